Background: an optimization exercise with open tools, aiming at small area, a short achievable clock period and few clock cycles per item. Do not read the settings as production practice.
The RTL was checked by simulation tests, not by an equivalence proof against the original design.
The runs stand in the order in which they began. Some may have run side by side, so a run need not build on the results above it, and the first need not be the original design.
Not every run is shown, and edits may drop behaviour that the tests do not exercise.

$ cat design/flow/config.mk
export PLATFORM = sky130hd
export DESIGN_NAME = blaze_unit
export DESIGN_NICKNAME = blaze_unit
export VERILOG_FILES = /design/flow/design.v
export SDC_FILE = /design/flow/constraint.sdc
export NUM_CORES = 4
export LEC_CHECK = 0
export CAP_MARGIN = 20
export CORE_MARGIN = 2
export CORE_UTILIZATION = 40
export PLACE_DENSITY = 0.6
export SLEW_MARGIN = 20
$ cat design/flow/constraint.sdc
create_clock -name core_clock -period 10.0 [get_ports {clk}]
set_input_delay 2.0000 -clock core_clock [delete_from_list [all_inputs] [get_ports {clk}]]
set_output_delay 2.0000 -clock core_clock [all_outputs]
set_load 0.01 [all_outputs]
$ cat design/flow/design.v
module blaze_unit (
    input  wire        clk,
    input  wire        rst,
    input  wire        reg_valid,
    input  wire        reg_write,
    input  wire [5:0]  reg_addr,       
    input  wire [31:0] reg_wdata,
    output wire        reg_ready,
    output reg  [31:0] reg_rdata,      
    output wire        mem_req,
    output wire [20:0] mem_addr,       
    input  wire        mem_gnt,
    input  wire        mem_rvalid,
    input  wire [31:0] mem_rdata,
    input  wire        mem_rerr
);
    localparam A_UCFG     = 6'd0;
    localparam A_UCMD     = 6'd1;
    localparam A_USTAT    = 6'd2;
    localparam A_UOWN     = 6'd3;
    localparam A_URUN_LO  = 6'd4;
    localparam A_URUN_HI  = 6'd5;
    localparam A_URES_LO  = 6'd6;
    localparam A_URES_HI  = 6'd7;
    localparam A_UDATA32  = 6'd8;
    localparam A_UDATA8   = 6'd9;
    localparam A_UADDR    = 6'd10;
    localparam A_ULEN     = 6'd11;
    localparam A_UDONE    = 6'd12;
    localparam A_UKEY_SEQ = 6'd13;
    localparam A_UKEY_OLO = 6'd14;
    localparam A_UKEY_OHI = 6'd15;
    localparam A_UTRAIL   = 6'd16;
    localparam P_CRC32  = 2'd0;
    localparam P_CRC32C = 2'd1;
    localparam P_CRC16  = 2'd2;
    localparam P_CRC64  = 2'd3;
    localparam S_IDLE  = 3'd0;
    localparam S_HOST  = 3'd1;    
    localparam S_REQ   = 3'd2;    
    localparam S_WAIT  = 3'd3;    
    localparam S_FOLD  = 3'd4;    
    localparam S_DRAIN = 3'd5;    
    reg  [2:0]  state;
    reg  [1:0]  poly;
    reg  [63:0] run;              
    reg         refused;
    reg         err;
    reg  [22:0] uaddr;
    reg  [23:0] ulen;
    reg  [23:0] udone;
    reg  [31:0] key_seq;
    reg  [31:0] key_org_lo;
    reg  [2:0]  key_org_hi;
    reg  [31:0] hbuf;             
    reg  [2:0]  hcnt;
    reg  [23:0] raddr;            
    reg  [23:0] rleft;            
    reg  [31:0] wbuf;             
    wire busy   = (state == S_REQ) || (state == S_WAIT) ||
                  (state == S_FOLD) || (state == S_DRAIN);
    assign reg_ready = (state != S_HOST);
    wire acc    = reg_valid && reg_ready;
    wire wr     = acc && reg_write;
    wire cmd_init  = wr && (reg_addr == A_UCMD) && reg_wdata[0];
    wire cmd_run   = wr && (reg_addr == A_UCMD) && reg_wdata[1];
    wire cmd_abort = wr && (reg_addr == A_UCMD) && reg_wdata[2];
    wire wr_guarded = wr && ((reg_addr == A_UCFG)    || (reg_addr == A_UDATA32) ||
                             (reg_addr == A_UDATA8)  || (reg_addr == A_UADDR)   ||
                             (reg_addr == A_ULEN)    || (reg_addr == A_URUN_LO) ||
                             (reg_addr == A_URUN_HI));
    reg [63:0] preset;
    always @(*) begin
        case (poly)
            P_CRC32, P_CRC32C: preset = 64'h0000_0000_FFFF_FFFF;
            P_CRC16:           preset = 64'h0000_0000_0000_FFFF;
            default:           preset = 64'h0;
        endcase
    end
    reg  [7:0]  fold_byte;
    reg  [63:0] fold_next;
    reg  [31:0] c32;
    reg  [15:0] c16;
    reg  [63:0] c64;
    integer i;
    always @(*) begin
        fold_next = run;
        c32 = run[31:0] ^ {24'h0, fold_byte};
        c16 = run[15:0] ^ {fold_byte, 8'h0};
        c64 = run ^ {fold_byte, 56'h0};
        for (i = 0; i < 8; i = i + 1) begin
            if (poly == P_CRC32)
                c32 = c32[0] ? ((c32 >> 1) ^ 32'hEDB8_8320) : (c32 >> 1);
            else
                c32 = c32[0] ? ((c32 >> 1) ^ 32'h82F6_3B78) : (c32 >> 1);
            c16 = c16[15] ? ((c16 << 1) ^ 16'h1021) : (c16 << 1);
            c64 = c64[63] ? ((c64 << 1) ^ 64'h42F0_E1EB_A9EA_3693) : (c64 << 1);
        end
        case (poly)
            P_CRC32, P_CRC32C: fold_next[31:0] = c32;
            P_CRC16:           fold_next[15:0] = c16;
            default:           fold_next       = c64;
        endcase
    end
    reg [7:0] mem_byte;
    always @(*) begin
        case (raddr[1:0])
            2'd0: mem_byte = wbuf[7:0];
            2'd1: mem_byte = wbuf[15:8];
            2'd2: mem_byte = wbuf[23:16];
            default: mem_byte = wbuf[31:24];
        endcase
    end
    reg fold_en;
    always @(*) begin
        fold_en   = 1'b0;
        fold_byte = 8'h0;
        if (state == S_HOST) begin
            fold_en   = 1'b1;
            fold_byte = hbuf[31:24];
        end else if (state == S_FOLD && !cmd_abort) begin
            fold_en   = 1'b1;
            fold_byte = mem_byte;
        end else if (state == S_IDLE && wr && reg_addr == A_UDATA8) begin
            fold_en   = 1'b1;
            fold_byte = reg_wdata[7:0];
        end
    end
    assign mem_req  = (state == S_REQ) && !raddr[23] && !cmd_abort;
    assign mem_addr = raddr[22:2];
    always @(posedge clk) begin
        if (rst) begin
            state      <= S_IDLE;
            poly       <= P_CRC32C;
            run        <= 64'h0000_0000_FFFF_FFFF;
            refused    <= 1'b0;
            err        <= 1'b0;
            uaddr      <= 23'h0;
            ulen       <= 24'h0;
            udone      <= 24'h0;
            key_seq    <= 32'h0;
            key_org_lo <= 32'h0;
            key_org_hi <= 3'h0;
            hbuf       <= 32'h0;
            hcnt       <= 3'h0;
            raddr      <= 24'h0;
            rleft      <= 24'h0;
            wbuf       <= 32'h0;
        end else begin
            if (fold_en)
                run <= fold_next;
            if (wr && reg_addr == A_UKEY_SEQ) key_seq    <= reg_wdata;
            if (wr && reg_addr == A_UKEY_OLO) key_org_lo <= reg_wdata;
            if (wr && reg_addr == A_UKEY_OHI) key_org_hi <= reg_wdata[2:0];
            if (busy) begin
                if (wr_guarded)
                    refused <= 1'b1;
            end
            case (state)
            S_IDLE: begin
                if (wr) begin
                    case (reg_addr)
                    A_UCFG:    poly  <= reg_wdata[1:0];
                    A_URUN_LO: run[31:0]  <= reg_wdata;
                    A_URUN_HI: run[63:32] <= reg_wdata;
                    A_UADDR:   uaddr <= reg_wdata[22:0];
                    A_ULEN:    ulen  <= reg_wdata[23:0];
                    A_UDATA32: begin
                        hbuf  <= reg_wdata;
                        hcnt  <= 3'd4;
                        state <= S_HOST;
                    end
                    A_UCMD: begin
                        if (cmd_init) begin
                            run     <= preset;
                            refused <= 1'b0;
                            err     <= 1'b0;
                        end
                        if (cmd_run) begin
                            raddr <= {1'b0, uaddr};
                            rleft <= (ulen == 24'h0) ? 24'h1 : ulen;
                            udone <= 24'h0;
                            err   <= 1'b0;
                            state <= S_REQ;
                        end
                    end
                    default: ;
                    endcase
                end
            end
            S_HOST: begin
                hbuf <= {hbuf[23:0], 8'h0};
                hcnt <= hcnt - 3'd1;
                if (hcnt == 3'd1)
                    state <= S_IDLE;
            end
            S_REQ: begin
                if (cmd_abort) begin
                    state <= S_IDLE;
                end else if (raddr[23]) begin
                    err   <= 1'b1;
                    state <= S_IDLE;
                end else if (mem_gnt) begin
                    state <= S_WAIT;
                end
            end
            S_WAIT: begin
                if (cmd_abort) begin
                    state <= mem_rvalid ? S_IDLE : S_DRAIN;
                end else if (mem_rvalid) begin
                    if (mem_rerr) begin
                        err   <= 1'b1;
                        state <= S_IDLE;
                    end else begin
                        wbuf  <= mem_rdata;
                        state <= S_FOLD;
                    end
                end
            end
            S_FOLD: begin
                if (cmd_abort) begin
                    state <= S_IDLE;
                end else begin
                    raddr <= raddr + 24'd1;
                    rleft <= rleft - 24'd1;
                    udone <= udone + 24'd1;
                    if (rleft == 24'd1)
                        state <= S_IDLE;
                    else if (raddr[1:0] == 2'd3)
                        state <= S_REQ;
                end
            end
            S_DRAIN: begin
                if (mem_rvalid)
                    state <= S_IDLE;
            end
            default: state <= S_IDLE;
            endcase
        end
    end
    reg [63:0] res;
    always @(*) begin
        case (poly)
            P_CRC32, P_CRC32C: res = {32'h0, run[31:0] ^ 32'hFFFF_FFFF};
            P_CRC16:           res = {48'h0, run[15:0]};
            default:           res = run;
        endcase
    end
    wire [31:0] trail_key = {key_org_lo[24:0], key_org_lo[31:25]} ^
                            {key_org_hi, 29'h0} ^ key_seq;
    wire [31:0] trail = (poly == P_CRC32C) ? (res[31:0] ^ trail_key) : 32'h0;
    always @(*) begin
        case (reg_addr)
            A_UCFG:     reg_rdata = {30'h0, poly};
            A_USTAT:    reg_rdata = {29'h0, err, refused, busy};
            A_URUN_LO:  reg_rdata = run[31:0];
            A_URUN_HI:  reg_rdata = run[63:32];
            A_URES_LO:  reg_rdata = res[31:0];
            A_URES_HI:  reg_rdata = res[63:32];
            A_UADDR:    reg_rdata = {9'h0, uaddr};
            A_ULEN:     reg_rdata = {8'h0, ulen};
            A_UDONE:    reg_rdata = {8'h0, udone};
            A_UKEY_SEQ: reg_rdata = key_seq;
            A_UKEY_OLO: reg_rdata = key_org_lo;
            A_UKEY_OHI: reg_rdata = {29'h0, key_org_hi};
            A_UTRAIL:   reg_rdata = trail;
            default:    reg_rdata = 32'h0;
        endcase
    end
endmodule
$ cat design/flow/run.sh
#!/bin/bash
# synth_recipe.tcl (not shown) runs the flow's synth.tcl, then flattens the netlist and writes it again
# the make line also repeats each setting of config.mk as NAME=value (left out here)
make -C /OpenROAD-flow-scripts/flow DESIGN_CONFIG=/design/flow/config.mk WORK_HOME=/design/flow/orfs CLKGATE_MAP_FILE= SYNTH_SCRIPT=/design/flow/synth_recipe.tcl finish
==> run_results.csv, run 1 <==
group,metric,value,unit
run_status,status,"no timing/DRC/antenna violations",
drt,firstDrtPassIters,6,
finish,multiInputGateArea,13900,sq um
timing,rsz0062_at_grt,"no",
drt,routed_wirelength,97600,um
worst_setup_path,cp_top_family,"buffers and inverters",
drt,first_iter_violations,3262,
logic_synthesis,syn_inst,2891,
floorplan,die-height,236,um
global_route,grt_max_degree,159,
timing,fmax,0.126,GHz
finish,drive_above_1_share,0.0660,
finish,fill_cells,5374,
clock_network,cts.sinks,324,
floorplan,die_area,55800,sq um
global_route,grt_pass1_vias,20500,
logic_synthesis,ys_ff_latch,324,
run,drv_cap,0,
worst_setup_path,critPathMaxStageDelay,0.81,ns
timing,hold_viol,0,
logic_synthesis,syn_nets,2978,
floorplan,start_util,0.403,
finish,finalNetCount,2949,
timing,skew,0.0164,ns
worst_setup_path,critPathSlowestCell,"a21oi_4",
global_route,overflow,0,
clock_network,h-tree-depth,2,
logic_synthesis,synth_area,21600,sq um
logic_synthesis,synth-seq-area-share,0.300,
clock_network,clock_latency,0.58,ns
drt,via_per_inst,6.31,
clock_network,ctsHoldBuffers,0,
drt,vias,22700,
clock_network,clk_path_buf_depth,3,
place,placed_cell_area,23200,sq um
worst_setup_path,critPathRequiredTime,8.00,ns
clock_network,cts-root-buf,"clkbuf_16",
hold_path,hold_path_class,"reg2reg",
logic_synthesis,ys.warnings.count,1,
global_route,grt_pass1_wl,141000,um
global_route,antenna_found_initial,7,
drt,drc,0,
floorplan,num_rows,85,
worst_setup_path,endpoint_kind,"output port",
worst_setup_path,path_class,"in2out",
logic_synthesis,synth.avg_cell_area,7.47,sq um
drt,drtAntennaViolNets,0,
floorplan,die_w,236,um
timing,drv_slew,0,
global_route,grtUsageTotal,0.338,
drt,wl_per_cell,27.2,um
place,gp_congestion,1.02,
timing,worstMarginPinSlew,1.23,ns
timing,finalSetupTns,0,ns
logic_synthesis,synthArstFlopShare,0,
logic_synthesis,synth_edf_count,0,
finish,syn2layout_area_growth,14.0,%
worst_setup_path,cp-start-kind,"input port",
finish,final-seq-area,6490,sq um
timing,post-route-period-util,0.797,
logic_synthesis,synth_cell_types,86,
logic_synthesis,synthFlopType,"dfxtp_1",
timing,slew_headroom,0.178,
worst_setup_path,crit_chain,"clkdlybuf4s50_1 > buf_4 > inv_1 > nor2_1 > nand3_1 > a21oi_4 > a222oi_1 > o21ai_0 > a221oi_1 > o21ai_0 > clkdlybuf4s50_1",
worst_setup_path,path_max_fanout,32,
floorplan,core,53600,sq um
finish,fin_area,24600,sq um
timing,setup_violations,0,
place,dp_worst_setup_slack,2.18,ns
clock_network,cts_tree,"done",
clock_network,cts_repair_resize_count,0,
worst_setup_path,arrival,5.97,ns
place,portBuffers,131,
floorplan,pin_count,132,
clock_network,cts.clk_slew.worst_paths,0.05,ns
timing,fin_crit,7.97,ns
timing,worst_slack,2.03,ns
place,hpwl,69100,um
clock_network,cts_made_buffers,39,
clock_network,cts_setup_buffers,0,
worst_setup_path,path_buf_inv,4,
[stage by stage]
stage / util / hold WS (ns) / std cells
2_1_floorplan: - / 0.436 / 2891
3_3_place_gp: 0.433 / 0.443 / 3516
3_5_place_dp: 0.433 / 0.447 / 3517
4_1_cts: 0.459 / 0.456 / 3588
5_1_grt: 0.459 / 0.468 / 3588
6_report: 0.459 / 0.454 / 3594
[logic make-up after synthesis]
family | count (synthesis) | synth area share
flip-flops | 324 | 0.300
AO/OA/AOI/OAI | 787 | 0.237
adder cells (fa/ha/maj) | 10 | 0.00580
XOR/XNOR | 349 | 0.158
buffers and inverters | 305 | 0.0592
multiplexers | 42 | 0.0201
AND/OR/NAND/NOR | 1074 | 0.220
[worst paths after layout]
check | from | to | slack [ns] | cells past startpoint
setup reg to reg | state[0]$_SDFFE_PP0P_ | run[38]$_SDFF_PP0_ | 4.22 | 13
hold / removal | wbuf[23]$_SDFFE_PP0P_ | wbuf[23]$_SDFFE_PP0P_ | 0.45 | 2
setup / recovery | reg_addr[2] | reg_rdata[21] | 2.03 | 11
hold reg to reg | wbuf[23]$_SDFFE_PP0P_ | wbuf[23]$_SDFFE_PP0P_ | 0.45 | 2
[tightest hold or removal path, cell delays in order, from the launching register on]
cell and delay (ns):
dfxtp_1 0.31, nand2_1 0.05, a21oi_1 0.05
[sequential cells by signal, indices dropped and copies added (netlist names), 23 cells and up]
| signal | count |
|---|---|
| run | 64 |
| hbuf | 32 |
| key_org_lo | 32 |
| key_seq | 32 |
| wbuf | 32 |
| raddr | 24 |
| rleft | 24 |
| udone | 24 |
| ulen | 24 |
| uaddr | 23 |
[layer usage]
layer  up-vias  GRT usage  share of wire
met5         -          0       0.000082
met4         2      0.191          0.061
met3       269     0.0902           0.12
met2      1419      0.486           0.41
met1     10900      0.456           0.41
li1      10100          -              -
[synth_stat cells (21+ instances only)]
cell type / number / share of area
a21oi_1: 295 / 0.068
a221oi_1: 28 / 0.011
nand3_1: 43 / 0.010
o21ai_0: 121 / 0.028
buf_4: 23 / 0.0080
clkbuf_1: 211 / 0.037
a311oi_1: 26 / 0.011
xor2_1: 106 / 0.043
a222oi_1: 51 / 0.024
o211ai_1: 23 / 0.0080
o21ai_1: 29 / 0.0067
nor2_1: 277 / 0.048
mux2i_1: 31 / 0.014
nand3b_1: 21 / 0.0073
and3_1: 27 / 0.0078
a211oi_1: 41 / 0.014
xnor2_1: 216 / 0.088
inv_1: 36 / 0.0063
dfxtp_1: 324 / 0.30
a22oi_1: 47 / 0.016
nand2_1: 537 / 0.093
nor3_1: 46 / 0.011
[layout by cell type (no fill, tap or decap), types with 16 or more instances in the layout]
master           instances
a211oi_1                38
a21oi_1                294
a221oi_1                28
a222oi_1                51
a22oi_1                 47
a311oi_1                26
and3_1                  27
buf_4                   65
clkbuf_16               41
clkdlybuf4s50_1        130
dfxtp_1                323
inv_1                   36
mux2i_1                 31
nand2_1                537
nand3_1                 43
nand3b_1                21
nand4_1                 18
nor2_1                 271
nor3_1                  39
nor4_1                  18
o211ai_1                23
o21ai_0                121
o21ai_1                 28
xnor2_1                216
xnor3_1                 16
xor2_1                 106
[layout make-up]
class,count,area share
Clock buffer,56,0.0477
Clock inverter,15,0.00717
Timing Repair Buffer,196,0.0733
Tap cell,696,0.0354
Multi-Input combinational cell,2262,0.566
Antenna cell,6,0.000610
Sequential cell,324,0.264
Inverter,39,0.00595
Testbench counts, summed over its fixed seeds: cycles 1,481,367, bytes 812,402.
Power of run 1 is not shown: the default activity estimate is doubtful for this run.
==> run 2, diff against run 1 <==
==> design/flow/design.v (replaced) <==
module blaze_unit (
    input  wire        clk,
    input  wire        rst,
    input  wire        reg_valid,
    input  wire        reg_write,
    input  wire [5:0]  reg_addr,       
    input  wire [31:0] reg_wdata,
    output wire        reg_ready,
    output wire [31:0] reg_rdata,      
    output wire        mem_req,
    output wire [20:0] mem_addr,       
    input  wire        mem_gnt,
    input  wire        mem_rvalid,
    input  wire [31:0] mem_rdata,
    input  wire        mem_rerr
);
    localparam A_UCFG     = 6'd0;
    localparam A_UCMD     = 6'd1;
    localparam A_USTAT    = 6'd2;
    localparam A_URUN_LO  = 6'd4;
    localparam A_URUN_HI  = 6'd5;
    localparam A_URES_LO  = 6'd6;
    localparam A_URES_HI  = 6'd7;
    localparam A_UDATA32  = 6'd8;
    localparam A_UDATA8   = 6'd9;
    localparam A_UADDR    = 6'd10;
    localparam A_ULEN     = 6'd11;
    localparam A_UDONE    = 6'd12;
    localparam A_UKEY_SEQ = 6'd13;
    localparam A_UKEY_OLO = 6'd14;
    localparam A_UKEY_OHI = 6'd15;
    localparam A_UTRAIL   = 6'd16;
    localparam P_CRC32  = 2'd0;
    localparam P_CRC32C = 2'd1;
    localparam P_CRC16  = 2'd2;
    localparam P_CRC64  = 2'd3;
    function [31:0] t_crc32(input [31:0] y);
        begin
            t_crc32[0] = ^{y[5], y[8], y[9], y[11], y[15], y[23], y[24], y[25], y[27], y[28], y[29], y[30], y[31]};
            t_crc32[1] = ^{y[4], y[7], y[8], y[10], y[14], y[22], y[23], y[24], y[26], y[27], y[28], y[29], y[30]};
            t_crc32[2] = ^{y[3], y[6], y[7], y[9], y[13], y[21], y[22], y[23], y[25], y[26], y[27], y[28], y[29], y[31]};
            t_crc32[3] = ^{y[2], y[5], y[6], y[8], y[12], y[20], y[21], y[22], y[24], y[25], y[26], y[27], y[28], y[30]};
            t_crc32[4] = ^{y[1], y[4], y[5], y[7], y[11], y[19], y[20], y[21], y[23], y[24], y[25], y[26], y[27], y[29]};
            t_crc32[5] = ^{y[0], y[3], y[4], y[6], y[10], y[18], y[19], y[20], y[22], y[23], y[24], y[25], y[26], y[28], y[31]};
            t_crc32[6] = ^{y[2], y[3], y[8], y[11], y[15], y[17], y[18], y[19], y[21], y[22], y[28], y[29], y[31]};
            t_crc32[7] = ^{y[1], y[2], y[7], y[10], y[14], y[16], y[17], y[18], y[20], y[21], y[27], y[28], y[30]};
            t_crc32[8] = ^{y[0], y[1], y[6], y[9], y[13], y[15], y[16], y[17], y[19], y[20], y[26], y[27], y[29], y[31]};
            t_crc32[9] = ^{y[0], y[9], y[11], y[12], y[14], y[16], y[18], y[19], y[23], y[24], y[26], y[27], y[29], y[31]};
            t_crc32[10] = ^{y[5], y[9], y[10], y[13], y[17], y[18], y[22], y[24], y[26], y[27], y[29], y[31]};
            t_crc32[11] = ^{y[4], y[8], y[9], y[12], y[16], y[17], y[21], y[23], y[25], y[26], y[28], y[30]};
            t_crc32[12] = ^{y[3], y[7], y[8], y[11], y[15], y[16], y[20], y[22], y[24], y[25], y[27], y[29]};
            t_crc32[13] = ^{y[2], y[6], y[7], y[10], y[14], y[15], y[19], y[21], y[23], y[24], y[26], y[28], y[31]};
            t_crc32[14] = ^{y[1], y[5], y[6], y[9], y[13], y[14], y[18], y[20], y[22], y[23], y[25], y[27], y[30], y[31]};
            t_crc32[15] = ^{y[0], y[4], y[5], y[8], y[12], y[13], y[17], y[19], y[21], y[22], y[24], y[26], y[29], y[30]};
            t_crc32[16] = ^{y[3], y[4], y[5], y[7], y[8], y[9], y[12], y[15], y[16], y[18], y[20], y[21], y[24], y[27], y[30]};
            t_crc32[17] = ^{y[2], y[3], y[4], y[6], y[7], y[8], y[11], y[14], y[15], y[17], y[19], y[20], y[23], y[26], y[29]};
            t_crc32[18] = ^{y[1], y[2], y[3], y[5], y[6], y[7], y[10], y[13], y[14], y[16], y[18], y[19], y[22], y[25], y[28], y[31]};
            t_crc32[19] = ^{y[0], y[1], y[2], y[4], y[5], y[6], y[9], y[12], y[13], y[15], y[17], y[18], y[21], y[24], y[27], y[30], y[31]};
            t_crc32[20] = ^{y[0], y[1], y[3], y[4], y[9], y[12], y[14], y[15], y[16], y[17], y[20], y[24], y[25], y[26], y[27], y[28], y[31]};
            t_crc32[21] = ^{y[0], y[2], y[3], y[5], y[9], y[13], y[14], y[16], y[19], y[26], y[28], y[29], y[31]};
            t_crc32[22] = ^{y[1], y[2], y[4], y[5], y[9], y[11], y[12], y[13], y[18], y[23], y[24], y[29]};
            t_crc32[23] = ^{y[0], y[1], y[3], y[4], y[8], y[10], y[11], y[12], y[17], y[22], y[23], y[28], y[31]};
            t_crc32[24] = ^{y[0], y[2], y[3], y[5], y[7], y[8], y[10], y[15], y[16], y[21], y[22], y[23], y[24], y[25], y[28], y[29]};
            t_crc32[25] = ^{y[1], y[2], y[4], y[5], y[6], y[7], y[8], y[11], y[14], y[20], y[21], y[22], y[25], y[29], y[30]};
            t_crc32[26] = ^{y[0], y[1], y[3], y[4], y[5], y[6], y[7], y[10], y[13], y[19], y[20], y[21], y[24], y[28], y[29]};
            t_crc32[27] = ^{y[0], y[2], y[3], y[4], y[6], y[8], y[11], y[12], y[15], y[18], y[19], y[20], y[24], y[25], y[29], y[30], y[31]};
            t_crc32[28] = ^{y[1], y[2], y[3], y[7], y[8], y[9], y[10], y[14], y[15], y[17], y[18], y[19], y[25], y[27], y[31]};
            t_crc32[29] = ^{y[0], y[1], y[2], y[6], y[7], y[8], y[9], y[13], y[14], y[16], y[17], y[18], y[24], y[26], y[30], y[31]};
            t_crc32[30] = ^{y[0], y[1], y[6], y[7], y[9], y[11], y[12], y[13], y[16], y[17], y[24], y[27], y[28]};
            t_crc32[31] = ^{y[0], y[6], y[9], y[10], y[12], y[16], y[24], y[25], y[26], y[28], y[29], y[30], y[31]};
        end
    endfunction
    function [31:0] t_crc32c(input [31:0] y);
        begin
            t_crc32c[0] = ^{y[3], y[4], y[5], y[6], y[7], y[8], y[11], y[15], y[16], y[17], y[20], y[22], y[24], y[25], y[26], y[27], y[29], y[30]};
            t_crc32c[1] = ^{y[2], y[3], y[4], y[5], y[6], y[7], y[10], y[14], y[15], y[16], y[19], y[21], y[23], y[24], y[25], y[26], y[28], y[29]};
            t_crc32c[2] = ^{y[1], y[2], y[3], y[4], y[5], y[6], y[9], y[13], y[14], y[15], y[18], y[20], y[22], y[23], y[24], y[25], y[27], y[28]};
            t_crc32c[3] = ^{y[0], y[1], y[2], y[3], y[4], y[5], y[8], y[12], y[13], y[14], y[17], y[19], y[21], y[22], y[23], y[24], y[26], y[27], y[31]};
            t_crc32c[4] = ^{y[0], y[1], y[2], y[5], y[6], y[8], y[12], y[13], y[15], y[17], y[18], y[21], y[23], y[24], y[27], y[29], y[31]};
            t_crc32c[5] = ^{y[0], y[1], y[3], y[6], y[8], y[12], y[14], y[15], y[23], y[24], y[25], y[27], y[28], y[29], y[31]};
            t_crc32c[6] = ^{y[0], y[2], y[3], y[4], y[6], y[8], y[13], y[14], y[15], y[16], y[17], y[20], y[23], y[25], y[28], y[29]};
            t_crc32c[7] = ^{y[1], y[2], y[4], y[6], y[8], y[11], y[12], y[13], y[14], y[17], y[19], y[20], y[25], y[26], y[28], y[29], y[30], y[31]};
            t_crc32c[8] = ^{y[0], y[1], y[3], y[5], y[7], y[10], y[11], y[12], y[13], y[16], y[18], y[19], y[24], y[25], y[27], y[28], y[29], y[30]};
            t_crc32c[9] = ^{y[0], y[2], y[3], y[5], y[7], y[8], y[9], y[10], y[12], y[16], y[18], y[20], y[22], y[23], y[25], y[28], y[30], y[31]};
            t_crc32c[10] = ^{y[1], y[2], y[3], y[5], y[9], y[16], y[19], y[20], y[21], y[25], y[26]};
            t_crc32c[11] = ^{y[0], y[1], y[2], y[4], y[8], y[15], y[18], y[19], y[20], y[24], y[25], y[31]};
            t_crc32c[12] = ^{y[0], y[1], y[4], y[5], y[6], y[8], y[11], y[14], y[15], y[16], y[18], y[19], y[20], y[22], y[23], y[25], y[26], y[27], y[29]};
            t_crc32c[13] = ^{y[0], y[6], y[8], y[10], y[11], y[13], y[14], y[16], y[18], y[19], y[20], y[21], y[27], y[28], y[29], y[30], y[31]};
            t_crc32c[14] = ^{y[3], y[4], y[6], y[8], y[9], y[10], y[11], y[12], y[13], y[16], y[18], y[19], y[22], y[24], y[25], y[28]};
            t_crc32c[15] = ^{y[2], y[3], y[5], y[7], y[8], y[9], y[10], y[11], y[12], y[15], y[17], y[18], y[21], y[23], y[24], y[27], y[31]};
            t_crc32c[16] = ^{y[1], y[2], y[4], y[6], y[7], y[8], y[9], y[10], y[11], y[14], y[16], y[17], y[20], y[22], y[23], y[26], y[30], y[31]};
            t_crc32c[17] = ^{y[0], y[1], y[3], y[5], y[6], y[7], y[8], y[9], y[10], y[13], y[15], y[16], y[19], y[21], y[22], y[25], y[29], y[30]};
            t_crc32c[18] = ^{y[0], y[2], y[3], y[9], y[11], y[12], y[14], y[16], y[17], y[18], y[21], y[22], y[25], y[26], y[27], y[28], y[30], y[31]};
            t_crc32c[19] = ^{y[1], y[2], y[3], y[4], y[5], y[6], y[7], y[10], y[13], y[21], y[22]};
            t_crc32c[20] = ^{y[0], y[1], y[2], y[3], y[4], y[5], y[6], y[9], y[12], y[20], y[21]};
            t_crc32c[21] = ^{y[0], y[1], y[2], y[6], y[7], y[15], y[16], y[17], y[19], y[22], y[24], y[25], y[26], y[27], y[29], y[30]};
            t_crc32c[22] = ^{y[0], y[1], y[3], y[4], y[7], y[8], y[11], y[14], y[17], y[18], y[20], y[21], y[22], y[23], y[27], y[28], y[30], y[31]};
            t_crc32c[23] = ^{y[0], y[2], y[4], y[5], y[8], y[10], y[11], y[13], y[15], y[19], y[21], y[24], y[25]};
            t_crc32c[24] = ^{y[1], y[5], y[6], y[8], y[9], y[10], y[11], y[12], y[14], y[15], y[16], y[17], y[18], y[22], y[23], y[25], y[26], y[27], y[29], y[30], y[31]};
            t_crc32c[25] = ^{y[0], y[4], y[5], y[7], y[8], y[9], y[10], y[11], y[13], y[14], y[15], y[16], y[17], y[21], y[22], y[24], y[25], y[26], y[28], y[29], y[30]};
            t_crc32c[26] = ^{y[5], y[9], y[10], y[11], y[12], y[13], y[14], y[17], y[21], y[22], y[23], y[26], y[28], y[30], y[31]};
            t_crc32c[27] = ^{y[4], y[8], y[9], y[10], y[11], y[12], y[13], y[16], y[20], y[21], y[22], y[25], y[27], y[29], y[30], y[31]};
            t_crc32c[28] = ^{y[3], y[7], y[8], y[9], y[10], y[11], y[12], y[15], y[19], y[20], y[21], y[24], y[26], y[28], y[29], y[30], y[31]};
            t_crc32c[29] = ^{y[2], y[6], y[7], y[8], y[9], y[10], y[11], y[14], y[18], y[19], y[20], y[23], y[25], y[27], y[28], y[29], y[30]};
            t_crc32c[30] = ^{y[1], y[5], y[6], y[7], y[8], y[9], y[10], y[13], y[17], y[18], y[19], y[22], y[24], y[26], y[27], y[28], y[29], y[31]};
            t_crc32c[31] = ^{y[0], y[4], y[5], y[6], y[7], y[8], y[9], y[12], y[16], y[17], y[18], y[21], y[23], y[25], y[26], y[27], y[28], y[30], y[31]};
        end
    endfunction
    function [15:0] t_crc16(input [31:0] y);
        begin
            t_crc16[0] = ^{y[0], y[4], y[8], y[11], y[12], y[19], y[20], y[22], y[26], y[27], y[28]};
            t_crc16[1] = ^{y[1], y[5], y[9], y[12], y[13], y[20], y[21], y[23], y[27], y[28], y[29]};
            t_crc16[2] = ^{y[2], y[6], y[10], y[13], y[14], y[21], y[22], y[24], y[28], y[29], y[30]};
            t_crc16[3] = ^{y[3], y[7], y[11], y[14], y[15], y[22], y[23], y[25], y[29], y[30], y[31]};
            t_crc16[4] = ^{y[4], y[8], y[12], y[15], y[16], y[23], y[24], y[26], y[30], y[31]};
            t_crc16[5] = ^{y[0], y[4], y[5], y[8], y[9], y[11], y[12], y[13], y[16], y[17], y[19], y[20], y[22], y[24], y[25], y[26], y[28], y[31]};
            t_crc16[6] = ^{y[1], y[5], y[6], y[9], y[10], y[12], y[13], y[14], y[17], y[18], y[20], y[21], y[23], y[25], y[26], y[27], y[29]};
            t_crc16[7] = ^{y[2], y[6], y[7], y[10], y[11], y[13], y[14], y[15], y[18], y[19], y[21], y[22], y[24], y[26], y[27], y[28], y[30]};
            t_crc16[8] = ^{y[3], y[7], y[8], y[11], y[12], y[14], y[15], y[16], y[19], y[20], y[22], y[23], y[25], y[27], y[28], y[29], y[31]};
            t_crc16[9] = ^{y[4], y[8], y[9], y[12], y[13], y[15], y[16], y[17], y[20], y[21], y[23], y[24], y[26], y[28], y[29], y[30]};
            t_crc16[10] = ^{y[5], y[9], y[10], y[13], y[14], y[16], y[17], y[18], y[21], y[22], y[24], y[25], y[27], y[29], y[30], y[31]};
            t_crc16[11] = ^{y[6], y[10], y[11], y[14], y[15], y[17], y[18], y[19], y[22], y[23], y[25], y[26], y[28], y[30], y[31]};
            t_crc16[12] = ^{y[0], y[4], y[7], y[8], y[15], y[16], y[18], y[22], y[23], y[24], y[28], y[29], y[31]};
            t_crc16[13] = ^{y[1], y[5], y[8], y[9], y[16], y[17], y[19], y[23], y[24], y[25], y[29], y[30]};
            t_crc16[14] = ^{y[2], y[6], y[9], y[10], y[17], y[18], y[20], y[24], y[25], y[26], y[30], y[31]};
            t_crc16[15] = ^{y[3], y[7], y[10], y[11], y[18], y[19], y[21], y[25], y[26], y[27], y[31]};
        end
    endfunction
    function [63:0] t_crc64(input [31:0] y);
        begin
            t_crc64[0] = ^{y[0], y[2], y[4], y[6], y[7], y[8], y[9], y[13], y[14], y[16], y[19], y[21], y[24], y[25], y[26], y[28]};
            t_crc64[1] = ^{y[0], y[1], y[2], y[3], y[4], y[5], y[6], y[10], y[13], y[15], y[16], y[17], y[19], y[20], y[21], y[22], y[24], y[27], y[28], y[29]};
            t_crc64[2] = ^{y[1], y[2], y[3], y[4], y[5], y[6], y[7], y[11], y[14], y[16], y[17], y[18], y[20], y[21], y[22], y[23], y[25], y[28], y[29], y[30]};
            t_crc64[3] = ^{y[2], y[3], y[4], y[5], y[6], y[7], y[8], y[12], y[15], y[17], y[18], y[19], y[21], y[22], y[23], y[24], y[26], y[29], y[30], y[31]};
            t_crc64[4] = ^{y[0], y[2], y[3], y[5], y[14], y[18], y[20], y[21], y[22], y[23], y[26], y[27], y[28], y[30], y[31]};
            t_crc64[5] = ^{y[1], y[3], y[4], y[6], y[15], y[19], y[21], y[22], y[23], y[24], y[27], y[28], y[29], y[31]};
            t_crc64[6] = ^{y[2], y[4], y[5], y[7], y[16], y[20], y[22], y[23], y[24], y[25], y[28], y[29], y[30]};
            t_crc64[7] = ^{y[0], y[2], y[3], y[4], y[5], y[7], y[9], y[13], y[14], y[16], y[17], y[19], y[23], y[28], y[29], y[30], y[31]};
            t_crc64[8] = ^{y[1], y[3], y[4], y[5], y[6], y[8], y[10], y[14], y[15], y[17], y[18], y[20], y[24], y[29], y[30], y[31]};
            t_crc64[9] = ^{y[0], y[5], y[8], y[11], y[13], y[14], y[15], y[18], y[24], y[26], y[28], y[30], y[31]};
            t_crc64[10] = ^{y[0], y[1], y[2], y[4], y[7], y[8], y[12], y[13], y[15], y[21], y[24], y[26], y[27], y[28], y[29], y[31]};
            t_crc64[11] = ^{y[1], y[2], y[3], y[5], y[8], y[9], y[13], y[14], y[16], y[22], y[25], y[27], y[28], y[29], y[30]};
            t_crc64[12] = ^{y[0], y[3], y[7], y[8], y[10], y[13], y[15], y[16], y[17], y[19], y[21], y[23], y[24], y[25], y[29], y[30], y[31]};
            t_crc64[13] = ^{y[0], y[1], y[2], y[6], y[7], y[11], y[13], y[17], y[18], y[19], y[20], y[21], y[22], y[28], y[30], y[31]};
            t_crc64[14] = ^{y[1], y[2], y[3], y[7], y[8], y[12], y[14], y[18], y[19], y[20], y[21], y[22], y[23], y[29], y[31]};
            t_crc64[15] = ^{y[2], y[3], y[4], y[8], y[9], y[13], y[15], y[19], y[20], y[21], y[22], y[23], y[24], y[30]};
            t_crc64[16] = ^{y[3], y[4], y[5], y[9], y[10], y[14], y[16], y[20], y[21], y[22], y[23], y[24], y[25], y[31]};
            t_crc64[17] = ^{y[0], y[2], y[5], y[7], y[8], y[9], y[10], y[11], y[13], y[14], y[15], y[16], y[17], y[19], y[22], y[23], y[28]};
            t_crc64[18] = ^{y[1], y[3], y[6], y[8], y[9], y[10], y[11], y[12], y[14], y[15], y[16], y[17], y[18], y[20], y[23], y[24], y[29]};
            t_crc64[19] = ^{y[0], y[6], y[8], y[10], y[11], y[12], y[14], y[15], y[17], y[18], y[26], y[28], y[30]};
            t_crc64[20] = ^{y[1], y[7], y[9], y[11], y[12], y[13], y[15], y[16], y[18], y[19], y[27], y[29], y[31]};
            t_crc64[21] = ^{y[0], y[4], y[6], y[7], y[9], y[10], y[12], y[17], y[20], y[21], y[24], y[25], y[26], y[30]};
            t_crc64[22] = ^{y[0], y[1], y[2], y[4], y[5], y[6], y[9], y[10], y[11], y[14], y[16], y[18], y[19], y[22], y[24], y[27], y[28], y[31]};
            t_crc64[23] = ^{y[0], y[1], y[3], y[4], y[5], y[8], y[9], y[10], y[11], y[12], y[13], y[14], y[15], y[16], y[17], y[20], y[21], y[23], y[24], y[26], y[29]};
            t_crc64[24] = ^{y[0], y[1], y[5], y[7], y[8], y[10], y[11], y[12], y[15], y[17], y[18], y[19], y[22], y[26], y[27], y[28], y[30]};
            t_crc64[25] = ^{y[1], y[2], y[6], y[8], y[9], y[11], y[12], y[13], y[16], y[18], y[19], y[20], y[23], y[27], y[28], y[29], y[31]};
            t_crc64[26] = ^{y[2], y[3], y[7], y[9], y[10], y[12], y[13], y[14], y[17], y[19], y[20], y[21], y[24], y[28], y[29], y[30]};
            t_crc64[27] = ^{y[0], y[2], y[3], y[6], y[7], y[9], y[10], y[11], y[15], y[16], y[18], y[19], y[20], y[22], y[24], y[26], y[28], y[29], y[30], y[31]};
            t_crc64[28] = ^{y[1], y[3], y[4], y[7], y[8], y[10], y[11], y[12], y[16], y[17], y[19], y[20], y[21], y[23], y[25], y[27], y[29], y[30], y[31]};
            t_crc64[29] = ^{y[0], y[5], y[6], y[7], y[11], y[12], y[14], y[16], y[17], y[18], y[19], y[20], y[22], y[25], y[30], y[31]};
            t_crc64[30] = ^{y[1], y[6], y[7], y[8], y[12], y[13], y[15], y[17], y[18], y[19], y[20], y[21], y[23], y[26], y[31]};
            t_crc64[31] = ^{y[0], y[4], y[6], y[18], y[20], y[22], y[25], y[26], y[27], y[28]};
            t_crc64[32] = ^{y[0], y[1], y[2], y[4], y[5], y[6], y[8], y[9], y[13], y[14], y[16], y[23], y[24], y[25], y[27], y[29]};
            t_crc64[33] = ^{y[0], y[1], y[3], y[4], y[5], y[8], y[10], y[13], y[15], y[16], y[17], y[19], y[21], y[30]};
            t_crc64[34] = ^{y[1], y[2], y[4], y[5], y[6], y[9], y[11], y[14], y[16], y[17], y[18], y[20], y[22], y[31]};
            t_crc64[35] = ^{y[0], y[3], y[4], y[5], y[8], y[9], y[10], y[12], y[13], y[14], y[15], y[16], y[17], y[18], y[23], y[24], y[25], y[26], y[28]};
            t_crc64[36] = ^{y[1], y[4], y[5], y[6], y[9], y[10], y[11], y[13], y[14], y[15], y[16], y[17], y[18], y[19], y[24], y[25], y[26], y[27], y[29]};
            t_crc64[37] = ^{y[0], y[4], y[5], y[8], y[9], y[10], y[11], y[12], y[13], y[15], y[17], y[18], y[20], y[21], y[24], y[27], y[30]};
            t_crc64[38] = ^{y[0], y[1], y[2], y[4], y[5], y[7], y[8], y[10], y[11], y[12], y[18], y[22], y[24], y[26], y[31]};
            t_crc64[39] = ^{y[0], y[1], y[3], y[4], y[5], y[7], y[11], y[12], y[14], y[16], y[21], y[23], y[24], y[26], y[27], y[28]};
            t_crc64[40] = ^{y[0], y[1], y[5], y[7], y[9], y[12], y[14], y[15], y[16], y[17], y[19], y[21], y[22], y[26], y[27], y[29]};
            t_crc64[41] = ^{y[1], y[2], y[6], y[8], y[10], y[13], y[15], y[16], y[17], y[18], y[20], y[22], y[23], y[27], y[28], y[30]};
            t_crc64[42] = ^{y[2], y[3], y[7], y[9], y[11], y[14], y[16], y[17], y[18], y[19], y[21], y[23], y[24], y[28], y[29], y[31]};
            t_crc64[43] = ^{y[3], y[4], y[8], y[10], y[12], y[15], y[17], y[18], y[19], y[20], y[22], y[24], y[25], y[29], y[30]};
            t_crc64[44] = ^{y[4], y[5], y[9], y[11], y[13], y[16], y[18], y[19], y[20], y[21], y[23], y[25], y[26], y[30], y[31]};
            t_crc64[45] = ^{y[0], y[2], y[4], y[5], y[7], y[8], y[9], y[10], y[12], y[13], y[16], y[17], y[20], y[22], y[25], y[27], y[28], y[31]};
            t_crc64[46] = ^{y[0], y[1], y[2], y[3], y[4], y[5], y[7], y[10], y[11], y[16], y[17], y[18], y[19], y[23], y[24], y[25], y[29]};
            t_crc64[47] = ^{y[0], y[1], y[3], y[5], y[7], y[9], y[11], y[12], y[13], y[14], y[16], y[17], y[18], y[20], y[21], y[28], y[30]};
            t_crc64[48] = ^{y[1], y[2], y[4], y[6], y[8], y[10], y[12], y[13], y[14], y[15], y[17], y[18], y[19], y[21], y[22], y[29], y[31]};
            t_crc64[49] = ^{y[2], y[3], y[5], y[7], y[9], y[11], y[13], y[14], y[15], y[16], y[18], y[19], y[20], y[22], y[23], y[30]};
            t_crc64[50] = ^{y[3], y[4], y[6], y[8], y[10], y[12], y[14], y[15], y[16], y[17], y[19], y[20], y[21], y[23], y[24], y[31]};
            t_crc64[51] = ^{y[4], y[5], y[7], y[9], y[11], y[13], y[15], y[16], y[17], y[18], y[20], y[21], y[22], y[24], y[25]};
            t_crc64[52] = ^{y[0], y[2], y[4], y[5], y[7], y[9], y[10], y[12], y[13], y[17], y[18], y[22], y[23], y[24], y[28]};
            t_crc64[53] = ^{y[0], y[1], y[2], y[3], y[4], y[5], y[7], y[9], y[10], y[11], y[16], y[18], y[21], y[23], y[26], y[28], y[29]};
            t_crc64[54] = ^{y[0], y[1], y[3], y[5], y[7], y[9], y[10], y[11], y[12], y[13], y[14], y[16], y[17], y[21], y[22], y[25], y[26], y[27], y[28], y[29], y[30]};
            t_crc64[55] = ^{y[0], y[1], y[7], y[9], y[10], y[11], y[12], y[15], y[16], y[17], y[18], y[19], y[21], y[22], y[23], y[24], y[25], y[27], y[29], y[30], y[31]};
            t_crc64[56] = ^{y[1], y[2], y[8], y[10], y[11], y[12], y[13], y[16], y[17], y[18], y[19], y[20], y[22], y[23], y[24], y[25], y[26], y[28], y[30], y[31]};
            t_crc64[57] = ^{y[0], y[3], y[4], y[6], y[7], y[8], y[11], y[12], y[16], y[17], y[18], y[20], y[23], y[27], y[28], y[29], y[31]};
            t_crc64[58] = ^{y[1], y[4], y[5], y[7], y[8], y[9], y[12], y[13], y[17], y[18], y[19], y[21], y[24], y[28], y[29], y[30]};
            t_crc64[59] = ^{y[2], y[5], y[6], y[8], y[9], y[10], y[13], y[14], y[18], y[19], y[20], y[22], y[25], y[29], y[30], y[31]};
            t_crc64[60] = ^{y[3], y[6], y[7], y[9], y[10], y[11], y[14], y[15], y[19], y[20], y[21], y[23], y[26], y[30], y[31]};
            t_crc64[61] = ^{y[4], y[7], y[8], y[10], y[11], y[12], y[15], y[16], y[20], y[21], y[22], y[24], y[27], y[31]};
            t_crc64[62] = ^{y[0], y[2], y[4], y[5], y[6], y[7], y[11], y[12], y[14], y[17], y[19], y[22], y[23], y[24], y[26]};
            t_crc64[63] = ^{y[1], y[3], y[5], y[6], y[7], y[8], y[12], y[13], y[15], y[18], y[20], y[23], y[24], y[25], y[27]};
        end
    endfunction
    function [31:0] bitrev32(input [31:0] v);
        integer j;
        begin
            for (j = 0; j < 32; j = j + 1)
                bitrev32[j] = v[31 - j];
        end
    endfunction
    reg  [1:0]  poly;
    reg  [63:0] run;              
    reg         refused;
    reg         err;
    reg  [22:0] uaddr;
    reg  [23:0] ulen;
    reg  [23:0] udone;
    reg  [31:0] key_seq;
    reg  [31:0] key_org_lo;
    reg  [2:0]  key_org_hi;
    reg         rq_pend;          
    reg  [31:0] rdata_q;
    reg  [31:0] rdata_next;       
    reg         act;              
    reg  [21:0] rq_addr;          
    reg  [22:0] rq_left;          
    reg         rq_more;          
    reg         rq_past;          
    reg  [3:0]  out_cnt;          
    reg         first;            
    reg  [23:0] f_left;           
    reg  [23:0] hi3;              
    reg  [31:0] grp;
    reg  [1:0]  gk;               
    reg         gv;               
    reg         grun;             
    wire busy = act || gv || (out_cnt != 4'd0);
    assign reg_ready = rq_pend;
    assign reg_rdata = rdata_q;
    wire cap = reg_valid && !rq_pend;
    wire wr  = cap && reg_write;
    wire cmd       = wr && (reg_addr == A_UCMD);
    wire cmd_init  = cmd && reg_wdata[0] && !busy;
    wire cmd_run   = cmd && reg_wdata[1] && !busy;
    wire cmd_abort = cmd && reg_wdata[2] && busy;
    wire wr_guarded = wr && ((reg_addr == A_UCFG)    || (reg_addr == A_UDATA32) ||
                             (reg_addr == A_UDATA8)  || (reg_addr == A_UADDR)   ||
                             (reg_addr == A_ULEN)    || (reg_addr == A_URUN_LO) ||
                             (reg_addr == A_URUN_HI));
    wire wr_idle = wr && !busy;
    assign mem_req  = act && rq_more && !out_cnt[3];
    assign mem_addr = rq_addr[20:0];
    wire   taken    = mem_req && mem_gnt;
    reg [63:0] preset;
    always @(*) begin
        case (poly)
            P_CRC32, P_CRC32C: preset = 64'h0000_0000_FFFF_FFFF;
            P_CRC16:           preset = 64'h0000_0000_0000_FFFF;
            default:           preset = 64'h0;
        endcase
    end
    wire [1:0]  s     = uaddr[1:0];
    wire [23:0] llen  = (ulen == 24'h0) ? 24'h1 : ulen;
    wire [24:0] lsum  = {1'b0, llen} + ((s != 2'd0) ? 25'd7 : 25'd3);
    wire [31:0] gb = {grp[7:0], grp[15:8], grp[23:16], grp[31:24]};
    wire [31:0] z  = poly[1] ? ((poly[0] ? run[63:32] : {run[15:0], 16'h0}) ^ gb)
                             : bitrev32(run[31:0] ^ grp);
    reg  [31:0] y;
    reg  [31:0] p32;
    reg  [15:0] p16;
    reg  [63:0] p64;
    always @(*) begin
        case (gk)
            2'd1: begin y = z >> 24; p32 = run[31:0] >> 8;  p16 = {run[7:0], 8'h0}; p64 = run << 8;  end
            2'd2: begin y = z >> 16; p32 = run[31:0] >> 16; p16 = 16'h0;            p64 = run << 16; end
            2'd3: begin y = z >> 8;  p32 = run[31:0] >> 24; p16 = 16'h0;            p64 = run << 24; end
            default: begin y = z;    p32 = 32'h0;           p16 = 16'h0;            p64 = run << 32; end
        endcase
    end
    reg [63:0] fold_next;
    always @(*) begin
        case (poly)
            P_CRC32:  fold_next = {run[63:32], t_crc32(y) ^ p32};
            P_CRC32C: fold_next = {run[63:32], t_crc32c(y) ^ p32};
            P_CRC16:  fold_next = {run[63:16], t_crc16(y) ^ p16};
            default:  fold_next = t_crc64(y) ^ p64;
        endcase
    end
    reg [31:0] algn;
    always @(*) begin
        case (s)
            2'd1:    algn = {mem_rdata[7:0],  hi3};
            2'd2:    algn = {mem_rdata[15:0], hi3[23:8]};
            2'd3:    algn = {mem_rdata[23:0], hi3[23:16]};
            default: algn = mem_rdata;
        endcase
    end
    wire [2:0] s_neg = {1'b0, 2'd0 - s};
    wire need = first || (s == 2'd0) || (f_left[23:3] != 21'h0) || (f_left[2:0] > s_neg);
    wire past = rq_past && (out_cnt == 4'd1);
    wire f_gt4 = (f_left[23:3] != 21'h0) || (f_left[2:0] > 3'd4);
    wire f_ge4 = (f_left[23:2] != 22'h0);
    always @(posedge clk) begin
        if (rst) begin
            poly       <= P_CRC32C;
            run        <= 64'h0000_0000_FFFF_FFFF;
            refused    <= 1'b0;
            err        <= 1'b0;
            uaddr      <= 23'h0;
            ulen       <= 24'h0;
            udone      <= 24'h0;
            key_seq    <= 32'h0;
            key_org_lo <= 32'h0;
            key_org_hi <= 3'h0;
            rq_pend    <= 1'b0;
            rdata_q    <= 32'h0;
            act        <= 1'b0;
            rq_addr    <= 22'h0;
            rq_left    <= 23'h0;
            rq_more    <= 1'b0;
            rq_past    <= 1'b0;
            out_cnt    <= 4'h0;
            first      <= 1'b0;
            f_left     <= 24'h0;
            hi3        <= 24'h0;
            grp        <= 32'h0;
            gk         <= 2'd0;
            gv         <= 1'b0;
            grun       <= 1'b0;
        end else begin
            rq_pend <= cap;
            gv <= 1'b0;
            if (gv) begin
                run <= fold_next;
                if (grun)
                    udone <= udone + {21'h0, gk == 2'd0, gk};
            end
            out_cnt <= out_cnt + {3'h0, taken} - {3'h0, mem_rvalid};
            if (taken) begin
                rq_addr <= rq_addr + 22'd1;
                rq_left <= rq_left - 23'd1;
                rq_more <= (rq_left != 23'd1) && !rq_addr[21];
                rq_past <= rq_addr[21];
            end
            if (mem_rvalid && act) begin
                first <= 1'b0;
                hi3   <= mem_rdata[31:8];
                if ((mem_rerr || past) && need) begin
                    err <= 1'b1;
                    act <= 1'b0;
                    if (s != 2'd0 && !first) begin
                        grp  <= algn;
                        gk   <= 2'd0 - s;
                        gv   <= 1'b1;
                        grun <= 1'b1;
                    end
                end else if (s == 2'd0 || !first) begin
                    grp    <= algn;
                    gk     <= f_ge4 ? 2'd0 : f_left[1:0];
                    gv     <= 1'b1;
                    grun   <= 1'b1;
                    f_left <= f_left - 24'd4;
                    if (!f_gt4)
                        act <= 1'b0;
                end
            end
            if (wr && reg_addr == A_UKEY_SEQ) key_seq    <= reg_wdata;
            if (wr && reg_addr == A_UKEY_OLO) key_org_lo <= reg_wdata;
            if (wr && reg_addr == A_UKEY_OHI) key_org_hi <= reg_wdata[2:0];
            if (busy && wr_guarded)
                refused <= 1'b1;
            if (wr_idle) begin
                case (reg_addr)
                A_UCFG:    poly       <= reg_wdata[1:0];
                A_URUN_LO: run[31:0]  <= reg_wdata;
                A_URUN_HI: run[63:32] <= reg_wdata;
                A_UADDR:   uaddr      <= reg_wdata[22:0];
                A_ULEN:    ulen       <= reg_wdata[23:0];
                A_UDATA32: begin
                    grp  <= {reg_wdata[7:0], reg_wdata[15:8], reg_wdata[23:16], reg_wdata[31:24]};
                    gk   <= 2'd0;
                    gv   <= 1'b1;
                    grun <= 1'b0;
                end
                A_UDATA8: begin
                    grp  <= {24'h0, reg_wdata[7:0]};
                    gk   <= 2'd1;
                    gv   <= 1'b1;
                    grun <= 1'b0;
                end
                default: ;
                endcase
            end
            if (cmd_init) begin
                run     <= preset;
                refused <= 1'b0;
                err     <= 1'b0;
            end
            if (cmd_run) begin
                act     <= 1'b1;
                rq_addr <= {1'b0, uaddr[22:2]};
                rq_left <= lsum[24:2];
                rq_more <= 1'b1;
                rq_past <= 1'b0;
                first   <= 1'b1;
                f_left  <= llen;
                udone   <= 24'h0;
                err     <= 1'b0;
            end
            if (cmd_abort)
                act <= 1'b0;
            if (cap)
                rdata_q <= rdata_next;
        end
    end
    reg [63:0] res;
    always @(*) begin
        case (poly)
            P_CRC32, P_CRC32C: res = {32'h0, run[31:0] ^ 32'hFFFF_FFFF};
            P_CRC16:           res = {48'h0, run[15:0]};
            default:           res = run;
        endcase
    end
    wire [31:0] trail_key = {key_org_lo[24:0], key_org_lo[31:25]} ^
                            {key_org_hi, 29'h0} ^ key_seq;
    wire [31:0] trail = (poly == P_CRC32C) ? (res[31:0] ^ trail_key) : 32'h0;
    always @(*) begin
        case (reg_addr)
            A_UCFG:     rdata_next = {30'h0, poly};
            A_USTAT:    rdata_next = {29'h0, err, refused, busy};
            A_URUN_LO:  rdata_next = run[31:0];
            A_URUN_HI:  rdata_next = run[63:32];
            A_URES_LO:  rdata_next = res[31:0];
            A_URES_HI:  rdata_next = res[63:32];
            A_UADDR:    rdata_next = {9'h0, uaddr};
            A_ULEN:     rdata_next = {8'h0, ulen};
            A_UDONE:    rdata_next = {8'h0, udone};
            A_UKEY_SEQ: rdata_next = key_seq;
            A_UKEY_OLO: rdata_next = key_org_lo;
            A_UKEY_OHI: rdata_next = {29'h0, key_org_hi};
            A_UTRAIL:   rdata_next = trail;
            default:    rdata_next = 32'h0;
        endcase
    end
endmodule
==> run 2 against run 1 <==
Against the previous run: still clean on timing, DRC and antenna; worst hold slack hardly changed; count of clock-buffer cells in the layout increased by 2; critical path depth is 1 higher; synthesized cell count is 49% higher; first-iteration DRC count rose by 78%; maximum frequency is 46% higher; critical endpoint is now run[1]$_SDFF_PP1_.
==> run_results.csv, run 2 <==
group,metric,value,unit
drt,first_iter_violations,5810,
logic_synthesis,synth.avg_cell_area,7.89,sq um
clock_network,clk_path_buf_depth,3,
timing,worst_slack,4.54,ns
timing,slew_headroom,0.208,
finish,final_common_cell,"xnor2_1",
logic_synthesis,syn_inst,4316,
place,gp_congestion,1.09,
finish,fin_area,38200,sq um
clock_network,cts.sinks,376,
logic_synthesis,synth_cell_types,91,
timing,post-route-period-util,0.546,
global_route,grt_pass1_vias,32300,
place,placed_cell_area,36700,sq um
timing,fmax,0.183,GHz
clock_network,cts_tree,"done",
place,dp_worst_setup_slack,4.24,ns
run,drv_cap,0,
clock_network,ctsHoldBuffers,0,
worst_setup_path,endpoint_kind,"flip-flop",
floorplan,die_w,296,um
drt,drtAntennaViolNets,0,
drt,routed_wirelength,191000,um
logic_synthesis,synthFlopType,"dfxtp_1",
logic_synthesis,synth_area,34000,sq um
worst_setup_path,critPathRequiredTime,10.40,ns
clock_network,cts_setup_buffers,0,
floorplan,start_util,0.405,
finish,fill_cells,8450,
floorplan,num_rows,106,
global_route,grt_max_degree,189,
drt,drc,0,
timing,finalSetupTns,0,ns
floorplan,die-height,296,um
floorplan,die_area,87400,sq um
timing,rsz0062_at_grt,"no",
clock_network,cts-root-buf,"clkbuf_16",
timing,hold_viol,0,
logic_synthesis,synth_edf_count,0,
hold_path,hold_path_class,"reg2reg",
finish,largest_register_ffs,64,
worst_setup_path,cp-start-kind,"flip-flop",
clock_network,h-tree-depth,2,
timing,skew,0.0438,ns
logic_synthesis,synth-seq-area-share,0.221,
timing,drv_slew,0,
worst_setup_path,path_max_fanout,37,
logic_synthesis,synth_largest_area_cell,"dfxtp_1",
clock_network,cts_made_buffers,44,
drt,vias,35400,
finish,drive_above_1_share,0.0891,
clock_network,cts_repair_resize_count,0,
logic_synthesis,synth_top_cell_area_share,0.221,
clock_network,cts.clk_slew.worst_paths,0.07,ns
floorplan,core,84000,sq um
logic_synthesis,synthArstFlopShare,0,
global_route,antenna_found_initial,14,
logic_synthesis,yosysMostFrequentCell,"xnor2_1",
finish,regMostFlops,"run",
run_status,status,"no timing/DRC/antenna violations",
logic_synthesis,ys.warnings.count,1,
global_route,overflow,0,
finish,syn2layout_area_growth,12.1,%
drt,firstDrtPassIters,10,
timing,setup_violations,0,
worst_setup_path,arrival,5.86,ns
timing,fin_crit,5.46,ns
logic_synthesis,synthTopCellsByCount,"743 x xnor2_1, 588 x nand2_1, 376 x dfxtp_1",
drt,wl_per_cell,34.9,um
place,portBuffers,131,
floorplan,pin_count,132,
global_route,grtUsageTotal,0.425,
finish,finalNetCount,4394,
finish,layout.cells.most_common_list,"738 x xnor2_1, 587 x nand2_1, 372 x dfxtp_1, 356 x nor2_1, 356 x a21oi_1",
worst_setup_path,path_class,"reg2reg",
global_route,grt_pass1_wl,261000,um
logic_synthesis,ys_ff_latch,376,
logic_synthesis,netlist_top_cells_area,"dfxtp_1 22%, xnor2_1 19%, xor2_1 6.9%, nand2_1 6.5%, a21oi_1 5.3%",
logic_synthesis,syn_nets,4414,
clock_network,clock_latency,0.61,ns
timing,worstMarginPinSlew,1.18,ns
drt,via_per_inst,6.47,
place,hpwl,141000,um
-- run 2: cell count changes after synthesis, sizes merged, moves of 46 or more --
cell,before,now
a21oi,295,364
xor2,107,276
nor2,277,366
dfxtp,324,376
nand2,537,588
xnor2,222,769
o21ai,150,232
clkbuf,217,263
-- run 2: cell type report --
type | count | area [sq um] | area share
Tap cell | 1134 | 1420 | 0.0372
Inverter | 42 | 158 | 0.00413
Sequential cell | 376 | 7540 | 0.198
Antenna cell | 7 | 17.5 | 0.000459
Clock buffer | 58 | 1200 | 0.0315
Multi-Input combinational cell | 3541 | 25000 | 0.656
Clock inverter | 22 | 269 | 0.00705
Timing Repair Buffer | 291 | 2530 | 0.0663
-- run 2: logic make-up (layout without fill, tap and decap cells) --
kind of cell | Yosys count | count (layout) | synth area share
flops | 376 | 376 | 0.221
simple gates | 1235 | 1235 | 0.155
other cells | 0 | 7 | 0
xor+xnor | 1097 | 1097 | 0.312
buf+inv | 399 | 413 | 0.0491
fa+ha+maj | 21 | 21 | 0.00816
compound gates | 1074 | 1074 | 0.205
mux | 114 | 114 | 0.0499
-- run 2: final timing paths --
kind	from	end	slack (ns)	depth (start not counted)
hold reg to reg	hi3[1]$_SDFFE_PP0P_	hi3[1]$_SDFFE_PP0P_	0.45	2
hold / removal	hi3[1]$_SDFFE_PP0P_	hi3[1]$_SDFFE_PP0P_	0.45	2
setup / recovery	poly[1]$_SDFFE_PP0P_	run[1]$_SDFF_PP1_	4.54	12
setup reg to reg	poly[1]$_SDFFE_PP0P_	run[1]$_SDFF_PP1_	4.54	12
-- run 2: critical path: stages (launching register included) --
cell and delay (ns):
dfxtp_4 0.46, inv_2 0.44, buf_4 0.57, mux2i_1 0.17
buf_4 0.19, mux4_2 0.81, xnor2_2 0.95, xnor2_1 0.31
xnor2_1 0.37, xnor2_1 0.14, xnor2_1 0.25, a221oi_1 0.43
a22oi_1 0.11
-- run 2: through the flow --
stage / hold WS (ns) / utilization / std cells
after floorplan: 0.436 / - / 4316
after global placement: 0.444 / 0.436 / 5382
after global routing: 0.471 / 0.454 / 5464
final: 0.454 / 0.455 / 5471
after CTS: 0.457 / 0.454 / 5464
after detailed placement: 0.448 / 0.437 / 5384
-- run 2: routing by layer --
layer,track usage,routed length [um],up-vias
li1,-,-,15000
met1,0.565,75300,17000
met2,0.586,74800,2810
met3,0.158,27400,610
met4,0.242,13100,8
met5,0.000554,55,-
Testbench counts for the RTL of run 2, summed over its fixed seeds: cycles 290,062, bytes 812,402.
Power of run 2 is not shown: the default activity estimate is doubtful for this run.
==> run 3, diff against run 2 <==
--- a/design/flow/design.v
+++ b/design/flow/design.v
@@ -202,23 +202,42 @@
         end
     endfunction
+    function [21:0] inc22(input [21:0] v);
+        integer i;
+        begin
+            for (i = 0; i < 22; i = i + 1)
+                inc22[i] = v[i] ^ (&(v | ~((22'd1 << i) - 22'd1)));
+        end
+    endfunction
+    function [21:0] dec22(input [21:0] v);
+        integer i;
+        begin
+            for (i = 0; i < 22; i = i + 1)
+                dec22[i] = v[i] ^ ~(|(v & ((22'd1 << i) - 22'd1)));
+        end
+    endfunction
     reg  [1:0]  poly;
     reg  [63:0] run;              
+    reg  [31:0] zr;               
     reg         refused;
     reg         err;
     reg  [22:0] uaddr;
     reg  [23:0] ulen;
-    reg  [23:0] udone;
+    reg  [21:0] udone_hi;         
+    reg  [1:0]  udone_lo;         
     reg  [31:0] key_seq;
     reg  [31:0] key_org_lo;
     reg  [2:0]  key_org_hi;
-    reg         rq_pend;          
+    reg         seen_rd;          
+    reg         ready_q;          
+    reg  [5:0]  addr_q;           
+    reg         wr_q;             
+    reg  [2:0]  cmdb_q;
     reg  [31:0] rdata_q;
-    reg  [31:0] rdata_next;       
+    reg  [31:0] rdata_next;
     reg         act;              
     reg  [21:0] rq_addr;          
-    reg  [22:0] rq_left;          
-    reg         rq_more;          
     reg         rq_past;          
     reg  [3:0]  out_cnt;          
+    reg         mreq;
     reg         first;            
     reg  [23:0] f_left;           
@@ -227,22 +246,24 @@
     reg  [1:0]  gk;               
     reg         gv;               
-    reg         grun;             
-    wire busy = act || gv || (out_cnt != 4'd0);
-    assign reg_ready = rq_pend;
+    reg         sv;               
+    reg         pf;               
+    reg         pfr;              
+    wire busy = act || gv || sv || pf || (out_cnt != 4'd0);
+    assign reg_ready = ready_q;
     assign reg_rdata = rdata_q;
-    wire cap = reg_valid && !rq_pend;
-    wire wr  = cap && reg_write;
-    wire cmd       = wr && (reg_addr == A_UCMD);
-    wire cmd_init  = cmd && reg_wdata[0] && !busy;
-    wire cmd_run   = cmd && reg_wdata[1] && !busy;
-    wire cmd_abort = cmd && reg_wdata[2] && busy;
-    wire wr_guarded = wr && ((reg_addr == A_UCFG)    || (reg_addr == A_UDATA32) ||
-                             (reg_addr == A_UDATA8)  || (reg_addr == A_UADDR)   ||
-                             (reg_addr == A_ULEN)    || (reg_addr == A_URUN_LO) ||
-                             (reg_addr == A_URUN_HI));
-    wire wr_idle = wr && !busy;
-    assign mem_req  = act && rq_more && !out_cnt[3];
-    assign mem_addr = rq_addr[20:0];
-    wire   taken    = mem_req && mem_gnt;
+    assign mem_req   = mreq;
+    assign mem_addr  = rq_addr[20:0];
+    wire ap      = ready_q && wr_q;
+    wire ap_idle = ap && !busy;
+    wire cmd     = ap && (addr_q == A_UCMD);
+    wire cmd_init  = cmd && cmdb_q[0] && !busy;
+    wire cmd_run   = cmd && cmdb_q[1] && !busy;
+    wire cmd_abort = cmd && cmdb_q[2] && busy;
+    wire wr_guarded = (addr_q == A_UCFG)    || (addr_q == A_UDATA32) ||
+                      (addr_q == A_UDATA8)  || (addr_q == A_UADDR)   ||
+                      (addr_q == A_ULEN)    || (addr_q == A_URUN_LO) ||
+                      (addr_q == A_URUN_HI);
+    wire host32 = ap_idle && (addr_q == A_UDATA32);
+    wire host8  = ap_idle && (addr_q == A_UDATA8);
     reg [63:0] preset;
     always @(*) begin
@@ -253,20 +274,34 @@
         endcase
     end
-    wire [1:0]  s     = uaddr[1:0];
-    wire [23:0] llen  = (ulen == 24'h0) ? 24'h1 : ulen;
-    wire [24:0] lsum  = {1'b0, llen} + ((s != 2'd0) ? 25'd7 : 25'd3);
-    wire [31:0] gb = {grp[7:0], grp[15:8], grp[23:16], grp[31:24]};
-    wire [31:0] z  = poly[1] ? ((poly[0] ? run[63:32] : {run[15:0], 16'h0}) ^ gb)
-                             : bitrev32(run[31:0] ^ grp);
-    reg  [31:0] y;
+    function [31:0] zsel(input [1:0] p, input [63:0] r);
+        begin
+            case (p)
+                P_CRC32, P_CRC32C: zsel = bitrev32(r[31:0]);
+                P_CRC16:           zsel = {r[15:0], 16'h0};
+                default:           zsel = r[63:32];
+            endcase
+        end
+    endfunction
+    wire [1:0]  s    = uaddr[1:0];
+    wire [23:0] llen = (ulen == 24'h0) ? 24'h1 : ulen;
+    wire        fold_en = gv || pf || host32;
+    wire [31:0] g_o = poly[1] ? {grp[7:0], grp[15:8], grp[23:16], grp[31:24]}
+                              : bitrev32(grp);
+    wire [31:0] y   = zr ^ (pf ? 32'h0 : g_o);
+    reg  [31:0] y_sh;
     reg  [31:0] p32;
     reg  [15:0] p16;
     reg  [63:0] p64;
     always @(*) begin
-        case (gk)
-            2'd1: begin y = z >> 24; p32 = run[31:0] >> 8;  p16 = {run[7:0], 8'h0}; p64 = run << 8;  end
-            2'd2: begin y = z >> 16; p32 = run[31:0] >> 16; p16 = 16'h0;            p64 = run << 16; end
-            2'd3: begin y = z >> 8;  p32 = run[31:0] >> 24; p16 = 16'h0;            p64 = run << 24; end
-            default: begin y = z;    p32 = 32'h0;           p16 = 16'h0;            p64 = run << 32; end
+        case (host8 ? 2'd1 : gk)
+            2'd1:    y_sh = (zr ^ g_o) >> 24;
+            2'd2:    y_sh = (zr ^ g_o) >> 16;
+            default: y_sh = (zr ^ g_o) >> 8;
+        endcase
+        case (pf ? gk : 2'd0)
+            2'd1: begin p32 = run[31:0] >> 8;  p16 = {run[7:0], 8'h0}; p64 = run << 8;  end
+            2'd2: begin p32 = run[31:0] >> 16; p16 = 16'h0;            p64 = run << 16; end
+            2'd3: begin p32 = run[31:0] >> 24; p16 = 16'h0;            p64 = run << 24; end
+            default: begin p32 = 32'h0;        p16 = 16'h0;            p64 = run << 32; end
         endcase
     end
@@ -280,4 +315,6 @@
         endcase
     end
+    wire [63:0] run_wr = (addr_q == A_URUN_LO) ? {run[63:32], reg_wdata}
+                                               : {reg_wdata, run[31:0]};
     reg [31:0] algn;
     always @(*) begin
@@ -290,96 +327,118 @@
     end
     wire [2:0] s_neg = {1'b0, 2'd0 - s};
-    wire need = first || (s == 2'd0) || (f_left[23:3] != 21'h0) || (f_left[2:0] > s_neg);
-    wire past = rq_past && (out_cnt == 4'd1);
-    wire f_gt4 = (f_left[23:3] != 21'h0) || (f_left[2:0] > 3'd4);
+    wire f_big = (f_left[23:3] != 21'h0);
+    wire f_gt4 = f_big || (f_left[2:0] > 3'd4);
     wire f_ge4 = (f_left[23:2] != 22'h0);
+    wire need  = first || (s == 2'd0) || f_big || (f_left[2:0] > s_neg);
+    wire past  = rq_past && (out_cnt == 4'd1);
+    wire rsp   = mem_rvalid && act;
+    wire bad   = (mem_rerr || past) && need;
+    wire form  = rsp && !bad && (s == 2'd0 || !first);    
+    wire part  = rsp && bad && (s != 2'd0) && !first;      
+    wire stop  = (rsp && bad) || (form && !f_gt4);
+    wire       extra = first && (s != 2'd0);
+    wire       w_big = (f_left[23:6] != 18'h0);
+    wire [4:0] c4    = {1'b0, f_left[5:2]} + {4'h0, f_left[1:0] != 2'd0};
+    wire [5:0] wq    = {1'b0, c4} + {5'h0, extra} + 6'd8 - {2'b0, out_cnt};    
+    wire w_gt0 = w_big || (wq > 6'd8);
+    wire w_gt1 = w_big || (wq > 6'd9);
+    wire       taken   = mreq && mem_gnt;
+    wire [3:0] out_n   = out_cnt + {3'h0, taken} - {3'h0, mem_rvalid};
+    wire       past_n  = rq_past || (taken && rq_addr[21]);
+    wire       act_n   = act && !stop && !cmd_abort;
+    wire       mreq_n  = cmd_run || (act_n && !past_n && !out_n[3] && (taken ? w_gt1 : w_gt0));
+    wire seen = reg_valid && !ready_q && !seen_rd;
     always @(posedge clk) begin
+        addr_q  <= reg_addr;
+        wr_q    <= reg_write;
+        cmdb_q  <= reg_wdata[2:0];
+        rdata_q <= rdata_next;
+        grp     <= act ? algn : {reg_wdata[7:0], reg_wdata[15:8], reg_wdata[23:16],
+                                 reg_addr[0] ? reg_wdata[7:0] : reg_wdata[31:24]};
         if (rst) begin
             poly       <= P_CRC32C;
             run        <= 64'h0000_0000_FFFF_FFFF;
+            zr         <= 32'hFFFF_FFFF;
             refused    <= 1'b0;
             err        <= 1'b0;
             uaddr      <= 23'h0;
             ulen       <= 24'h0;
-            udone      <= 24'h0;
+            udone_hi   <= 22'h0;
+            udone_lo   <= 2'h0;
             key_seq    <= 32'h0;
             key_org_lo <= 32'h0;
             key_org_hi <= 3'h0;
-            rq_pend    <= 1'b0;
-            rdata_q    <= 32'h0;
+            seen_rd    <= 1'b0;
+            ready_q    <= 1'b0;
             act        <= 1'b0;
             rq_addr    <= 22'h0;
-            rq_left    <= 23'h0;
-            rq_more    <= 1'b0;
             rq_past    <= 1'b0;
             out_cnt    <= 4'h0;
+            mreq       <= 1'b0;
             first      <= 1'b0;
             f_left     <= 24'h0;
             hi3        <= 24'h0;
-            grp        <= 32'h0;
             gk         <= 2'd0;
             gv         <= 1'b0;
-            grun       <= 1'b0;
+            sv         <= 1'b0;
+            pf         <= 1'b0;
+            pfr        <= 1'b0;
         end else begin
-            rq_pend <= cap;
-            gv <= 1'b0;
-            if (gv) begin
+            seen_rd <= seen && !reg_write;
+            ready_q <= (seen && reg_write) || seen_rd;
+            if (fold_en) begin
                 run <= fold_next;
-                if (grun)
-                    udone <= udone + {21'h0, gk == 2'd0, gk};
-            end
-            out_cnt <= out_cnt + {3'h0, taken} - {3'h0, mem_rvalid};
-            if (taken) begin
-                rq_addr <= rq_addr + 22'd1;
-                rq_left <= rq_left - 23'd1;
-                rq_more <= (rq_left != 23'd1) && !rq_addr[21];
-                rq_past <= rq_addr[21];
+                zr  <= zsel(poly, fold_next);
+            end else if (sv || host8) begin
+                zr  <= y_sh;
             end
-            if (mem_rvalid && act) begin
+            if (gv)
+                udone_hi <= inc22(udone_hi);
+            if (pf && pfr)
+                udone_lo <= gk;
+            pf  <= sv || host8;
+            pfr <= sv;
+            sv  <= 1'b0;
+            act     <= act_n;
+            out_cnt <= out_n;
+            rq_past <= past_n;
+            mreq    <= mreq_n;
+            if (taken)
+                rq_addr <= inc22(rq_addr);
+            gv <= form && f_ge4;
+            if (rsp) begin
                 first <= 1'b0;
                 hi3   <= mem_rdata[31:8];
-                if ((mem_rerr || past) && need) begin
-                    err <= 1'b1;
-                    act <= 1'b0;
-                    if (s != 2'd0 && !first) begin
-                        grp  <= algn;
-                        gk   <= 2'd0 - s;
-                        gv   <= 1'b1;
-                        grun <= 1'b1;
-                    end
-                end else if (s == 2'd0 || !first) begin
-                    grp    <= algn;
-                    gk     <= f_ge4 ? 2'd0 : f_left[1:0];
-                    gv     <= 1'b1;
-                    grun   <= 1'b1;
-                    f_left <= f_left - 24'd4;
-                    if (!f_gt4)
-                        act <= 1'b0;
-                end
             end
-            if (wr && reg_addr == A_UKEY_SEQ) key_seq    <= reg_wdata;
-            if (wr && reg_addr == A_UKEY_OLO) key_org_lo <= reg_wdata;
-            if (wr && reg_addr == A_UKEY_OHI) key_org_hi <= reg_wdata[2:0];
-            if (busy && wr_guarded)
+            if (rsp && bad)
+                err <= 1'b1;
+            if (form) begin
+                gk     <= f_left[1:0];
+                sv     <= !f_ge4;
+                f_left <= {dec22(f_left[23:2]), f_left[1:0]};
+            end
+            if (part) begin
+                gk <= 2'd0 - s;
+                sv <= 1'b1;
+            end
+            if (ap && addr_q == A_UKEY_SEQ) key_seq    <= reg_wdata;
+            if (ap && addr_q == A_UKEY_OLO) key_org_lo <= reg_wdata;
+            if (ap && addr_q == A_UKEY_OHI) key_org_hi <= reg_wdata[2:0];
+            if (ap && busy && wr_guarded)
                 refused <= 1'b1;
-            if (wr_idle) begin
-                case (reg_addr)
-                A_UCFG:    poly       <= reg_wdata[1:0];
-                A_URUN_LO: run[31:0]  <= reg_wdata;
-                A_URUN_HI: run[63:32] <= reg_wdata;
-                A_UADDR:   uaddr      <= reg_wdata[22:0];
-                A_ULEN:    ulen       <= reg_wdata[23:0];
-                A_UDATA32: begin
-                    grp  <= {reg_wdata[7:0], reg_wdata[15:8], reg_wdata[23:16], reg_wdata[31:24]};
-                    gk   <= 2'd0;
-                    gv   <= 1'b1;
-                    grun <= 1'b0;
+            if (host8)
+                gk <= 2'd1;
+            if (ap_idle) begin
+                case (addr_q)
+                A_UCFG: begin
+                    poly <= reg_wdata[1:0];
+                    zr   <= zsel(reg_wdata[1:0], run);
                 end
-                A_UDATA8: begin
-                    grp  <= {24'h0, reg_wdata[7:0]};
-                    gk   <= 2'd1;
-                    gv   <= 1'b1;
-                    grun <= 1'b0;
+                A_URUN_LO, A_URUN_HI: begin
+                    run  <= run_wr;
+                    zr   <= zsel(poly, run_wr);
                 end
+                A_UADDR:   uaddr <= reg_wdata[22:0];
+                A_ULEN:    ulen  <= reg_wdata[23:0];
                 default: ;
                 endcase
@@ -387,22 +446,18 @@
             if (cmd_init) begin
                 run     <= preset;
+                zr      <= zsel(poly, preset);
                 refused <= 1'b0;
                 err     <= 1'b0;
             end
             if (cmd_run) begin
-                act     <= 1'b1;
-                rq_addr <= {1'b0, uaddr[22:2]};
-                rq_left <= lsum[24:2];
-                rq_more <= 1'b1;
-                rq_past <= 1'b0;
-                first   <= 1'b1;
-                f_left  <= llen;
-                udone   <= 24'h0;
-                err     <= 1'b0;
+                act      <= 1'b1;
+                rq_addr  <= {1'b0, uaddr[22:2]};
+                rq_past  <= 1'b0;
+                first    <= 1'b1;
+                f_left   <= llen;
+                udone_hi <= 22'h0;
+                udone_lo <= 2'h0;
+                err      <= 1'b0;
             end
-            if (cmd_abort)
-                act <= 1'b0;
-            if (cap)
-                rdata_q <= rdata_next;
         end
     end
@@ -419,5 +474,5 @@
     wire [31:0] trail = (poly == P_CRC32C) ? (res[31:0] ^ trail_key) : 32'h0;
     always @(*) begin
-        case (reg_addr)
+        case (addr_q)
             A_UCFG:     rdata_next = {30'h0, poly};
             A_USTAT:    rdata_next = {29'h0, err, refused, busy};
@@ -428,5 +483,5 @@
             A_UADDR:    rdata_next = {9'h0, uaddr};
             A_ULEN:     rdata_next = {8'h0, ulen};
-            A_UDONE:    rdata_next = {8'h0, udone};
+            A_UDONE:    rdata_next = {8'h0, udone_hi, udone_lo};
             A_UKEY_SEQ: rdata_next = key_seq;
             A_UKEY_OLO: rdata_next = key_org_lo;
--- a/design/flow/config.mk
+++ b/design/flow/config.mk
@@ -10,3 +10,4 @@
 export CORE_UTILIZATION = 40
 export PLACE_DENSITY = 0.6
+export SETUP_SLACK_MARGIN = 5
 export SLEW_MARGIN = 20
==> run 3 against run 2 <==
Against the previous run: die area rose by 3.5%; first-iteration DRC count rose by 2.6%; critical path depth fell by 1; register-to-register slack improved by 0.31 ns; synthesized area rose by 3.5%; utilization barely moved; setup slack improved by 0.31 ns; critical endpoint is now zr[3]$_SDFF_PP1_.
==> run_results.csv, run 3 <==
group,metric,value,unit
finish,syn2layout_area_growth,12.1,%
logic_synthesis,synth_cell_types,75,
finish,multiInputGateArea,25900,sq um
global_route,antenna_found_initial,2,
hold_path,hold_depth,2,
drt,routed_wirelength,189000,um
logic_synthesis,ys.warnings.count,1,
worst_setup_path,path_max_fanout,38,
clock_network,ctsHoldBuffers,0,
place,placed_cell_area,37900,sq um
drt,firstDrtPassIters,11,
timing,fmax,0.194,GHz
worst_setup_path,cpMostUsedCell,"xnor2_2",
place,portBuffers,131,
timing,slew_headroom,0.183,
finish,layout.cells.most_common_list,"715 x xnor2_1, 611 x nand2_1, 392 x dfxtp_1, 342 x a21oi_1, 288 x nor2_1",
place,dp_worst_setup_slack,4.80,ns
logic_synthesis,synthFlopType,"dfxtp_1",
drt,via_per_inst,6.52,
drt,wl_per_cell,34.3,um
logic_synthesis,synthTopCellsByCount,"738 x xnor2_1, 612 x nand2_1, 398 x dfxtp_1",
run_status,status,"no timing/DRC/antenna violations",
logic_synthesis,syn_nets,4464,
floorplan,die-height,301,um
hold_path,hold_path_class,"reg2reg",
finish,regMostFlops,"run",
logic_synthesis,synth_edf_count,0,
finish,final-seq-area,7980,sq um
worst_setup_path,critPathMaxStageDelay,0.75,ns
timing,finalSetupTns,0,ns
finish,final_common_cell,"xnor2_1",
drt,vias,36000,
timing,hold_viol,0,
logic_synthesis,yosysMostFrequentCell,"xnor2_1",
global_route,grtUsageTotal,0.404,
finish,finalNetCount,4432,
timing,skew,0.0183,ns
finish,largest_register_ffs,64,
clock_network,clock_latency,0.61,ns
logic_synthesis,synth.avg_cell_area,8.10,sq um
global_route,grt_pass1_vias,32700,
run,drv_cap,0,
finish,fin_area,39500,sq um
worst_setup_path,arrival,5.59,ns
clock_network,cts-root-buf,"clkbuf_16",
timing,post-route-period-util,0.514,
worst_setup_path,r2r_cells,11,
floorplan,die_w,301,um
drt,drc,0,
logic_synthesis,synth_area,35200,sq um
worst_setup_path,endpoint_kind,"flip-flop",
floorplan,num_rows,108,
timing,worstMarginPinSlew,1.22,ns
logic_synthesis,synth_largest_area_cell,"dfxtp_1",
finish,fill_cells,8626,
logic_synthesis,synthArstFlopShare,0,
logic_synthesis,netlist_top_cells_area,"dfxtp_1 23%, xnor2_1 18%, nand2_1 6.5%, xor2_1 6.0%, a21oi_1 4.9%",
worst_setup_path,crit_chain,"mux2i_1 > nor2_1 > xnor2_2 > xnor2_2 > xnor2_2 > xnor3_1 > mux2i_2 > xor2_1 > o21ai_0 > a21oi_1 > o31ai_1",
logic_synthesis,syn_inst,4349,
worst_setup_path,cp-start-kind,"flip-flop",
drt,drtAntennaViolNets,0,
logic_synthesis,ys_ff_latch,398,
finish,utilization,0.454,
worst_setup_path,critPathSlowestCell,"xnor2_2",
floorplan,pin_count,132,
logic_synthesis,synth_top_cell_area_share,0.226,
logic_synthesis,synth-seq-area-share,0.226,
worst_setup_path,path_class,"reg2reg",
timing,worst_slack,4.86,ns
worst_setup_path,critPathRequiredTime,10.45,ns
floorplan,die_area,90500,sq um
global_route,overflow,0,
global_route,grt_max_degree,93,
floorplan,core,87000,sq um
place,hpwl,139000,um
timing,setup_violations,0,
floorplan,start_util,0.405,
clock_network,clk_path_buf_depth,3,
timing,fin_crit,5.14,ns
place,gp_congestion,1.14,
clock_network,cts.sinks,398,
finish,drive_above_1_share,0.0969,
clock_network,cts.clk_slew.worst_paths,0.07,ns
timing,drv_slew,0,
clock_network,h-tree-depth,2,
clock_network,cts_tree,"done",
timing,rsz0062_at_grt,"yes",
drt,first_iter_violations,5960,
global_route,grt_pass1_wl,259000,um
clock_network,cts_made_buffers,46,
-- run 3: cell types whose count changed in the layout (fill, tap and decap cells not counted), moves of 23 or more --
cell,delta
mux2_2,+33
mux2i_1,+74
mux4_2,-42
nand2_1,+24
nor2_1,-68
o21ai_0,-25
o221ai_1,+37
xnor2_1,-23
xnor2_2,+46
xor2_1,-30
-- run 3: worst paths after layout --
check / end / start / slack, ns
setup / recovery: zr[3]$_SDFF_PP1_ / poly[1]$_SDFFE_PP0P_ / 4.86
hold / removal: hi3[3]$_SDFFE_PP0P_ / hi3[3]$_SDFFE_PP0P_ / 0.45
setup reg to reg: zr[3]$_SDFF_PP1_ / poly[1]$_SDFFE_PP0P_ / 4.86
hold reg to reg: hi3[3]$_SDFFE_PP0P_ / hi3[3]$_SDFFE_PP0P_ / 0.45
-- run 3: stage by stage --
step                instances  hold WS (ns)
global placement         5417         0.444
global route             5509         0.471
CTS                      5503         0.454
floorplan                4349         0.436
detailed placement       5418         0.446
finish                   5510         0.454
-- run 3: final cells by class --
class | instances | share of cell area
tap | 1155 | 0.0366
multi-input combinational | 3537 | 0.655
sequential | 398 | 0.202
clock buffer | 69 | 0.0339
clock inverter | 16 | 0.00450
inverter | 42 | 0.00399
timing repair buffer | 292 | 0.0640
antenna | 1 | 0.0000633
-- run 3: critical path, delay by kind of cell (launching register included) --
family	cells	cell delay [ns]
AO/OA/AOI/OAI	3	0.89
XOR/XNOR	5	2.40
flip-flops	1	0.73
multiplexers	2	0.83
AND/OR/NAND/NOR	1	0.10
-- run 3: metal layers --
layer / vias to the layer above / share of wire / track usage
li1: 15000 / - / -
met1: 17100 / 0.38 / 0.517
met2: 3095 / 0.39 / 0.551
met3: 712 / 0.16 / 0.170
met4: 6 / 0.079 / 0.255
met5: - / 0.00060 / 0.00476
-- run 3: cells by family after synthesis --
family	synth area share
AO/OA/AOI/OAI	0.191
multiplexers	0.0516
AND/OR/NAND/NOR	0.139
flip-flops	0.226
XOR/XNOR	0.329
buffers and inverters	0.0488
adder cells (fa/ha/maj)	0.0141
-- run 3: timing repair --
| action | in CTS | in global routing |
|---|---|---|
| setup buffers | 0 | 4 |
| hold endpoints to repair | 0 | 0 |
| cloned | 0 | 0 |
| setup endpoints to repair | 5 | 9 |
| pin swaps | 0 | 1 |
| gates resized for setup | 3 | 5 |
Testbench counts for the RTL of run 3, summed over its fixed seeds: cycles 292,976, bytes 812,402.
Power of run 3 is not shown: the default activity estimate is doubtful for this run.
==> run 4, diff against run 3 <==
==> design/flow/design.v (replaced) <==
module blaze_unit (
    input  wire        clk,
    input  wire        rst,
    input  wire        reg_valid,
    input  wire        reg_write,
    input  wire [5:0]  reg_addr,       
    input  wire [31:0] reg_wdata,
    output wire        reg_ready,
    output wire [31:0] reg_rdata,      
    output wire        mem_req,
    output wire [20:0] mem_addr,       
    input  wire        mem_gnt,
    input  wire        mem_rvalid,
    input  wire [31:0] mem_rdata,
    input  wire        mem_rerr
);
    localparam A_UCFG     = 6'd0;
    localparam A_UCMD     = 6'd1;
    localparam A_USTAT    = 6'd2;
    localparam A_URUN_LO  = 6'd4;
    localparam A_URUN_HI  = 6'd5;
    localparam A_URES_LO  = 6'd6;
    localparam A_URES_HI  = 6'd7;
    localparam A_UDATA32  = 6'd8;
    localparam A_UDATA8   = 6'd9;
    localparam A_UADDR    = 6'd10;
    localparam A_ULEN     = 6'd11;
    localparam A_UDONE    = 6'd12;
    localparam A_UKEY_SEQ = 6'd13;
    localparam A_UKEY_OLO = 6'd14;
    localparam A_UKEY_OHI = 6'd15;
    localparam A_UTRAIL   = 6'd16;
    localparam P_CRC32  = 2'd0;
    localparam P_CRC32C = 2'd1;
    localparam P_CRC16  = 2'd2;
    localparam P_CRC64  = 2'd3;
    function [31:0] bitrev32(input [31:0] v);
        integer j;
        begin
            for (j = 0; j < 32; j = j + 1)
                bitrev32[j] = v[31 - j];
        end
    endfunction
    function [21:0] inc22(input [21:0] v);
        integer i;
        begin
            for (i = 0; i < 22; i = i + 1)
                inc22[i] = v[i] ^ (&(v | ~((22'd1 << i) - 22'd1)));
        end
    endfunction
    function [21:0] dec22(input [21:0] v);
        integer i;
        begin
            for (i = 0; i < 22; i = i + 1)
                dec22[i] = v[i] ^ ~(|(v & ((22'd1 << i) - 22'd1)));
        end
    endfunction
    reg  [1:0]  poly;
    reg  [63:0] run;              
    reg  [31:0] zr;               
    reg         refused;
    reg         err;
    reg  [22:0] uaddr;
    reg  [23:0] ulen;
    reg  [21:0] udone_hi;         
    reg  [1:0]  udone_lo;         
    reg  [31:0] key_seq;
    reg  [31:0] key_org_lo;
    reg  [2:0]  key_org_hi;
    reg         seen_rd;          
    reg         ready_q;          
    reg  [5:0]  addr_q;           
    reg         wr_q;             
    reg  [2:0]  cmdb_q;
    reg  [31:0] rdata_q;
    reg  [31:0] rdata_next;
    reg         act;              
    reg  [21:0] rq_addr;          
    reg         rq_past;          
    reg  [3:0]  out_cnt;          
    reg         mreq;
    reg         first;            
    reg  [23:0] f_left;           
    reg  [23:0] hi3;              
    reg  [31:0] grp;
    reg  [1:0]  gk;               
    reg         gv;               
    reg         sv;               
    reg         pf;               
    reg         pfr;              
    wire busy = act || gv || sv || pf || (out_cnt != 4'd0);
    assign reg_ready = ready_q;
    assign reg_rdata = rdata_q;
    assign mem_req   = mreq;
    assign mem_addr  = rq_addr[20:0];
    wire ap      = ready_q && wr_q;
    wire ap_idle = ap && !busy;
    wire cmd     = ap && (addr_q == A_UCMD);
    wire cmd_init  = cmd && cmdb_q[0] && !busy;
    wire cmd_run   = cmd && cmdb_q[1] && !busy;
    wire cmd_abort = cmd && cmdb_q[2] && busy;
    wire wr_guarded = (addr_q == A_UCFG)    || (addr_q == A_UDATA32) ||
                      (addr_q == A_UDATA8)  || (addr_q == A_UADDR)   ||
                      (addr_q == A_ULEN)    || (addr_q == A_URUN_LO) ||
                      (addr_q == A_URUN_HI);
    wire host32 = ap_idle && (addr_q == A_UDATA32);
    wire host8  = ap_idle && (addr_q == A_UDATA8);
    reg [63:0] preset;
    always @(*) begin
        case (poly)
            P_CRC32, P_CRC32C: preset = 64'h0000_0000_FFFF_FFFF;
            P_CRC16:           preset = 64'h0000_0000_0000_FFFF;
            default:           preset = 64'h0;
        endcase
    end
    function [31:0] zsel(input [1:0] p, input [63:0] r);
        begin
            case (p)
                P_CRC32, P_CRC32C: zsel = bitrev32(r[31:0]);
                P_CRC16:           zsel = {r[15:0], 16'h0};
                default:           zsel = r[63:32];
            endcase
        end
    endfunction
    wire [1:0]  s    = uaddr[1:0];
    wire [23:0] llen = (ulen == 24'h0) ? 24'h1 : ulen;
    wire        fold_en = gv || pf || host32;
    wire [31:0] g_o = poly[1] ? {grp[7:0], grp[15:8], grp[23:16], grp[31:24]}
                              : bitrev32(grp);
    wire [31:0] y   = zr ^ (pf ? 32'h0 : g_o);
    wire yx32 = y[4] ^ y[24];
    wire yx33 = y[9] ^ y[16];
    wire yx34 = y[18] ^ y[31];
    wire yx35 = y[8] ^ y[15];
    wire yx36 = y[5] ^ y[13];
    wire yx37 = y[12] ^ y[17];
    wire yx38 = y[0] ^ y[28];
    wire yx39 = y[19] ^ y[29];
    wire yx40 = y[7] ^ y[21];
    wire yx41 = y[22] ^ y[30];
    wire yx42 = y[1] ^ y[27];
    wire yx43 = y[3] ^ y[23];
    wire yx44 = y[6] ^ y[20];
    wire yx45 = y[2] ^ y[14];
    wire yx46 = y[10] ^ y[11];
    wire yx47 = y[25] ^ y[26];
    wire yx48 = yx32 ^ yx35;
    wire yx49 = yx33 ^ yx38;
    wire yx50 = yx34 ^ yx41;
    wire yx51 = yx36 ^ yx37;
    wire yx52 = yx39 ^ yx40;
    wire yx53 = y[7] ^ y[25];
    wire yx54 = y[22] ^ yx32;
    wire yx55 = y[23] ^ y[28];
    wire yx56 = y[31] ^ yx43;
    wire yx57 = y[4] ^ y[8];
    wire yx58 = y[11] ^ yx44;
    wire yx59 = y[2] ^ y[5];
    wire yx60 = y[6] ^ yx42;
    wire yx61 = y[10] ^ y[17];
    wire yx62 = y[14] ^ y[29];
    wire yx63 = y[18] ^ yx46;
    wire yx64 = y[24] ^ yx35;
    wire yx65 = y[28] ^ yx45;
    wire yx66 = y[9] ^ y[30];
    wire yx67 = y[11] ^ y[20];
    wire yx68 = y[25] ^ yx33;
    wire yx69 = y[0] ^ y[21];
    wire yx70 = y[1] ^ y[3];
    wire yx71 = y[7] ^ y[26];
    wire yx72 = yx47 ^ yx49;
    wire yx73 = y[6] ^ y[10];
    wire yx74 = y[16] ^ y[29];
    wire yx75 = y[17] ^ yx39;
    wire yx76 = y[19] ^ yx34;
    wire yx77 = y[20] ^ yx48;
    wire yx78 = y[22] ^ y[27];
    wire yx79 = y[8] ^ yx45;
    wire yx80 = y[9] ^ yx36;
    wire yx81 = y[12] ^ yx42;
    wire yx82 = y[13] ^ yx37;
    wire yx83 = y[14] ^ y[26];
    wire yx84 = y[16] ^ y[30];
    wire yx85 = yx34 ^ yx39;
    wire yx86 = yx38 ^ yx43;
    wire yx87 = y[1] ^ yx43;
    wire yx88 = y[5] ^ y[23];
    wire yx89 = y[10] ^ yx44;
    wire yx90 = y[15] ^ yx42;
    wire yx91 = y[21] ^ y[27];
    wire yx92 = y[26] ^ y[31];
    wire yx93 = yx40 ^ yx46;
    wire yx94 = yx51 ^ yx69;
    wire yx95 = y[0] ^ yx37;
    wire yx96 = y[2] ^ y[13];
    wire yx97 = y[3] ^ yx39;
    wire yx98 = y[4] ^ yx35;
    wire yx99 = y[5] ^ yx58;
    wire yx100 = y[6] ^ y[13];
    wire yx101 = y[15] ^ y[19];
    wire yx102 = y[18] ^ yx40;
    wire yx103 = y[30] ^ yx33;
    wire yx104 = yx36 ^ yx68;
    wire yx105 = yx37 ^ yx57;
    wire yx106 = yx46 ^ yx50;
    wire yx107 = y[1] ^ y[8];
    wire yx108 = y[1] ^ y[17];
    wire yx109 = y[2] ^ y[24];
    wire yx110 = y[3] ^ y[12];
    wire yx111 = y[8] ^ yx41;
    wire yx112 = y[10] ^ y[20];
    wire yx113 = y[12] ^ yx59;
    wire yx114 = y[14] ^ y[16];
    wire yx115 = y[15] ^ yx60;
    wire yx116 = y[18] ^ yx43;
    wire yx117 = y[19] ^ yx54;
    wire yx118 = y[21] ^ yx47;
    wire yx119 = y[22] ^ yx34;
    wire yx120 = y[24] ^ yx65;
    wire yx121 = y[25] ^ yx64;
    wire yx122 = y[29] ^ yx40;
    wire yx123 = y[31] ^ yx57;
    wire yx124 = yx32 ^ yx47;
    wire yx125 = yx36 ^ yx38;
    wire yx126 = yx36 ^ yx45;
    wire yx127 = yx44 ^ yx61;
    wire yx128 = y[0] ^ yx75;
    wire yx129 = y[1] ^ yx82;
    wire yx130 = y[2] ^ y[23];
    wire yx131 = y[2] ^ y[25];
    wire yx132 = y[3] ^ yx42;
    wire yx133 = y[7] ^ yx41;
    wire yx134 = y[7] ^ yx49;
    wire yx135 = y[8] ^ yx85;
    wire yx136 = y[9] ^ yx51;
    wire yx137 = y[11] ^ yx33;
    wire yx138 = y[12] ^ y[29];
    wire yx139 = y[12] ^ yx78;
    wire yx140 = y[13] ^ yx44;
    wire yx141 = y[17] ^ yx74;
    wire yx142 = y[18] ^ yx42;
    wire yx143 = y[19] ^ yx38;
    wire yx144 = y[20] ^ yx46;
    wire yx145 = y[20] ^ yx55;
    wire yx146 = y[21] ^ y[29];
    wire yx147 = y[21] ^ yx54;
    wire yx148 = y[22] ^ yx73;
    wire yx149 = y[23] ^ yx44;
    wire yx150 = y[24] ^ yx61;
    wire yx151 = y[25] ^ yx41;
    wire yx152 = y[25] ^ yx80;
    wire yx153 = y[26] ^ yx94;
    wire yx154 = y[27] ^ yx34;
    wire yx155 = y[27] ^ yx55;
    wire yx156 = y[28] ^ yx56;
    wire yx157 = y[31] ^ yx72;
    wire yx158 = yx33 ^ yx62;
    wire yx159 = yx35 ^ yx37;
    wire yx160 = yx36 ^ yx70;
    wire yx161 = yx40 ^ yx86;
    wire yx162 = yx41 ^ yx62;
    wire yx163 = yx43 ^ yx52;
    wire yx164 = yx45 ^ yx71;
    wire yx165 = yx47 ^ yx106;
    wire yx166 = yx50 ^ yx91;
    wire yx167 = yx52 ^ yx66;
    wire yx168 = yx53 ^ yx63;
    wire yx169 = yx61 ^ yx84;
    wire yx170 = y[0] ^ y[23];
    wire yx171 = y[0] ^ yx34;
    wire yx172 = y[0] ^ yx52;
    wire yx173 = y[0] ^ yx58;
    wire yx174 = y[3] ^ y[11];
    wire yx175 = y[3] ^ y[27];
    wire yx176 = y[4] ^ yx44;
    wire yx177 = y[4] ^ yx87;
    wire yx178 = y[5] ^ y[11];
    wire yx179 = y[5] ^ yx45;
    wire yx180 = y[6] ^ y[30];
    wire yx181 = y[7] ^ yx38;
    wire yx182 = y[8] ^ yx117;
    wire yx183 = y[9] ^ yx43;
    wire yx184 = y[10] ^ y[18];
    wire yx185 = y[13] ^ yx41;
    wire yx186 = y[14] ^ y[17];
    wire yx187 = y[14] ^ yx51;
    wire yx188 = y[16] ^ yx32;
    wire yx189 = y[16] ^ yx65;
    wire yx190 = y[16] ^ yx109;
    wire yx191 = y[16] ^ yx127;
    wire yx192 = y[18] ^ yx32;
    wire yx193 = y[19] ^ y[21];
    wire yx194 = y[19] ^ yx46;
    wire yx195 = y[23] ^ yx48;
    wire yx196 = y[23] ^ yx118;
    wire yx197 = y[24] ^ y[30];
    wire yx198 = y[26] ^ yx40;
    wire yx199 = y[26] ^ yx59;
    wire yx200 = y[27] ^ yx63;
    wire yx201 = y[28] ^ yx110;
    wire yx202 = y[29] ^ yx34;
    wire yx203 = y[29] ^ yx104;
    wire yx204 = y[30] ^ yx34;
    wire yx205 = yx32 ^ yx79;
    wire yx206 = yx32 ^ yx111;
    wire yx207 = yx33 ^ yx90;
    wire yx208 = yx33 ^ yx108;
    wire yx209 = yx34 ^ yx66;
    wire yx210 = yx35 ^ yx41;
    wire yx211 = yx35 ^ yx53;
    wire yx212 = yx36 ^ yx48;
    wire yx213 = yx37 ^ yx48;
    wire yx214 = yx37 ^ yx64;
    wire yx215 = yx38 ^ yx46;
    wire yx216 = yx39 ^ yx47;
    wire yx217 = yx39 ^ yx79;
    wire yx218 = yx39 ^ yx156;
    wire yx219 = yx40 ^ yx72;
    wire yx220 = yx41 ^ yx46;
    wire yx221 = yx42 ^ yx50;
    wire yx222 = yx42 ^ yx52;
    wire yx223 = yx44 ^ yx66;
    wire yx224 = yx44 ^ yx116;
    wire yx225 = yx45 ^ yx98;
    wire yx226 = yx45 ^ yx99;
    wire yx227 = yx46 ^ yx54;
    wire yx228 = yx47 ^ yx76;
    wire yx229 = yx47 ^ yx78;
    wire yx230 = yx47 ^ yx133;
    wire yx231 = yx49 ^ yx53;
    wire yx232 = yx49 ^ yx97;
    wire yx233 = yx52 ^ yx95;
    wire yx234 = yx53 ^ yx64;
    wire yx235 = yx55 ^ yx96;
    wire yx236 = yx55 ^ yx101;
    wire yx237 = yx55 ^ yx103;
    wire yx238 = yx56 ^ yx105;
    wire yx239 = yx56 ^ yx121;
    wire yx240 = yx57 ^ yx67;
    wire yx241 = yx59 ^ yx74;
    wire yx242 = yx63 ^ yx159;
    wire yx243 = yx65 ^ yx102;
    wire yx244 = yx67 ^ yx102;
    wire yx245 = yx71 ^ yx171;
    wire yx246 = yx72 ^ yx93;
    wire yx247 = yx80 ^ yx150;
    wire yx248 = yx85 ^ yx137;
    wire yx249 = yx87 ^ yx158;
    wire yx250 = yx97 ^ yx125;
    wire yx251 = yx99 ^ yx141;
    wire yx252 = yx105 ^ yx154;
    wire yx253 = yx112 ^ yx231;
    wire yx254 = yx126 ^ yx134;
    wire yx255 = yx148 ^ yx160;
    wire yx256 = yx162 ^ yx246;
    wire [31:0] t_crc32;
    wire [31:0] t_crc32c;
    wire [15:0] t_crc16;
    wire [63:0] t_crc64;
    assign t_crc32[0] = y[29] ^ y[31] ^ yx66 ^ yx121 ^ yx155 ^ yx178;
    assign t_crc32[1] = y[10] ^ yx62 ^ yx71 ^ yx155 ^ yx206;
    assign t_crc32[2] = y[9] ^ yx100 ^ yx122 ^ yx156 ^ yx229;
    assign t_crc32[3] = y[24] ^ y[28] ^ yx44 ^ yx47 ^ yx91 ^ yx111 ^ yx113;
    assign t_crc32[4] = yx67 ^ yx88 ^ yx124 ^ yx222;
    assign t_crc32[5] = yx54 ^ yx86 ^ yx89 ^ yx228;
    assign t_crc32[6] = y[2] ^ y[21] ^ y[28] ^ yx35 ^ yx75 ^ yx119 ^ yx174;
    assign t_crc32[7] = y[20] ^ yx42 ^ yx169 ^ yx243;
    assign t_crc32[8] = yx92 ^ yx128 ^ yx140 ^ yx207;
    assign t_crc32[9] = y[12] ^ y[24] ^ y[27] ^ yx83 ^ yx170 ^ yx248;
    assign t_crc32[10] = y[26] ^ yx78 ^ yx202 ^ yx247;
    assign t_crc32[11] = yx105 ^ yx118 ^ yx237;
    assign t_crc32[12] = y[3] ^ yx67 ^ yx74 ^ yx78 ^ yx234;
    assign t_crc32[13] = y[24] ^ yx40 ^ yx45 ^ yx73 ^ yx92 ^ yx236;
    assign t_crc32[14] = y[14] ^ yx149 ^ yx152 ^ yx221;
    assign t_crc32[15] = yx39 ^ yx153 ^ yx206;
    assign t_crc32[16] = y[5] ^ y[27] ^ yx77 ^ yx102 ^ yx103 ^ yx110;
    assign t_crc32[17] = yx43 ^ yx58 ^ yx75 ^ yx98 ^ yx164;
    assign t_crc32[18] = yx53 ^ yx76 ^ yx189 ^ yx255;
    assign t_crc32[19] = y[2] ^ yx32 ^ yx94 ^ yx115 ^ yx209;
    assign t_crc32[20] = y[3] ^ y[14] ^ y[20] ^ yx32 ^ yx37 ^ yx90 ^ yx157;
    assign t_crc32[21] = yx92 ^ yx126 ^ yx232;
    assign t_crc32[22] = y[1] ^ y[11] ^ yx80 ^ yx130 ^ yx138 ^ yx192;
    assign t_crc32[23] = y[1] ^ y[22] ^ yx215 ^ yx238;
    assign t_crc32[24] = y[10] ^ y[22] ^ yx121 ^ yx161 ^ yx241;
    assign t_crc32[25] = y[1] ^ yx57 ^ yx122 ^ yx151 ^ yx226;
    assign t_crc32[26] = yx32 ^ yx52 ^ yx70 ^ yx89 ^ yx125;
    assign t_crc32[27] = y[30] ^ yx48 ^ yx85 ^ yx110 ^ yx131 ^ yx173;
    assign t_crc32[28] = y[9] ^ yx45 ^ yx61 ^ yx76 ^ yx132 ^ yx211;
    assign t_crc32[29] = y[24] ^ yx79 ^ yx100 ^ yx103 ^ yx108 ^ yx245;
    assign t_crc32[30] = y[11] ^ y[24] ^ yx60 ^ yx82 ^ yx134;
    assign t_crc32[31] = yx73 ^ yx138 ^ yx157 ^ yx197;
    assign t_crc32c[0] = yx48 ^ yx175 ^ yx230 ^ yx251;
    assign t_crc32c[1] = y[5] ^ y[15] ^ yx73 ^ yx124 ^ yx163 ^ yx189;
    assign t_crc32c[2] = yx54 ^ yx65 ^ yx90 ^ yx152 ^ yx224;
    assign t_crc32c[3] = yx42 ^ yx56 ^ yx79 ^ yx117 ^ yx153;
    assign t_crc32c[4] = yx60 ^ yx64 ^ yx94 ^ yx130 ^ yx202;
    assign t_crc32c[5] = y[12] ^ yx38 ^ yx60 ^ yx62 ^ yx239;
    assign t_crc32c[6] = y[25] ^ yx86 ^ yx140 ^ yx141 ^ yx225;
    assign t_crc32c[7] = y[30] ^ yx58 ^ yx65 ^ yx123 ^ yx129 ^ yx216;
    assign t_crc32c[8] = y[24] ^ yx81 ^ yx84 ^ yx168 ^ yx250;
    assign t_crc32c[9] = y[8] ^ yx43 ^ yx50 ^ yx113 ^ yx253;
    assign t_crc32c[10] = y[19] ^ y[20] ^ yx33 ^ yx59 ^ yx70 ^ yx118;
    assign t_crc32c[11] = y[0] ^ y[1] ^ yx76 ^ yx77 ^ yx131;
    assign t_crc32c[12] = y[22] ^ yx88 ^ yx98 ^ yx114 ^ yx142 ^ yx173 ^ yx216;
    assign t_crc32c[13] = y[14] ^ yx84 ^ yx91 ^ yx135 ^ yx140 ^ yx215;
    assign t_crc32c[14] = yx63 ^ yx68 ^ yx100 ^ yx182 ^ yx201;
    assign t_crc32c[15] = yx59 ^ yx93 ^ yx154 ^ yx183 ^ yx214;
    assign t_crc32c[16] = yx123 ^ yx149 ^ yx164 ^ yx208 ^ yx220;
    assign t_crc32c[17] = yx70 ^ yx73 ^ yx104 ^ yx172 ^ yx210;
    assign t_crc32c[18] = yx37 ^ yx45 ^ yx72 ^ yx166 ^ yx174;
    assign t_crc32c[19] = y[2] ^ y[4] ^ yx40 ^ yx255;
    assign t_crc32c[20] = y[9] ^ yx69 ^ yx70 ^ yx113 ^ yx176;
    assign t_crc32c[21] = yx115 ^ yx128 ^ yx190 ^ yx230;
    assign t_crc32c[22] = yx161 ^ yx186 ^ yx221 ^ yx240;
    assign t_crc32c[23] = yx69 ^ yx131 ^ yx194 ^ yx212;
    assign t_crc32c[24] = yx60 ^ yx88 ^ yx158 ^ yx159 ^ yx165;
    assign t_crc32c[25] = y[17] ^ yx212 ^ yx256;
    assign t_crc32c[26] = y[21] ^ y[31] ^ yx55 ^ yx83 ^ yx136 ^ yx220;
    assign t_crc32c[27] = yx68 ^ yx91 ^ yx123 ^ yx138 ^ yx144 ^ yx185;
    assign t_crc32c[28] = yx64 ^ yx92 ^ yx144 ^ yx167 ^ yx201;
    assign t_crc32c[29] = yx155 ^ yx168 ^ yx217 ^ yx223;
    assign t_crc32c[30] = y[22] ^ y[28] ^ yx60 ^ yx71 ^ yx135 ^ yx247;
    assign t_crc32c[31] = yx88 ^ yx180 ^ yx219 ^ yx252;
    assign t_crc16[0] = y[26] ^ yx139 ^ yx143 ^ yx240;
    assign t_crc16[1] = yx80 ^ yx81 ^ yx145 ^ yx146;
    assign t_crc16[2] = yx73 ^ yx120 ^ yx146 ^ yx185;
    assign t_crc16[3] = y[11] ^ y[15] ^ yx53 ^ yx56 ^ yx162;
    assign t_crc16[4] = y[12] ^ yx84 ^ yx92 ^ yx195;
    assign t_crc16[5] = yx51 ^ yx67 ^ yx157 ^ yx182;
    assign t_crc16[6] = yx62 ^ yx89 ^ yx136 ^ yx142 ^ yx196;
    assign t_crc16[7] = yx41 ^ yx100 ^ yx101 ^ yx120 ^ yx198 ^ yx200;
    assign t_crc16[8] = yx67 ^ yx114 ^ yx139 ^ yx211 ^ yx218;
    assign t_crc16[9] = y[26] ^ yx77 ^ yx82 ^ yx146 ^ yx237;
    assign t_crc16[10] = yx62 ^ yx104 ^ yx150 ^ yx166;
    assign t_crc16[11] = y[6] ^ yx165 ^ yx186 ^ yx236;
    assign t_crc16[12] = yx74 ^ yx119 ^ yx181 ^ yx195;
    assign t_crc16[13] = yx68 ^ yx75 ^ yx88 ^ yx107 ^ yx197;
    assign t_crc16[14] = yx47 ^ yx109 ^ yx127 ^ yx209;
    assign t_crc16[15] = yx93 ^ yx175 ^ yx228;
    assign t_crc64[0] = y[19] ^ yx100 ^ yx205 ^ yx219;
    assign t_crc64[1] = y[2] ^ yx90 ^ yx147 ^ yx191 ^ yx250;
    assign t_crc64[2] = yx151 ^ yx177 ^ yx243 ^ yx251;
    assign t_crc64[3] = y[6] ^ yx50 ^ yx163 ^ yx199 ^ yx213;
    assign t_crc64[4] = y[20] ^ y[26] ^ yx86 ^ yx166 ^ yx179;
    assign t_crc64[5] = yx115 ^ yx147 ^ yx218;
    assign t_crc64[6] = yx32 ^ yx41 ^ yx53 ^ yx145 ^ yx241;
    assign t_crc64[7] = y[4] ^ y[30] ^ yx56 ^ yx75 ^ yx254;
    assign t_crc64[8] = y[5] ^ yx48 ^ yx62 ^ yx70 ^ yx127 ^ yx204;
    assign t_crc64[9] = y[11] ^ yx64 ^ yx83 ^ yx125 ^ yx204;
    assign t_crc64[10] = yx38 ^ yx48 ^ yx81 ^ yx92 ^ yx96 ^ yx122;
    assign t_crc64[11] = yx65 ^ yx111 ^ yx132 ^ yx203;
    assign t_crc64[12] = y[13] ^ yx169 ^ yx172 ^ yx239;
    assign t_crc64[13] = yx40 ^ yx50 ^ yx58 ^ yx96 ^ yx108 ^ yx143;
    assign t_crc64[14] = y[12] ^ y[20] ^ yx52 ^ yx79 ^ yx87 ^ yx119;
    assign t_crc64[15] = yx41 ^ yx77 ^ yx96 ^ yx183 ^ yx193;
    assign t_crc64[16] = y[5] ^ y[14] ^ yx56 ^ yx68 ^ yx112 ^ yx147;
    assign t_crc64[17] = y[17] ^ y[22] ^ y[23] ^ yx35 ^ yx194 ^ yx254;
    assign t_crc64[18] = yx44 ^ yx63 ^ yx214 ^ yx249;
    assign t_crc64[19] = yx38 ^ yx83 ^ yx180 ^ yx242;
    assign t_crc64[20] = y[7] ^ y[13] ^ y[15] ^ yx81 ^ yx248;
    assign t_crc64[21] = yx40 ^ yx66 ^ yx89 ^ yx95 ^ yx124;
    assign t_crc64[22] = yx49 ^ yx60 ^ yx76 ^ yx179 ^ yx227;
    assign t_crc64[23] = yx46 ^ yx77 ^ yx153 ^ yx249;
    assign t_crc64[24] = y[5] ^ yx41 ^ yx42 ^ yx71 ^ yx143 ^ yx242;
    assign t_crc64[25] = yx33 ^ yx58 ^ yx81 ^ yx135 ^ yx235;
    assign t_crc64[26] = y[3] ^ yx82 ^ yx112 ^ yx120 ^ yx167;
    assign t_crc64[27] = y[15] ^ yx44 ^ yx71 ^ yx106 ^ yx109 ^ yx232;
    assign t_crc64[28] = y[25] ^ yx84 ^ yx144 ^ yx222 ^ yx238;
    assign t_crc64[29] = y[19] ^ yx50 ^ yx53 ^ yx95 ^ yx99 ^ yx114;
    assign t_crc64[30] = yx35 ^ yx76 ^ yx129 ^ yx149 ^ yx198;
    assign t_crc64[31] = y[18] ^ yx38 ^ yx176 ^ yx229;
    assign t_crc64[32] = yx60 ^ yx170 ^ yx203 ^ yx205;
    assign t_crc64[33] = y[19] ^ yx69 ^ yx98 ^ yx160 ^ yx169;
    assign t_crc64[34] = y[4] ^ yx119 ^ yx208 ^ yx226;
    assign t_crc64[35] = y[10] ^ yx48 ^ yx72 ^ yx116 ^ yx187;
    assign t_crc64[36] = y[14] ^ yx33 ^ yx36 ^ yx63 ^ yx75 ^ yx115 ^ yx124;
    assign t_crc64[37] = yx66 ^ yx77 ^ yx94 ^ yx200;
    assign t_crc64[38] = yx107 ^ yx113 ^ yx227 ^ yx245;
    assign t_crc64[39] = yx81 ^ yx83 ^ yx161 ^ yx178 ^ yx188;
    assign t_crc64[40] = y[5] ^ y[22] ^ yx83 ^ yx207 ^ yx233;
    assign t_crc64[41] = yx142 ^ yx191 ^ yx210 ^ yx235;
    assign t_crc64[42] = y[17] ^ yx34 ^ yx120 ^ yx137 ^ yx163;
    assign t_crc64[43] = yx37 ^ yx77 ^ yx97 ^ yx151 ^ yx184;
    assign t_crc64[44] = y[4] ^ yx36 ^ yx67 ^ yx76 ^ yx103 ^ yx196;
    assign t_crc64[45] = y[2] ^ yx51 ^ yx78 ^ yx123 ^ yx253;
    assign t_crc64[46] = yx59 ^ yx87 ^ yx128 ^ yx168 ^ yx188;
    assign t_crc64[47] = y[30] ^ yx49 ^ yx70 ^ yx187 ^ yx244;
    assign t_crc64[48] = y[21] ^ yx85 ^ yx129 ^ yx148 ^ yx225;
    assign t_crc64[49] = yx33 ^ yx67 ^ yx101 ^ yx116 ^ yx126 ^ yx133;
    assign t_crc64[50] = yx56 ^ yx89 ^ yx114 ^ yx193 ^ yx213;
    assign t_crc64[51] = y[15] ^ y[17] ^ yx54 ^ yx104 ^ yx244;
    assign t_crc64[52] = yx54 ^ yx130 ^ yx136 ^ yx181 ^ yx184;
    assign t_crc64[53] = yx49 ^ yx63 ^ yx122 ^ yx177 ^ yx199;
    assign t_crc64[54] = yx51 ^ yx132 ^ yx256;
    assign t_crc64[55] = y[23] ^ y[24] ^ yx68 ^ yx90 ^ yx106 ^ yx233;
    assign t_crc64[56] = y[19] ^ yx82 ^ yx107 ^ yx145 ^ yx165 ^ yx190;
    assign t_crc64[57] = y[7] ^ yx58 ^ yx74 ^ yx86 ^ yx252;
    assign t_crc64[58] = y[28] ^ yx51 ^ yx107 ^ yx167 ^ yx192;
    assign t_crc64[59] = yx50 ^ yx89 ^ yx152 ^ yx217;
    assign t_crc64[60] = yx56 ^ yx83 ^ yx93 ^ yx101 ^ yx223;
    assign t_crc64[61] = y[16] ^ y[31] ^ yx77 ^ yx93 ^ yx139;
    assign t_crc64[62] = y[6] ^ y[11] ^ yx88 ^ yx95 ^ yx117 ^ yx164;
    assign t_crc64[63] = yx36 ^ yx81 ^ yx224 ^ yx234;
    reg  [31:0] y_sh;
    reg  [31:0] p32;
    reg  [15:0] p16;
    reg  [63:0] p64;
    always @(*) begin
        case (host8 ? 2'd1 : gk)
            2'd1:    y_sh = (zr ^ g_o) >> 24;
            2'd2:    y_sh = (zr ^ g_o) >> 16;
            default: y_sh = (zr ^ g_o) >> 8;
        endcase
        case (pf ? gk : 2'd0)
            2'd1: begin p32 = run[31:0] >> 8;  p16 = {run[7:0], 8'h0}; p64 = run << 8;  end
            2'd2: begin p32 = run[31:0] >> 16; p16 = 16'h0;            p64 = run << 16; end
            2'd3: begin p32 = run[31:0] >> 24; p16 = 16'h0;            p64 = run << 24; end
            default: begin p32 = 32'h0;        p16 = 16'h0;            p64 = run << 32; end
        endcase
    end
    reg [63:0] fold_next;
    always @(*) begin
        case (poly)
            P_CRC32:  fold_next = {run[63:32], t_crc32 ^ p32};
            P_CRC32C: fold_next = {run[63:32], t_crc32c ^ p32};
            P_CRC16:  fold_next = {run[63:16], t_crc16 ^ p16};
            default:  fold_next = t_crc64 ^ p64;
        endcase
    end
    reg [31:0] algn;
    always @(*) begin
        case (s)
            2'd1:    algn = {mem_rdata[7:0],  hi3};
            2'd2:    algn = {mem_rdata[15:0], hi3[23:8]};
            2'd3:    algn = {mem_rdata[23:0], hi3[23:16]};
            default: algn = mem_rdata;
        endcase
    end
    wire [2:0] s_neg = {1'b0, 2'd0 - s};
    wire f_big = (f_left[23:3] != 21'h0);
    wire f_gt4 = f_big || (f_left[2:0] > 3'd4);
    wire f_ge4 = (f_left[23:2] != 22'h0);
    wire need  = first || (s == 2'd0) || f_big || (f_left[2:0] > s_neg);
    wire past  = rq_past && (out_cnt == 4'd1);
    wire rsp   = mem_rvalid && act;
    wire bad   = (mem_rerr || past) && need;
    wire form  = rsp && !bad && (s == 2'd0 || !first);    
    wire part  = rsp && bad && (s != 2'd0) && !first;      
    wire stop  = (rsp && bad) || (form && !f_gt4);
    wire       extra = first && (s != 2'd0);
    wire       w_big = (f_left[23:6] != 18'h0);
    wire [4:0] c4    = {1'b0, f_left[5:2]} + {4'h0, f_left[1:0] != 2'd0};
    wire [5:0] wq    = {1'b0, c4} + {5'h0, extra} + 6'd8 - {2'b0, out_cnt};    
    wire w_gt0 = w_big || (wq > 6'd8);
    wire w_gt1 = w_big || (wq > 6'd9);
    wire       taken   = mreq && mem_gnt;
    wire [3:0] out_n   = out_cnt + {3'h0, taken} - {3'h0, mem_rvalid};
    wire       past_n  = rq_past || (taken && rq_addr[21]);
    wire       act_n   = act && !stop && !cmd_abort;
    wire       mreq_n  = cmd_run || (act_n && !past_n && !out_n[3] && (taken ? w_gt1 : w_gt0));
    wire seen = reg_valid && !ready_q && !seen_rd;
    always @(posedge clk) begin
        addr_q  <= reg_addr;
        wr_q    <= reg_write;
        cmdb_q  <= reg_wdata[2:0];
        rdata_q <= rdata_next;
        grp     <= act ? algn : {reg_wdata[7:0], reg_wdata[15:8], reg_wdata[23:16],
                                 reg_addr[0] ? reg_wdata[7:0] : reg_wdata[31:24]};
        if (rst) begin
            poly       <= P_CRC32C;
            run        <= 64'h0000_0000_FFFF_FFFF;
            zr         <= 32'hFFFF_FFFF;
            refused    <= 1'b0;
            err        <= 1'b0;
            uaddr      <= 23'h0;
            ulen       <= 24'h0;
            udone_hi   <= 22'h0;
            udone_lo   <= 2'h0;
            key_seq    <= 32'h0;
            key_org_lo <= 32'h0;
            key_org_hi <= 3'h0;
            seen_rd    <= 1'b0;
            ready_q    <= 1'b0;
            act        <= 1'b0;
            rq_addr    <= 22'h0;
            rq_past    <= 1'b0;
            out_cnt    <= 4'h0;
            mreq       <= 1'b0;
            first      <= 1'b0;
            f_left     <= 24'h0;
            hi3        <= 24'h0;
            gk         <= 2'd0;
            gv         <= 1'b0;
            sv         <= 1'b0;
            pf         <= 1'b0;
            pfr        <= 1'b0;
        end else begin
            seen_rd <= seen && !reg_write;
            ready_q <= (seen && reg_write) || seen_rd;
            if (fold_en) begin
                run <= fold_next;
                zr  <= zsel(poly, fold_next);
            end else if (sv || host8) begin
                zr  <= y_sh;
            end else begin
                zr  <= zsel(poly, run);
            end
            if (gv)
                udone_hi <= inc22(udone_hi);
            if (pf && pfr)
                udone_lo <= gk;
            pf  <= sv || host8;
            pfr <= sv;
            sv  <= 1'b0;
            act     <= act_n;
            out_cnt <= out_n;
            rq_past <= past_n;
            mreq    <= mreq_n;
            if (taken)
                rq_addr <= inc22(rq_addr);
            gv <= form && f_ge4;
            if (rsp) begin
                first <= 1'b0;
                hi3   <= mem_rdata[31:8];
            end
            if (rsp && bad)
                err <= 1'b1;
            if (form) begin
                gk     <= f_left[1:0];
                sv     <= !f_ge4;
                f_left <= {dec22(f_left[23:2]), f_left[1:0]};
            end
            if (part) begin
                gk <= 2'd0 - s;
                sv <= 1'b1;
            end
            if (ap && addr_q == A_UKEY_SEQ) key_seq    <= reg_wdata;
            if (ap && addr_q == A_UKEY_OLO) key_org_lo <= reg_wdata;
            if (ap && addr_q == A_UKEY_OHI) key_org_hi <= reg_wdata[2:0];
            if (ap && busy && wr_guarded)
                refused <= 1'b1;
            if (host8)
                gk <= 2'd1;
            if (ap_idle) begin
                case (addr_q)
                A_UCFG:    poly <= reg_wdata[1:0];
                A_URUN_LO: run[31:0]  <= reg_wdata;
                A_URUN_HI: run[63:32] <= reg_wdata;
                A_UADDR:   uaddr <= reg_wdata[22:0];
                A_ULEN:    ulen  <= reg_wdata[23:0];
                default: ;
                endcase
            end
            if (cmd_init) begin
                run     <= preset;
                refused <= 1'b0;
                err     <= 1'b0;
            end
            if (cmd_run) begin
                act      <= 1'b1;
                rq_addr  <= {1'b0, uaddr[22:2]};
                rq_past  <= 1'b0;
                first    <= 1'b1;
                f_left   <= llen;
                udone_hi <= 22'h0;
                udone_lo <= 2'h0;
                err      <= 1'b0;
            end
        end
    end
    reg [63:0] res;
    always @(*) begin
        case (poly)
            P_CRC32, P_CRC32C: res = {32'h0, run[31:0] ^ 32'hFFFF_FFFF};
            P_CRC16:           res = {48'h0, run[15:0]};
            default:           res = run;
        endcase
    end
    wire [31:0] trail_key = {key_org_lo[24:0], key_org_lo[31:25]} ^
                            {key_org_hi, 29'h0} ^ key_seq;
    wire [31:0] trail = (poly == P_CRC32C) ? (res[31:0] ^ trail_key) : 32'h0;
    always @(*) begin
        case (addr_q)
            A_UCFG:     rdata_next = {30'h0, poly};
            A_USTAT:    rdata_next = {29'h0, err, refused, busy};
            A_URUN_LO:  rdata_next = run[31:0];
            A_URUN_HI:  rdata_next = run[63:32];
            A_URES_LO:  rdata_next = res[31:0];
            A_URES_HI:  rdata_next = res[63:32];
            A_UADDR:    rdata_next = {9'h0, uaddr};
            A_ULEN:     rdata_next = {8'h0, ulen};
            A_UDONE:    rdata_next = {8'h0, udone_hi, udone_lo};
            A_UKEY_SEQ: rdata_next = key_seq;
            A_UKEY_OLO: rdata_next = key_org_lo;
            A_UKEY_OHI: rdata_next = {29'h0, key_org_hi};
            A_UTRAIL:   rdata_next = trail;
            default:    rdata_next = 32'h0;
        endcase
    end
endmodule
==> design/flow/flow/run.sh (new file) <==
#!/bin/bash
# The standard layout, with timing repair aimed below the 10 ns clock: the
# clock and constraints stay as given, but repair_timing treats any path with
# less than SETUP_SLACK_MARGIN ns of slack as failing and works on it.
set -euo pipefail
bash standard.sh synth > synth.log 2>&1
bash standard.sh SETUP_SLACK_MARGIN=6.6 finish > layout.log 2>&1
==> design/flow/standard.sh (new file) <==
#!/bin/bash
# synth_recipe.tcl (not shown) runs the flow's synth.tcl, then flattens the netlist and writes it again
# the make line also repeats each setting of config.mk as NAME=value (left out here)
make -C /OpenROAD-flow-scripts/flow DESIGN_CONFIG=/design/flow/config.mk WORK_HOME=/design/flow/orfs CLKGATE_MAP_FILE= SYNTH_SCRIPT=/design/flow/synth_recipe.tcl "${@:-finish}"
--- a/design/flow/config.mk
+++ b/design/flow/config.mk
@@ -10,4 +10,3 @@
 export CORE_UTILIZATION = 40
 export PLACE_DENSITY = 0.6
-export SETUP_SLACK_MARGIN = 5
 export SLEW_MARGIN = 20
removed: design/flow/run.sh
==> run 4 against run 3 <==
Against the previous run: wire length is 7.3% higher; sequential share of layout area is 3.2 points lower; first-iteration DRC count is 6.2% lower; count of clock-buffer cells in the layout is 16 lower; utilization is 13 points higher; register-to-register slack better by 1.1 ns; non-clock buffer count is 406 higher; global-route usage is 6.0 points higher; setup slack better by 1.1 ns; cell count is 0.22% lower; still clean.
==> run_results.csv, run 4 <==
group,metric,value,unit
logic_synthesis,ys.warnings.count,1,
finish,final-seq-area,7990,sq um
logic_synthesis,yosysMostFrequentCell,"xnor2_1",
clock_network,cts_made_buffers,42,
timing,setup_violations,0,
floorplan,die_w,290,um
timing,fin_crit,3.99,ns
finish,fill_cells,6966,
timing,post-route-period-util,0.399,
timing,fmax,0.250,GHz
clock_network,cts_tree,"done",
clock_network,clk_path_buf_depth,3,
run_status,status,"no timing/DRC/antenna violations",
floorplan,start_util,0.404,
place,hpwl,136000,um
logic_synthesis,synthArstFlopShare,0,
logic_synthesis,synth.avg_cell_area,8.24,sq um
worst_setup_path,critPathRequiredTime,10.37,ns
timing,hold_viol,0,
logic_synthesis,syn_inst,3959,
place,gp_congestion,1.13,
timing,slew_headroom,0.0966,
logic_synthesis,synthTopCellsByCount,"663 x xnor2_1, 563 x nand2_1, 398 x dfxtp_1",
logic_synthesis,syn_nets,4090,
worst_setup_path,path_class,"reg2reg",
global_route,overflow,0,
clock_network,cts.sinks,398,
drt,drtAntennaViolNets,0,
logic_synthesis,synth_top_cell_area_share,0.244,
finish,layout.cells.most_common_list,"542 x nand2_1, 411 x xnor2_1, 388 x dfxtp_1, 373 x buf_4, 284 x a21oi_1",
logic_synthesis,synth_edf_count,0,
drt,vias,35400,
finish,largest_register_ffs,64,
logic_synthesis,ys_ff_latch,398,
worst_setup_path,cp-start-kind,"flip-flop",
finish,syn2layout_area_growth,44.3,%
global_route,grt_max_degree,171,
logic_synthesis,netlist_top_cells_area,"dfxtp_1 24%, xnor2_1 18%, nand2_1 6.5%, xor2_1 5.9%, a21oi_1 4.7%",
timing,worstMarginPinSlew,1.35,ns
worst_setup_path,path_max_fanout,6,
logic_synthesis,synth_area,32600,sq um
finish,regMostFlops,"run",
drt,via_per_inst,6.43,
floorplan,die_area,83900,sq um
floorplan,num_rows,104,
place,portBuffers,131,
floorplan,core,80700,sq um
finish,final_common_cell,"nand2_1",
timing,finalSetupTns,0,ns
clock_network,h-tree-depth,2,
global_route,grt_pass1_wl,268000,um
worst_setup_path,endpoint_kind,"flip-flop",
timing,drv_slew,0,
finish,finalNetCount,4524,
drt,firstDrtPassIters,9,
finish,multiInputGateArea,28700,sq um
global_route,antenna_found_initial,21,
clock_network,clock_latency,0.58,ns
place,dp_worst_setup_slack,4.52,ns
drt,drc,0,
drt,wl_per_cell,36.9,um
drt,routed_wirelength,203000,um
logic_synthesis,synth_cell_types,74,
timing,rsz0062_at_grt,"yes",
logic_synthesis,synth-seq-area-share,0.244,
finish,drive_above_1_share,0.309,
clock_network,cts-root-buf,"clkbuf_16",
drt,first_iter_violations,5592,
floorplan,pin_count,132,
global_route,grt_pass1_vias,31500,
clock_network,ctsHoldBuffers,0,
global_route,grtUsageTotal,0.463,
hold_path,hold_path_class,"reg2reg",
timing,worst_slack,6.01,ns
floorplan,die-height,290,um
timing,skew,0.0231,ns
clock_network,cts.clk_slew.worst_paths,0.06,ns
worst_setup_path,arrival,4.37,ns
run,drv_cap,0,
logic_synthesis,synthFlopType,"dfxtp_1",
logic_synthesis,synth_largest_area_cell,"dfxtp_1",
run 4: area by class of cell:
| class | instances | share of cell area |
|---|---|---|
| Antenna cell | 14 | 0.000744 |
| Clock buffer | 53 | 0.0247 |
| Clock inverter | 22 | 0.00606 |
| Inverter | 47 | 0.00444 |
| Multi-Input combinational cell | 3205 | 0.609 |
| Sequential cell | 398 | 0.170 |
| Tap cell | 1060 | 0.0282 |
| Timing Repair Buffer | 698 | 0.157 |
| Timing Repair inverter | 1 | 0.000106 |
run 4: routing by layer:
| metal | global-route usage | part of all wire | vias up |
|---|---|---|---|
| li1 | - | - | 14500 |
| met2 | 0.676 | 0.41 | 2897 |
| met1 | 0.552 | 0.35 | 16900 |
| met5 | 0.00455 | 0.00063 | - |
| met3 | 0.146 | 0.12 | 1064 |
| met4 | 0.394 | 0.11 | 14 |
run 4: cells by family after synthesis:
kind of cell,synth area share
AO/OA/AOI/OAI,0.173
XOR/XNOR,0.327
adder cells (fa/ha/maj),0.0214
buffers and inverters,0.0476
flip-flops,0.244
multiplexers,0.0396
AND/OR/NAND/NOR,0.146
run 4: worst paths after layout:
kind / startpoint / endpoint / slack (ns) / depth (start not counted)
worst min-delay path: hi3[0]$_SDFFE_PP0P_ / hi3[0]$_SDFFE_PP0P_ / 0.46 / 2
worst max-delay path: poly[1]$_SDFFE_PP0P_ / zr[31]$_SDFF_PP1_ / 6.01 / 15
worst min register to register: hi3[0]$_SDFFE_PP0P_ / hi3[0]$_SDFFE_PP0P_ / 0.46 / 2
worst max register to register: poly[1]$_SDFFE_PP0P_ / zr[31]$_SDFF_PP1_ / 6.01 / 15
run 4: repair_timing:
action,in CTS,in global routing
pin swaps,115,195
gates resized for setup,621,457
endpoints found under the setup margin,201,109
setup buffers,214,221
gates cloned,7,4
run 4: through the flow:
stage	utilization	area [sq um]	std cells	hold slack, ns
after floorplan	-	32700	3959	0.432
after detailed placement	0.436	35200	4962	0.450
after global placement	0.436	35200	4962	0.446
after global routing	0.583	47000	5486	0.465
final	0.584	47100	5498	0.461
after CTS	0.523	42200	5258	0.460
run 4: worst max-delay path: stages, from the launching register on:
cell      delay (ns)
dfxtp_4         0.36
buf_12          0.14
buf_16          0.15
mux2i_4         0.25
nor2_2          0.07
xnor2_2         0.23
buf_12          0.17
buf_12          0.15
buf_12          0.12
xor2_1          0.30
xnor2_2         0.23
xnor2_2         0.18
xor2_2          0.32
o32ai_2         0.11
a31o_2          0.27
o211ai_1        0.73
Testbench counts for the RTL of run 4, summed over its fixed seeds: cycles 292,976, bytes 812,402.
Power of run 4 is not shown: the default activity estimate is doubtful for this run.
==> run 5, diff against run 4 <==
--- a/design/flow/design.v
+++ b/design/flow/design.v
@@ -68,5 +68,4 @@
     reg  [31:0] key_org_lo;
     reg  [2:0]  key_org_hi;
-    reg         seen_rd;          
     reg         ready_q;          
     reg  [5:0]  addr_q;           
@@ -87,7 +86,7 @@
     reg         gv;               
     reg         sv;               
+    reg         sc;               
     reg         pf;               
-    reg         pfr;              
-    wire busy = act || gv || sv || pf || (out_cnt != 4'd0);
+    wire busy = act || gv || sv || sc || pf || (out_cnt != 4'd0);
     assign reg_ready = ready_q;
     assign reg_rdata = rdata_q;
@@ -114,4 +113,9 @@
         endcase
     end
+    function [31:0] orient(input [1:0] p, input [31:0] g);
+        begin
+            orient = p[1] ? {g[7:0], g[15:8], g[23:16], g[31:24]} : bitrev32(g);
+        end
+    endfunction
     function [31:0] zsel(input [1:0] p, input [63:0] r);
         begin
@@ -126,7 +130,6 @@
     wire [23:0] llen = (ulen == 24'h0) ? 24'h1 : ulen;
     wire        fold_en = gv || pf || host32;
-    wire [31:0] g_o = poly[1] ? {grp[7:0], grp[15:8], grp[23:16], grp[31:24]}
-                              : bitrev32(grp);
-    wire [31:0] y   = zr ^ (pf ? 32'h0 : g_o);
+    wire        shift_in = sv || sc || host8;
+    wire [31:0] y   = zr ^ grp;      
     wire yx32 = y[4] ^ y[24];
     wire yx33 = y[9] ^ y[16];
@@ -502,21 +505,8 @@
     assign t_crc64[62] = y[6] ^ y[11] ^ yx88 ^ yx95 ^ yx117 ^ yx164;
     assign t_crc64[63] = yx36 ^ yx81 ^ yx224 ^ yx234;
-    reg  [31:0] y_sh;
-    reg  [31:0] p32;
-    reg  [15:0] p16;
-    reg  [63:0] p64;
-    always @(*) begin
-        case (host8 ? 2'd1 : gk)
-            2'd1:    y_sh = (zr ^ g_o) >> 24;
-            2'd2:    y_sh = (zr ^ g_o) >> 16;
-            default: y_sh = (zr ^ g_o) >> 8;
-        endcase
-        case (pf ? gk : 2'd0)
-            2'd1: begin p32 = run[31:0] >> 8;  p16 = {run[7:0], 8'h0}; p64 = run << 8;  end
-            2'd2: begin p32 = run[31:0] >> 16; p16 = 16'h0;            p64 = run << 16; end
-            2'd3: begin p32 = run[31:0] >> 24; p16 = 16'h0;            p64 = run << 24; end
-            default: begin p32 = 32'h0;        p16 = 16'h0;            p64 = run << 32; end
-        endcase
-    end
+    wire [31:0] y_sh = y >> 24;
+    wire [31:0] p32  = pf ? run[31:0] >> 8      : 32'h0;
+    wire [15:0] p16  = pf ? {run[7:0], 8'h0}    : 16'h0;
+    wire [63:0] p64  = pf ? run << 8            : run << 32;
     reg [63:0] fold_next;
     always @(*) begin
@@ -559,5 +549,5 @@
     wire       act_n   = act && !stop && !cmd_abort;
     wire       mreq_n  = cmd_run || (act_n && !past_n && !out_n[3] && (taken ? w_gt1 : w_gt0));
-    wire seen = reg_valid && !ready_q && !seen_rd;
+    wire seen = reg_valid && !ready_q;
     always @(posedge clk) begin
         addr_q  <= reg_addr;
@@ -565,10 +555,20 @@
         cmdb_q  <= reg_wdata[2:0];
         rdata_q <= rdata_next;
-        grp     <= act ? algn : {reg_wdata[7:0], reg_wdata[15:8], reg_wdata[23:16],
-                                 reg_addr[0] ? reg_wdata[7:0] : reg_wdata[31:24]};
+        if (shift_in)
+            grp <= 32'h0;
+        else if (pf && gk != 2'd0)
+            grp <= {hi3[15:8], 24'h0};
+        else
+            grp <= orient(poly, act ? algn : {reg_wdata[7:0], reg_wdata[15:8], reg_wdata[23:16],
+                                              reg_addr[0] ? reg_wdata[7:0] : reg_wdata[31:24]});
+        if (fold_en)
+            zr <= zsel(poly, fold_next);
+        else if (shift_in)
+            zr <= y_sh;
+        else
+            zr <= zsel(poly, run);
         if (rst) begin
             poly       <= P_CRC32C;
             run        <= 64'h0000_0000_FFFF_FFFF;
-            zr         <= 32'hFFFF_FFFF;
             refused    <= 1'b0;
             err        <= 1'b0;
@@ -580,5 +580,4 @@
             key_org_lo <= 32'h0;
             key_org_hi <= 3'h0;
-            seen_rd    <= 1'b0;
             ready_q    <= 1'b0;
             act        <= 1'b0;
@@ -594,23 +593,20 @@
             sv         <= 1'b0;
             pf         <= 1'b0;
-            pfr        <= 1'b0;
+            sc         <= 1'b0;
         end else begin
-            seen_rd <= seen && !reg_write;
-            ready_q <= (seen && reg_write) || seen_rd;
-            if (fold_en) begin
+            ready_q <= seen && (reg_write || !pf);
+            if (fold_en)
                 run <= fold_next;
-                zr  <= zsel(poly, fold_next);
-            end else if (sv || host8) begin
-                zr  <= y_sh;
-            end else begin
-                zr  <= zsel(poly, run);
-            end
             if (gv)
                 udone_hi <= inc22(udone_hi);
-            if (pf && pfr)
-                udone_lo <= gk;
-            pf  <= sv || host8;
-            pfr <= sv;
-            sv  <= 1'b0;
+            pf <= shift_in;
+            sv <= 1'b0;
+            sc <= pf && (gk != 2'd0);
+            if (shift_in)
+                gk <= gk - 2'd1;
+            if (sv)
+                hi3[15:0] <= grp[23:8];
+            if (pf)
+                hi3[15:0] <= {hi3[7:0], 8'h0};
             act     <= act_n;
             out_cnt <= out_n;
@@ -630,8 +626,11 @@
                 sv     <= !f_ge4;
                 f_left <= {dec22(f_left[23:2]), f_left[1:0]};
+                if (!f_ge4)
+                    udone_lo <= f_left[1:0];
             end
             if (part) begin
-                gk <= 2'd0 - s;
-                sv <= 1'b1;
+                gk       <= 2'd0 - s;
+                sv       <= 1'b1;
+                udone_lo <= 2'd0 - s;
             end
             if (ap && addr_q == A_UKEY_SEQ) key_seq    <= reg_wdata;
@@ -641,5 +640,5 @@
                 refused <= 1'b1;
             if (host8)
-                gk <= 2'd1;
+                gk <= 2'd0;
             if (ap_idle) begin
                 case (addr_q)
@@ -681,5 +680,5 @@
     wire [31:0] trail = (poly == P_CRC32C) ? (res[31:0] ^ trail_key) : 32'h0;
     always @(*) begin
-        case (addr_q)
+        case (reg_addr)
             A_UCFG:     rdata_next = {30'h0, poly};
             A_USTAT:    rdata_next = {29'h0, err, refused, busy};
--- a/design/flow/flow/run.sh
+++ b/design/flow/flow/run.sh
@@ -5,3 +5,3 @@
 set -euo pipefail
 bash standard.sh synth > synth.log 2>&1
-bash standard.sh SETUP_SLACK_MARGIN=6.6 finish > layout.log 2>&1
+bash standard.sh SETUP_SLACK_MARGIN=6.0 finish > layout.log 2>&1
--- a/design/flow/config.mk
+++ b/design/flow/config.mk
@@ -8,5 +8,5 @@
 export CAP_MARGIN = 20
 export CORE_MARGIN = 2
-export CORE_UTILIZATION = 40
-export PLACE_DENSITY = 0.6
+export CORE_UTILIZATION = 45
+export PLACE_DENSITY = 0.65
 export SLEW_MARGIN = 20
==> run 5 against run 4 <==
Against the previous run: still clean on timing, DRC and antenna; first-iteration DRC count shrank 3.7%; via count shrank 14%; non-clock buffer count shrank 427; count of clock-buffer cells in the layout grew 8; critical path depth shrank 5; die area shrank 12%; critical path type unchanged; critical endpoint is now zr[24]$_DFF_P_.
==> run_results.csv, run 5 <==
group,metric,value,unit
timing,setup_violations,0,
hold_path,hold_path_class,"reg2reg",
clock_network,ctsHoldBuffers,0,
logic_synthesis,synth_top_cell_area_share,0.247,
logic_synthesis,yosys.area_share.simple,0.132,
run,drv_cap,0,
logic_synthesis,synth_area,32200,sq um
timing,finalSetupTns,0,ns
drt,firstDrtPassIters,10,
finish,syn2layout_area_growth,14.0,%
place,placed_cell_area,34500,sq um
finish,stdcell_count,4612,
timing,rsz0062_at_grt,"yes",
hold_path,hold_depth,2,
worst_setup_path,critPathRequiredTime,10.34,ns
worst_setup_path,arrival,4.49,ns
worst_setup_path,path_max_fanout,38,
finish,final_common_cell,"xnor2_1",
floorplan,core,71100,sq um
global_route,grt_pass1_wl,226000,um
floorplan,pin_count,132,
worst_setup_path,cp-start-kind,"flip-flop",
finish,layout.cells.most_common_list,"522 x xnor2_1, 511 x nand2_1, 393 x dfxtp_1, 265 x a21oi_1, 220 x nor2_1",
drt,first_iter_violations,5386,
drt,drtAntennaViolNets,0,
global_route,grtUsageMet3,0.122,
clock_network,cts.sinks,397,
logic_synthesis,ys.warnings.count,1,
floorplan,num_rows,98,
timing,skew,0.0334,ns
timing,fmax,0.241,GHz
logic_synthesis,yosysMostFrequentCell,"xnor2_1",
finish,largest_register_ffs,64,
hold_path,min_from,"key_seq[15]$_SDFFE_PP0P_",
clock_network,cts-root-buf,"clkbuf_16",
logic_synthesis,synth.avg_cell_area,8.98,sq um
logic_synthesis,synth_comb_area_leader,"XOR/XNOR gates",
floorplan,start_util,0.452,
clock_network,cts_made_buffers,44,
drt,vias,30400,
drt,drc,0,
drt,routed_wirelength,166000,um
logic_synthesis,synthTopCellsByCount,"542 x xnor2_1, 512 x nand2_1, 397 x dfxtp_1",
worst_setup_path,ff2ff_setup_slack,5.85,ns
finish,drive_above_1_share,0.108,
logic_synthesis,synth-seq-area-share,0.247,
global_route,busiest_layer,"met2",
place,dp_cells,4498,
logic_synthesis,synth_compound_area_frac,0.162,
timing,slew_headroom,0.131,
global_route,overflow,0,
worst_setup_path,r2r-start,"pf$_SDFF_PP0_",
global_route,antenna_found_initial,10,
global_route,grt_max_degree,97,
clock_network,cts_tree,"done",
logic_synthesis,synth_fa_ha_area_frac,0.0159,
logic_synthesis,synth_edf_count,0,
place,gp_congestion,1.10,
logic_synthesis,netlist_top_cells_area,"dfxtp_1 25%, xnor2_1 15%, xnor3_1 12%, nand2_1 6.0%, a21oi_1 4.2%",
logic_synthesis,synth_xor_area_frac,0.347,
place,portBuffers,131,
timing,hold_viol,0,
drt,via_per_inst,6.59,
logic_synthesis,syn_nets,3696,
timing,fin_crit,4.15,ns
worst_setup_path,r2r_cells,10,
worst_setup_path,endpoint_kind,"flip-flop",
logic_synthesis,syn_inst,3580,
clock_network,cts.clk_slew.worst_paths,0.06,ns
timing,worstMarginPinSlew,1.30,ns
global_route,grtUsageMet2,0.634,
logic_synthesis,synthMuxAreaShare,0.0540,
finish,regMostFlops,"run",
worst_setup_path,worst_r2r_endpoint,"zr[24]$_DFF_P_",
timing,post-route-period-util,0.415,
place,hpwl,123000,um
run_status,status,"no timing/DRC/antenna violations",
drt,wl_per_cell,35.9,um
floorplan,die_w,271,um
finish,fin_area,36700,sq um
global_route,grtUsageTotal,0.439,
hold_path,holdPathEnd,"key_seq[15]$_SDFFE_PP0P_",
logic_synthesis,synthFlopType,"dfxtp_1",
finish,finalNetCount,3732,
floorplan,die_area,73600,sq um
timing,drv_slew,0,
logic_synthesis,synth_largest_area_cell,"dfxtp_1",
logic_synthesis,synthArstFlopShare,0,
clock_network,clk_path_buf_depth,3,
clock_network,h-tree-depth,2,
worst_setup_path,path_class,"reg2reg",
global_route,use_met1,0.559,
logic_synthesis,synth_cell_types,82,
floorplan,die-height,271,um
clock_network,clock_latency,0.61,ns
logic_synthesis,ys_ff_latch,397,
global_route,grt_pass1_vias,27600,
finish,utilization,0.516,
-- run 5: cell types whose count changed after synthesis, sizes merged, moves of 23 or more --
cell   previous run  this run
xnor2           717       589
xnor3            70       173
xor2            226       146
nor2            306       230
nand2           563       512
a21oi           307       267
nand3            72        32
o21ai           167       140
o22ai            30         4
mux4              1        24
-- run 5: logic make-up after synthesis --
family                     after synthesis
adders and majority gates               39
xor gates and xnor gates               918
DFF                                    397
and+or+nand+nor                        979
muxes                                  141
buffers and inverters                  318
AOI/OAI and AO/OA                      788
-- run 5: worst max-delay path by stage --
stage                  startpoint                   to  slack, ns  cells past startpoint
2_1_floorplan         reg_addr[3]  rdata_q[11]$_DFF_P_       6.30                      8
3_3_place_gp          reg_addr[0]  rdata_q[26]$_DFF_P_       4.95                      9
3_5_place_dp          reg_addr[0]  rdata_q[26]$_DFF_P_       4.87                      9
4_1_cts        grp[14]$_SDFF_PP0_       zr[13]$_DFF_P_       5.96                      8
5_1_grt         grp[6]$_SDFF_PP0_       zr[24]$_DFF_P_       5.88                      8
6_report            pf$_SDFF_PP0_       zr[24]$_DFF_P_       5.85                     10
-- run 5: through the flow --
step / worst slack [ns] / hold WS, ns
final: 5.85 / 0.472
after global routing: 5.88 / 0.496
after CTS: 5.96 / 0.468
after detailed placement: 4.87 / 0.459
after global placement: 4.95 / 0.459
after floorplan: 6.30 / 0.434
-- run 5: area by class of cell --
type                            instances  area, sq um
Tap cell                              950         1190
Inverter                               37          139
Timing Repair Buffer                  271         2410
Antenna cell                           11         27.5
Clock inverter                         20          299
Multi-Input combinational cell       2865        23400
Sequential cell                       397         7960
Clock buffer                           61         1260
Fill cell                            6691        34400
-- run 5: layer usage --
layer / up-vias / part of all wire
li1: 12600 / -
met1: 14600 / 0.37
met2: 2509 / 0.41
met3: 650 / 0.13
met4: 4 / 0.095
met5: - / 0.00016
-- run 5: worst max-delay path: stages (launching register included) --
cell and delay, ns:
dfxtp_4 0.57, buf_6 0.43, buf_6 0.43, mux2i_1 0.32, xnor2_1 0.20, xnor2_1 0.16
xnor3_1 0.49, xnor2_1 0.56, nor2_1 0.08, a31oi_1 0.22, o211ai_1 0.37
-- run 5: repair_timing --
item,CTS,global route
setup buffers,9,13
gates resized for setup,32,31
endpoints found under the setup margin,44,43
pin swaps,4,11
hold endpoints to repair,0,0
Testbench counts for the RTL of run 5, summed over its fixed seeds: cycles 292,905, bytes 812,402.
Power of run 5 is not shown: the default activity estimate is doubtful for this run.
==> run 6, diff against run 5 <==
--- a/design/flow/design.v
+++ b/design/flow/design.v
@@ -69,7 +69,7 @@
     reg  [2:0]  key_org_hi;
     reg         ready_q;          
-    reg  [5:0]  addr_q;           
-    reg         wr_q;             
-    reg  [2:0]  cmdb_q;
+    reg         d_cfg, d_run_lo, d_run_hi, d_uaddr, d_ulen;
+    reg         d_seq, d_olo, d_ohi, d_h32, d_h8;
+    reg         d_init, d_start, d_abort, d_refuse;
     reg  [31:0] rdata_q;
     reg  [31:0] rdata_next;
@@ -88,21 +88,21 @@
     reg         sc;               
     reg         pf;               
-    wire busy = act || gv || sv || sc || pf || (out_cnt != 4'd0);
+    reg         pfr;              
+    reg         pf32, pf16, pf64;  
+    wire busy = act || mreq || sv || sc || (pf && pfr) || (out_cnt != 4'd0);
     assign reg_ready = ready_q;
     assign reg_rdata = rdata_q;
     assign mem_req   = mreq;
     assign mem_addr  = rq_addr[20:0];
-    wire ap      = ready_q && wr_q;
-    wire ap_idle = ap && !busy;
-    wire cmd     = ap && (addr_q == A_UCMD);
-    wire cmd_init  = cmd && cmdb_q[0] && !busy;
-    wire cmd_run   = cmd && cmdb_q[1] && !busy;
-    wire cmd_abort = cmd && cmdb_q[2] && busy;
-    wire wr_guarded = (addr_q == A_UCFG)    || (addr_q == A_UDATA32) ||
-                      (addr_q == A_UDATA8)  || (addr_q == A_UADDR)   ||
-                      (addr_q == A_ULEN)    || (addr_q == A_URUN_LO) ||
-                      (addr_q == A_URUN_HI);
-    wire host32 = ap_idle && (addr_q == A_UDATA32);
-    wire host8  = ap_idle && (addr_q == A_UDATA8);
+    wire cmd_init  = ready_q && d_init;
+    wire cmd_run   = ready_q && d_start;
+    wire cmd_abort = ready_q && d_abort;
+    wire host32    = ready_q && d_h32;
+    wire host8     = ready_q && d_h8;
+    wire is_cmd     = reg_write && (reg_addr == A_UCMD);
+    wire wr_guarded = reg_write && ((reg_addr == A_UCFG)    || (reg_addr == A_UDATA32) ||
+                                    (reg_addr == A_UDATA8)  || (reg_addr == A_UADDR)   ||
+                                    (reg_addr == A_ULEN)    || (reg_addr == A_URUN_LO) ||
+                                    (reg_addr == A_URUN_HI));
     reg [63:0] preset;
     always @(*) begin
@@ -132,4 +132,8 @@
     wire        shift_in = sv || sc || host8;
     wire [31:0] y   = zr ^ grp;      
+    wire [31:0] y_sh = y >> 24;
+    wire [31:0] p32  = pf32 ? run[31:0] >> 8    : 32'h0;
+    wire [15:0] p16  = pf16 ? {run[7:0], 8'h0}  : 16'h0;
+    wire [63:0] p64  = pf64 ? run << 8          : run << 32;
     wire yx32 = y[4] ^ y[24];
     wire yx33 = y[9] ^ y[16];
@@ -361,159 +365,155 @@
     wire [15:0] t_crc16;
     wire [63:0] t_crc64;
-    assign t_crc32[0] = y[29] ^ y[31] ^ yx66 ^ yx121 ^ yx155 ^ yx178;
-    assign t_crc32[1] = y[10] ^ yx62 ^ yx71 ^ yx155 ^ yx206;
-    assign t_crc32[2] = y[9] ^ yx100 ^ yx122 ^ yx156 ^ yx229;
-    assign t_crc32[3] = y[24] ^ y[28] ^ yx44 ^ yx47 ^ yx91 ^ yx111 ^ yx113;
-    assign t_crc32[4] = yx67 ^ yx88 ^ yx124 ^ yx222;
-    assign t_crc32[5] = yx54 ^ yx86 ^ yx89 ^ yx228;
-    assign t_crc32[6] = y[2] ^ y[21] ^ y[28] ^ yx35 ^ yx75 ^ yx119 ^ yx174;
-    assign t_crc32[7] = y[20] ^ yx42 ^ yx169 ^ yx243;
-    assign t_crc32[8] = yx92 ^ yx128 ^ yx140 ^ yx207;
-    assign t_crc32[9] = y[12] ^ y[24] ^ y[27] ^ yx83 ^ yx170 ^ yx248;
-    assign t_crc32[10] = y[26] ^ yx78 ^ yx202 ^ yx247;
-    assign t_crc32[11] = yx105 ^ yx118 ^ yx237;
-    assign t_crc32[12] = y[3] ^ yx67 ^ yx74 ^ yx78 ^ yx234;
-    assign t_crc32[13] = y[24] ^ yx40 ^ yx45 ^ yx73 ^ yx92 ^ yx236;
-    assign t_crc32[14] = y[14] ^ yx149 ^ yx152 ^ yx221;
-    assign t_crc32[15] = yx39 ^ yx153 ^ yx206;
-    assign t_crc32[16] = y[5] ^ y[27] ^ yx77 ^ yx102 ^ yx103 ^ yx110;
-    assign t_crc32[17] = yx43 ^ yx58 ^ yx75 ^ yx98 ^ yx164;
-    assign t_crc32[18] = yx53 ^ yx76 ^ yx189 ^ yx255;
-    assign t_crc32[19] = y[2] ^ yx32 ^ yx94 ^ yx115 ^ yx209;
-    assign t_crc32[20] = y[3] ^ y[14] ^ y[20] ^ yx32 ^ yx37 ^ yx90 ^ yx157;
-    assign t_crc32[21] = yx92 ^ yx126 ^ yx232;
-    assign t_crc32[22] = y[1] ^ y[11] ^ yx80 ^ yx130 ^ yx138 ^ yx192;
-    assign t_crc32[23] = y[1] ^ y[22] ^ yx215 ^ yx238;
-    assign t_crc32[24] = y[10] ^ y[22] ^ yx121 ^ yx161 ^ yx241;
-    assign t_crc32[25] = y[1] ^ yx57 ^ yx122 ^ yx151 ^ yx226;
-    assign t_crc32[26] = yx32 ^ yx52 ^ yx70 ^ yx89 ^ yx125;
-    assign t_crc32[27] = y[30] ^ yx48 ^ yx85 ^ yx110 ^ yx131 ^ yx173;
-    assign t_crc32[28] = y[9] ^ yx45 ^ yx61 ^ yx76 ^ yx132 ^ yx211;
-    assign t_crc32[29] = y[24] ^ yx79 ^ yx100 ^ yx103 ^ yx108 ^ yx245;
-    assign t_crc32[30] = y[11] ^ y[24] ^ yx60 ^ yx82 ^ yx134;
-    assign t_crc32[31] = yx73 ^ yx138 ^ yx157 ^ yx197;
-    assign t_crc32c[0] = yx48 ^ yx175 ^ yx230 ^ yx251;
-    assign t_crc32c[1] = y[5] ^ y[15] ^ yx73 ^ yx124 ^ yx163 ^ yx189;
-    assign t_crc32c[2] = yx54 ^ yx65 ^ yx90 ^ yx152 ^ yx224;
-    assign t_crc32c[3] = yx42 ^ yx56 ^ yx79 ^ yx117 ^ yx153;
-    assign t_crc32c[4] = yx60 ^ yx64 ^ yx94 ^ yx130 ^ yx202;
-    assign t_crc32c[5] = y[12] ^ yx38 ^ yx60 ^ yx62 ^ yx239;
-    assign t_crc32c[6] = y[25] ^ yx86 ^ yx140 ^ yx141 ^ yx225;
-    assign t_crc32c[7] = y[30] ^ yx58 ^ yx65 ^ yx123 ^ yx129 ^ yx216;
-    assign t_crc32c[8] = y[24] ^ yx81 ^ yx84 ^ yx168 ^ yx250;
-    assign t_crc32c[9] = y[8] ^ yx43 ^ yx50 ^ yx113 ^ yx253;
-    assign t_crc32c[10] = y[19] ^ y[20] ^ yx33 ^ yx59 ^ yx70 ^ yx118;
-    assign t_crc32c[11] = y[0] ^ y[1] ^ yx76 ^ yx77 ^ yx131;
-    assign t_crc32c[12] = y[22] ^ yx88 ^ yx98 ^ yx114 ^ yx142 ^ yx173 ^ yx216;
-    assign t_crc32c[13] = y[14] ^ yx84 ^ yx91 ^ yx135 ^ yx140 ^ yx215;
-    assign t_crc32c[14] = yx63 ^ yx68 ^ yx100 ^ yx182 ^ yx201;
-    assign t_crc32c[15] = yx59 ^ yx93 ^ yx154 ^ yx183 ^ yx214;
-    assign t_crc32c[16] = yx123 ^ yx149 ^ yx164 ^ yx208 ^ yx220;
-    assign t_crc32c[17] = yx70 ^ yx73 ^ yx104 ^ yx172 ^ yx210;
-    assign t_crc32c[18] = yx37 ^ yx45 ^ yx72 ^ yx166 ^ yx174;
-    assign t_crc32c[19] = y[2] ^ y[4] ^ yx40 ^ yx255;
-    assign t_crc32c[20] = y[9] ^ yx69 ^ yx70 ^ yx113 ^ yx176;
-    assign t_crc32c[21] = yx115 ^ yx128 ^ yx190 ^ yx230;
-    assign t_crc32c[22] = yx161 ^ yx186 ^ yx221 ^ yx240;
-    assign t_crc32c[23] = yx69 ^ yx131 ^ yx194 ^ yx212;
-    assign t_crc32c[24] = yx60 ^ yx88 ^ yx158 ^ yx159 ^ yx165;
-    assign t_crc32c[25] = y[17] ^ yx212 ^ yx256;
-    assign t_crc32c[26] = y[21] ^ y[31] ^ yx55 ^ yx83 ^ yx136 ^ yx220;
-    assign t_crc32c[27] = yx68 ^ yx91 ^ yx123 ^ yx138 ^ yx144 ^ yx185;
-    assign t_crc32c[28] = yx64 ^ yx92 ^ yx144 ^ yx167 ^ yx201;
-    assign t_crc32c[29] = yx155 ^ yx168 ^ yx217 ^ yx223;
-    assign t_crc32c[30] = y[22] ^ y[28] ^ yx60 ^ yx71 ^ yx135 ^ yx247;
-    assign t_crc32c[31] = yx88 ^ yx180 ^ yx219 ^ yx252;
-    assign t_crc16[0] = y[26] ^ yx139 ^ yx143 ^ yx240;
-    assign t_crc16[1] = yx80 ^ yx81 ^ yx145 ^ yx146;
-    assign t_crc16[2] = yx73 ^ yx120 ^ yx146 ^ yx185;
-    assign t_crc16[3] = y[11] ^ y[15] ^ yx53 ^ yx56 ^ yx162;
-    assign t_crc16[4] = y[12] ^ yx84 ^ yx92 ^ yx195;
-    assign t_crc16[5] = yx51 ^ yx67 ^ yx157 ^ yx182;
-    assign t_crc16[6] = yx62 ^ yx89 ^ yx136 ^ yx142 ^ yx196;
-    assign t_crc16[7] = yx41 ^ yx100 ^ yx101 ^ yx120 ^ yx198 ^ yx200;
-    assign t_crc16[8] = yx67 ^ yx114 ^ yx139 ^ yx211 ^ yx218;
-    assign t_crc16[9] = y[26] ^ yx77 ^ yx82 ^ yx146 ^ yx237;
-    assign t_crc16[10] = yx62 ^ yx104 ^ yx150 ^ yx166;
-    assign t_crc16[11] = y[6] ^ yx165 ^ yx186 ^ yx236;
-    assign t_crc16[12] = yx74 ^ yx119 ^ yx181 ^ yx195;
-    assign t_crc16[13] = yx68 ^ yx75 ^ yx88 ^ yx107 ^ yx197;
-    assign t_crc16[14] = yx47 ^ yx109 ^ yx127 ^ yx209;
-    assign t_crc16[15] = yx93 ^ yx175 ^ yx228;
-    assign t_crc64[0] = y[19] ^ yx100 ^ yx205 ^ yx219;
-    assign t_crc64[1] = y[2] ^ yx90 ^ yx147 ^ yx191 ^ yx250;
-    assign t_crc64[2] = yx151 ^ yx177 ^ yx243 ^ yx251;
-    assign t_crc64[3] = y[6] ^ yx50 ^ yx163 ^ yx199 ^ yx213;
-    assign t_crc64[4] = y[20] ^ y[26] ^ yx86 ^ yx166 ^ yx179;
-    assign t_crc64[5] = yx115 ^ yx147 ^ yx218;
-    assign t_crc64[6] = yx32 ^ yx41 ^ yx53 ^ yx145 ^ yx241;
-    assign t_crc64[7] = y[4] ^ y[30] ^ yx56 ^ yx75 ^ yx254;
-    assign t_crc64[8] = y[5] ^ yx48 ^ yx62 ^ yx70 ^ yx127 ^ yx204;
-    assign t_crc64[9] = y[11] ^ yx64 ^ yx83 ^ yx125 ^ yx204;
-    assign t_crc64[10] = yx38 ^ yx48 ^ yx81 ^ yx92 ^ yx96 ^ yx122;
-    assign t_crc64[11] = yx65 ^ yx111 ^ yx132 ^ yx203;
-    assign t_crc64[12] = y[13] ^ yx169 ^ yx172 ^ yx239;
-    assign t_crc64[13] = yx40 ^ yx50 ^ yx58 ^ yx96 ^ yx108 ^ yx143;
-    assign t_crc64[14] = y[12] ^ y[20] ^ yx52 ^ yx79 ^ yx87 ^ yx119;
-    assign t_crc64[15] = yx41 ^ yx77 ^ yx96 ^ yx183 ^ yx193;
-    assign t_crc64[16] = y[5] ^ y[14] ^ yx56 ^ yx68 ^ yx112 ^ yx147;
-    assign t_crc64[17] = y[17] ^ y[22] ^ y[23] ^ yx35 ^ yx194 ^ yx254;
-    assign t_crc64[18] = yx44 ^ yx63 ^ yx214 ^ yx249;
-    assign t_crc64[19] = yx38 ^ yx83 ^ yx180 ^ yx242;
-    assign t_crc64[20] = y[7] ^ y[13] ^ y[15] ^ yx81 ^ yx248;
-    assign t_crc64[21] = yx40 ^ yx66 ^ yx89 ^ yx95 ^ yx124;
-    assign t_crc64[22] = yx49 ^ yx60 ^ yx76 ^ yx179 ^ yx227;
-    assign t_crc64[23] = yx46 ^ yx77 ^ yx153 ^ yx249;
-    assign t_crc64[24] = y[5] ^ yx41 ^ yx42 ^ yx71 ^ yx143 ^ yx242;
-    assign t_crc64[25] = yx33 ^ yx58 ^ yx81 ^ yx135 ^ yx235;
-    assign t_crc64[26] = y[3] ^ yx82 ^ yx112 ^ yx120 ^ yx167;
-    assign t_crc64[27] = y[15] ^ yx44 ^ yx71 ^ yx106 ^ yx109 ^ yx232;
-    assign t_crc64[28] = y[25] ^ yx84 ^ yx144 ^ yx222 ^ yx238;
-    assign t_crc64[29] = y[19] ^ yx50 ^ yx53 ^ yx95 ^ yx99 ^ yx114;
-    assign t_crc64[30] = yx35 ^ yx76 ^ yx129 ^ yx149 ^ yx198;
-    assign t_crc64[31] = y[18] ^ yx38 ^ yx176 ^ yx229;
-    assign t_crc64[32] = yx60 ^ yx170 ^ yx203 ^ yx205;
-    assign t_crc64[33] = y[19] ^ yx69 ^ yx98 ^ yx160 ^ yx169;
-    assign t_crc64[34] = y[4] ^ yx119 ^ yx208 ^ yx226;
-    assign t_crc64[35] = y[10] ^ yx48 ^ yx72 ^ yx116 ^ yx187;
-    assign t_crc64[36] = y[14] ^ yx33 ^ yx36 ^ yx63 ^ yx75 ^ yx115 ^ yx124;
-    assign t_crc64[37] = yx66 ^ yx77 ^ yx94 ^ yx200;
-    assign t_crc64[38] = yx107 ^ yx113 ^ yx227 ^ yx245;
-    assign t_crc64[39] = yx81 ^ yx83 ^ yx161 ^ yx178 ^ yx188;
-    assign t_crc64[40] = y[5] ^ y[22] ^ yx83 ^ yx207 ^ yx233;
-    assign t_crc64[41] = yx142 ^ yx191 ^ yx210 ^ yx235;
-    assign t_crc64[42] = y[17] ^ yx34 ^ yx120 ^ yx137 ^ yx163;
-    assign t_crc64[43] = yx37 ^ yx77 ^ yx97 ^ yx151 ^ yx184;
-    assign t_crc64[44] = y[4] ^ yx36 ^ yx67 ^ yx76 ^ yx103 ^ yx196;
-    assign t_crc64[45] = y[2] ^ yx51 ^ yx78 ^ yx123 ^ yx253;
-    assign t_crc64[46] = yx59 ^ yx87 ^ yx128 ^ yx168 ^ yx188;
-    assign t_crc64[47] = y[30] ^ yx49 ^ yx70 ^ yx187 ^ yx244;
-    assign t_crc64[48] = y[21] ^ yx85 ^ yx129 ^ yx148 ^ yx225;
-    assign t_crc64[49] = yx33 ^ yx67 ^ yx101 ^ yx116 ^ yx126 ^ yx133;
-    assign t_crc64[50] = yx56 ^ yx89 ^ yx114 ^ yx193 ^ yx213;
-    assign t_crc64[51] = y[15] ^ y[17] ^ yx54 ^ yx104 ^ yx244;
-    assign t_crc64[52] = yx54 ^ yx130 ^ yx136 ^ yx181 ^ yx184;
-    assign t_crc64[53] = yx49 ^ yx63 ^ yx122 ^ yx177 ^ yx199;
-    assign t_crc64[54] = yx51 ^ yx132 ^ yx256;
-    assign t_crc64[55] = y[23] ^ y[24] ^ yx68 ^ yx90 ^ yx106 ^ yx233;
-    assign t_crc64[56] = y[19] ^ yx82 ^ yx107 ^ yx145 ^ yx165 ^ yx190;
-    assign t_crc64[57] = y[7] ^ yx58 ^ yx74 ^ yx86 ^ yx252;
-    assign t_crc64[58] = y[28] ^ yx51 ^ yx107 ^ yx167 ^ yx192;
-    assign t_crc64[59] = yx50 ^ yx89 ^ yx152 ^ yx217;
-    assign t_crc64[60] = yx56 ^ yx83 ^ yx93 ^ yx101 ^ yx223;
-    assign t_crc64[61] = y[16] ^ y[31] ^ yx77 ^ yx93 ^ yx139;
-    assign t_crc64[62] = y[6] ^ y[11] ^ yx88 ^ yx95 ^ yx117 ^ yx164;
-    assign t_crc64[63] = yx36 ^ yx81 ^ yx224 ^ yx234;
-    wire [31:0] y_sh = y >> 24;
-    wire [31:0] p32  = pf ? run[31:0] >> 8      : 32'h0;
-    wire [15:0] p16  = pf ? {run[7:0], 8'h0}    : 16'h0;
-    wire [63:0] p64  = pf ? run << 8            : run << 32;
+    assign t_crc32[0] = y[29] ^ y[31] ^ yx66 ^ yx121 ^ yx155 ^ yx178 ^ p32[0];
+    assign t_crc32[1] = y[10] ^ yx62 ^ yx71 ^ yx155 ^ yx206 ^ p32[1];
+    assign t_crc32[2] = y[9] ^ yx100 ^ yx122 ^ yx156 ^ yx229 ^ p32[2];
+    assign t_crc32[3] = y[24] ^ y[28] ^ yx44 ^ yx47 ^ yx91 ^ yx111 ^ yx113 ^ p32[3];
+    assign t_crc32[4] = yx67 ^ yx88 ^ yx124 ^ yx222 ^ p32[4];
+    assign t_crc32[5] = yx54 ^ yx86 ^ yx89 ^ yx228 ^ p32[5];
+    assign t_crc32[6] = y[2] ^ y[21] ^ y[28] ^ yx35 ^ yx75 ^ yx119 ^ yx174 ^ p32[6];
+    assign t_crc32[7] = y[20] ^ yx42 ^ yx169 ^ yx243 ^ p32[7];
+    assign t_crc32[8] = yx92 ^ yx128 ^ yx140 ^ yx207 ^ p32[8];
+    assign t_crc32[9] = y[12] ^ y[24] ^ y[27] ^ yx83 ^ yx170 ^ yx248 ^ p32[9];
+    assign t_crc32[10] = y[26] ^ yx78 ^ yx202 ^ yx247 ^ p32[10];
+    assign t_crc32[11] = yx105 ^ yx118 ^ yx237 ^ p32[11];
+    assign t_crc32[12] = y[3] ^ yx67 ^ yx74 ^ yx78 ^ yx234 ^ p32[12];
+    assign t_crc32[13] = y[24] ^ yx40 ^ yx45 ^ yx73 ^ yx92 ^ yx236 ^ p32[13];
+    assign t_crc32[14] = y[14] ^ yx149 ^ yx152 ^ yx221 ^ p32[14];
+    assign t_crc32[15] = yx39 ^ yx153 ^ yx206 ^ p32[15];
+    assign t_crc32[16] = y[5] ^ y[27] ^ yx77 ^ yx102 ^ yx103 ^ yx110 ^ p32[16];
+    assign t_crc32[17] = yx43 ^ yx58 ^ yx75 ^ yx98 ^ yx164 ^ p32[17];
+    assign t_crc32[18] = yx53 ^ yx76 ^ yx189 ^ yx255 ^ p32[18];
+    assign t_crc32[19] = y[2] ^ yx32 ^ yx94 ^ yx115 ^ yx209 ^ p32[19];
+    assign t_crc32[20] = y[3] ^ y[14] ^ y[20] ^ yx32 ^ yx37 ^ yx90 ^ yx157 ^ p32[20];
+    assign t_crc32[21] = yx92 ^ yx126 ^ yx232 ^ p32[21];
+    assign t_crc32[22] = y[1] ^ y[11] ^ yx80 ^ yx130 ^ yx138 ^ yx192 ^ p32[22];
+    assign t_crc32[23] = y[1] ^ y[22] ^ yx215 ^ yx238 ^ p32[23];
+    assign t_crc32[24] = y[10] ^ y[22] ^ yx121 ^ yx161 ^ yx241 ^ p32[24];
+    assign t_crc32[25] = y[1] ^ yx57 ^ yx122 ^ yx151 ^ yx226 ^ p32[25];
+    assign t_crc32[26] = yx32 ^ yx52 ^ yx70 ^ yx89 ^ yx125 ^ p32[26];
+    assign t_crc32[27] = y[30] ^ yx48 ^ yx85 ^ yx110 ^ yx131 ^ yx173 ^ p32[27];
+    assign t_crc32[28] = y[9] ^ yx45 ^ yx61 ^ yx76 ^ yx132 ^ yx211 ^ p32[28];
+    assign t_crc32[29] = y[24] ^ yx79 ^ yx100 ^ yx103 ^ yx108 ^ yx245 ^ p32[29];
+    assign t_crc32[30] = y[11] ^ y[24] ^ yx60 ^ yx82 ^ yx134 ^ p32[30];
+    assign t_crc32[31] = yx73 ^ yx138 ^ yx157 ^ yx197 ^ p32[31];
+    assign t_crc32c[0] = yx48 ^ yx175 ^ yx230 ^ yx251 ^ p32[0];
+    assign t_crc32c[1] = y[5] ^ y[15] ^ yx73 ^ yx124 ^ yx163 ^ yx189 ^ p32[1];
+    assign t_crc32c[2] = yx54 ^ yx65 ^ yx90 ^ yx152 ^ yx224 ^ p32[2];
+    assign t_crc32c[3] = yx42 ^ yx56 ^ yx79 ^ yx117 ^ yx153 ^ p32[3];
+    assign t_crc32c[4] = yx60 ^ yx64 ^ yx94 ^ yx130 ^ yx202 ^ p32[4];
+    assign t_crc32c[5] = y[12] ^ yx38 ^ yx60 ^ yx62 ^ yx239 ^ p32[5];
+    assign t_crc32c[6] = y[25] ^ yx86 ^ yx140 ^ yx141 ^ yx225 ^ p32[6];
+    assign t_crc32c[7] = y[30] ^ yx58 ^ yx65 ^ yx123 ^ yx129 ^ yx216 ^ p32[7];
+    assign t_crc32c[8] = y[24] ^ yx81 ^ yx84 ^ yx168 ^ yx250 ^ p32[8];
+    assign t_crc32c[9] = y[8] ^ yx43 ^ yx50 ^ yx113 ^ yx253 ^ p32[9];
+    assign t_crc32c[10] = y[19] ^ y[20] ^ yx33 ^ yx59 ^ yx70 ^ yx118 ^ p32[10];
+    assign t_crc32c[11] = y[0] ^ y[1] ^ yx76 ^ yx77 ^ yx131 ^ p32[11];
+    assign t_crc32c[12] = y[22] ^ yx88 ^ yx98 ^ yx114 ^ yx142 ^ yx173 ^ yx216 ^ p32[12];
+    assign t_crc32c[13] = y[14] ^ yx84 ^ yx91 ^ yx135 ^ yx140 ^ yx215 ^ p32[13];
+    assign t_crc32c[14] = yx63 ^ yx68 ^ yx100 ^ yx182 ^ yx201 ^ p32[14];
+    assign t_crc32c[15] = yx59 ^ yx93 ^ yx154 ^ yx183 ^ yx214 ^ p32[15];
+    assign t_crc32c[16] = yx123 ^ yx149 ^ yx164 ^ yx208 ^ yx220 ^ p32[16];
+    assign t_crc32c[17] = yx70 ^ yx73 ^ yx104 ^ yx172 ^ yx210 ^ p32[17];
+    assign t_crc32c[18] = yx37 ^ yx45 ^ yx72 ^ yx166 ^ yx174 ^ p32[18];
+    assign t_crc32c[19] = y[2] ^ y[4] ^ yx40 ^ yx255 ^ p32[19];
+    assign t_crc32c[20] = y[9] ^ yx69 ^ yx70 ^ yx113 ^ yx176 ^ p32[20];
+    assign t_crc32c[21] = yx115 ^ yx128 ^ yx190 ^ yx230 ^ p32[21];
+    assign t_crc32c[22] = yx161 ^ yx186 ^ yx221 ^ yx240 ^ p32[22];
+    assign t_crc32c[23] = yx69 ^ yx131 ^ yx194 ^ yx212 ^ p32[23];
+    assign t_crc32c[24] = yx60 ^ yx88 ^ yx158 ^ yx159 ^ yx165 ^ p32[24];
+    assign t_crc32c[25] = y[17] ^ yx212 ^ yx256 ^ p32[25];
+    assign t_crc32c[26] = y[21] ^ y[31] ^ yx55 ^ yx83 ^ yx136 ^ yx220 ^ p32[26];
+    assign t_crc32c[27] = yx68 ^ yx91 ^ yx123 ^ yx138 ^ yx144 ^ yx185 ^ p32[27];
+    assign t_crc32c[28] = yx64 ^ yx92 ^ yx144 ^ yx167 ^ yx201 ^ p32[28];
+    assign t_crc32c[29] = yx155 ^ yx168 ^ yx217 ^ yx223 ^ p32[29];
+    assign t_crc32c[30] = y[22] ^ y[28] ^ yx60 ^ yx71 ^ yx135 ^ yx247 ^ p32[30];
+    assign t_crc32c[31] = yx88 ^ yx180 ^ yx219 ^ yx252 ^ p32[31];
+    assign t_crc16[0] = y[26] ^ yx139 ^ yx143 ^ yx240 ^ p16[0];
+    assign t_crc16[1] = yx80 ^ yx81 ^ yx145 ^ yx146 ^ p16[1];
+    assign t_crc16[2] = yx73 ^ yx120 ^ yx146 ^ yx185 ^ p16[2];
+    assign t_crc16[3] = y[11] ^ y[15] ^ yx53 ^ yx56 ^ yx162 ^ p16[3];
+    assign t_crc16[4] = y[12] ^ yx84 ^ yx92 ^ yx195 ^ p16[4];
+    assign t_crc16[5] = yx51 ^ yx67 ^ yx157 ^ yx182 ^ p16[5];
+    assign t_crc16[6] = yx62 ^ yx89 ^ yx136 ^ yx142 ^ yx196 ^ p16[6];
+    assign t_crc16[7] = yx41 ^ yx100 ^ yx101 ^ yx120 ^ yx198 ^ yx200 ^ p16[7];
+    assign t_crc16[8] = yx67 ^ yx114 ^ yx139 ^ yx211 ^ yx218 ^ p16[8];
+    assign t_crc16[9] = y[26] ^ yx77 ^ yx82 ^ yx146 ^ yx237 ^ p16[9];
+    assign t_crc16[10] = yx62 ^ yx104 ^ yx150 ^ yx166 ^ p16[10];
+    assign t_crc16[11] = y[6] ^ yx165 ^ yx186 ^ yx236 ^ p16[11];
+    assign t_crc16[12] = yx74 ^ yx119 ^ yx181 ^ yx195 ^ p16[12];
+    assign t_crc16[13] = yx68 ^ yx75 ^ yx88 ^ yx107 ^ yx197 ^ p16[13];
+    assign t_crc16[14] = yx47 ^ yx109 ^ yx127 ^ yx209 ^ p16[14];
+    assign t_crc16[15] = yx93 ^ yx175 ^ yx228 ^ p16[15];
+    assign t_crc64[0] = y[19] ^ yx100 ^ yx205 ^ yx219 ^ p64[0];
+    assign t_crc64[1] = y[2] ^ yx90 ^ yx147 ^ yx191 ^ yx250 ^ p64[1];
+    assign t_crc64[2] = yx151 ^ yx177 ^ yx243 ^ yx251 ^ p64[2];
+    assign t_crc64[3] = y[6] ^ yx50 ^ yx163 ^ yx199 ^ yx213 ^ p64[3];
+    assign t_crc64[4] = y[20] ^ y[26] ^ yx86 ^ yx166 ^ yx179 ^ p64[4];
+    assign t_crc64[5] = yx115 ^ yx147 ^ yx218 ^ p64[5];
+    assign t_crc64[6] = yx32 ^ yx41 ^ yx53 ^ yx145 ^ yx241 ^ p64[6];
+    assign t_crc64[7] = y[4] ^ y[30] ^ yx56 ^ yx75 ^ yx254 ^ p64[7];
+    assign t_crc64[8] = y[5] ^ yx48 ^ yx62 ^ yx70 ^ yx127 ^ yx204 ^ p64[8];
+    assign t_crc64[9] = y[11] ^ yx64 ^ yx83 ^ yx125 ^ yx204 ^ p64[9];
+    assign t_crc64[10] = yx38 ^ yx48 ^ yx81 ^ yx92 ^ yx96 ^ yx122 ^ p64[10];
+    assign t_crc64[11] = yx65 ^ yx111 ^ yx132 ^ yx203 ^ p64[11];
+    assign t_crc64[12] = y[13] ^ yx169 ^ yx172 ^ yx239 ^ p64[12];
+    assign t_crc64[13] = yx40 ^ yx50 ^ yx58 ^ yx96 ^ yx108 ^ yx143 ^ p64[13];
+    assign t_crc64[14] = y[12] ^ y[20] ^ yx52 ^ yx79 ^ yx87 ^ yx119 ^ p64[14];
+    assign t_crc64[15] = yx41 ^ yx77 ^ yx96 ^ yx183 ^ yx193 ^ p64[15];
+    assign t_crc64[16] = y[5] ^ y[14] ^ yx56 ^ yx68 ^ yx112 ^ yx147 ^ p64[16];
+    assign t_crc64[17] = y[17] ^ y[22] ^ y[23] ^ yx35 ^ yx194 ^ yx254 ^ p64[17];
+    assign t_crc64[18] = yx44 ^ yx63 ^ yx214 ^ yx249 ^ p64[18];
+    assign t_crc64[19] = yx38 ^ yx83 ^ yx180 ^ yx242 ^ p64[19];
+    assign t_crc64[20] = y[7] ^ y[13] ^ y[15] ^ yx81 ^ yx248 ^ p64[20];
+    assign t_crc64[21] = yx40 ^ yx66 ^ yx89 ^ yx95 ^ yx124 ^ p64[21];
+    assign t_crc64[22] = yx49 ^ yx60 ^ yx76 ^ yx179 ^ yx227 ^ p64[22];
+    assign t_crc64[23] = yx46 ^ yx77 ^ yx153 ^ yx249 ^ p64[23];
+    assign t_crc64[24] = y[5] ^ yx41 ^ yx42 ^ yx71 ^ yx143 ^ yx242 ^ p64[24];
+    assign t_crc64[25] = yx33 ^ yx58 ^ yx81 ^ yx135 ^ yx235 ^ p64[25];
+    assign t_crc64[26] = y[3] ^ yx82 ^ yx112 ^ yx120 ^ yx167 ^ p64[26];
+    assign t_crc64[27] = y[15] ^ yx44 ^ yx71 ^ yx106 ^ yx109 ^ yx232 ^ p64[27];
+    assign t_crc64[28] = y[25] ^ yx84 ^ yx144 ^ yx222 ^ yx238 ^ p64[28];
+    assign t_crc64[29] = y[19] ^ yx50 ^ yx53 ^ yx95 ^ yx99 ^ yx114 ^ p64[29];
+    assign t_crc64[30] = yx35 ^ yx76 ^ yx129 ^ yx149 ^ yx198 ^ p64[30];
+    assign t_crc64[31] = y[18] ^ yx38 ^ yx176 ^ yx229 ^ p64[31];
+    assign t_crc64[32] = yx60 ^ yx170 ^ yx203 ^ yx205 ^ p64[32];
+    assign t_crc64[33] = y[19] ^ yx69 ^ yx98 ^ yx160 ^ yx169 ^ p64[33];
+    assign t_crc64[34] = y[4] ^ yx119 ^ yx208 ^ yx226 ^ p64[34];
+    assign t_crc64[35] = y[10] ^ yx48 ^ yx72 ^ yx116 ^ yx187 ^ p64[35];
+    assign t_crc64[36] = y[14] ^ yx33 ^ yx36 ^ yx63 ^ yx75 ^ yx115 ^ yx124 ^ p64[36];
+    assign t_crc64[37] = yx66 ^ yx77 ^ yx94 ^ yx200 ^ p64[37];
+    assign t_crc64[38] = yx107 ^ yx113 ^ yx227 ^ yx245 ^ p64[38];
+    assign t_crc64[39] = yx81 ^ yx83 ^ yx161 ^ yx178 ^ yx188 ^ p64[39];
+    assign t_crc64[40] = y[5] ^ y[22] ^ yx83 ^ yx207 ^ yx233 ^ p64[40];
+    assign t_crc64[41] = yx142 ^ yx191 ^ yx210 ^ yx235 ^ p64[41];
+    assign t_crc64[42] = y[17] ^ yx34 ^ yx120 ^ yx137 ^ yx163 ^ p64[42];
+    assign t_crc64[43] = yx37 ^ yx77 ^ yx97 ^ yx151 ^ yx184 ^ p64[43];
+    assign t_crc64[44] = y[4] ^ yx36 ^ yx67 ^ yx76 ^ yx103 ^ yx196 ^ p64[44];
+    assign t_crc64[45] = y[2] ^ yx51 ^ yx78 ^ yx123 ^ yx253 ^ p64[45];
+    assign t_crc64[46] = yx59 ^ yx87 ^ yx128 ^ yx168 ^ yx188 ^ p64[46];
+    assign t_crc64[47] = y[30] ^ yx49 ^ yx70 ^ yx187 ^ yx244 ^ p64[47];
+    assign t_crc64[48] = y[21] ^ yx85 ^ yx129 ^ yx148 ^ yx225 ^ p64[48];
+    assign t_crc64[49] = yx33 ^ yx67 ^ yx101 ^ yx116 ^ yx126 ^ yx133 ^ p64[49];
+    assign t_crc64[50] = yx56 ^ yx89 ^ yx114 ^ yx193 ^ yx213 ^ p64[50];
+    assign t_crc64[51] = y[15] ^ y[17] ^ yx54 ^ yx104 ^ yx244 ^ p64[51];
+    assign t_crc64[52] = yx54 ^ yx130 ^ yx136 ^ yx181 ^ yx184 ^ p64[52];
+    assign t_crc64[53] = yx49 ^ yx63 ^ yx122 ^ yx177 ^ yx199 ^ p64[53];
+    assign t_crc64[54] = yx51 ^ yx132 ^ yx256 ^ p64[54];
+    assign t_crc64[55] = y[23] ^ y[24] ^ yx68 ^ yx90 ^ yx106 ^ yx233 ^ p64[55];
+    assign t_crc64[56] = y[19] ^ yx82 ^ yx107 ^ yx145 ^ yx165 ^ yx190 ^ p64[56];
+    assign t_crc64[57] = y[7] ^ yx58 ^ yx74 ^ yx86 ^ yx252 ^ p64[57];
+    assign t_crc64[58] = y[28] ^ yx51 ^ yx107 ^ yx167 ^ yx192 ^ p64[58];
+    assign t_crc64[59] = yx50 ^ yx89 ^ yx152 ^ yx217 ^ p64[59];
+    assign t_crc64[60] = yx56 ^ yx83 ^ yx93 ^ yx101 ^ yx223 ^ p64[60];
+    assign t_crc64[61] = y[16] ^ y[31] ^ yx77 ^ yx93 ^ yx139 ^ p64[61];
+    assign t_crc64[62] = y[6] ^ y[11] ^ yx88 ^ yx95 ^ yx117 ^ yx164 ^ p64[62];
+    assign t_crc64[63] = yx36 ^ yx81 ^ yx224 ^ yx234 ^ p64[63];
     reg [63:0] fold_next;
     always @(*) begin
         case (poly)
-            P_CRC32:  fold_next = {run[63:32], t_crc32 ^ p32};
-            P_CRC32C: fold_next = {run[63:32], t_crc32c ^ p32};
-            P_CRC16:  fold_next = {run[63:16], t_crc16 ^ p16};
-            default:  fold_next = t_crc64 ^ p64;
+            P_CRC32:  fold_next = {run[63:32], t_crc32};
+            P_CRC32C: fold_next = {run[63:32], t_crc32c};
+            P_CRC16:  fold_next = {run[63:16], t_crc16};
+            default:  fold_next = t_crc64;
         endcase
     end
@@ -545,13 +545,31 @@
     wire w_gt1 = w_big || (wq > 6'd9);
     wire       taken   = mreq && mem_gnt;
-    wire [3:0] out_n   = out_cnt + {3'h0, taken} - {3'h0, mem_rvalid};
+    wire [3:0] out_inc = out_cnt + 4'd1;
+    wire [3:0] out_dec = out_cnt - 4'd1;
+    wire [3:0] out_n   = (taken && !mem_rvalid) ? out_inc :
+                         (mem_rvalid && !taken) ? out_dec : out_cnt;
     wire       past_n  = rq_past || (taken && rq_addr[21]);
     wire       act_n   = act && !stop && !cmd_abort;
-    wire       mreq_n  = cmd_run || (act_n && !past_n && !out_n[3] && (taken ? w_gt1 : w_gt0));
+    wire       start_now = reg_valid && !ready_q && is_cmd && reg_wdata[1] && !busy;
+    wire       k_more  = (llen[23:2] != 22'h0 && llen != 24'd4) || (s != 2'd0);
+    wire       mreq_n  = start_now || (cmd_run && (!taken || k_more)) ||
+                         (act && !cmd_abort && !past_n && (out_cnt < 4'd7) &&
+                                     (taken ? w_gt1 : w_gt0));
     wire seen = reg_valid && !ready_q;
     always @(posedge clk) begin
-        addr_q  <= reg_addr;
-        wr_q    <= reg_write;
-        cmdb_q  <= reg_wdata[2:0];
+        d_cfg    <= reg_write && (reg_addr == A_UCFG)    && !busy;
+        d_run_lo <= reg_write && (reg_addr == A_URUN_LO) && !busy;
+        d_run_hi <= reg_write && (reg_addr == A_URUN_HI) && !busy;
+        d_uaddr  <= reg_write && (reg_addr == A_UADDR)   && !busy;
+        d_ulen   <= reg_write && (reg_addr == A_ULEN)    && !busy;
+        d_h32    <= reg_write && (reg_addr == A_UDATA32) && !busy;
+        d_h8     <= reg_write && (reg_addr == A_UDATA8)  && !busy;
+        d_seq    <= reg_write && (reg_addr == A_UKEY_SEQ);
+        d_olo    <= reg_write && (reg_addr == A_UKEY_OLO);
+        d_ohi    <= reg_write && (reg_addr == A_UKEY_OHI);
+        d_init   <= is_cmd && reg_wdata[0] && !busy;
+        d_start  <= is_cmd && reg_wdata[1] && !busy;
+        d_abort  <= is_cmd && reg_wdata[2] && busy;
+        d_refuse <= wr_guarded && busy;
         rdata_q <= rdata_next;
         if (shift_in)
@@ -594,4 +612,8 @@
             pf         <= 1'b0;
             sc         <= 1'b0;
+            pfr        <= 1'b0;
+            pf32       <= 1'b0;
+            pf16       <= 1'b0;
+            pf64       <= 1'b0;
         end else begin
             ready_q <= seen && (reg_write || !pf);
@@ -600,5 +622,9 @@
             if (gv)
                 udone_hi <= inc22(udone_hi);
-            pf <= shift_in;
+            pf   <= shift_in;
+            pfr  <= sv || sc;
+            pf32 <= shift_in && !poly[1];
+            pf16 <= shift_in && (poly == P_CRC16);
+            pf64 <= shift_in && (poly == P_CRC64);
             sv <= 1'b0;
             sc <= pf && (gk != 2'd0);
@@ -615,4 +641,6 @@
             if (taken)
                 rq_addr <= inc22(rq_addr);
+            else if (!act && !mreq)
+                rq_addr <= {1'b0, uaddr[22:2]};
             gv <= form && f_ge4;
             if (rsp) begin
@@ -634,21 +662,16 @@
                 udone_lo <= 2'd0 - s;
             end
-            if (ap && addr_q == A_UKEY_SEQ) key_seq    <= reg_wdata;
-            if (ap && addr_q == A_UKEY_OLO) key_org_lo <= reg_wdata;
-            if (ap && addr_q == A_UKEY_OHI) key_org_hi <= reg_wdata[2:0];
-            if (ap && busy && wr_guarded)
+            if (ready_q && d_seq) key_seq    <= reg_wdata;
+            if (ready_q && d_olo) key_org_lo <= reg_wdata;
+            if (ready_q && d_ohi) key_org_hi <= reg_wdata[2:0];
+            if (ready_q && d_refuse)
                 refused <= 1'b1;
             if (host8)
                 gk <= 2'd0;
-            if (ap_idle) begin
-                case (addr_q)
-                A_UCFG:    poly <= reg_wdata[1:0];
-                A_URUN_LO: run[31:0]  <= reg_wdata;
-                A_URUN_HI: run[63:32] <= reg_wdata;
-                A_UADDR:   uaddr <= reg_wdata[22:0];
-                A_ULEN:    ulen  <= reg_wdata[23:0];
-                default: ;
-                endcase
-            end
+            if (ready_q && d_cfg)    poly       <= reg_wdata[1:0];
+            if (ready_q && d_run_lo) run[31:0]  <= reg_wdata;
+            if (ready_q && d_run_hi) run[63:32] <= reg_wdata;
+            if (ready_q && d_uaddr)  uaddr      <= reg_wdata[22:0];
+            if (ready_q && d_ulen)   ulen       <= reg_wdata[23:0];
             if (cmd_init) begin
                 run     <= preset;
@@ -658,5 +681,4 @@
             if (cmd_run) begin
                 act      <= 1'b1;
-                rq_addr  <= {1'b0, uaddr[22:2]};
                 rq_past  <= 1'b0;
                 first    <= 1'b1;
--- a/design/flow/flow/run.sh
+++ b/design/flow/flow/run.sh
@@ -5,3 +5,3 @@
 set -euo pipefail
 bash standard.sh synth > synth.log 2>&1
-bash standard.sh SETUP_SLACK_MARGIN=6.0 finish > layout.log 2>&1
+bash standard.sh SETUP_SLACK_MARGIN=6.5 finish > layout.log 2>&1
==> run 6 against run 5 <==
Against the previous run: synthesized area grew 1.8%; synthesized cell count rose by 5.5%; sequential share of layout area fell by 0.87 points; first-iteration DRC count shrank 2.6%; wire length grew 8.4%; global-route usage increased by 2.9 points; register-to-register slack better by 0.47 ns; critical path type unchanged; highest routed layer unchanged.
==> run_results.csv, run 6 <==
group,metric,value,unit
run_status,status,"no timing/DRC/antenna violations",
drt,wl_per_cell,36.8,um
run,drv_cap,0,
timing,worstMarginPinSlew,1.25,ns
worst_setup_path,critPathRequiredTime,10.44,ns
drt,firstDrtPassIters,10,
timing,rsz0062_at_grt,"yes",
place,placed_cell_area,35400,sq um
clock_network,cts.clk_slew.worst_paths,0.06,ns
worst_setup_path,r2r_cells,9,
worst_setup_path,path_max_fanout,11,
finish,stdcell_count,4884,
clock_network,ctsHoldBuffers,0,
worst_setup_path,ff2ff_setup_slack,6.32,ns
logic_synthesis,synth_area,32700,sq um
floorplan,num_rows,98,
global_route,grt_pass1_vias,29200,
worst_setup_path,r2r-start,"grp[12]$_SDFF_PP0_",
place,hpwl,134000,um
drt,vias,32400,
hold_path,hold_depth,2,
worst_setup_path,cp-start-kind,"flip-flop",
timing,fin_crit,3.68,ns
logic_synthesis,synth-seq-area-share,0.248,
worst_setup_path,worst_r2r_endpoint,"zr[28]$_DFF_P_",
finish,multiInputGateArea,24600,sq um
floorplan,start_util,0.456,
timing,setup_violations,0,
finish,fill_cells,6676,
global_route,overflow,0,
logic_synthesis,synthArstFlopShare,0,
floorplan,die-height,274,um
finish,final_common_cell,"nand2_1",
timing,worst_slack,6.32,ns
place,dp_cells,4704,
floorplan,die_area,74900,sq um
timing,finalSetupTns,0,ns
logic_synthesis,synthTopCellsByCount,"561 x nand2_1, 555 x xnor2_1, 405 x dfxtp_1",
logic_synthesis,synth_largest_area_cell,"dfxtp_1",
place,dp_worst_setup_slack,4.90,ns
timing,drv_slew,0,
hold_path,hold_path_class,"reg2reg",
logic_synthesis,ys.warnings.count,1,
global_route,antenna_found_initial,31,
floorplan,pin_count,132,
logic_synthesis,netlist_top_cells_area,"dfxtp_1 25%, xnor2_1 15%, xnor3_1 11%, nand2_1 6.4%, a21oi_1 4.8%",
floorplan,core,71700,sq um
global_route,grt_pass1_wl,243000,um
hold_path,holdPathEnd,"refused$_SDFFE_PP0P_",
floorplan,die_w,274,um
place,portBuffers,131,
finish,finalNetCount,3992,
logic_synthesis,synthFlopType,"dfxtp_1",
clock_network,cts.sinks,405,
drt,drtAntennaViolNets,0,
logic_synthesis,synth_top_cell_area_share,0.248,
finish,layout.cells.most_common_list,"557 x nand2_1, 483 x xnor2_1, 393 x dfxtp_1, 309 x a21oi_1, 250 x nor2_1",
timing,post-route-period-util,0.368,
clock_network,h-tree-depth,2,
place,gp_congestion,1.10,
clock_network,cts_made_buffers,48,
clock_network,clock_latency,0.63,ns
finish,final-seq-area,8140,sq um
global_route,grt_max_degree,85,
clock_network,cts_tree,"done",
global_route,grtUsageTotal,0.468,
worst_setup_path,endpoint_kind,"flip-flop",
finish,regMostFlops,"run",
worst_setup_path,arrival,4.12,ns
drt,drc,0,
timing,skew,0.0674,ns
worst_setup_path,path_class,"reg2reg",
drt,routed_wirelength,180000,um
timing,slew_headroom,0.165,
hold_path,min_from,"d_refuse$_DFF_P_",
timing,fmax,0.272,GHz
finish,fin_area,39100,sq um
drt,via_per_inst,6.63,
logic_synthesis,synth.avg_cell_area,8.67,sq um
clock_network,cts-root-buf,"clkbuf_16",
logic_synthesis,ys_ff_latch,405,
clock_network,clk_path_buf_depth,3,
timing,hold_viol,0,
logic_synthesis,yosysMostFrequentCell,"nand2_1",
finish,largest_register_ffs,64,
finish,drive_above_1_share,0.148,
logic_synthesis,syn_nets,3892,
drt,first_iter_violations,5247,
logic_synthesis,synth_edf_count,0,
finish,syn2layout_area_growth,19.3,%
logic_synthesis,synth_cell_types,85,
logic_synthesis,syn_inst,3777,
[run 6: metrics by stage]
step / hold WS (ns) / util
after floorplan: 0.434 / -
after global placement: 0.450 / 0.494
after detailed placement: 0.460 / 0.494
after CTS: 0.473 / 0.534
after global routing: 0.493 / 0.544
final: 0.470 / 0.545
[run 6: cells by family (layout without fill, tap and decap cells)]
group,Yosys count,in the layout,synth area share
DFF,405,405,0.248
adders and majority gates,38,38,0.0150
xor gates and xnor gates,916,916,0.330
muxes,143,143,0.0538
and+or+nand+nor,1085,1087,0.144
AOI/OAI and AO/OA,840,840,0.165
other,0,22,0
buffers and inverters,350,483,0.0441
[run 6: how the worst max path moves through the flow]
stage	start	cells past startpoint	to	slack, ns
2_1_floorplan	reg_addr[0]	9	rdata_q[27]$_DFF_P_	6.51
3_3_place_gp	reg_addr[0]	9	rdata_q[14]$_DFF_P_	4.86
3_5_place_dp	reg_addr[0]	9	rdata_q[14]$_DFF_P_	4.90
4_1_cts	grp[17]$_SDFF_PP0_	9	zr[24]$_DFF_P_	6.34
5_1_grt	grp[6]$_SDFF_PP0_	10	zr[24]$_DFF_P_	6.32
6_report	grp[12]$_SDFF_PP0_	9	zr[28]$_DFF_P_	6.32
[run 6: what timing repair did]
action	CTS	global route
cloned	2	2
gates resized for setup	230	102
setup buffers	42	27
endpoints found under the setup margin	207	88
pin swaps	23	18
[run 6: cell type report]
class,instances,area share
Antenna cell,22,0.00141
Multi-Input combinational cell,3024,0.630
Sequential cell,405,0.208
Inverter,40,0.00455
Tap cell,950,0.0304
Clock inverter,14,0.00493
Timing Repair Buffer,358,0.0844
Clock buffer,71,0.0363
[run 6: layer usage]
| layer | GRT usage | wire length, um | vias to the layer above |
|---|---|---|---|
| met5 | 0 | 580 | - |
| met4 | 0.258 | 11900 | 30 |
| met3 | 0.197 | 28200 | 589 |
| met2 | 0.631 | 70100 | 2648 |
| met1 | 0.625 | 68800 | 15700 |
| li1 | - | - | 13400 |
[run 6: worst max-delay path, stage by stage, from the launching register on]
cell      delay, ns
dfxtp_1        0.36
xnor2_1        0.12
buf_4          0.39
xnor3_1        0.63
xnor2_1        0.22
xnor2_1        0.50
xnor2_1        0.30
or3_1          0.18
nand4b_1       0.17
o32ai_2        0.63
Testbench counts for the RTL of run 6, summed over its fixed seeds: cycles 291,928, bytes 812,402.
Power of run 6 is not shown: the default activity estimate is doubtful for this run.
==> run 7, diff against run 6 <==
==> design/flow/flow/run.sh (replaced) <==
#!/bin/bash
# The standard layout, with two changes to how it is made (the clock and
# constraints stay as given):
#  - timing repair aims below the 10 ns clock: repair_timing treats any path
#    with less than SETUP_SLACK_MARGIN ns of slack as failing and works on it;
#  - the port buffers are sky130_fd_sc_hd__buf_2 cells instead of the delay
#    cells buffer_ports picks by default (every port still gets a buffer).
set -euo pipefail
bash standard.sh synth > synth.log 2>&1
bash standard.sh SETUP_SLACK_MARGIN=6.5 'BUFFER_PORTS_ARGS=-buffer_cell sky130_fd_sc_hd__buf_2' finish > layout.log 2>&1
==> run 7 against run 6 <==
Against the previous run: still clean on timing, DRC and antenna; cell count down 0.92%; maximum frequency is 0.44% lower; non-clock buffer count decreased by 43; setup slack lost 0.016 ns; clock skew shrank 0.032 ns; largest cell class unchanged.
==> run_results.csv, run 7 <==
group,metric,value,unit
finish,stdcell_count,4839,
worst_setup_path,cp-start-kind,"flip-flop",
timing,slew_headroom,0.256,
drt,first_iter_violations,4836,
worst_setup_path,path_class,"reg2reg",
place,portBuffers,131,
global_route,overflow,0,
run,drv_cap,0,
floorplan,num_rows,98,
timing,skew,0.0356,ns
logic_synthesis,synth.avg_cell_area,8.67,sq um
worst_setup_path,r2r_cells,10,
floorplan,die_w,274,um
global_route,use_met1,0.614,
finish,fin_area,38000,sq um
timing,setup_violations,0,
worst_setup_path,critPathMaxStageDelay,0.51,ns
logic_synthesis,yosysMostFrequentCell,"nand2_1",
place,dp_cells,4699,
logic_synthesis,synth_area,32700,sq um
logic_synthesis,synthTopCellsByCount,"561 x nand2_1, 555 x xnor2_1, 405 x dfxtp_1",
floorplan,core,71700,sq um
hold_path,hold_path_class,"reg2reg",
logic_synthesis,synth_cell_types,85,
global_route,busiest_layer,"met2",
finish,final_common_cell,"nand2_1",
timing,drv_slew,0,
clock_network,cts.clk_slew.worst_paths,0.06,ns
hold_path,hold_depth,2,
worst_setup_path,critPathRequiredTime,10.31,ns
global_route,grtUsageMet2,0.646,
timing,fmax,0.271,GHz
clock_network,cts_tree,"done",
timing,fin_crit,3.70,ns
logic_synthesis,syn_nets,3892,
drt,via_per_inst,6.69,
drt,routed_wirelength,183000,um
hold_path,min_from,"key_seq[10]$_SDFFE_PP0P_",
global_route,grt_pass1_wl,246000,um
drt,drc,0,
floorplan,start_util,0.456,
clock_network,cts.sinks,405,
global_route,grt_pass1_vias,29300,
clock_network,cts-root-buf,"clkbuf_16",
hold_path,holdPathEnd,"key_seq[10]$_SDFFE_PP0P_",
clock_network,cts_made_buffers,47,
place,placed_cell_area,34700,sq um
finish,largest_register_ffs,64,
clock_network,clk_path_buf_depth,3,
global_route,grt_max_degree,86,
worst_setup_path,arrival,4.00,ns
finish,fill_cells,6649,
logic_synthesis,ys.warnings.count,1,
finish,utilization,0.529,
drt,firstDrtPassIters,9,
place,hpwl,138000,um
global_route,antenna_found_initial,29,
worst_setup_path,critPathSlowestCell,"xnor3_1",
clock_network,h-tree-depth,2,
drt,wl_per_cell,37.7,um
finish,layout.cells.most_common_list,"558 x nand2_1, 479 x xnor2_1, 393 x dfxtp_1, 308 x a21oi_1, 249 x nor2_1",
logic_synthesis,ys_ff_latch,405,
logic_synthesis,synth_top_cell_area_share,0.248,
timing,hold_viol,0,
floorplan,die_area,74900,sq um
drt,vias,32400,
global_route,grtUsageMet3,0.214,
timing,worstMarginPinSlew,1.11,ns
clock_network,ctsHoldBuffers,0,
floorplan,pin_count,132,
run_status,status,"no timing/DRC/antenna violations",
finish,syn2layout_area_growth,16.0,%
logic_synthesis,synth_largest_area_cell,"dfxtp_1",
finish,multiInputGateArea,24600,sq um
place,gp_congestion,1.11,
finish,regMostFlops,"run",
global_route,grtUsageTotal,0.477,
timing,rsz0062_at_grt,"yes",
worst_setup_path,crit_chain,"xnor2_2 > buf_6 > xnor2_4 > buf_6 > xnor3_1 > xnor3_1 > mux2i_1 > xnor2_2 > nand2_1 > o221ai_1",
worst_setup_path,ff2ff_setup_slack,6.30,ns
worst_setup_path,path_max_fanout,17,
drt,drtAntennaViolNets,0,
worst_setup_path,worst_r2r_endpoint,"zr[13]$_DFF_P_",
clock_network,clock_latency,0.62,ns
logic_synthesis,syn_inst,3777,
logic_synthesis,synth_edf_count,0,
logic_synthesis,netlist_top_cells_area,"dfxtp_1 25%, xnor2_1 15%, xnor3_1 11%, nand2_1 6.4%, a21oi_1 4.8%",
timing,post-route-period-util,0.370,
floorplan,die-height,274,um
finish,final-seq-area,8130,sq um
worst_setup_path,r2r-start,"grp[22]$_SDFF_PP0_",
worst_setup_path,endpoint_kind,"flip-flop",
logic_synthesis,synthFlopType,"dfxtp_1",
logic_synthesis,synth-seq-area-share,0.248,
finish,drive_above_1_share,0.171,
finish,finalNetCount,3947,
timing,finalSetupTns,0,ns
logic_synthesis,synthArstFlopShare,0,
[run 7: cell counts after synthesis]
No cell type changed its count.
[run 7: final cells by class]
cell class | instances | area share
multi-input cells | 3023 | 0.647
clock inverters | 22 | 0.00774
clock buffers | 63 | 0.0339
well taps | 950 | 0.0313
inverters | 40 | 0.00435
diodes | 21 | 0.00138
flip-flops and latches | 405 | 0.214
repair buffers | 315 | 0.0604
[run 7: per-layer routing]
layer  part of all wire  vias to the layer above
li1                   -                    13300
met1               0.38                    15700
met2               0.39                     2635
met3               0.15                      641
met4              0.074                       26
met5             0.0018                        -
[run 7: worst max path at each step]
stage / startpoint / end / slack, ns / cells after the start
finish: grp[22]$_SDFF_PP0_ / zr[13]$_DFF_P_ / 6.30 / 10
detailed placement: rst / run[16]$_SDFFE_PP1P_ / 5.37 / 9
global placement: zr[10]$_DFF_P_ / zr[17]$_DFF_P_ / 5.16 / 8
floorplan: reg_addr[0] / rdata_q[27]$_DFF_P_ / 6.51 / 9
CTS: grp[30]$_SDFF_PN0_ / zr[17]$_DFF_P_ / 6.26 / 9
global route: grp[29]$_SDFF_PN0_ / zr[19]$_DFF_P_ / 6.35 / 10
[run 7: cell families (layout without fill, tap and decap cells)]
kind of cell             count (synthesis)  after routing  synth area share
XOR/XNOR                               916            916             0.330
multiplexers                           143            143            0.0538
other                                    0             21                 0
AND/OR/NAND/NOR                       1085           1086             0.144
adder cells (fa/ha/maj)                 38             38            0.0150
buffers and inverters                  350            440            0.0441
flip-flops                             405            405             0.248
AO/OA/AOI/OAI                          840            840             0.165
[run 7: metrics by stage]
| stage | worst slack [ns] | hold slack, ns |
|---|---|---|
| 2_1_floorplan | 6.51 | 0.434 |
| 3_3_place_gp | 5.16 | 0.454 |
| 3_5_place_dp | 5.37 | 0.461 |
| 4_1_cts | 6.26 | 0.472 |
| 5_1_grt | 6.35 | 0.490 |
| 6_report | 6.30 | 0.474 |
[run 7: worst max-delay path, delay by kind of cell (launching register included)]
kind,cells,cell delay (ns)
mux,1,0.33
xor+xnor,5,1.50
flops,1,0.39
simple gates,1,0.14
buf+inv,2,0.64
compound gates,1,0.36
[run 7: timing repair]
item                       4_1_cts  5_1_grt
setup buffers                   17       15
resized for setup              160       66
gates cloned                     1        0
setup endpoints to repair      156       64
pin swaps                       11        9
hold endpoints to repair         0        0
Power of run 7 is not shown: the default activity estimate is doubtful for this run.
==> run 8, diff against run 7 <==
--- a/design/flow/flow/run.sh
+++ b/design/flow/flow/run.sh
@@ -8,3 +8,3 @@
 set -euo pipefail
 bash standard.sh synth > synth.log 2>&1
-bash standard.sh SETUP_SLACK_MARGIN=6.5 'BUFFER_PORTS_ARGS=-buffer_cell sky130_fd_sc_hd__buf_2' finish > layout.log 2>&1
+bash standard.sh SETUP_SLACK_MARGIN=6.8 'BUFFER_PORTS_ARGS=-buffer_cell sky130_fd_sc_hd__buf_2' finish > layout.log 2>&1
==> run 8 against run 7 <==
Against the previous run: via count up 2.6%; sequential cell count did not move; global-route usage shrank 4.5 points; worst hold slack better by 0.0053 ns; die area unchanged; clock skew is 0.0082 ns lower; count of clock-buffer cells in the layout fell by 2; synthesized area unchanged; non-clock buffer count up 118; first-iteration DRC count grew 21%; register-to-register slack improved by 0.32 ns; cell count is 2.2% higher; critical path type unchanged.
==> run_results.csv, run 8 <==
group,metric,value,unit
run_status,status,"no timing/DRC/antenna violations",
timing,slew_headroom,0.170,
floorplan,core,71700,sq um
timing,worstMarginPinSlew,1.24,ns
logic_synthesis,synth_largest_area_cell,"dfxtp_1",
worst_setup_path,r2r-start,"grp[27]$_SDFF_PN0_",
clock_network,cts-root-buf,"clkbuf_16",
global_route,grt_pass1_wl,228000,um
finish,finalNetCount,4069,
timing,fin_crit,3.38,ns
clock_network,cts.clk_slew.worst_paths,0.06,ns
drt,firstDrtPassIters,14,
drt,drtAntennaViolNets,0,
finish,syn2layout_area_growth,23.3,%
worst_setup_path,arrival,3.74,ns
timing,post-route-period-util,0.338,
run,drv_cap,0,
worst_setup_path,r2r_cells,10,
logic_synthesis,syn_nets,3892,
finish,regMostFlops,"run",
timing,finalSetupTns,0,ns
logic_synthesis,synthTopCellsByCount,"561 x nand2_1, 555 x xnor2_1, 405 x dfxtp_1",
logic_synthesis,syn_inst,3777,
place,hpwl,117000,um
finish,drive_above_1_share,0.222,
hold_path,hold_path_class,"reg2reg",
timing,skew,0.0274,ns
timing,setup_violations,0,
clock_network,cts_tree,"done",
logic_synthesis,synth_area,32700,sq um
place,dp_cells,4657,
worst_setup_path,critPathMaxStageDelay,0.56,ns
timing,hold_viol,0,
global_route,grtUsageTotal,0.432,
logic_synthesis,ys_ff_latch,405,
logic_synthesis,synth_cell_types,85,
logic_synthesis,synthArstFlopShare,0,
worst_setup_path,cpMostUsedCell,"xnor2_2",
worst_setup_path,cp-start-kind,"flip-flop",
logic_synthesis,ys.warnings.count,1,
logic_synthesis,synth_edf_count,0,
finish,final_common_cell,"nand2_1",
drt,drc,0,
place,gp_congestion,1.15,
finish,layout.cells.most_common_list,"553 x nand2_1, 459 x xnor2_1, 369 x dfxtp_1, 307 x a21oi_1, 249 x nor2_1",
global_route,grt_max_degree,78,
clock_network,cts.sinks,405,
worst_setup_path,cp-startpoint,"grp[27]$_SDFF_PN0_",
global_route,grt_pass1_vias,29400,
finish,stdcell_count,4946,
logic_synthesis,synthFlopType,"dfxtp_1",
worst_setup_path,worst_r2r_endpoint,"zr[24]$_DFF_P_",
drt,via_per_inst,6.71,
logic_synthesis,synth-seq-area-share,0.248,
place,dp_worst_setup_slack,5.69,ns
worst_setup_path,ff2ff_setup_slack,6.62,ns
drt,routed_wirelength,169000,um
worst_setup_path,path_class,"reg2reg",
drt,first_iter_violations,5853,
worst_setup_path,critPathSlowestCell,"xnor3_2",
logic_synthesis,yosysMostFrequentCell,"nand2_1",
finish,multiInputGateArea,25500,sq um
worst_setup_path,endpoint_kind,"flip-flop",
timing,drv_slew,0,
finish,final-seq-area,8180,sq um
floorplan,num_rows,98,
worst_setup_path,critPathRequiredTime,10.37,ns
timing,fmax,0.296,GHz
place,placed_cell_area,34500,sq um
logic_synthesis,synth.avg_cell_area,8.67,sq um
global_route,overflow,0,
floorplan,start_util,0.456,
hold_path,holdPathEnd,"key_seq[7]$_SDFFE_PP0P_",
clock_network,clk_path_buf_depth,3,
timing,worst_slack,6.62,ns
floorplan,pin_count,132,
clock_network,ctsHoldBuffers,0,
finish,largest_register_ffs,64,
hold_path,min_from,"key_seq[7]$_SDFFE_PP0P_",
finish,fin_area,40400,sq um
clock_network,cts_made_buffers,46,
clock_network,clock_latency,0.62,ns
hold_path,hold_depth,2,
worst_setup_path,crit_chain,"xnor2_2 > buf_12 > xnor2_1 > buf_4 > xnor2_2 > xnor3_2 > o2bb2a_1 > o2111ai_1 > a221oi_2 > o22ai_2",
drt,wl_per_cell,34.1,um
logic_synthesis,synth_top_cell_area_share,0.248,
worst_setup_path,path_max_fanout,16,
floorplan,die-height,274,um
floorplan,die_area,74900,sq um
finish,fill_cells,6370,
floorplan,die_w,274,um
place,portBuffers,131,
clock_network,h-tree-depth,2,
drt,vias,33200,
global_route,antenna_found_initial,12,
logic_synthesis,netlist_top_cells_area,"dfxtp_1 25%, xnor2_1 15%, xnor3_1 11%, nand2_1 6.4%, a21oi_1 4.8%",
timing,rsz0062_at_grt,"yes",
==> run 8: through the flow <==
| step | utilization | hold WS (ns) |
|---|---|---|
| final | 0.563 | 0.479 |
| after global routing | 0.562 | 0.499 |
| after CTS | 0.534 | 0.468 |
| after detailed placement | 0.481 | 0.459 |
| after global placement | 0.481 | 0.448 |
| after floorplan | - | 0.434 |
==> run 8: logic make-up (layout without fill, tap and decap cells) <==
group                    count (synthesis)  count (layout)  share of synthesized area
AND/OR/NAND/NOR                       1085            1091                      0.144
multiplexers                           143             143                     0.0538
buffers and inverters                  350             556                     0.0441
XOR/XNOR                               916             916                      0.330
AO/OA/AOI/OAI                          840             840                      0.165
flip-flops                             405             405                      0.248
adder cells (fa/ha/maj)                 38              38                     0.0150
other                                    0               7                          0
==> run 8: area by class of cell <==
| class | count | share of cell area |
|---|---|---|
| repair buffers | 433 | 0.0922 |
| multi-input cells | 3028 | 0.631 |
| clock buffers | 61 | 0.0321 |
| inverters | 40 | 0.00400 |
| clock inverters | 22 | 0.00784 |
| flip-flops and latches | 405 | 0.203 |
| diodes | 7 | 0.000434 |
| well taps | 950 | 0.0295 |
==> run 8: how the worst max path moves through the flow <==
| stage | cells past startpoint | end |
|---|---|---|
| floorplan | 8 | out_cnt[3]$_SDFFE_PP0P_ |
| global placement | 6 | gk[1]$_SDFFE_PP0P_ |
| detailed placement | 6 | gk[0]$_SDFFE_PP0P_ |
| CTS | 9 | zr[26]$_DFF_P_ |
| global route | 10 | zr[24]$_DFF_P_ |
| finish | 10 | zr[24]$_DFF_P_ |
==> run 8: critical path: cells and delay by family, from the launching register on <==
kind            cells  cell delay, ns
compound gates      4            1.02
xor+xnor            4            1.18
flops               1            0.32
buf+inv             2            0.56
==> run 8: timing repair <==
item,CTS,global route
gates resized for setup,275,181
pin swaps,44,59
setup buffers,69,121
cloned,6,2
hold endpoints to repair,0,0
endpoints found under the setup margin,243,142
==> run 8: per-layer routing <==
layer,up-vias,GRT usage,part of all wire
met4,16,0.280,0.086
met1,15700,0.556,0.36
li1,13600,-,-
met3,861,0.194,0.17
met5,-,0.0334,0.0015
met2,3033,0.575,0.38
Power of run 8 is not shown: the default activity estimate is doubtful for this run.
==> run 9, diff against run 8 <==
--- a/design/flow/flow/run.sh
+++ b/design/flow/flow/run.sh
@@ -8,3 +8,3 @@
 set -euo pipefail
 bash standard.sh synth > synth.log 2>&1
-bash standard.sh SETUP_SLACK_MARGIN=6.8 'BUFFER_PORTS_ARGS=-buffer_cell sky130_fd_sc_hd__buf_2' finish > layout.log 2>&1
+bash standard.sh SETUP_SLACK_MARGIN=6.5 'BUFFER_PORTS_ARGS=-buffer_cell sky130_fd_sc_hd__buf_2' finish > layout.log 2>&1
--- a/design/flow/config.mk
+++ b/design/flow/config.mk
@@ -8,5 +8,5 @@
 export CAP_MARGIN = 20
 export CORE_MARGIN = 2
-export CORE_UTILIZATION = 45
-export PLACE_DENSITY = 0.65
+export CORE_UTILIZATION = 50
+export PLACE_DENSITY = 0.72
 export SLEW_MARGIN = 20
==> run 9 against run 8 <==
Against the previous run: still clean; critical path depth unchanged; non-clock buffer count decreased by 121; worst hold slack got worse by 0.0031 ns; wire length increased by 3.8%; die area decreased by 9.9%; via count decreased by 1.7%; final area decreased by 7.1%; clock skew increased by 0.012 ns; critical path type unchanged; critical endpoint is now zr[17]$_DFF_P_; largest cell class unchanged.
==> run_results.csv, run 9 <==
group,metric,value,unit
place,hpwl,130000,um
drt,drtAntennaViolNets,0,
run,drv_cap,0,
global_route,grt_pass1_wl,236000,um
clock_network,cts.sinks,405,
logic_synthesis,synth_cell_types,85,
worst_setup_path,endpoint_kind,"flip-flop",
global_route,overflow,0,
floorplan,die_w,260,um
clock_network,cts.clk_slew.worst_paths,0.07,ns
finish,final_common_cell,"nand2_1",
drt,wl_per_cell,37.0,um
timing,finalSetupTns,0,ns
drt,vias,32600,
floorplan,die_area,67500,sq um
place,portBuffers,131,
finish,regMostFlops,"run",
drt,routed_wirelength,175000,um
place,placed_cell_area,34500,sq um
timing,fmax,0.272,GHz
logic_synthesis,syn_nets,3892,
place,dp_cells,4598,
finish,fin_area,37500,sq um
clock_network,clk_path_buf_depth,3,
worst_setup_path,r2r_cells,10,
finish,largest_register_ffs,64,
global_route,grtUsageTotal,0.505,
drt,firstDrtPassIters,10,
floorplan,start_util,0.507,
logic_synthesis,synth_edf_count,0,
finish,syn2layout_area_growth,14.6,%
logic_synthesis,synthFlopType,"dfxtp_1",
drt,drc,0,
logic_synthesis,synth_largest_area_cell,"dfxtp_1",
timing,drv_slew,0,
clock_network,cts-root-buf,"clkbuf_16",
run_status,status,"no timing/DRC/antenna violations",
global_route,grt_max_degree,75,
logic_synthesis,yosysMostFrequentCell,"nand2_1",
finish,stdcell_count,4730,
clock_network,cts_tree,"done",
logic_synthesis,synth_area,32700,sq um
worst_setup_path,path_max_fanout,15,
timing,setup_violations,0,
logic_synthesis,synth-seq-area-share,0.248,
logic_synthesis,netlist_top_cells_area,"dfxtp_1 25%, xnor2_1 15%, xnor3_1 11%, nand2_1 6.4%, a21oi_1 4.8%",
hold_path,hold_depth,2,
floorplan,core,64600,sq um
timing,hold_viol,0,
timing,post-route-period-util,0.367,
floorplan,die-height,260,um
worst_setup_path,arrival,4.19,ns
floorplan,pin_count,132,
finish,finalNetCount,3942,
timing,skew,0.0391,ns
drt,via_per_inst,6.90,
timing,rsz0062_at_grt,"yes",
drt,first_iter_violations,5632,
logic_synthesis,synth.avg_cell_area,8.67,sq um
floorplan,num_rows,93,
worst_setup_path,cp-start-kind,"flip-flop",
timing,worstMarginPinSlew,1.25,ns
clock_network,clock_latency,0.62,ns
timing,slew_headroom,0.168,
global_route,grt_pass1_vias,29200,
logic_synthesis,syn_inst,3777,
timing,fin_crit,3.67,ns
logic_synthesis,ys.warnings.count,1,
logic_synthesis,synth_top_cell_area_share,0.248,
worst_setup_path,path_class,"reg2reg",
global_route,antenna_found_initial,20,
worst_setup_path,critPathRequiredTime,10.52,ns
logic_synthesis,ys_ff_latch,405,
logic_synthesis,synthArstFlopShare,0,
clock_network,h-tree-depth,2,
finish,layout.cells.most_common_list,"559 x nand2_1, 490 x xnor2_1, 395 x dfxtp_1, 310 x a21oi_1, 253 x nor2_1",
clock_network,cts_made_buffers,46,
hold_path,hold_path_class,"reg2reg",
place,gp_congestion,1.08,
timing,timing.hold.ws,0.476,ns
logic_synthesis,synthTopCellsByCount,"561 x nand2_1, 555 x xnor2_1, 405 x dfxtp_1",
finish,drive_above_1_share,0.161,
## run 9: area by class of cell
| class | instances | area [sq um] |
|---|---|---|
| multi-input cells | 3022 | 24300 |
| diodes | 14 | 35.0 |
| inverters | 40 | 165 |
| flip-flops and latches | 405 | 8130 |
| repair buffers | 312 | 2290 |
| fillers | 5907 | 27100 |
| clock buffers | 66 | 1340 |
| clock inverters | 16 | 166 |
| well taps | 855 | 1070 |
## run 9: logic make-up after synthesis
group	count (synthesis)	share of synthesized area
xor+xnor	916	0.330
fa+ha+maj	38	0.0150
buf+inv	350	0.0441
compound gates	840	0.165
simple gates	1085	0.144
flops	405	0.248
mux	143	0.0538
## run 9: worst max-delay path, stage by stage (launching register included)
cell and delay (ns):
dfxtp_2 0.49, xnor2_2 0.15, buf_6 0.34, xnor3_2 0.56
xor2_4 0.31, xnor3_1 0.58, xnor2_2 0.29, mux2i_1 0.15
xor2_1 0.18, o21ai_0 0.25, buf_4 0.26
## run 9: per-stage QoR
step                setup slack [ns]  utilization
finish                          6.33        0.581
global route                    6.37        0.580
CTS                             6.37        0.571
detailed placement              5.64        0.534
global placement                5.61        0.534
floorplan                       6.51            -
## run 9: worst paths after layout
path	startpoint	end	slack (ns)
min reg2reg	key_seq[2]$_SDFFE_PP0P_	key_seq[2]$_SDFFE_PP0P_	0.48
max	zr[25]$_DFF_P_	zr[17]$_DFF_P_	6.33
max reg2reg	zr[25]$_DFF_P_	zr[17]$_DFF_P_	6.33
min	key_seq[2]$_SDFFE_PP0P_	key_seq[2]$_SDFFE_PP0P_	0.48
## run 9: metal layers
layer,vias to the layer above,global-route usage,share of wire
met5,-,0.0135,0.0013
met1,15700,0.652,0.37
met2,2945,0.685,0.39
met3,652,0.232,0.17
li1,13300,-,-
met4,16,0.291,0.073
## run 9: repair_timing
action,4_1_cts,5_1_grt
setup buffers,23,11
hold buffers,0,0
pin swaps,14,14
gates cloned,0,1
setup endpoints to repair,103,74
gates resized for setup,122,89
Power of run 9 is not shown: the default activity estimate is doubtful for this run.
==> run 10, diff against run 9 <==
--- a/design/flow/flow/run.sh
+++ b/design/flow/flow/run.sh
@@ -8,3 +8,3 @@
 set -euo pipefail
 bash standard.sh synth > synth.log 2>&1
-bash standard.sh SETUP_SLACK_MARGIN=6.5 'BUFFER_PORTS_ARGS=-buffer_cell sky130_fd_sc_hd__buf_2' finish > layout.log 2>&1
+bash standard.sh SETUP_SLACK_MARGIN=7.0 'BUFFER_PORTS_ARGS=-buffer_cell sky130_fd_sc_hd__buf_2' finish > layout.log 2>&1
--- a/design/flow/config.mk
+++ b/design/flow/config.mk
@@ -8,5 +8,5 @@
 export CAP_MARGIN = 20
 export CORE_MARGIN = 2
-export CORE_UTILIZATION = 50
-export PLACE_DENSITY = 0.72
+export CORE_UTILIZATION = 45
+export PLACE_DENSITY = 0.65
 export SLEW_MARGIN = 20
==> run 10 against run 9 <==
Against the previous run: critical endpoint is now zr[23]$_DFF_P_; count of clock-buffer cells in the layout decreased by 4; sequential cell count unchanged; wire length increased by 13%; final area increased by 22%; worst hold slack got worse by 0.0047 ns; die area increased by 11%; synthesized area unchanged; setup slack improved by 0.44 ns; via count increased by 8.6%; critical path depth increased by 1.
==> run_results.csv, run 10 <==
group,metric,value,unit
run_status,status,"no timing/DRC/antenna violations",
drt,drc,0,
finish,regMostFlops,"run",
worst_setup_path,path_max_fanout,6,
worst_setup_path,critPathSlowestCell,"xor3_2",
worst_setup_path,cp-start-kind,"flip-flop",
drt,first_iter_violations,5673,
timing,fin_crit,3.23,ns
clock_network,clk_path_buf_depth,3,
global_route,grt_max_degree,71,
logic_synthesis,netlist_top_cells_area,"dfxtp_1 25%, xnor2_1 15%, xnor3_1 11%, nand2_1 6.4%, a21oi_1 4.8%",
finish,utilization,0.639,
drt,firstDrtPassIters,8,
logic_synthesis,syn_inst,3777,
place,portBuffers,131,
worst_setup_path,r2r-start,"zr[16]$_DFF_P_",
logic_synthesis,synth-seq-area-share,0.248,
floorplan,die_w,274,um
timing,worstMarginPinSlew,1.03,ns
worst_setup_path,endpoint_kind,"flip-flop",
drt,wl_per_cell,37.6,um
logic_synthesis,synth_top_cell_area_share,0.248,
clock_network,cts_tree,"done",
place,gp_congestion,1.09,
drt,via_per_inst,6.76,
floorplan,start_util,0.456,
timing,fmax,0.310,GHz
hold_path,hold_path_class,"reg2reg",
run,drv_cap,0,
logic_synthesis,ys_ff_latch,405,
logic_synthesis,synth_edf_count,0,
worst_setup_path,critPathMaxStageDelay,0.55,ns
floorplan,die-height,274,um
global_route,grt_pass1_vias,31600,
finish,fill_cells,5886,
timing,drv_slew,0,
floorplan,num_rows,98,
logic_synthesis,synth_cell_types,85,
global_route,overflow,0,
hold_path,min_from,"d_refuse$_DFF_P_",
logic_synthesis,synthFlopType,"dfxtp_1",
finish,multiInputGateArea,27200,sq um
timing,post-route-period-util,0.323,
floorplan,die_area,74900,sq um
logic_synthesis,synth.avg_cell_area,8.67,sq um
finish,syn2layout_area_growth,40.1,%
global_route,grt_pass1_wl,259000,um
drt,drtAntennaViolNets,0,
timing,rsz0062_at_grt,"yes",
timing,finalSetupTns,0,ns
clock_network,cts-root-buf,"clkbuf_16",
logic_synthesis,synth_largest_area_cell,"dfxtp_1",
logic_synthesis,synth_area,32700,sq um
logic_synthesis,synthArstFlopShare,0,
logic_synthesis,synthTopCellsByCount,"561 x nand2_1, 555 x xnor2_1, 405 x dfxtp_1",
place,hpwl,136000,um
timing,slew_headroom,0.312,
finish,final-seq-area,8320,sq um
finish,layout.cells.most_common_list,"548 x nand2_1, 418 x buf_4, 385 x xnor2_1, 300 x dfxtp_1, 296 x a21oi_1",
worst_setup_path,cp-startpoint,"zr[16]$_DFF_P_",
finish,largest_register_ffs,64,
clock_network,cts_made_buffers,47,
global_route,grtUsageTotal,0.499,
drt,routed_wirelength,197000,um
finish,drive_above_1_share,0.336,
worst_setup_path,path_class,"reg2reg",
finish,final_common_cell,"nand2_1",
clock_network,h-tree-depth,2,
worst_setup_path,crit_chain,"xnor2_4 > buf_12 > buf_12 > xnor2_4 > buf_6 > xnor2_1 > xnor2_1 > xor3_2 > mux2i_4 > xor2_4 > o211ai_1",
timing,setup_violations,0,
logic_synthesis,ys.warnings.count,1,
clock_network,clock_latency,0.64,ns
finish,finalNetCount,4357,
logic_synthesis,syn_nets,3892,
floorplan,pin_count,132,
clock_network,cts.clk_slew.worst_paths,0.07,ns
worst_setup_path,critPathRequiredTime,10.45,ns
timing,hold_viol,0,
timing,skew,0.0413,ns
worst_setup_path,arrival,3.68,ns
logic_synthesis,yosysMostFrequentCell,"nand2_1",
drt,vias,35400,
global_route,antenna_found_initial,12,
clock_network,cts.sinks,405,
floorplan,core,71700,sq um
run 10: cells by family (layout without fill, tap and decap cells):
| logic type | count (synthesis) | after routing | share of synthesized area |
|---|---|---|---|
| and+or+nand+nor | 1085 | 1094 | 0.144 |
| xor gates and xnor gates | 916 | 916 | 0.330 |
| AOI/OAI and AO/OA | 840 | 840 | 0.165 |
| DFF | 405 | 405 | 0.248 |
| buffers and inverters | 350 | 844 | 0.0441 |
| muxes | 143 | 143 | 0.0538 |
| adders and majority gates | 38 | 38 | 0.0150 |
| other | 0 | 13 | 0 |
run 10: per-layer routing:
| layer | track usage | share of wire |
|---|---|---|
| met5 | 0 | 0.0011 |
| met3 | 0.229 | 0.17 |
| met2 | 0.679 | 0.39 |
| met1 | 0.632 | 0.36 |
| met4 | 0.323 | 0.086 |
run 10: final cells by class:
cell class                 count  share of cell area
antenna                       13            0.000710
multi-input combinational   3031               0.593
inverter                      40             0.00437
tap                          950              0.0259
timing repair buffer         717               0.158
clock buffer                  62              0.0282
sequential                   405               0.181
clock inverter                25             0.00786
run 10: final timing paths:
check | end | slack (ns) | cells past startpoint
worst max-delay path | zr[23]$_DFF_P_ | 6.77 | 11
worst max register to register | zr[23]$_DFF_P_ | 6.77 | 11
worst min register to register | refused$_SDFFE_PP0P_ | 0.47 | 2
worst min-delay path | refused$_SDFFE_PP0P_ | 0.47 | 2
run 10: stage by stage:
| stage | instances | hold WS, ns | worst slack, ns | cell area, sq um |
|---|---|---|---|---|
| after CTS | 5044 | 0.472 | 6.78 | 42400 |
| after detailed placement | 4674 | 0.459 | 5.48 | 34900 |
| final | 5243 | 0.471 | 6.77 | 45800 |
| after floorplan | 3777 | 0.434 | 6.66 | 33400 |
| after global routing | 5232 | 0.510 | 6.77 | 45800 |
| after global placement | 4674 | 0.457 | 5.36 | 34900 |
run 10: worst max-delay path, delay by kind of cell, from the launching register on:
family,cells,cell delay (ns)
DFF,1,0.40
xor gates and xnor gates,6,1.39
buffers and inverters,3,0.49
AOI/OAI and AO/OA,1,0.49
muxes,1,0.26
run 10: what timing repair did:
action                     in CTS  in global routing
hold buffers                    0                  0
setup endpoints to repair     287                185
cloned                         15                  9
resized for setup             617                293
hold endpoints to repair        0                  0
pin swaps                     122                171
setup buffers                 268                177
Power of run 10 is not shown: the default activity estimate is doubtful for this run.
==> run 11, diff against run 10 <==
--- a/design/flow/flow/run.sh
+++ b/design/flow/flow/run.sh
@@ -8,3 +8,3 @@
 set -euo pipefail
 bash standard.sh synth > synth.log 2>&1
-bash standard.sh SETUP_SLACK_MARGIN=7.0 'BUFFER_PORTS_ARGS=-buffer_cell sky130_fd_sc_hd__buf_2' finish > layout.log 2>&1
+bash standard.sh SETUP_SLACK_MARGIN=6.8 'BUFFER_PORTS_ARGS=-buffer_cell sky130_fd_sc_hd__buf_2' finish > layout.log 2>&1
--- a/design/flow/config.mk
+++ b/design/flow/config.mk
@@ -8,5 +8,5 @@
 export CAP_MARGIN = 20
 export CORE_MARGIN = 2
-export CORE_UTILIZATION = 45
-export PLACE_DENSITY = 0.65
+export CORE_UTILIZATION = 50
+export PLACE_DENSITY = 0.72
 export SLEW_MARGIN = 20
==> run 11 against run 10 <==
Against the previous run: still clean on timing, DRC and antenna; via count down 4.2%; non-clock buffer count decreased by 240; utilization down 0.56 points; sequential cell count is the same; final area fell by 11%; global-route usage grew 1.0 points; sequential share of layout area rose by 1.8 points; setup slack worse by 0.17 ns; critical path depth down 3; critical path type unchanged; largest cell class unchanged.
==> run_results.csv, run 11 <==
group,metric,value,unit
timing,rsz0062_at_grt,"yes",
worst_setup_path,arrival,3.74,ns
timing,post-route-period-util,0.340,
logic_synthesis,synth_top_cell_area_share,0.248,
global_route,overflow,0,
timing,worstMarginPinSlew,1.11,ns
timing,finalSetupTns,0,ns
worst_setup_path,critPathMaxStageDelay,0.97,ns
timing,hold_viol,0,
timing,slew_headroom,0.259,
logic_synthesis,synth.avg_cell_area,8.67,sq um
hold_path,hold_path_class,"reg2reg",
worst_setup_path,cp_top_family,"XOR/XNOR gates",
logic_synthesis,synth_edf_count,0,
drt,routed_wirelength,179000,um
logic_synthesis,syn_nets,3892,
drt,vias,33900,
clock_network,h-tree-depth,2,
floorplan,core,64600,sq um
clock_network,clk_path_buf_depth,3,
floorplan,die-height,260,um
finish,layout.cells.most_common_list,"552 x nand2_1, 438 x xnor2_1, 372 x dfxtp_1, 306 x a21oi_1, 255 x buf_4",
drt,firstDrtPassIters,11,
run_status,status,"no timing/DRC/antenna violations",
floorplan,num_rows,93,
place,gp_congestion,1.15,
place,hpwl,128000,um
clock_network,clock_latency,0.63,ns
worst_setup_path,critPathRequiredTime,10.34,ns
timing,drv_slew,0,
worst_setup_path,path_buf_inv,0,
timing,fmax,0.294,GHz
hold_path,holdPathEnd,"key_seq[7]$_SDFFE_PP0P_",
logic_synthesis,synth_cell_types,85,
clock_network,ctsHoldBuffers,0,
logic_synthesis,synth_largest_area_cell,"dfxtp_1",
logic_synthesis,synth-seq-area-share,0.248,
hold_path,min_from,"key_seq[7]$_SDFFE_PP0P_",
finish,largest_register_ffs,64,
logic_synthesis,syn_inst,3777,
finish,final_common_cell,"nand2_1",
logic_synthesis,synthTopCellsByCount,"561 x nand2_1, 555 x xnor2_1, 405 x dfxtp_1",
global_route,grt_pass1_wl,239000,um
finish,finalNetCount,4114,
drt,first_iter_violations,5658,
global_route,grt_max_degree,73,
timing,fin_crit,3.40,ns
worst_setup_path,critPathSlowestCell,"dfxtp_1",
logic_synthesis,synthArstFlopShare,0,
finish,final-seq-area,8170,sq um
floorplan,die_w,260,um
drt,drc,0,
floorplan,die_area,67500,sq um
worst_setup_path,crit_chain,"nand2_1 > xor2_1 > xnor2_1 > xor3_1 > xnor2_4 > nor2_1 > o21ai_0 > nand3_1",
timing,setup_violations,0,
hold_path,hold_depth,2,
worst_setup_path,endpoint_kind,"flip-flop",
logic_synthesis,ys_ff_latch,405,
global_route,grtUsageTotal,0.510,
floorplan,start_util,0.507,
worst_setup_path,cp-start-kind,"flip-flop",
worst_setup_path,worst_r2r_endpoint,"zr[18]$_DFF_P_",
clock_network,cts.clk_slew.worst_paths,0.08,ns
worst_setup_path,r2r_cells,8,
global_route,antenna_found_initial,16,
clock_network,cts_made_buffers,46,
finish,multiInputGateArea,25700,sq um
worst_setup_path,ff2ff_setup_slack,6.60,ns
clock_network,cts.sinks,405,
logic_synthesis,yosysMostFrequentCell,"nand2_1",
floorplan,pin_count,132,
global_route,grt_pass1_vias,30100,
finish,fill_cells,5436,
logic_synthesis,synthFlopType,"dfxtp_1",
worst_setup_path,r2r-start,"run[21]$_SDFFE_PP1P_",
logic_synthesis,synth_area,32700,sq um
worst_setup_path,path_max_fanout,9,
drt,drtAntennaViolNets,0,
finish,syn2layout_area_growth,25.0,%
worst_setup_path,path_class,"reg2reg",
finish,regMostFlops,"run",
clock_network,cts-root-buf,"clkbuf_16",
finish,drive_above_1_share,0.238,
logic_synthesis,ys.warnings.count,1,
drt,via_per_inst,6.92,
drt,wl_per_cell,36.4,um
timing,skew,0.0397,ns
run,drv_cap,0,
place,portBuffers,131,
clock_network,cts_tree,"done",
logic_synthesis,netlist_top_cells_area,"dfxtp_1 25%, xnor2_1 15%, xnor3_1 11%, nand2_1 6.4%, a21oi_1 4.8%",
==> run 11: cell count changes in the layout (fill, tap and decap cells not counted), moves of 41 or more <==
cell     delta
buf_4     -163
buf_6      -77
dfxtp_1    +72
buf_2      +54
xnor2_1    +53
dfxtp_2    -49
buf_12     -43
o21ai_0    +41
==> run 11: routing by layer <==
| metal | global-route usage | wire length, um | vias up |
|---|---|---|---|
| met2 | 0.679 | 68300 | 3169 |
| met1 | 0.648 | 64200 | 16300 |
| met4 | 0.324 | 14600 | 18 |
| met5 | 0.00427 | 225 | - |
| met3 | 0.252 | 31200 | 818 |
| li1 | - | - | 13700 |
==> run 11: cell families after synthesis <==
group                      count (synthesis)  synth area share
buffers and inverters                    350            0.0441
muxes                                    143            0.0538
and+or+nand+nor                         1085             0.144
xor gates and xnor gates                 916             0.330
AOI/OAI and AO/OA                        840             0.165
DFF                                      405             0.248
adders and majority gates                 38            0.0150
==> run 11: final cells by class <==
type,count,area share
Multi-Input combinational cell,3029,0.629
Tap cell,855,0.0261
Sequential cell,405,0.200
Antenna cell,14,0.000856
Clock buffer,64,0.0317
Inverter,40,0.00422
Timing Repair Buffer,477,0.103
Clock inverter,19,0.00523
==> run 11: tightest hold or removal path, cell delays in order, from the launching register on <==
cell	delay, ns
dfxtp_1	0.32
nand2_1	0.05
a21oi_1	0.05
==> run 11: per-stage QoR <==
| stage | instances | worst slack (ns) | instance area, sq um | util | hold WS, ns |
|---|---|---|---|---|---|
| after global routing | 4893 | 6.69 | 40900 | 0.633 | 0.482 |
| after detailed placement | 4581 | 5.49 | 34500 | 0.534 | 0.456 |
| after CTS | 4772 | 6.72 | 38900 | 0.602 | 0.464 |
| after global placement | 4581 | 5.51 | 34500 | 0.534 | 0.443 |
| final | 4903 | 6.60 | 40900 | 0.633 | 0.469 |
| after floorplan | 3777 | 6.63 | 33000 | - | 0.434 |
==> run 11: worst max-delay path by stage <==
stage                    startpoint                       to  depth (start not counted)
6_report       run[21]$_SDFFE_PP1P_           zr[18]$_DFF_P_                          8
4_1_cts              zr[22]$_DFF_P_     run[26]$_SDFFE_PP1P_                         11
3_3_place_gp            reg_addr[0]       rdata_q[0]$_DFF_P_                          9
5_1_grt          grp[31]$_SDFF_PN0_     run[27]$_SDFFE_PP1P_                         10
3_5_place_dp            reg_addr[0]       rdata_q[0]$_DFF_P_                          9
2_1_floorplan               mem_gnt  out_cnt[3]$_SDFFE_PP0P_                          8
==> run 11: repair_timing <==
action,CTS,global route
pin swaps,56,54
resized for setup,310,180
setup buffers,100,111
gates cloned,8,6
endpoints found under the setup margin,236,121
Power of run 11 is not shown: the default activity estimate is doubtful for this run.

==> what the ideal ports hide <==
The results above use ideal ports. As a check the final layouts listed here were re-extracted and re-timed, cells and wires unchanged. Step 1: set_driving_cell puts a clkbuf_16 on clk and a buf_2 on each other input, an assumption about the parent block. Step 2, shift: input delay + t, output delay - t, t = (earliest + latest rising clock arrival at the registers) / 2. This alone moves slack from input paths to output paths. Slacks: ideal ports / drivers / drivers and shift; pairs: ideal ports / drivers.
run | t (ns) | slack for setup (ns) | latest minus earliest clock arrival (ns) | worst slew at a driven data input, ns | cell pins on the clock port's net
run 1 | 0.627 | 2.035 / 1.980 / 1.980 | 0.018 / 0.017 | 0.14 | 1
run 2 | 0.661 | 4.542 / 4.542 / 3.963 | 0.050 / 0.050 | 0.05 | 1
run 3 | 0.665 | 4.856 / 4.856 / 4.856 | 0.018 / 0.019 | 0.06 | 1
run 4 | 0.629 | 6.006 / 6.006 / 5.959 | 0.023 / 0.023 | 0.06 | 1
run 5 | 0.659 | 5.847 / 5.847 / 5.503 | 0.033 / 0.034 | 0.06 | 1
run 6 | 0.663 | 6.320 / 6.320 / 5.893 | 0.068 / 0.069 | 0.10 | 1
run 7 | 0.664 | 6.304 / 6.304 / 5.874 | 0.036 / 0.036 | 0.09 | 1
run 8 | 0.670 | 6.624 / 6.624 / 6.109 | 0.028 / 0.028 | 0.12 | 1
run 9 | 0.665 | 6.330 / 6.330 / 5.782 | 0.039 / 0.039 | 0.09 | 1
run 10 | 0.681 | 6.770 / 6.721 / 6.160 | 0.044 / 0.044 | 0.17 | 1
run 11 | 0.682 | 6.598 / 6.598 / 5.994 | 0.042 / 0.043 | 0.10 | 1
After both steps every run listed still meets setup and hold. The setup slack of run 10, which loses most, moves by -0.049 ns with the drivers and by -0.610 ns with both steps.
